From an optimization exercise on the open Yosys and OpenROAD flow, aimed at small area, a short achievable clock period and few clock cycles per item; shortcuts taken in it are not production practice. The RTL was checked by simulation tests, not by an equivalence proof against the original design. The runs stand in the order in which they began. Some may have run side by side, so a run need not build on the results above it, and the first need not be the original design. Not every run is shown, and edits may drop behaviour that the tests do not exercise. Power and IR drop assume default switching activity.

==> design/flow/run.sh <==
#!/bin/bash
# synth_recipe.tcl (not shown) runs the flow's synth.tcl, then flattens the netlist and writes it again
# the make line also repeats each setting of config.mk as NAME=value (left out here)
make -C /OpenROAD-flow-scripts/flow DESIGN_CONFIG=/design/flow/config.mk WORK_HOME=/design/flow/orfs CLKGATE_MAP_FILE= SYNTH_SCRIPT=/design/flow/synth_recipe.tcl finish
==> design/flow/config.mk <==
export PLATFORM = sky130hd
export DESIGN_NAME = prc_encoder
export DESIGN_NICKNAME = prc_encoder
export VERILOG_FILES = /design/flow/design.v
export SDC_FILE = /design/flow/constraint.sdc
export NUM_CORES = 4
export LEC_CHECK = 0
export CAP_MARGIN = 20
export CORE_MARGIN = 2
export CORE_UTILIZATION = 40
export SLEW_MARGIN = 20
==> design/flow/constraint.sdc <==
create_clock -name core_clock -period 10.0 [get_ports {clk}]
set_input_delay 2.0000 -clock core_clock [delete_from_list [all_inputs] [get_ports {clk}]]
set_output_delay 2.0000 -clock core_clock [all_outputs]
set_load 0.01 [all_outputs]
==> design/flow/design.v <==
module prc_encoder (
    input  wire        clk,
    input  wire        rst,
    input  wire        start,
    input  wire [2:0]  width_mask,
    output wire        ready,
    output wire [9:0]  mem_addr,
    input  wire [31:0] mem_rdata,
    output reg         out_valid,
    output reg  [7:0]  out_byte,
    output reg         done,
    output reg  [12:0] rec_len
);
    localparam [3:0] S_IDLE  = 4'd0,    
                     S_ZCHK  = 4'd1,    
                     S_APREP = 4'd2,    
                     S_ASCAN = 4'd3,    
                     S_AEVAL = 4'd4,    
                     S_WEND  = 4'd5,    
                     S_HDR   = 4'd6,    
                     S_EMODE = 4'd7,    
                     S_EPREP = 4'd8,    
                     S_ESCAN = 4'd9,    
                     S_RICE  = 4'd10,   
                     S_FLUSH = 4'd11,   
                     S_RAW   = 4'd12,   
                     S_DONE  = 4'd13,
                     S_AFIN  = 4'd14,   
                     S_ACH   = 4'd15;   
    localparam [1:0] M_ZERO = 2'd0, M_RUNS = 2'd1, M_RAW = 2'd2, M_ONES = 2'd3;
    reg  [3:0]  state;
    reg  [2:0]  mask;         
    reg  [1:0]  wcode;        
    reg         emit_phase;   
    reg  [4:0]  plane;        
    reg  [12:0] pos;          
    reg         any_one;      
    reg  [12:0] run;          
    reg  [12:0] ones;         
    reg  [12:0] fsum [0:15];  
    reg  [15:0] wbits;        
    reg         have_best;
    reg  [12:0] best_len;
    reg  [1:0]  best_w;
    reg  [1:0]  pmode;
    reg  [3:0]  pk;
    reg  [2:0]  hcnt;         
    reg  [12:0] rz;           
    reg  [12:0] rq;           
    reg  [3:0]  rk;           
    reg         rphase;       
    reg         rlast;        
    reg  [7:0]  acc;
    reg  [2:0]  acnt;
    wire [12:0] nwords   = (wcode == 2'd0) ? 13'd4096 :
                           (wcode == 2'd1) ? 13'd2048 : 13'd1024;
    wire [12:0] last_pos = nwords - 13'd1;
    function [14:0] gbit;
        input [1:0]  wc;
        input [12:0] i;
        input [4:0]  p;
        begin
            case (wc)
                2'd0:    gbit = {i[11:0], 3'b000} + {10'd0, p};
                2'd1:    gbit = {i[10:0], 4'b0000} + {10'd0, p};
                default: gbit = {i[9:0], 5'b00000} + {10'd0, p};
            endcase
        end
    endfunction
    wire [14:0] cur_g   = gbit(wcode, pos, plane);
    wire        cur_bit = mem_rdata[cur_g[4:0]];
    wire        at_last = (pos == last_pos);
    reg  [13:0] nr;           
    reg  [17:0] mterm;
    reg  [3:0]  ecnt;
    reg  [17:0] min_cost;
    reg  [3:0]  min_k;
    wire [17:0] kcost = 18'd6 + {5'd0, fsum[0]} + mterm;
    wire [17:0] raw_cost = {5'd0, nwords} + 18'd2;
    reg  [1:0]  ch_mode;
    reg  [17:0] ch_cost;
    always @(*) begin
        if (ones == 13'd0) begin
            ch_mode = M_ZERO;  ch_cost = 18'd2;
        end else if (ones == nwords) begin
            ch_mode = M_ONES;  ch_cost = 18'd2;
        end else if (min_cost <= raw_cost) begin
            ch_mode = M_RUNS;  ch_cost = min_cost;
        end else begin
            ch_mode = M_RAW;   ch_cost = raw_cost;
        end
    end
    wire [12:0] wlen = 13'd1 + wbits[15:3] + {12'd0, (wbits[2:0] != 3'd0)};
    function [2:0] next_width;   
        input [1:0] wc;
        input [2:0] m;
        begin
            if (wc == 2'd2 && m[1])
                next_width = {1'b1, 2'd1};
            else if (wc != 2'd0 && m[0])
                next_width = {1'b1, 2'd0};
            else
                next_width = {1'b0, 2'd0};
        end
    endfunction
    wire [2:0] nw = next_width(wcode, mask);
    reg put_en;
    reg put_bit;
    always @(*) begin
        put_en  = 1'b0;
        put_bit = 1'b0;
        case (state)
            S_EMODE: begin
                put_en  = 1'b1;
                put_bit = (hcnt < 3'd2) ? pmode[hcnt[0]] : pk[hcnt[1:0] - 2'd2];
            end
            S_ESCAN: if (pmode == M_RAW) begin
                put_en  = 1'b1;
                put_bit = cur_bit;
            end
            S_RICE: begin
                put_en = 1'b1;
                if (!rphase)
                    put_bit = (rq != 13'd0);
                else
                    put_bit = rz[0];
            end
            default: ;
        endcase
    end
    reg [12:0] pos_nx;
    always @(*) begin
        pos_nx = pos;
        case (state)
            S_IDLE:  pos_nx = 13'd0;
            S_ZCHK:  pos_nx = (pos == 13'd1023) ? 13'd0 : pos + 13'd1;
            S_APREP: pos_nx = 13'd0;
            S_ASCAN: pos_nx = pos + 13'd1;
            S_EPREP: pos_nx = 13'd0;
            S_ESCAN: if (pmode == M_RAW || !cur_bit) pos_nx = pos + 13'd1;
            S_RICE:  if (rphase && rk <= 4'd1 || !rphase && rq == 13'd0 && pk == 4'd0)
                         pos_nx = pos + 13'd1;
            S_RAW:   pos_nx = pos + 13'd1;
            S_HDR:   pos_nx = 13'd0;
            default: pos_nx = 13'd0;
        endcase
    end
    reg [14:0] addr_g;
    always @(*) begin
        case (state)
            S_IDLE, S_ZCHK:  addr_g = {pos_nx[9:0], 5'd0};
            S_RAW:           addr_g = {pos_nx[11:0], 3'd0};
            S_HDR:           addr_g = {pos_nx[11:0], 3'd0};
            default:         addr_g = gbit(wcode, pos_nx, plane);
        endcase
    end
    assign mem_addr = addr_g[14:5];
    assign ready = (state == S_IDLE);
    integer j;
    always @(posedge clk) begin
        if (rst) begin
            state     <= S_IDLE;
            pos       <= 13'd0;
            out_valid <= 1'b0;
            out_byte  <= 8'd0;
            done      <= 1'b0;
            rec_len   <= 13'd0;
            acc       <= 8'd0;
            acnt      <= 3'd0;
        end else begin
            pos       <= pos_nx;
            out_valid <= 1'b0;
            done      <= 1'b0;
            if (put_en) begin
                if (acnt == 3'd7) begin
                    out_valid <= 1'b1;
                    out_byte  <= {put_bit, acc[6:0]};
                    rec_len   <= rec_len + 13'd1;
                    acc       <= 8'd0;
                end else begin
                    acc[acnt] <= put_bit;
                end
                acnt <= acnt + 3'd1;
            end
            case (state)
                S_IDLE: if (start) begin
                    mask    <= width_mask;
                    any_one <= 1'b0;
                    rec_len <= 13'd0;
                    acc     <= 8'd0;
                    acnt    <= 3'd0;
                    state   <= S_ZCHK;
                end
                S_ZCHK: begin
                    if (mem_rdata != 32'd0)
                        any_one <= 1'b1;
                    if (pos == 13'd1023) begin
                        if (!any_one && mem_rdata == 32'd0)
                            state <= S_DONE;
                        else if (mask == 3'd0)
                            state <= S_RAW;
                        else begin
                            emit_phase <= 1'b0;
                            have_best  <= 1'b0;
                            wbits      <= 16'd0;
                            wcode      <= mask[2] ? 2'd2 : mask[1] ? 2'd1 : 2'd0;
                            plane      <= mask[2] ? 5'd31 : mask[1] ? 5'd15 : 5'd7;
                            state      <= S_APREP;
                        end
                    end
                end
                S_APREP: begin
                    run  <= 13'd0;
                    ones <= 13'd0;
                    for (j = 0; j < 16; j = j + 1)
                        fsum[j] <= 13'd0;
                    state <= S_ASCAN;
                end
                S_ASCAN: begin
                    if (cur_bit) begin
                        ones <= ones + 13'd1;
                        for (j = 0; j < 16; j = j + 1)
                            fsum[j] <= fsum[j] + (run >> j);
                        run <= 13'd0;
                    end else begin
                        run <= run + 13'd1;
                    end
                    if (at_last)
                        state <= S_AFIN;
                end
                S_AFIN: begin
                    for (j = 0; j < 16; j = j + 1)
                        fsum[j] <= fsum[j] + (run >> j);
                    nr    <= {1'b0, ones} + {13'd0, (run != 13'd0)};
                    mterm <= {5'd0, ones} + {17'd0, (run != 13'd0)};
                    ecnt  <= 4'd0;
                    state <= S_AEVAL;
                end
                S_AEVAL: begin
                    if (ecnt == 4'd0 || kcost < min_cost) begin
                        min_cost <= kcost;
                        min_k    <= ecnt;
                    end
                    for (j = 0; j < 15; j = j + 1)
                        fsum[j] <= fsum[j + 1];
                    mterm <= mterm + {4'd0, nr};
                    ecnt  <= ecnt + 4'd1;
                    if (ecnt == 4'd15)
                        state <= S_ACH;
                end
                S_ACH: begin
                    if (!emit_phase) begin
                        wbits <= wbits + ch_cost[15:0];
                        if (plane == 5'd0)
                            state <= S_WEND;
                        else begin
                            plane <= plane - 5'd1;
                            state <= S_APREP;
                        end
                    end else begin
                        pmode <= ch_mode;
                        pk    <= min_k;
                        hcnt  <= 3'd0;
                        state <= S_EMODE;
                    end
                end
                S_WEND: begin
                    if (!have_best || wlen < best_len) begin
                        have_best <= 1'b1;
                        best_len  <= wlen;
                        best_w    <= wcode;
                    end
                    wbits <= 16'd0;
                    if (nw[2]) begin
                        wcode <= nw[1:0];
                        plane <= (nw[1:0] == 2'd1) ? 5'd15 : 5'd7;
                        state <= S_APREP;
                    end else begin
                        state <= S_HDR;
                    end
                end
                S_HDR: begin
                    if (best_len > 13'd4095) begin
                        state <= S_RAW;
                    end else begin
                        out_valid  <= 1'b1;
                        out_byte   <= {6'd0, best_w};
                        rec_len    <= 13'd1;
                        wcode      <= best_w;
                        plane      <= (best_w == 2'd2) ? 5'd31 :
                                      (best_w == 2'd1) ? 5'd15 : 5'd7;
                        emit_phase <= 1'b1;
                        state      <= S_APREP;
                    end
                end
                S_EMODE: begin
                    hcnt <= hcnt + 3'd1;
                    if (hcnt == 3'd1 && pmode != M_RUNS || hcnt == 3'd5) begin
                        if (pmode == M_RUNS || pmode == M_RAW)
                            state <= S_EPREP;
                        else if (plane == 5'd0)
                            state <= S_FLUSH;
                        else begin
                            plane <= plane - 5'd1;
                            state <= S_APREP;
                        end
                    end
                end
                S_EPREP: begin
                    run   <= 13'd0;
                    state <= S_ESCAN;
                end
                S_ESCAN: begin
                    if (pmode == M_RAW) begin
                        if (at_last) begin
                            if (plane == 5'd0)
                                state <= S_FLUSH;
                            else begin
                                plane <= plane - 5'd1;
                                state <= S_APREP;
                            end
                        end
                    end else if (cur_bit) begin
                        rz     <= run;
                        rq     <= run >> pk;
                        rk     <= pk;
                        rphase <= 1'b0;
                        rlast  <= at_last;
                        run    <= 13'd0;
                        state  <= S_RICE;
                    end else begin
                        run <= run + 13'd1;
                        if (at_last) begin
                            rz     <= run + 13'd1;
                            rq     <= (run + 13'd1) >> pk;
                            rk     <= pk;
                            rphase <= 1'b0;
                            rlast  <= 1'b1;
                            state  <= S_RICE;
                        end
                    end
                end
                S_RICE: begin
                    if (!rphase) begin
                        if (rq != 13'd0)
                            rq <= rq - 13'd1;
                        else if (rk != 4'd0)
                            rphase <= 1'b1;
                    end else begin
                        rz <= rz >> 1;
                        rk <= rk - 4'd1;
                    end
                    if (rphase && rk == 4'd1 || !rphase && rq == 13'd0 && rk == 4'd0) begin
                        if (rlast) begin
                            if (plane == 5'd0)
                                state <= S_FLUSH;
                            else begin
                                plane <= plane - 5'd1;
                                state <= S_APREP;
                            end
                        end else
                            state <= S_ESCAN;
                    end
                end
                S_FLUSH: begin
                    if (acnt != 3'd0) begin
                        out_valid <= 1'b1;
                        out_byte  <= acc;
                        rec_len   <= rec_len + 13'd1;
                        acc       <= 8'd0;
                        acnt      <= 3'd0;
                    end
                    state <= S_DONE;
                end
                S_RAW: begin
                    out_valid <= 1'b1;
                    case (pos[1:0])
                        2'd0: out_byte <= mem_rdata[7:0];
                        2'd1: out_byte <= mem_rdata[15:8];
                        2'd2: out_byte <= mem_rdata[23:16];
                        default: out_byte <= mem_rdata[31:24];
                    endcase
                    rec_len <= pos + 13'd1;
                    if (pos == 13'd4095)
                        state <= S_DONE;
                end
                S_DONE: begin
                    done  <= 1'b1;
                    state <= S_IDLE;
                end
                default: state <= S_IDLE;
            endcase
        end
    end
endmodule
==> notes.md, run 1 <==
* Outcome: finished clean
* PostCTS Resize Cnt at 0
* Die area at 0.06855 mm^2
* Nets at 3110
* Root Buffer: clkbuf_16
* Worst min path class: flop to flop
* Routed WL at 67750 um
* DR iter-0 viols at 1525
* Seq/Total Area, Yosys at 42.01%
* Site Rows at 94
* CP max FO at 9
* GR Util met3 at 2.324%
* ANT nets after route at 0
* H-tree depth at 2
* Dpl cell area at 0.02821 mm^2
* Post-DP HPWL at 47990 um
* Most frequent cells in the layout: 338 x edfxtp_1, 325 x nand2_1, 252 x nor2_1
* Clock sinks at between 300 and 400
* Met1 usage at 24.70%
* Global-route wire length before repair at about 110000 um
* Final period util at 91.37%
* Post-detailed-route wirelength per cell at 18.09 um
* FF+latch count, synth at 389
* Die Span X at 261.8 um
* Synthesized cell area at between 0.02 and 0.03 mm^2
* Power Density at 228.5 mW/mm^2
* GR Util All Layers at 19.57%
* Area Growth Syn to Fin at 12.08%
* Crit path time final at 9137 ps
* Final hold slack at between 400 and 500 ps
* Top-area cell type share of the netlist area at 38.17%
* Leak pwr at 0.01116 uW
* Inserted Clock Buffers at 47
* Drt pass-1 iters at 6
* Final setup viols at 0
* GR Util met2 at a little over a third
* Sequential standard cell area at 0.01117 mm^2
* Worst-Margin Slew at 1198 ps
* CP required at about 8000 ps
* Gr ovfl total at 0
* Final hold violation count at 0
* Fin. max-slew vios at 0
* Die Y at 261.8 um
* Slew headroom at 20.15%
* CTS tree: built
* Critical Path AT at 7140 ps
* Post-Syn Area per Cell at around 9.5 um^2
* Distinct cells, synth at 79
* Async S/R FF share, synth at 0%
* Max Cap Viol at 0
* Share of layout cells above drive strength 1 at roughly 5.4%
* N_diodes at 0
* Critical Path Slowest Stage Cell: a221oi_1
* GP Congestion at 0.9195
* Core area at 0.06575 mm^2
* CP Capture Type: output port
* Synth top area cells: edfxtp_1 38%, ha_1 10%, xnor2_1 4.9%, nand2_1 4.6%, o21ai_0 4.3%
* Worst Clk Skew at about 31 ps
* Crit-path cells: clkdlybuf4s50_1 -> mux4_2 -> mux4_2 -> mux2i_4 -> o21ai_2 -> a221oi_1 -> inv_1 -> ha_1 -> nand2_1 -> o21ba_1 -> nor3_2 -> nand2_1 -> xnor2_1 -> a221o_1 -> o211ai_1 -> clkdlybuf4s50_1
* Area of the multi-input gates at ~0.014 mm^2
* Fillers at 6189
* Bufs and invs on worst path at 3
* Initial Util at 40.44%
* Area leader, netlist: edfxtp_1
* GRT busiest layer: met2
* Peak VDD IR at 0.1680 mV
* Boundary Pins at 72
* Later-pin clock latency in the skew report at 620 ps
* Final Instance Area at 0.02980 mm^2
* Dominant synthesized flop cell: edfxtp_1
* Startpoint Class: primary input
* Max Fclk at around 0.11 GHz
* Synthesis Warnings at 2
* Antenna violations before repair at 0
* DR vias at 20730
* CTS max path bufs at 3
* Clock transition at path regs at about 50 ps
* Crit path kind: primary input to output port
* Most common cell after layout, fill and taps aside: edfxtp_1
* Post-Place Worst Slack at just over 900 ps
* Vias per inst at 5.535
* # Post-CTS Setup Buffers at 0
* Hold Buf Count CTS at 0
* Largest net degree at the start of global routing at between 150 and 200
* Port buffer count at between 70 and 80
* CP max stage delay at 640 ps
* RSZ-0062 raised after global routing: no
* Final setup margin at 863.0 ps
* Cells after synthesis at 2808
* Crit path max-delay family: compound AO/OA/AOI/OAI gates
* Number of global-route vias before repair at roughly 21000
* DRC viols at 0
* Count of flip-flops with a built-in enable after synthesis at 338
* Setup Total Neg Slack at 0 ps
-- path summary, 6_finish.rpt --
kind / depth (start not counted) / slack [ps] / to / startpoint
max: 16 / 860 / mem_addr[5] / mem_rdata[20]
min: 0 / 420 / pk[3]$_DFFE_PP_ / min_k[3]$_DFFE_PP_
max reg2reg: 25 / 3990 / wbits[14]$_SDFFCE_PN0P_ / wcode[1]$_DFFE_PP_
min reg2reg: 0 / 420 / pk[3]$_DFFE_PP_ / min_k[3]$_DFFE_PP_
-- routing by layer --
layer | up-vias | wire length, um
li1 | 10170 | -
met5 | - | 0
met2 | 471 | 33300
met3 | 115 | 2950
met4 | 0 | 1784
met1 | 9976 | 29710
-- power breakdown --
part | leakage [uW] | switching [uW] | total [uW] | internal (uW)
clock | 0.000762 | 735 | 1760 | 1030
sequential | 0.00355 | 289 | 2500 | 2210
combinational | 0.00685 | 1520 | 2540 | 1030
-- cells by family (layout without fill, tap and decap cells) --
| logic type | count (synthesis) | after routing | share of synthesized area [%] |
|---|---|---|---|
| muxes | 46 | 46 | 2.367 |
| buffers and inverters | 283 | 356 | 4.019 |
| and+or+nand+nor | 908 | 908 | 15.61 |
| DFF | 389 | 389 | 42.01 |
| other | 1 | 2 | 0.01410 |
| xor gates and xnor gates | 262 | 262 | 8.631 |
| adders and majority gates | 228 | 228 | 11.15 |
| AOI/OAI and AO/OA | 691 | 691 | 16.19 |
-- layout make-up --
cell class	count	share of cell area (%)
clock inverters	31	1.104
repair buffers	95	3.015
multi-input cells	2137	48.38
inverters	174	2.192
well taps	864	3.628
clock buffers	56	4.195
flip-flops and latches	389	37.49
-- state kept, by name, indices dropped and copies added, names as in the netlist, 3 cells and up --
signal and flops:
acc 8, acnt 3, best_len 13, ecnt 4, fsum 169, hcnt 3
mask 3, min_cost 18, min_k 4, mterm 18, nr 14, ones 13
out_byte 8, pk 4, plane 5, pos 13, rec_len 13, rk 4
rq 13, run 13, rz 13, state 4, wbits 16
-- Yosys cell counts (all sizes together) (19+ instances only) --
master  number
a211oi      19
a21o        47
a21oi      171
and2        21
and3        32
clkbuf      97
dfxtp       51
edfxtp     338
ha         213
inv        170
mux2i       29
nand2      326
nand2b      24
nand3       77
nand4       29
nor2       254
nor2b       41
nor3        44
nor4        26
o21ai      238
o21bai      25
o22ai       25
o31ai       24
xnor2      149
xor2       113
-- stage by stage --
step	cells	util [%]	total power (uW)
after global routing	3746	45.32	7272
after CTS	3746	45.31	6859
after detailed placement	3659	42.91	5058
final	3746	45.32	6808
after global placement	3659	42.91	4992
after floorplan	2809	-	4368
Testbench counts, summed over its fixed seeds: cycles 3,802,852, folios 24.
==> run 2: changes to the inputs <==
==> design/flow/design.v (replaced) <==
module prc_encoder (
    input  wire        clk,
    input  wire        rst,
    input  wire        start,
    input  wire [2:0]  width_mask,
    output wire        ready,
    output wire [9:0]  mem_addr,
    input  wire [31:0] mem_rdata,
    output reg         out_valid,
    output reg  [7:0]  out_byte,
    output reg         done,
    output reg  [12:0] rec_len
);
    localparam integer U = 4;
    localparam [3:0] S_IDLE  = 4'd0,
                     S_PASS  = 4'd1,    
                     S_EVAL  = 4'd2,    
                     S_CSET  = 4'd3,    
                     S_WEND  = 4'd4,    
                     S_EHDR  = 4'd5,    
                     S_ESCH  = 4'd6,    
                     S_FLUSH = 4'd7,    
                     S_RAWP  = 4'd8,    
                     S_RAW   = 4'd9;    
    localparam [1:0] M_ZERO = 2'd0, M_RUNS = 2'd1, M_RAW = 2'd2, M_ONES = 2'd3;
    reg  [3:0]  state;
    reg         ready_r;
    reg  [2:0]  mask;
    reg  [1:0]  cwc;         
    reg         emode;       
    reg         firstp;      
    assign ready = ready_r;
    wire start_acc = ready_r & start;
    function [3:0] ext;
        input [31:0] d;
        input [1:0]  wc;
        input [4:0]  p;
        begin
            ext[0] = d[p];
            ext[1] = (wc == 2'd1) ? d[{1'b1, p[3:0]}] : d[{2'b01, p[2:0]}];
            ext[2] = d[{2'b10, p[2:0]}];
            ext[3] = d[{2'b11, p[2:0]}];
        end
    endfunction
    function [4:0] topp;
        input [1:0] wc;
        topp = (wc == 2'd2) ? 5'd31 : (wc == 2'd1) ? 5'd15 : 5'd7;
    endfunction
    reg  [31:0] or4, and4;
    function triv_z;
        input [31:0] o;
        input [1:0]  wc;
        input [4:0]  p;
        begin
            case (wc)
                2'd2:    triv_z = !o[p];
                2'd1:    triv_z = !o[{1'b0, p[3:0]}] && !o[{1'b1, p[3:0]}];
                default: triv_z = !o[{2'b00, p[2:0]}] && !o[{2'b01, p[2:0]}] &&
                                  !o[{2'b10, p[2:0]}] && !o[{2'b11, p[2:0]}];
            endcase
        end
    endfunction
    function triv_o;
        input [31:0] a;
        input [1:0]  wc;
        input [4:0]  p;
        begin
            case (wc)
                2'd2:    triv_o = a[p];
                2'd1:    triv_o = a[{1'b0, p[3:0]}] && a[{1'b1, p[3:0]}];
                default: triv_o = a[{2'b00, p[2:0]}] && a[{2'b01, p[2:0]}] &&
                                  a[{2'b10, p[2:0]}] && a[{2'b11, p[2:0]}];
            endcase
        end
    endfunction
    reg  [9:0]  raddr;
    reg         rd_on, issue_v, gate;
    reg         arr_v, arr_last, g_v, g_last;
    reg         pdone;
    wire        iss = issue_v | start_acc;
    assign mem_addr = raddr;
    reg  [U-1:0] uact;
    reg  [4:0]   upl [0:U-1];
    reg          uclr;
    wire [U-1:0] ushift;
    wire [12:0]  u_ones [0:U-1];
    wire [U-1:0] u_znz;
    wire [10:0]  u_f1 [0:U-1];
    genvar gu;
    generate
        for (gu = 0; gu < U; gu = gu + 1) begin : gunit
            prc_unit unit (
                .clk(clk), .clr(uclr), .cap(arr_v), .rdata(mem_rdata),
                .wc(cwc), .plane(upl[gu]), .step(g_v & uact[gu]),
                .shift(ushift[gu]), .ones(u_ones[gu]), .znz(u_znz[gu]),
                .f1(u_f1[gu]));
        end
    endgenerate
    reg  [1:0]  eu;
    reg  [3:0]  ek;
    reg         efin;
    reg  [15:0] em, eb;
    reg  [3:0]  ebk;
    wire [12:0] nwords = (cwc == 2'd2) ? 13'd1024 : (cwc == 2'd1) ? 13'd2048 : 13'd4096;
    wire [12:0] e_ones = u_ones[eu];
    wire [13:0] e_nr   = {1'b0, e_ones} + {13'd0, u_znz[eu]};
    wire [12:0] e_z    = nwords - e_ones;
    wire [15:0] e_c0   = 16'd6 + {2'd0, e_nr} + {3'd0, e_z};
    wire [15:0] e_ck   = 16'd6 + em + {5'd0, u_f1[eu]};
    wire        e_zero = (e_ones == 13'd0);
    wire        e_one  = (e_ones == nwords);
    wire [15:0] e_raw  = {3'd0, nwords} + 16'd2;
    wire        e_runs = (eb <= e_raw);
    wire [15:0] e_cost = (e_zero || e_one) ? 16'd2 : e_runs ? eb : e_raw;
    wire [1:0]  e_mode = e_zero ? M_ZERO : e_one ? M_ONES : e_runs ? M_RUNS : M_RAW;
    genvar gs;
    generate
        for (gs = 0; gs < U; gs = gs + 1) begin : gsh
            assign ushift[gs] = (state == S_EVAL) && (eu == gs) && uact[gs] &&
                                !efin && (ek != 4'd0);
        end
    endgenerate
    reg  [4:0]  cp;
    reg         cp_end;
    reg  [2:0]  na;
    reg  [15:0] wbits;
    reg         have_best;
    reg  [12:0] best_len;
    reg  [1:0]  best_w;
    wire [12:0] wlen = 13'd1 + wbits[15:3] + {12'd0, (wbits[2:0] != 3'd0)};
    wire        better = !have_best || wlen < best_len;
    wire [12:0] nb_len = better ? wlen : best_len;
    wire [1:0]  nb_w   = better ? cwc : best_w;
    wire        c_triv = triv_z(or4, cwc, cp) || triv_o(and4, cwc, cp);
    reg  [4:0]  ep, eplane;
    reg         ep_end;
    reg         have_mode;
    reg  [1:0]  npmode, pmode;
    reg  [3:0]  npk, pk;
    wire        e_tz = triv_z(or4, cwc, ep);
    wire        e_to = triv_o(and4, cwc, ep);
    reg  [4:0]  nn;
    reg         nn_v;
    integer     j;
    always @(*) begin
        nn   = 5'd0;
        nn_v = 1'b0;
        for (j = 0; j < 32; j = j + 1)
            if (j < ep && j <= topp(cwc) &&
                !(triv_z(or4, cwc, j[4:0]) || triv_o(and4, cwc, j[4:0]))) begin
                nn   = j[4:0];
                nn_v = 1'b1;
            end
    end
    reg  [3:0]  fb [0:3];
    reg  [3:0]  fl;
    reg  [1:0]  frp, fwp;
    reg  [2:0]  fc;
    wire [2:0]  gn    = (cwc == 2'd2) ? 3'd1 : (cwc == 2'd1) ? 3'd2 : 3'd4;
    wire [3:0]  vmask = (cwc == 2'd2) ? 4'b0001 : (cwc == 2'd1) ? 4'b0011 : 4'b1111;
    reg         s_act, s_raw;
    reg  [11:0] srq;
    reg  [10:0] srl;
    reg  [1:0]  ssp;
    reg         t_v, t_lit;
    reg  [11:0] t_q;        
    reg  [10:0] t_zl;       
    reg  [3:0]  t_len;      
    reg         f_act, f_ph;
    reg  [11:0] f_q;
    reg  [10:0] f_zl;
    reg  [3:0]  f_k;
    reg  [10:0] f_rem;
    reg  [3:0]  f_rl;
    wire        t_free = !t_v || !f_act;
    reg         p_v;
    reg  [7:0]  p_bits;
    reg  [3:0]  p_len;
    reg  [15:0] acc;
    reg  [4:0]  acnt;
    wire [3:0]  hb = fb[frp];
    wire        hl = fl[frp];
    wire [3:0]  rb = hb & vmask & (4'b1111 << ssp);
    wire        rany = |rb;
    wire [1:0]  ff = rb[0] ? 2'd0 : rb[1] ? 2'd1 : rb[2] ? 2'd2 : 2'd3;
    wire [2:0]  ls = rany ? ({1'b0, ff} - {1'b0, ssp}) : (gn - {1'b0, ssp});
    wire [11:0] ssum = {1'b0, srl} + {9'd0, ls};
    wire [11:0] kmask = (12'd1 << pk) - 12'd1;
    wire [11:0] sshr = ssum >> pk;
    wire [11:0] nq = srq + {9'd0, sshr[2:0]};
    wire [10:0] nl = ssum[10:0] & kmask[10:0];
    wire        s_fire = s_act && (fc != 3'd0) && t_free;
    wire        s_lastbit = ({1'b0, ff} == gn - 3'd1);
    wire        s_pop = s_raw || !rany || s_lastbit;
    wire [3:0]  kk  = f_act ? f_k  : pk;
    wire [11:0] sq  = f_act ? f_q  : t_q;
    wire [10:0] szl = f_act ? f_zl : t_zl;
    wire [18:0] code = ({8'd0, szl} << ({1'b0, sq[2:0]} + 4'd1)) |
                       ((19'd1 << sq[2:0]) - 19'd1);
    wire [4:0]  clen = {2'd0, sq[2:0]} + 5'd1 + {1'b0, kk};
    reg         fe_v;
    reg  [7:0]  fe_bits;
    reg  [3:0]  fe_len;
    always @(*) begin
        fe_v = 1'b0;
        fe_bits = 8'd0;
        fe_len = 4'd0;
        if (f_act && f_ph) begin
            fe_v = 1'b1;
            fe_bits = f_rem[7:0];
            fe_len = (f_rl > 4'd8) ? 4'd8 : f_rl;
        end else if (f_act || (t_v && !t_lit)) begin
            fe_v = 1'b1;
            if (sq >= 12'd8) begin
                fe_bits = 8'hFF;
                fe_len = 4'd8;
            end else begin
                fe_bits = code[7:0];
                fe_len = (clen > 5'd8) ? 4'd8 : clen[3:0];
            end
        end else if (t_v) begin
            fe_v = 1'b1;
            fe_bits = t_q[7:0];
            fe_len = t_len;
        end
    end
    wire        pk_out = (acnt >= 5'd8);
    wire [15:0] acc1 = pk_out ? {8'd0, acc[15:8]} : acc;
    wire [4:0]  acnt1 = pk_out ? acnt - 5'd8 : acnt;
    wire [15:0] acc2 = acc1 | (p_v ? ({8'd0, p_bits} << acnt1[2:0]) : 16'd0);
    wire [4:0]  acnt2 = acnt1 + (p_v ? {1'b0, p_len} : 5'd0);
    reg  [11:0] rc;
    wire [11:0] rc2 = rc + 12'd2;
    reg         pass_go;
    integer i;
    always @(posedge clk) begin
        uclr    <= 1'b0;
        if (rst) begin
            state     <= S_IDLE;
            ready_r   <= 1'b1;
            out_valid <= 1'b0;
            done      <= 1'b0;
            rec_len   <= 13'd0;
            raddr     <= 10'd0;
            rd_on     <= 1'b0;
            issue_v   <= 1'b0;
            gate      <= 1'b0;
            arr_v     <= 1'b0;
            arr_last  <= 1'b0;
            g_v       <= 1'b0;
            g_last    <= 1'b0;
            pdone     <= 1'b0;
            s_act     <= 1'b0;
            t_v       <= 1'b0;
            f_act     <= 1'b0;
            p_v       <= 1'b0;
            fc        <= 3'd0;
            frp       <= 2'd0;
            fwp       <= 2'd0;
            acnt      <= 5'd0;
            acc       <= 16'd0;
            uact      <= {U{1'b0}};
        end else begin
            out_valid <= 1'b0;
            done      <= 1'b0;
            arr_v    <= iss;
            arr_last <= iss && (raddr == 10'd1023);
            g_v      <= arr_v;
            g_last   <= arr_last;
            if (g_last)
                pdone <= 1'b1;
            if (state != S_RAW && state != S_RAWP)
                raddr <= raddr + {9'd0, iss};
            if (iss && raddr == 10'd1023) begin
                rd_on   <= 1'b0;
                issue_v <= 1'b0;
            end else
                issue_v <= rd_on && (!gate || ({1'b0, fc} + {3'd0, arr_v} + {3'd0, issue_v}) <= 4'd3);
            if (firstp && arr_v) begin
                or4  <= or4 | mem_rdata;
                and4 <= and4 & mem_rdata;
            end
            if (gate && arr_v) begin
                fb[fwp] <= ext(mem_rdata, cwc, eplane);
                fl[fwp] <= arr_last;
                fwp     <= fwp + 2'd1;
            end
            fc <= fc + {2'd0, gate && arr_v} - {2'd0, s_fire && s_pop};
            if (s_fire && s_pop)
                frp <= frp + 2'd1;
            if (!f_act && t_v)
                t_v <= 1'b0;
            if (f_act && f_ph) begin
                if (f_rl > 4'd8) begin
                    f_rem <= {8'd0, f_rem[10:8]};
                    f_rl  <= f_rl - 4'd8;
                end else
                    f_act <= 1'b0;
            end else if (f_act || (t_v && !t_lit)) begin
                f_k <= kk;
                if (sq >= 12'd8) begin
                    f_act <= 1'b1;
                    f_ph  <= 1'b0;
                    f_q   <= sq - 12'd8;
                    f_zl  <= szl;
                end else if (clen > 5'd8) begin
                    f_act <= 1'b1;
                    f_ph  <= 1'b1;
                    f_rem <= code[18:8];
                    f_rl  <= clen[3:0] - 4'd8;
                end else
                    f_act <= 1'b0;
            end
            p_v    <= fe_v;
            p_bits <= fe_bits;
            p_len  <= fe_len;
            acc  <= acc2;
            acnt <= acnt2;
            if (pk_out) begin
                out_valid <= 1'b1;
                out_byte  <= acc[7:0];
                rec_len   <= rec_len + 13'd1;
            end
            if (s_fire) begin
                if (s_raw) begin
                    t_v   <= 1'b1;
                    t_lit <= 1'b1;
                    t_q   <= {8'd0, hb & vmask};
                    t_len <= {1'b0, gn};
                    if (hl)
                        s_act <= 1'b0;
                end else if (rany) begin
                    t_v   <= 1'b1;
                    t_lit <= 1'b0;
                    t_q   <= nq;
                    t_zl  <= nl;
                    srq   <= 12'd0;
                    srl   <= 11'd0;
                    if (s_lastbit) begin
                        ssp <= 2'd0;
                        if (hl)
                            s_act <= 1'b0;
                    end else
                        ssp <= ff + 2'd1;
                end else begin
                    srq <= nq;
                    srl <= nl;
                    ssp <= 2'd0;
                    if (hl) begin
                        t_v   <= 1'b1;
                        t_lit <= 1'b0;
                        t_q   <= nq;
                        t_zl  <= nl;
                        s_act <= 1'b0;
                    end
                end
            end
            case (state)
                S_IDLE: if (start) begin
                    ready_r <= 1'b0;
                    mask    <= width_mask;
                    rec_len <= 13'd0;
                    acc     <= 16'd0;
                    acnt    <= 5'd0;
                    or4     <= 32'd0;
                    and4    <= 32'hFFFF_FFFF;
                    firstp  <= 1'b1;
                    emode   <= 1'b0;
                    gate    <= 1'b0;
                    rd_on   <= 1'b1;
                    issue_v <= 1'b1;
                    pdone   <= 1'b0;
                    uclr    <= 1'b1;
                    wbits   <= 16'd0;
                    have_best <= 1'b0;
                    cwc     <= width_mask[2] ? 2'd2 : width_mask[1] ? 2'd1 : 2'd0;
                    for (i = 0; i < U; i = i + 1) begin
                        upl[i]  <= topp(width_mask[2] ? 2'd2 : width_mask[1] ? 2'd1 : 2'd0) - i[4:0];
                        uact[i] <= (width_mask != 3'd0);
                    end
                    cp      <= topp(width_mask[2] ? 2'd2 : width_mask[1] ? 2'd1 : 2'd0) - U[4:0];
                    cp_end  <= 1'b0;
                    state   <= S_PASS;
                end
                S_PASS: if (pdone && !s_act) begin
                    eu    <= 2'd0;
                    ek    <= 4'd0;
                    efin  <= 1'b0;
                    state <= S_EVAL;
                end
                S_EVAL: begin
                    if (!uact[eu] || efin) begin
                        if (uact[eu]) begin
                            if (!emode)
                                wbits <= wbits + e_cost;
                            else begin
                                npmode    <= e_mode;
                                npk       <= ebk;
                                have_mode <= 1'b1;
                            end
                        end
                        eu   <= eu + 2'd1;
                        ek   <= 4'd0;
                        efin <= 1'b0;
                        if (eu == U - 1) begin
                            na   <= 3'd0;
                            uact <= {U{1'b0}};
                            if (firstp) begin
                                firstp <= 1'b0;
                                if (or4 == 32'd0) begin
                                    done    <= 1'b1;
                                    ready_r <= 1'b1;
                                    state   <= S_IDLE;
                                end else if (mask == 3'd0)
                                    state <= S_RAWP;
                                else
                                    state <= S_CSET;
                            end else if (emode)
                                state <= S_ESCH;
                            else
                                state <= S_CSET;
                        end
                    end else if (ek == 4'd0) begin
                        eb  <= e_c0;
                        ebk <= 4'd0;
                        em  <= {1'b0, e_nr, 1'b0};
                        ek  <= 4'd1;
                    end else begin
                        if (e_ck < eb) begin
                            eb  <= e_ck;
                            ebk <= ek;
                            em  <= em + {2'd0, e_nr};
                            ek  <= ek + 4'd1;
                            if (ek == 4'd11)
                                efin <= 1'b1;
                        end else
                            efin <= 1'b1;
                    end
                end
                S_CSET: begin
                    if (cp_end || na == U) begin
                        if (na != 3'd0) begin
                            rd_on   <= 1'b1;
                            issue_v <= 1'b1;
                            pdone   <= 1'b0;
                            uclr    <= 1'b1;
                            state   <= S_PASS;
                        end else
                            state <= S_WEND;
                    end else begin
                        if (c_triv)
                            wbits <= wbits + 16'd2;
                        else begin
                            upl[na[1:0]]  <= cp;
                            uact[na[1:0]] <= 1'b1;
                            na            <= na + 3'd1;
                        end
                        if (cp == 5'd0)
                            cp_end <= 1'b1;
                        else
                            cp <= cp - 5'd1;
                    end
                end
                S_WEND: begin
                    have_best <= 1'b1;
                    best_len  <= nb_len;
                    best_w    <= nb_w;
                    wbits  <= 16'd0;
                    na     <= 3'd0;
                    cp_end <= 1'b0;
                    if (cwc == 2'd2 && mask[1]) begin
                        cwc   <= 2'd1;
                        cp    <= 5'd15;
                        state <= S_CSET;
                    end else if (cwc != 2'd0 && mask[0]) begin
                        cwc   <= 2'd0;
                        cp    <= 5'd7;
                        state <= S_CSET;
                    end else if (nb_len > 13'd4095) begin
                        state <= S_RAWP;
                    end else begin
                        cwc   <= nb_w;
                        state <= S_EHDR;
                    end
                end
                S_EHDR: if (t_free) begin
                    t_v       <= 1'b1;
                    t_lit     <= 1'b1;
                    t_q       <= {10'd0, cwc};
                    t_len     <= 4'd8;
                    emode     <= 1'b1;
                    ep        <= topp(cwc);
                    ep_end    <= 1'b0;
                    have_mode <= 1'b0;
                    state     <= S_ESCH;
                end
                S_ESCH: begin
                    if (ep_end)
                        state <= S_FLUSH;
                    else if (e_tz || e_to) begin
                        if (t_free) begin
                            t_v   <= 1'b1;
                            t_lit <= 1'b1;
                            t_q   <= e_tz ? 12'd0 : 12'd3;
                            t_len <= 4'd2;
                            if (ep == 5'd0)
                                ep_end <= 1'b1;
                            else
                                ep <= ep - 5'd1;
                        end
                    end else if (have_mode) begin
                        if (t_free) begin
                            t_v   <= 1'b1;
                            t_lit <= 1'b1;
                            t_q   <= (npmode == M_RUNS) ? {6'd0, npk, npmode} : {10'd0, npmode};
                            t_len <= (npmode == M_RUNS) ? 4'd6 : 4'd2;
                            pmode <= npmode;
                            pk    <= npk;
                            have_mode <= 1'b0;
                            s_act <= 1'b1;
                            s_raw <= (npmode == M_RAW);
                            srq   <= 12'd0;
                            srl   <= 11'd0;
                            ssp   <= 2'd0;
                            eplane <= ep;
                            upl[0]  <= nn;
                            uact[0] <= nn_v;
                            gate    <= 1'b1;
                            rd_on   <= 1'b1;
                            issue_v <= 1'b1;
                            pdone   <= 1'b0;
                            uclr    <= 1'b1;
                            if (ep == 5'd0)
                                ep_end <= 1'b1;
                            else
                                ep <= ep - 5'd1;
                            state <= S_PASS;
                        end
                    end else begin
                        upl[0]  <= ep;
                        uact[0] <= 1'b1;
                        gate    <= 1'b0;
                        rd_on   <= 1'b1;
                        issue_v <= 1'b1;
                        pdone   <= 1'b0;
                        uclr    <= 1'b1;
                        state   <= S_PASS;
                    end
                end
                S_FLUSH: begin
                    if (!t_v && !f_act && !p_v && acnt < 5'd8) begin
                        if (acnt != 5'd0) begin
                            out_valid <= 1'b1;
                            out_byte  <= acc[7:0];
                            rec_len   <= rec_len + 13'd1;
                        end
                        acnt    <= 5'd0;
                        done    <= 1'b1;
                        ready_r <= 1'b1;
                        gate    <= 1'b0;
                        state   <= S_IDLE;
                    end
                end
                S_RAWP: begin
                    raddr <= 10'd0;
                    rc    <= 12'd0;
                    state <= S_RAW;
                end
                S_RAW: begin
                    out_valid <= 1'b1;
                    case (rc[1:0])
                        2'd0:    out_byte <= mem_rdata[7:0];
                        2'd1:    out_byte <= mem_rdata[15:8];
                        2'd2:    out_byte <= mem_rdata[23:16];
                        default: out_byte <= mem_rdata[31:24];
                    endcase
                    rec_len <= {1'b0, rc} + 13'd1;
                    rc      <= rc + 12'd1;
                    raddr   <= rc2[11:2];
                    if (rc == 12'd4095) begin
                        done    <= 1'b1;
                        ready_r <= 1'b1;
                        raddr   <= 10'd0;
                        state   <= S_IDLE;
                    end
                end
                default: state <= S_IDLE;
            endcase
        end
    end
endmodule
module prc_unit (
    input  wire        clk,
    input  wire        clr,      
    input  wire        cap,      
    input  wire [31:0] rdata,
    input  wire [1:0]  wc,
    input  wire [4:0]  plane,
    input  wire        step,     
    input  wire        shift,    
    output reg  [12:0] ones,
    output wire        znz,
    output wire [10:0] f1
);
    reg  [3:0]  b;
    reg  [11:0] z;
    always @(posedge clk)
        if (cap) begin
            b[0] <= rdata[plane];
            b[1] <= (wc == 2'd1) ? rdata[{1'b1, plane[3:0]}] : rdata[{2'b01, plane[2:0]}];
            b[2] <= rdata[{2'b10, plane[2:0]}];
            b[3] <= rdata[{2'b11, plane[2:0]}];
        end
    wire [3:0]  vm = (wc == 2'd2) ? 4'b0001 : (wc == 2'd1) ? 4'b0011 : 4'b1111;
    wire [2:0]  n  = (wc == 2'd2) ? 3'd1 : (wc == 2'd1) ? 3'd2 : 3'd4;
    wire [3:0]  bb = b & vm;
    wire        any = |bb;
    wire [2:0]  L  = bb[0] ? 3'd0 : bb[1] ? 3'd1 : bb[2] ? 3'd2 : bb[3] ? 3'd3 : n;
    wire [2:0]  lp = bb[3] ? 3'd3 : bb[2] ? 3'd2 : bb[1] ? 3'd1 : 3'd0;
    wire [2:0]  tz = n - 3'd1 - lp;
    wire [2:0]  pc = {2'd0, bb[0]} + {2'd0, bb[1]} + {2'd0, bb[2]} + {2'd0, bb[3]};
    wire [11:0] s  = z + {9'd0, L};
    wire [11:0] c  = s ^ z ^ {9'd0, L};      
    wire        ie = (wc == 2'd0) && ((bb[0] && !bb[1] && !bb[2]) || (bb[1] && !bb[2] && !bb[3]));
    wire [1:0]  inc1 = {1'b0, L[1]} + {1'b0, c[1]} + {1'b0, ie} + {L[2], 1'b0};
    assign znz = (z != 12'd0);
    genvar k;
    generate
        for (k = 1; k <= 11; k = k + 1) begin : gf
            reg  [11-k:0] f;
            wire          inc = (k == 2) ? (L[2] | c[2]) : c[k];
            always @(posedge clk) begin
                if (clr)
                    f <= 0;
                else if (shift) begin
                    if (k == 11)
                        f <= 0;
                    else
                        f <= gf[(k == 11) ? 11 : k + 1].f;
                end else if (step) begin
                    if (k == 1)
                        f <= f + inc1;
                    else
                        f <= f + inc;
                end
            end
        end
    endgenerate
    assign f1 = gf[1].f;
    always @(posedge clk) begin
        if (clr) begin
            z    <= 12'd0;
            ones <= 13'd0;
        end else if (step) begin
            z    <= any ? {9'd0, tz} : s;
            ones <= ones + {10'd0, pc};
        end
    end
endmodule
==> run 2 against run 1 <==
Net effect: routed wire length is 130% higher; worst hold slack better by 7.9 ps; area after synthesis is 89% higher; critical endpoint is now wbits[15]$_SDFFCE_PP0P_; largest power group is now sequential cells.
==> notes.md, run 2 <==
* Outcome: finished clean
* Post-route total power at 11090 uW (+63%)
* Reg-to-reg endpoint: wbits[15]$_SDFFCE_PP0P_
* # Post-CTS Setup Buffers at 0 (unchanged)
* Die Span X at 358.2 um (+37%)
* Most common cell after layout, fill and taps aside: nor2_1
* CP Capture Type: flop
* DRC viols at 0 (unchanged)
* Routed WL at 153400 um (+130%)
* Clock transition at path regs at 70 ps (+20 ps)
* Antenna violations before repair at 20 (+20)
* Root Buffer: clkbuf_16
* Largest net degree at the start of global routing at 156 (-8.2%)
* Vias per inst at 5.828 (+5.3%)
* Seq/Total Area, Yosys at 39.25% (-2.8 points)
* Max reg flops at 264 (+56%)
* Net Sw Power at 3951 uW (+56%)
* Gr ovfl total at 0 (unchanged)
* Async S/R FF share, synth at 0% (unchanged)
* CP max FO at 25 (+16)
* PostCTS Resize Cnt at 0 (unchanged)
* Area leader, netlist: edfxtp_1
* Dominant synthesized flop cell: dfxtp_1
* ANT nets after route at 0 (unchanged)
* Initial Util at 40.44% (about the same)
* Share of layout cells above drive strength 1 at 7.211% (+1.8 points)
* Site Rows at 129 (+37%)
* Most frequent cells in the layout: 800 x nor2_1, 673 x nand2_1, 439 x dfxtp_1
* Commonest cells in the netlist: 802 x nor2_1, 673 x nand2_1, 441 x dfxtp_1, 362 x edfxtp_1, 302 x a21oi_1
* Final hold slack at 424.6 ps (+7.891 ps)
* Nets at 5871 (+89%)
* Top-area cell type share of the netlist area at 21.66% (-17 points)
* Count of flip-flops with a built-in enable after synthesis at 362 (+7.1%)
* Global-route wire length before repair at 235400 um (+120%)
* R2R Path Start: eu[0]$_SDFFCE_PN0P_
* Worst reg2reg setup slack at 2800 ps (-1190 ps)
* Largest Register: gunit.unit.gf.f
* Fin. max-slew vios at 0 (unchanged)
* RSZ-0062 raised after global routing: no
* GR Util All Layers at 23.39% (+3.8 points)
* Die Y at 358.2 um (+37%)
* Post-DP HPWL at 109300 um (+130%)
* Final period util at 71.98% (-19 points)
* Synthesized cell area at 0.05019 mm^2 (+89%)
* Comb pwr share at 28.5% (-8.9 points)
* Post-detailed-route wirelength per cell at 21.19 um (+17%)
* Final hold violation count at 0 (unchanged)
* Worst reg2reg path depth at 20 (-20%)
* Hold Buf Count CTS at 0 (unchanged)
* Die area at 0.1283 mm^2 (+87%)
* Worst-Margin Slew at 1059 ps (-138.9 ps)
* Max Cap Viol at 0 (unchanged)
* CTS tree: built
* Synthesis Warnings at 2 (unchanged)
* Setup Total Neg Slack at 0 ps (unchanged)
* Final Instance Area at 0.05566 mm^2 (+87%)
* Sw Share at 35.61% (-1.7 points)
* Critical Path AT at 7670 ps (+530 ps)
* Dpl cell area at 0.05236 mm^2 (+86%)
* Crit path time final at 7198 ps (-1939 ps)
* Clock network power share at 32.5% (+6.6 points)
* Final setup viols at 0 (unchanged)
* Synth top area cells: edfxtp_1 22%, dfxtp_1 18%, ha_1 7.3%, nor2_1 6.0%, nand2_1 5.0%
* Post-Place Worst Slack at 2901 ps (+1969 ps)
* Distinct cells, synth at 91 (+15%)
* Hold path depth at 0 (unchanged)
* Startpoint Class: flop
* GP Congestion at 0.9638 (+4.8%)
* Area Growth Syn to Fin at 10.89%
* Core area at 0.1241 mm^2 (+89%)
* Port buffer count at 71 (unchanged)
* Post-Syn Area per Cell at 8.994 um^2 (-5.0%)
* Boundary Pins at 72 (unchanged)
* Final setup margin at 2802 ps (+1939 ps)
* Crit path kind: flop to flop
* Inserted Clock Buffers at 93 (+98%)
* Clock sinks at 803 (+110%)
* Later-pin clock latency in the skew report at 730 ps (+110 ps)
* Leak pwr at 0.02174 uW (+95%)
* CP required at 10470 ps (+2470 ps)
* Hold EP: npk[1]$_DFFE_PP_
* H-tree depth at 3 (+1)
* Number of global-route vias before repair at 38790 (+88%)
* Largest registers: gunit.unit.gf.f x264, gunit.unit.ones x52, gunit.unit.z x48
* Reg power frac at 39.0% (+2.2 points)
* Cells after synthesis at 5580 (+99%)
* Max Fclk at 0.1389 GHz (+27%)
* Slew headroom at 28.98% (+8.8 points)
* Internal power at 7144 uW (+67%)
* Worst min path class: flop to flop
* DR vias at 42190 (+100%)
* Drt pass-1 iters at 7 (+1)
* Startpoint of the worst hold path: ebk[1]$_SDFFCE_PP0P_
* Top-count cell post-synth: nor2_1
* FF+latch count, synth at 803 (+110%)
* CTS max path bufs at 3 (unchanged)
* Peak VDD IR at 0.1475 mV (-12%)
* Worst Clk Skew at 50.33 ps (+19.36 ps)
* Power Density at 199.3 mW/mm^2 (-13%)
* DR iter-0 viols at 4370 (+190%)
[run 2: cell count changes in the layout (fill, tap and decap cells not counted), moves of 64 or more]
cell and delta:
nand2_1 +348, a21oi_1 +133, dfxtp_1 +388, a311oi_1 +85, nor2_1 +548, a211oi_1 +135
nand3_1 +67, ha_1 +76, mux2_2 +64, xor2_1 +135
[run 2: worst max path at each step]
stage | startpoint | endpoint | depth (start not counted)
after global placement | flop | srq[10]$_DFFE_PN_ | 31
after global routing | eu[0]$_SDFFCE_PN0P_ | wbits[15]$_SDFFCE_PP0P_ | 22
after floorplan | eu[0]$_SDFFCE_PN0P_ | eb[0]$_DFFE_PP_ | 28
final | eu[0]$_SDFFCE_PN0P_ | wbits[15]$_SDFFCE_PP0P_ | 20
after detailed placement | eu[0]$_SDFFCE_PN0P_ | wbits[15]$_SDFFCE_PP0P_ | 20
after CTS | eu[0]$_SDFFCE_PN0P_ | wbits[15]$_SDFFCE_PP0P_ | 20
[run 2: metrics by stage]
step	std cells	util, %
after global routing	7238	44.84
after CTS	7226	44.81
final	7240	44.84
after global placement	7053	42.18
after detailed placement	7053	42.19
after floorplan	5581	-
[run 2: cells by family (layout without fill, tap and decap cells)]
family | count (synthesis) | count (layout) | share of synthesized area (%)
simple gates | 2145 | 2145 | 19.03
compound gates | 1163 | 1163 | 15.59
flops | 803 | 803 | 39.25
buf+inv | 486 | 494 | 3.707
xor+xnor | 436 | 436 | 7.609
fa+ha+maj | 322 | 322 | 8.476
mux | 224 | 224 | 6.337
other cells | 1 | 16 | 0.007472
[run 2: power groups by stage]
stage | clock, uW | combinational, uW | sequential (uW)
2_1_floorplan | 0 | 2290 | 4160
3_3_place_gp | 0 | 3060 | 4380
3_5_place_dp | 0 | 3100 | 4380
4_1_cts | 3680 | 3120 | 4310
5_1_grt | 3800 | 3490 | 4370
6_report | 3600 | 3160 | 4330
[run 2: routing by layer]
metal  up-vias  track usage, %  routed length, um
li1      20030               -                  -
met1     20270           33.59              69710
met2      1601           34.95              66500
met3       285           4.340              12190
met4         4           8.477               4968
met5         -               0                 26
[run 2: worst max-delay path, cell delays in order (launching register included)]
cell,delay (ps)
edfxtp_1,710
inv_1,220
ha_1,590
a222oi_1,370
mux2i_1,240
or3_1,480
nor4_1,680
o21a_1,500
nor2_1,120
and2_1,180
ha_1,190
a21o_1,180
a21o_1,200
a2111oi_0,600
nor3_1,170
a2111oi_0,600
nor3b_1,160
o21a_1,210
o21ai_0,260
a211o_1,180
a22oi_1,80
[run 2: final cells by class]
cell class | instances | area, um^2
diodes | 14 | 35.03
clock buffers | 136 | 2826
clock inverters | 37 | 429.2
fillers | 11960 | 68460
inverters | 191 | 719.4
multi-input cells | 4292 | 28730
flip-flops and latches | 803 | 19700
well taps | 1637 | 2048
repair buffers | 130 | 1161
Testbench counts for the RTL of run 2, summed over its fixed seeds: cycles 761,801, folios 24.
==> run 3: changes to the inputs <==
==> design/flow/design.v (replaced) <==
module prc_encoder (
    input  wire        clk,
    input  wire        rst,
    input  wire        start,
    input  wire [2:0]  width_mask,
    output wire        ready,
    output wire [9:0]  mem_addr,
    input  wire [31:0] mem_rdata,
    output reg         out_valid,
    output reg  [7:0]  out_byte,
    output reg         done,
    output reg  [12:0] rec_len
);
    localparam integer U = 4;
    localparam [3:0] S_IDLE   = 4'd0,
                     S_PASS   = 4'd1,    
                     S_EVAL   = 4'd2,    
                     S_CSET   = 4'd3,    
                     S_WEND   = 4'd4,    
                     S_EHDR   = 4'd5,    
                     S_ESCH   = 4'd6,    
                     S_ESTART = 4'd7,    
                     S_FLUSH  = 4'd8,    
                     S_RAWP   = 4'd9,    
                     S_RAW    = 4'd10;   
    localparam [1:0] M_ZERO = 2'd0, M_RUNS = 2'd1, M_RAW = 2'd2, M_ONES = 2'd3;
    reg  [3:0]  state;
    reg         ready_r;
    reg  [2:0]  mask;
    reg  [1:0]  cwc;         
    reg         emode;       
    reg         firstp;      
    wire        asc = (cwc != 2'd2);    
    assign ready = ready_r;
    wire start_acc = ready_r & start;
    function [3:0] ext;
        input [31:0] d;
        input [1:0]  wc;
        input [4:0]  p;
        begin
            ext[0] = d[p];
            ext[1] = (wc == 2'd1) ? d[{1'b1, p[3:0]}] : d[{2'b01, p[2:0]}];
            ext[2] = d[{2'b10, p[2:0]}];
            ext[3] = d[{2'b11, p[2:0]}];
        end
    endfunction
    function [4:0] topp;
        input [1:0] wc;
        topp = (wc == 2'd2) ? 5'd31 : (wc == 2'd1) ? 5'd15 : 5'd7;
    endfunction
    reg  [31:0] or4, and4;
    function triv_z;
        input [31:0] o;
        input [1:0]  wc;
        input [4:0]  p;
        begin
            case (wc)
                2'd2:    triv_z = !o[p];
                2'd1:    triv_z = !o[{1'b0, p[3:0]}] && !o[{1'b1, p[3:0]}];
                default: triv_z = !o[{2'b00, p[2:0]}] && !o[{2'b01, p[2:0]}] &&
                                  !o[{2'b10, p[2:0]}] && !o[{2'b11, p[2:0]}];
            endcase
        end
    endfunction
    function triv_o;
        input [31:0] a;
        input [1:0]  wc;
        input [4:0]  p;
        begin
            case (wc)
                2'd2:    triv_o = a[p];
                2'd1:    triv_o = a[{1'b0, p[3:0]}] && a[{1'b1, p[3:0]}];
                default: triv_o = a[{2'b00, p[2:0]}] && a[{2'b01, p[2:0]}] &&
                                  a[{2'b10, p[2:0]}] && a[{2'b11, p[2:0]}];
            endcase
        end
    endfunction
    reg  [9:0]  raddr;
    reg         rd_on, issue_v, gate;
    reg         arr_v, arr_last, g_v, g_last;
    reg         pdone;
    wire        iss = issue_v | start_acc;
    assign mem_addr = raddr;
    reg  [U-1:0] uact;
    reg  [4:0]   upl [0:U-1];
    reg          uclr;
    wire [U-1:0] ushift;
    wire [12:0]  u_ones [0:U-1];
    wire [U-1:0] u_znz;
    wire [10:0]  u_f1 [0:U-1];
    genvar gu;
    generate
        for (gu = 0; gu < U; gu = gu + 1) begin : gunit
            prc_unit unit (
                .clk(clk), .clr(uclr), .cap(arr_v), .rdata(mem_rdata),
                .wc(cwc), .plane(upl[gu]), .step(g_v & uact[gu]),
                .shift(ushift[gu]), .ones(u_ones[gu]), .znz(u_znz[gu]),
                .f1(u_f1[gu]));
        end
    endgenerate
    reg  [1:0]  eu;
    reg  [3:0]  ek;
    reg  [1:0]  eph;         
    reg  [13:0] ev_nr;       
    reg  [15:0] em;          
    reg  [15:0] eb;          
    reg  [3:0]  ebk;
    reg         ev_zero, ev_one;
    wire [12:0] nwords = (cwc == 2'd2) ? 13'd1024 : (cwc == 2'd1) ? 13'd2048 : 13'd4096;
    wire [12:0] e_ones = u_ones[eu];
    wire [13:0] e_nr   = {1'b0, e_ones} + {13'd0, u_znz[eu]};
    wire [15:0] e_ck   = em + {5'd0, u_f1[eu]};
    reg  [15:0] c_r;         
    reg  [3:0]  ck_r;
    reg         cr_v, iss_end;
    wire        e_runs = (eb <= {3'd0, nwords} - 16'd4);
    wire [15:0] e_cost = (ev_zero || ev_one) ? 16'd2 : e_runs ? eb + 16'd6 : {3'd0, nwords} + 16'd2;
    wire [1:0]  e_mode = ev_zero ? M_ZERO : ev_one ? M_ONES : e_runs ? M_RUNS : M_RAW;
    genvar gs;
    generate
        for (gs = 0; gs < U; gs = gs + 1) begin : gsh
            assign ushift[gs] = (state == S_EVAL) && (eu == gs) && (eph == 2'd1) && !iss_end;
        end
    endgenerate
    reg  [4:0]  cp;
    reg         cp_end;
    reg  [2:0]  na;
    reg  [15:0] wbits;       
    reg  [15:0] wadd;        
    reg  [15:0] thr;         
    reg         aborted;
    reg         have_best;
    reg  [1:0]  best_w;
    wire        c_triv = triv_z(or4, cwc, cp) || triv_o(and4, cwc, cp);
    wire        w_ab = aborted || (wbits >= thr);
    wire [15:0] wround = (wbits + 16'd7) & 16'hFFF8;
    reg  [4:0]  ep, eplane;
    reg         ep_end;
    reg  [1:0]  npmode;
    reg  [3:0]  npk, pk;
    reg  [2:0]  tm_v;        
    reg  [2:0]  tm_raw;
    reg  [3:0]  tm_k [0:2];
    wire        e_tz = triv_z(or4, cwc, ep);
    wire        e_to = triv_o(and4, cwc, ep);
    reg  [4:0]  nn, nn_r;
    reg         nn_v, nn_vr;
    integer     j;
    always @(*) begin
        nn   = 5'd0;
        nn_v = 1'b0;
        for (j = 0; j < 32; j = j + 1)
            if (j < ep && j <= topp(cwc) &&
                !(triv_z(or4, cwc, j[4:0]) || triv_o(and4, cwc, j[4:0]))) begin
                nn   = j[4:0];
                nn_v = 1'b1;
            end
    end
    reg  [3:0]  fb [0:3];
    reg  [3:0]  fl;
    reg  [2:0]  fc;
    wire [2:0]  gn    = (cwc == 2'd2) ? 3'd1 : (cwc == 2'd1) ? 3'd2 : 3'd4;
    wire [3:0]  vmask = (cwc == 2'd2) ? 4'b0001 : (cwc == 2'd1) ? 4'b0011 : 4'b1111;
    reg         s_act, s_raw;
    reg  [11:0] sr;          
    reg  [1:0]  ssp;         
    reg         t_v, t_lit;
    reg  [11:0] t_d;
    reg  [3:0]  t_len;
    reg         y_v;
    reg  [8:0]  y_uq;
    reg  [18:0] y_tail;
    reg  [4:0]  y_tlen;
    wire        y_free = !y_v || (y_uq == 9'd0 && y_tlen <= 5'd8);
    wire        t_free = !t_v || y_free;
    reg         p_v;
    reg  [7:0]  p_bits;
    reg  [3:0]  p_len;
    reg  [15:0] acc;
    reg  [4:0]  acnt;
    wire [3:0]  hb = fb[0];
    wire        hl = fl[0];
    wire [3:0]  rb = hb & vmask & (4'b1111 << ssp);
    wire        rany = |rb;
    wire [1:0]  ff = rb[0] ? 2'd0 : rb[1] ? 2'd1 : rb[2] ? 2'd2 : 2'd3;
    wire [2:0]  ls = rany ? ({1'b0, ff} - {1'b0, ssp}) : (gn - {1'b0, ssp});
    wire [11:0] sr1 = sr + 12'd1, sr2 = sr + 12'd2, sr3 = sr + 12'd3, sr4 = sr + 12'd4;
    wire [11:0] zsum = (ls == 3'd0) ? sr : (ls == 3'd1) ? sr1 : (ls == 3'd2) ? sr2 :
                       (ls == 3'd3) ? sr3 : sr4;
    wire        s_fire = s_act && (fc != 3'd0) && t_free;
    wire        s_lastbit = ({1'b0, ff} == gn - 3'd1);
    wire        s_pop = s_raw || !rany || s_lastbit;
    wire [11:0] kmask = (12'd1 << pk) - 12'd1;
    wire [11:0] tq    = t_d >> pk;
    wire [10:0] tzl   = t_d[10:0] & kmask[10:0];
    wire [18:0] tcode = ({8'd0, tzl} << ({1'b0, tq[2:0]} + 4'd1)) |
                        ((19'd1 << tq[2:0]) - 19'd1);
    wire [4:0]  tclen = {2'd0, tq[2:0]} + 5'd1 + {1'b0, pk};
    wire        fe_v    = y_v;
    wire [7:0]  fe_bits = (y_uq != 9'd0) ? 8'hFF : y_tail[7:0];
    wire [3:0]  fe_len  = (y_uq != 9'd0) ? 4'd8 : (y_tlen > 5'd8) ? 4'd8 : y_tlen[3:0];
    wire        pk_out = acnt[3];
    wire [15:0] acc1 = pk_out ? {8'd0, acc[15:8]} : acc;
    wire [2:0]  acnt1 = acnt[2:0];
    wire [15:0] acc2 = acc1 | (p_v ? ({8'd0, p_bits} << acnt1) : 16'd0);
    wire [4:0]  acnt2 = {2'd0, acnt1} + (p_v ? {1'b0, p_len} : 5'd0);
    reg  [11:0] rc;
    wire [11:0] rc2 = rc + 12'd2;
    integer i;
    always @(posedge clk) begin
        uclr <= 1'b0;
        wadd <= 16'd0;
        wbits <= wbits + wadd;
        nn_r  <= nn;
        nn_vr <= nn_v;
        if (rst) begin
            state     <= S_IDLE;
            ready_r   <= 1'b1;
            out_valid <= 1'b0;
            done      <= 1'b0;
            rec_len   <= 13'd0;
            raddr     <= 10'd0;
            rd_on     <= 1'b0;
            issue_v   <= 1'b0;
            gate      <= 1'b0;
            arr_v     <= 1'b0;
            arr_last  <= 1'b0;
            g_v       <= 1'b0;
            g_last    <= 1'b0;
            pdone     <= 1'b0;
            s_act     <= 1'b0;
            t_v       <= 1'b0;
            y_v       <= 1'b0;
            p_v       <= 1'b0;
            fc        <= 3'd0;
            acnt      <= 5'd0;
            acc       <= 16'd0;
            uact      <= {U{1'b0}};
        end else begin
            out_valid <= 1'b0;
            done      <= 1'b0;
            arr_v    <= iss;
            arr_last <= iss && (raddr == 10'd1023);
            g_v      <= arr_v;
            g_last   <= arr_last;
            if (g_last)
                pdone <= 1'b1;
            if (state != S_RAW)
                raddr <= raddr + {9'd0, iss};
            if (iss && raddr == 10'd1023) begin
                rd_on   <= 1'b0;
                issue_v <= 1'b0;
            end else
                issue_v <= rd_on && (!gate || ({1'b0, fc} + {3'd0, arr_v} + {3'd0, issue_v}) <= 4'd3);
            if (firstp && arr_v) begin
                or4  <= or4 | mem_rdata;
                and4 <= and4 & mem_rdata;
            end
            if (s_fire && s_pop) begin
                for (i = 0; i < 3; i = i + 1) begin
                    fb[i] <= fb[i + 1];
                    fl[i] <= fl[i + 1];
                end
            end
            if (gate && arr_v) begin
                fb[fc - {2'd0, s_fire && s_pop}] <= ext(mem_rdata, cwc, eplane);
                fl[fc - {2'd0, s_fire && s_pop}] <= arr_last;
            end
            fc <= fc + {2'd0, gate && arr_v} - {2'd0, s_fire && s_pop};
            if (y_v) begin
                if (y_uq != 9'd0)
                    y_uq <= y_uq - 9'd1;
                else if (y_tlen > 5'd8) begin
                    y_tail <= {8'd0, y_tail[18:8]};
                    y_tlen <= y_tlen - 5'd8;
                end else
                    y_v <= 1'b0;
            end
            if (t_v && y_free) begin
                t_v <= 1'b0;
                y_v <= 1'b1;
                if (t_lit) begin
                    y_uq   <= 9'd0;
                    y_tail <= {11'd0, t_d[7:0]};
                    y_tlen <= {1'b0, t_len};
                end else begin
                    y_uq   <= tq[11:3];
                    y_tail <= tcode;
                    y_tlen <= tclen;
                end
            end
            p_v    <= fe_v;
            p_bits <= fe_bits;
            p_len  <= fe_len;
            acc  <= acc2;
            acnt <= acnt2;
            if (pk_out) begin
                out_valid <= 1'b1;
                out_byte  <= acc[7:0];
                rec_len   <= rec_len + 13'd1;
            end
            if (s_fire) begin
                if (s_raw) begin
                    t_v   <= 1'b1;
                    t_lit <= 1'b1;
                    t_d   <= {8'd0, hb & vmask};
                    t_len <= {1'b0, gn};
                    if (hl)
                        s_act <= 1'b0;
                end else if (rany) begin
                    t_v   <= 1'b1;
                    t_lit <= 1'b0;
                    t_d   <= zsum;
                    sr    <= 12'd0;
                    if (s_lastbit) begin
                        ssp <= 2'd0;
                        if (hl)
                            s_act <= 1'b0;
                    end else
                        ssp <= ff + 2'd1;
                end else begin
                    sr  <= zsum;
                    ssp <= 2'd0;
                    if (hl) begin
                        t_v   <= 1'b1;
                        t_lit <= 1'b0;
                        t_d   <= zsum;
                        s_act <= 1'b0;
                    end
                end
            end
            case (state)
                S_IDLE: if (start) begin
                    ready_r <= 1'b0;
                    mask    <= width_mask;
                    rec_len <= 13'd0;
                    acc     <= 16'd0;
                    acnt    <= 5'd0;
                    or4     <= 32'd0;
                    and4    <= 32'hFFFF_FFFF;
                    firstp  <= 1'b1;
                    tm_v    <= 3'd0;
                    emode   <= 1'b0;
                    gate    <= 1'b0;
                    rd_on   <= 1'b1;
                    issue_v <= 1'b1;
                    pdone   <= 1'b0;
                    uclr    <= 1'b1;
                    wbits   <= 16'd0;
                    thr     <= 16'd32753;
                    aborted <= 1'b0;
                    have_best <= 1'b0;
                    cp_end  <= 1'b0;
                    if (width_mask[2]) begin
                        cwc <= 2'd2;
                        cp  <= 5'd31 - U[4:0];
                        for (i = 0; i < U; i = i + 1)
                            upl[i] <= 5'd31 - i[4:0];
                    end else begin
                        cwc <= width_mask[1] ? 2'd1 : 2'd0;
                        cp  <= U[4:0];
                        for (i = 0; i < U; i = i + 1)
                            upl[i] <= i[4:0];
                    end
                    uact  <= (width_mask != 3'd0) ? {U{1'b1}} : {U{1'b0}};
                    state <= S_PASS;
                end
                S_PASS: if (pdone && !s_act) begin
                    eu    <= 2'd0;
                    eph   <= 2'd0;
                    state <= S_EVAL;
                end
                S_EVAL: begin
                    if (!uact[eu] || eph == 2'd2) begin
                        if (uact[eu]) begin
                            if (!emode) begin
                                wadd <= e_cost;
                                if ((asc || !tm_v[cwc]) && (e_mode == M_RUNS || e_mode == M_RAW)) begin
                                    tm_v[cwc]   <= 1'b1;
                                    tm_raw[cwc] <= e_mode[1];
                                    tm_k[cwc]   <= ebk;
                                end
                            end else begin
                                npmode <= e_mode;
                                npk    <= ebk;
                            end
                        end
                        eu  <= eu + 2'd1;
                        eph <= 2'd0;
                        if (eu == U - 1) begin
                            na   <= 3'd0;
                            uact <= {U{1'b0}};
                            if (firstp) begin
                                firstp <= 1'b0;
                                if (or4 == 32'd0) begin
                                    done    <= 1'b1;
                                    ready_r <= 1'b1;
                                    state   <= S_IDLE;
                                end else if (mask == 3'd0)
                                    state <= S_RAWP;
                                else
                                    state <= S_CSET;
                            end else if (emode)
                                state <= S_ESCH;
                            else
                                state <= S_CSET;
                        end
                    end else if (eph == 2'd0) begin
                        ev_nr   <= e_nr;
                        em      <= {1'b0, e_nr, 1'b0};
                        eb      <= {3'd0, nwords} + {15'd0, u_znz[eu]};
                        ebk     <= 4'd0;
                        ek      <= 4'd1;
                        ev_zero <= (e_ones == 13'd0);
                        ev_one  <= (e_ones == nwords);
                        cr_v    <= 1'b0;
                        iss_end <= 1'b0;
                        eph     <= 2'd1;
                    end else begin
                        if (!iss_end) begin
                            c_r  <= e_ck;
                            ck_r <= ek;
                            cr_v <= 1'b1;
                            em   <= em + {2'd0, ev_nr};
                            ek   <= ek + 4'd1;
                            if (ek == 4'd11)
                                iss_end <= 1'b1;
                        end else
                            cr_v <= 1'b0;
                        if (cr_v) begin
                            if (c_r < eb) begin
                                eb  <= c_r;
                                ebk <= ck_r;
                                if (ck_r == 4'd11)
                                    eph <= 2'd2;
                            end else
                                eph <= 2'd2;
                        end
                    end
                end
                S_CSET: begin
                    if (wbits >= thr) begin
                        aborted <= 1'b1;
                        state   <= S_WEND;
                    end else if (cp_end || na == U) begin
                        if (na != 3'd0) begin
                            rd_on   <= 1'b1;
                            issue_v <= 1'b1;
                            pdone   <= 1'b0;
                            uclr    <= 1'b1;
                            state   <= S_PASS;
                        end else
                            state <= S_WEND;
                    end else begin
                        if (c_triv)
                            wadd <= 16'd2;
                        else begin
                            upl[na[1:0]]  <= cp;
                            uact[na[1:0]] <= 1'b1;
                            na            <= na + 3'd1;
                        end
                        if (asc ? (cp == topp(cwc)) : (cp == 5'd0))
                            cp_end <= 1'b1;
                        else
                            cp <= asc ? cp + 5'd1 : cp - 5'd1;
                    end
                end
                S_WEND: begin
                    if (!w_ab) begin
                        have_best <= 1'b1;
                        best_w    <= cwc;
                        thr       <= wround - 16'd7;
                    end
                    wbits   <= 16'd0;
                    na      <= 3'd0;
                    uact    <= {U{1'b0}};
                    cp      <= 5'd0;
                    cp_end  <= 1'b0;
                    aborted <= 1'b0;
                    if (cwc == 2'd2 && mask[1]) begin
                        cwc   <= 2'd1;
                        state <= S_CSET;
                    end else if (cwc != 2'd0 && mask[0]) begin
                        cwc   <= 2'd0;
                        state <= S_CSET;
                    end else if (w_ab && !have_best) begin
                        state <= S_RAWP;
                    end else begin
                        if (w_ab)
                            cwc <= best_w;
                        state <= S_EHDR;
                    end
                end
                S_EHDR: if (t_free) begin
                    t_v    <= 1'b1;
                    t_lit  <= 1'b1;
                    t_d    <= {10'd0, cwc};
                    t_len  <= 4'd8;
                    emode  <= 1'b1;
                    ep     <= topp(cwc);
                    ep_end <= 1'b0;
                    npmode <= tm_raw[cwc] ? M_RAW : M_RUNS;
                    npk    <= tm_k[cwc];
                    state  <= S_ESCH;
                end
                S_ESCH: begin
                    if (ep_end)
                        state <= S_FLUSH;
                    else if (e_tz || e_to) begin
                        if (t_free) begin
                            t_v   <= 1'b1;
                            t_lit <= 1'b1;
                            t_d   <= e_tz ? 12'd0 : 12'd3;
                            t_len <= 4'd2;
                            if (ep == 5'd0)
                                ep_end <= 1'b1;
                            else
                                ep <= ep - 5'd1;
                        end
                    end else
                        state <= S_ESTART;
                end
                S_ESTART: if (t_free) begin
                    t_v     <= 1'b1;
                    t_lit   <= 1'b1;
                    t_d     <= (npmode == M_RUNS) ? {6'd0, npk, npmode} : {10'd0, npmode};
                    t_len   <= (npmode == M_RUNS) ? 4'd6 : 4'd2;
                    pk      <= npk;
                    s_act   <= 1'b1;
                    s_raw   <= (npmode == M_RAW);
                    sr      <= 12'd0;
                    ssp     <= 2'd0;
                    eplane  <= ep;
                    upl[0]  <= nn_r;
                    uact[0] <= nn_vr;
                    gate    <= 1'b1;
                    rd_on   <= 1'b1;
                    issue_v <= 1'b1;
                    pdone   <= 1'b0;
                    uclr    <= 1'b1;
                    if (ep == 5'd0)
                        ep_end <= 1'b1;
                    else
                        ep <= ep - 5'd1;
                    state <= S_PASS;
                end
                S_FLUSH: begin
                    if (!t_v && !y_v && !p_v && !acnt[3]) begin
                        if (acnt != 5'd0) begin
                            out_valid <= 1'b1;
                            out_byte  <= acc[7:0];
                            rec_len   <= rec_len + 13'd1;
                        end
                        acnt    <= 5'd0;
                        done    <= 1'b1;
                        ready_r <= 1'b1;
                        gate    <= 1'b0;
                        state   <= S_IDLE;
                    end
                end
                S_RAWP: begin
                    rc    <= 12'd0;
                    state <= S_RAW;
                end
                S_RAW: begin
                    out_valid <= 1'b1;
                    case (rc[1:0])
                        2'd0:    out_byte <= mem_rdata[7:0];
                        2'd1:    out_byte <= mem_rdata[15:8];
                        2'd2:    out_byte <= mem_rdata[23:16];
                        default: out_byte <= mem_rdata[31:24];
                    endcase
                    rec_len <= {1'b0, rc} + 13'd1;
                    rc      <= rc + 12'd1;
                    raddr   <= rc2[11:2];
                    if (rc == 12'd4095) begin
                        done    <= 1'b1;
                        ready_r <= 1'b1;
                        raddr   <= 10'd0;
                        state   <= S_IDLE;
                    end
                end
                default: state <= S_IDLE;
            endcase
        end
    end
endmodule
module prc_unit (
    input  wire        clk,
    input  wire        clr,      
    input  wire        cap,      
    input  wire [31:0] rdata,
    input  wire [1:0]  wc,
    input  wire [4:0]  plane,
    input  wire        step,     
    input  wire        shift,    
    output reg  [12:0] ones,
    output wire        znz,
    output wire [10:0] f1
);
    reg  [3:0]  b;
    reg  [11:0] z;
    always @(posedge clk)
        if (cap) begin
            b[0] <= rdata[plane];
            b[1] <= (wc == 2'd1) ? rdata[{1'b1, plane[3:0]}] : rdata[{2'b01, plane[2:0]}];
            b[2] <= rdata[{2'b10, plane[2:0]}];
            b[3] <= rdata[{2'b11, plane[2:0]}];
        end
    wire [3:0]  vm = (wc == 2'd2) ? 4'b0001 : (wc == 2'd1) ? 4'b0011 : 4'b1111;
    wire [2:0]  n  = (wc == 2'd2) ? 3'd1 : (wc == 2'd1) ? 3'd2 : 3'd4;
    wire [3:0]  bb = b & vm;
    wire        any = |bb;
    wire [2:0]  L  = bb[0] ? 3'd0 : bb[1] ? 3'd1 : bb[2] ? 3'd2 : bb[3] ? 3'd3 : n;
    wire [2:0]  lp = bb[3] ? 3'd3 : bb[2] ? 3'd2 : bb[1] ? 3'd1 : 3'd0;
    wire [2:0]  tz = n - 3'd1 - lp;
    wire [2:0]  pc = {2'd0, bb[0]} + {2'd0, bb[1]} + {2'd0, bb[2]} + {2'd0, bb[3]};
    wire [11:0] z1 = z + 12'd1, z2 = z + 12'd2, z3 = z + 12'd3, z4 = z + 12'd4;
    wire [11:0] s  = (L == 3'd0) ? z : (L == 3'd1) ? z1 : (L == 3'd2) ? z2 : (L == 3'd3) ? z3 : z4;
    wire [11:0] c  = s ^ z ^ {9'd0, L};      
    wire        ie = (wc == 2'd0) && ((bb[0] && !bb[1] && !bb[2]) || (bb[1] && !bb[2] && !bb[3]));
    wire [1:0]  inc1 = {1'b0, L[1]} + {1'b0, c[1]} + {1'b0, ie} + {L[2], 1'b0};
    reg         dv;
    reg  [1:0]  d1;
    reg  [11:2] dk;
    reg  [2:0]  dpc;
    assign znz = (z != 12'd0);
    always @(posedge clk) begin
        if (clr) begin
            z  <= 12'd0;
            dv <= 1'b0;
        end else begin
            dv <= step;
            if (step)
                z <= any ? {9'd0, tz} : s;
        end
        d1  <= inc1;
        dk  <= {c[11:3], L[2] | c[2]};
        dpc <= pc;
    end
    genvar k;
    generate
        for (k = 1; k <= 11; k = k + 1) begin : gf
            reg  [11-k:0] f;
            always @(posedge clk) begin
                if (clr)
                    f <= 0;
                else if (shift) begin
                    if (k == 11)
                        f <= 0;
                    else
                        f <= gf[(k == 11) ? 11 : k + 1].f;
                end else if (dv) begin
                    if (k == 1)
                        f <= f + d1;
                    else
                        f <= f + dk[k];
                end
            end
        end
    endgenerate
    assign f1 = gf[1].f;
    always @(posedge clk) begin
        if (clr)
            ones <= 13'd0;
        else if (dv)
            ones <= ones + {10'd0, dpc};
    end
endmodule
==> run 3 against run 2 <==
Net effect: cell area increased by 6.7%; power increased by 26%; clock power increased by 11%; worst hold slack improved by 38 ps; clock skew increased by 28 ps; routed wire length decreased by 0.45%; first-iteration DRC count decreased by 5.7%; register-to-register slack improved by 1700 ps; largest cell class unchanged; highest routed layer unchanged.
==> notes.md, run 3 <==
* Final setup viols at 0 (unchanged)
* Worst min path class: flop to flop
* GR Util All Layers at 21.77% (-1.6 points)
* Crit path kind: flop to flop
* Mux share of post-synthesis cell area at 7.858% (+1.5 points)
* Top-area cell type share of the netlist area at 20.79% (-0.87 points)
* Synthesis Warnings at 2 (unchanged)
* RSZ-0062 raised after global routing: no
* H-tree depth at 3 (unchanged)
* Most frequent cells in the layout: 785 x nor2_1, 534 x dfxtp_1, 496 x nand2_1
* Async S/R FF share, synth at 0% (unchanged)
* PostCTS Resize Cnt at 0 (unchanged)
* Worst-Margin Slew at 1134 ps (+75.33 ps)
* Port buffer count at 71 (unchanged)
* Site Rows at 134 (+3.9%)
* Seq/Total Area, Yosys at 40.93% (+1.7 points)
* Xor/xnor cell area share of the yosys netlist at 6.915% (-0.69 points)
* Leak pwr at 0.02280 uW (+4.9%)
* Area Growth Syn to Fin at 10.79% (about the same)
* Power Density at 236.0 mW/mm^2 (+18%)
* Fillers at 12830 (+7.2%)
* Outcome: finished clean
* DR vias at 43780 (+3.8%)
* CP required at 10460 ps (about the same)
* Synth top area cells: edfxtp_1 21%, dfxtp_1 20%, ha_1 6.2%, nor2_1 5.5%, mux2i_1 4.1%
* Largest registers: gunit.unit.gf.f x264, gunit.unit.ones x52, gunit.unit.z x48
* Max Cap Viol at 0 (unchanged)
* Clock transition at path regs at 60 ps (about the same)
* Commonest cells in the netlist: 786 x nor2_1, 539 x dfxtp_1, 500 x nand2_1, 371 x edfxtp_1, 293 x a21oi_1
* Slew headroom at 23.36% (-5.6 points)
* Critical Path AT at 5920 ps (-1750 ps)
* Crit path time final at 5453 ps (-1745 ps)
* Most common cell after layout, fill and taps aside: nor2_1
* Nets at 6059 (+3.2%)
* Gr ovfl total at 0 (unchanged)
* Post-DP HPWL at 107600 um (-1.6%)
* Post-Syn Area per Cell at 9.211 um^2 (+2.4%)
* Max Fclk at 0.1834 GHz (+32%)
* Max reg flops at 264 (unchanged)
* Largest family of logic cells by synthesized area: simple AND/OR/NAND/NOR gates
* Die Span X at 370.0 um (+3.3%)
* Setup Total Neg Slack at 0 ps (unchanged)
* Clock sinks at 910 (+13%)
* Vias per inst at 5.764 (-1.1%)
* Adder-cell share of the synthesized area at 7.062% (-1.4 points)
* Fin. max-slew vios at 0 (unchanged)
* Boundary Pins at 72 (unchanged)
* Simple-gate share of the synthesized area at 17.26% (-1.8 points)
* Peak VDD IR at 0.1461 mV (-0.96%)
* Final period util at 54.53% (-17 points)
* GP Congestion at 0.9384 (-2.6%)
* Drt pass-1 iters at 8 (+1)
* Later-pin clock latency in the skew report at 740 ps (about the same)
* Final hold violation count at 0 (unchanged)
* Count of flip-flops with a built-in enable after synthesis at 371 (+2.5%)
* CTS max path bufs at 3 (unchanged)
* DRC viols at 0 (unchanged)
* Number of global-route vias before repair at 41360 (+6.6%)
* Startpoint Class: flop
* Core area at 0.1331 mm^2 (+7.3%)
* Complex-gate fraction of the synthesized area at 15.94% (+0.35 points)
* Antenna violations before repair at 3 (-85%)
* Initial Util at 40.25% (-0.19 points)
* Area leader, netlist: edfxtp_1
* Largest Register: gunit.unit.gf.f
* Top-count cell post-synth: nor2_1
* Largest net degree at the start of global routing at 111 (-29%)
* # Post-CTS Setup Buffers at 0 (unchanged)
* ANT nets after route at 0 (unchanged)
* DR iter-0 viols at 4123 (-5.7%)
* CP Capture Type: flop
* Post-detailed-route wirelength per cell at 20.11 um (-5.1%)
* Distinct cells, synth at 99 (+8.8%)
* Share of layout cells above drive strength 1 at 7.023% (-0.19 points)
* Worst Clk Skew at 78.73 ps (+28.40 ps)
* Routed WL at 152700 um (-0.45%)
* CP max FO at 29 (+16%)
* Dominant synthesized flop cell: dfxtp_1
* Global-route wire length before repair at 238800 um (+1.5%)
* Root Buffer: clkbuf_16
* Synthesized cell area at 0.05358 mm^2 (+6.8%)
* Hold Buf Count CTS at 0 (unchanged)
* Inserted Clock Buffers at 104 (+12%)
* Cells after synthesis at 5817 (+4.2%)
* Post-route total power at 14010 uW (+26%)
* Die area at 0.1369 mm^2 (+6.7%)
* FF+latch count, synth at 910 (+13%)
* CTS tree: built
* Die Y at 370.0 um (+3.3%)
[run 3: changes by cell type after synthesis, moves of 53 or more]
cell and change:
nand2_1 -173, mux2i_1 +134, a211oi_1 +102, dfxtp_1 +98, a311oi_1 -83, inv_1 +53
[run 3: critical path, cell delays in order, from the launching register on]
cell and delay, ps:
edfxtp_1 1010, mux4_2 620, nand2_1 90, a21oi_1 70, a21oi_1 870, inv_1 330, ha_1 1060, nor3b_1 120
a31o_2 250, a32oi_1 130, o21ai_0 120, o21ai_0 340, a221oi_1 140
[run 3: worst paths after layout]
| kind | from | slack [ps] | to | cells past startpoint |
|---|---|---|---|---|
| setup / recovery | pk[1]$_DFFE_PP_ | 4550 | y_tail[9]$_DFFE_PP_ | 12 |
| hold / removal | acc[14]$_SDFF_PP0_ | 460 | acc[14]$_SDFF_PP0_ | 2 |
| hold reg to reg | acc[14]$_SDFF_PP0_ | 460 | acc[14]$_SDFF_PP0_ | 2 |
| setup reg to reg | pk[1]$_DFFE_PP_ | 4550 | y_tail[9]$_DFFE_PP_ | 12 |
[run 3: final cells by class]
cell class	instances	area, um^2	area share, %
Inverter	245	922.1	1.553
Clock buffer	150	2957	4.981
Sequential cell	910	21940	36.96
Timing Repair Buffer	126	1130	1.903
Multi-Input combinational cell	4346	29570	49.82
Tap cell	1768	2212	3.727
Antenna cell	3	7.507	0.01265
Clock inverter	47	619.3	1.043
[run 3: logic make-up (layout without fill, tap and decap cells)]
family / Yosys count / after routing
and+or+nand+nor: 2023 / 2023
AOI/OAI and AO/OA: 1282 / 1282
DFF: 910 / 910
buffers and inverters: 563 / 568
xor gates and xnor gates: 423 / 423
muxes: 327 / 327
adders and majority gates: 288 / 288
other: 1 / 6
[run 3: routing by layer]
| metal | track usage [%] | up-vias | part of all wire, % |
|---|---|---|---|
| met4 | 7.255 | 2 | 3.0 |
| met3 | 3.410 | 268 | 6.8 |
| li1 | - | 20910 | - |
| met1 | 31.16 | 21170 | 46 |
| met5 | 0 | - | 0.0059 |
| met2 | 33.39 | 1433 | 44 |
[run 3: stage by stage]
step | std cells | instance area, um^2 | util [%] | hold WS (ps) | worst slack, ps
3_5_place_dp | 7394 | 55760 | 41.89 | 458.0 | 4671
5_1_grt | 7593 | 59360 | 44.59 | 492.8 | 4101
6_report | 7595 | 59360 | 44.59 | 462.4 | 4547
4_1_cts | 7591 | 59340 | 44.57 | 466.6 | 4649
3_3_place_gp | 7392 | 55740 | 41.87 | 458.9 | 4768
2_1_floorplan | 5819 | 53590 | - | 424.4 | 3043
[run 3: power by group]
part           internal (uW)  switching [uW]  leakage (uW)
Sequential              4860            1090       0.00777
Combinational           1710            2350        0.0133
Clock                   2330            1660       0.00175
Testbench counts for the RTL of run 3, summed over its fixed seeds: cycles 717,342, folios 24.
==> run 4: changes to the inputs <==
--- a/design/flow/config.mk
+++ b/design/flow/config.mk
@@ -6,6 +6,8 @@
 export NUM_CORES = 4
 export LEC_CHECK = 0
+export ABC_CLOCK_PERIOD_IN_PS = 4000
 export CAP_MARGIN = 20
 export CORE_MARGIN = 2
 export CORE_UTILIZATION = 40
+export SETUP_SLACK_MARGIN = 5
 export SLEW_MARGIN = 20
==> run 4 against run 3 <==
Net effect: maximum frequency rose by 15%; first-iteration DRC count rose by 1.6%; core utilization barely moved; largest cell class unchanged; die area did not move; via count fell by 1.1%; clock-buffer cell count fell by 13; synthesized cell count did not move; critical path depth rose by 3; still clean; global-route usage fell by 0.27 points.
==> notes.md, run 4 <==
* Async S/R FF share, synth at 0% (unchanged)
* Inserted Clock Buffers at 102 (-1.9%)
* Worst min path class: flop to flop
* Fillers at 12850 (+0.21%)
* Critical Path Slowest Stage Cell: or4_1
* GR Util All Layers at 21.50% (-0.27 points)
* Worst reg2reg setup slack at 5280 ps (+730 ps)
* Routed WL at 151000 um (-1.1%)
* Port buffer count at 71 (unchanged)
* Met2 wire len at 65970 um (-1.2%)
* Clock transition at path regs at 60 ps (about the same)
* Site Rows at 134 (unchanged)
* Area leader, netlist: edfxtp_1
* Crit-path cells: inv_1 -> ha_2 -> or2b_1 -> a21oi_2 -> a21o_4 -> o21ai_0 -> ha_1 -> fa_1 -> or4_1 -> nand2_1 -> o31ai_1 -> a221oi_1 -> o221ai_1 -> o21bai_1 -> a31oi_1
* Commonest cells in the netlist: 786 x nor2_1, 539 x dfxtp_1, 500 x nand2_1, 371 x edfxtp_1, 293 x a21oi_1
* Core area at 0.1331 mm^2 (unchanged)
* Worst reg2reg path depth at 15 (+3)
* Die area at 0.1369 mm^2 (unchanged)
* Area Growth Syn to Fin at 10.76% (about the same)
* Final Instance Area at 0.05934 mm^2 (about the same)
* Leak pwr at 0.02276 uW (-0.15%)
* Startpoint of the worst hold path: acc[14]$_SDFF_PP0_
* Setup Total Neg Slack at 0 ps (unchanged)
* CTS max path bufs at 3 (unchanged)
* DRC viols at 0 (unchanged)
* Max Fclk at 0.2117 GHz (+15%)
* Die Span X at 370.0 um (unchanged)
* Crit path time final at 4724 ps (-729.3 ps)
* Final period util at 47.24% (-7.3 points)
* Distinct cells, synth at 99 (unchanged)
* Vias per inst at 5.709 (-0.95%)
* Fin. max-slew vios at 0 (unchanged)
* CTS tree: built
* Startpoint Class: flop
* Reg-to-reg endpoint: t_d[1]$_DFFE_PN_
* Metal-1 WL at 70110 um (-1.2%)
* Slew headroom at 27.97% (+4.6 points)
* CP max FO at 17 (-41%)
* Drt pass-1 iters at 6 (-2)
* CP max stage delay at 620 ps (-440 ps)
* Post-DP HPWL at 106800 um (-0.76%)
* Crit path kind: flop to flop
* Hold Buf Count CTS at 0 (unchanged)
* H-tree depth at 3 (unchanged)
* Nets at 6052 (-0.12%)
* RSZ-0062 raised after global routing: no
* Post-Syn Area per Cell at 9.211 um^2 (unchanged)
* Post-route total power at 13920 uW (-0.63%)
* Max Cap Viol at 0 (unchanged)
* Dpl cell area at 0.05574 mm^2 (about the same)
* FF+latch count, synth at 910 (unchanged)
* Most common cell after layout, fill and taps aside: nor2_1
* Synthesis Warnings at 2 (unchanged)
* Top-area cell type share of the netlist area at 20.79% (unchanged)
* Synthesized cell area at 0.05358 mm^2 (unchanged)
* GP Congestion at 0.9514 (+1.4%)
* Crit path launch: cwc[0]$_DFFE_PP_
* DR vias at 43310 (-1.1%)
* Max Used Layer: met5
* Hold EP: acc[14]$_SDFF_PP0_
* ANT nets after route at 0 (unchanged)
* Max reg flops at 264 (unchanged)
* Die Y at 370.0 um (unchanged)
* Power Density at 234.6 mW/mm^2 (-0.61%)
* Number of global-route vias before repair at 40880 (-1.2%)
* Root Buffer: clkbuf_16
* Cells after synthesis at 5817 (unchanged)
* Top-count cell post-synth: nor2_1
* Peak VDD IR at 0.1324 mV (-9.3%)
* DR iter-0 viols at 4187 (+1.6%)
* Boundary Pins at 72 (unchanged)
* Clock sinks at 910 (unchanged)
* Worst Clk Skew at 44.31 ps (-34.42 ps)
* Worst-Margin Slew at 1072 ps (-61.99 ps)
* R2R Path Start: cwc[0]$_DFFE_PP_
* Largest registers: gunit.unit.gf.f x264, gunit.unit.ones x52, gunit.unit.z x48
* Outcome: finished clean
* Largest Register: gunit.unit.gf.f
* Gr ovfl total at 0 (unchanged)
* Share of layout cells above drive strength 1 at 7.088% (+0.065 points)
* Dominant synthesized flop cell: dfxtp_1
* Count of flip-flops with a built-in enable after synthesis at 371 (unchanged)
* Met3 WL post-DR at 11140 um (+6.9%)
* Global-route wire length before repair at 235900 um (-1.2%)
* Initial Util at 40.25% (unchanged)
* Synth top area cells: edfxtp_1 21%, dfxtp_1 20%, ha_1 6.2%, nor2_1 5.5%, mux2i_1 4.1%
* Hold path depth at 2 (unchanged)
* Post-detailed-route wirelength per cell at 19.91 um (-0.99%)
* Most frequent cells in the layout: 785 x nor2_1, 534 x dfxtp_1, 496 x nand2_1
* CP Capture Type: flop
* Seq/Total Area, Yosys at 40.93% (unchanged)
* Later-pin clock latency in the skew report at 720 ps (-20 ps)
* Critical Path AT at 5180 ps (-740 ps)
* Final hold slack at 470.8 ps (+8.472 ps)
* CP required at 10460 ps (about the same)
* Antenna violations before repair at 6 (+3)
* Final hold violation count at 0 (unchanged)
* Final setup viols at 0 (unchanged)
* Largest net degree at the start of global routing at 160 (+44%)
## run 4: cell types whose count changed in the layout (fill, tap and decap cells not counted), sizes merged
cell	previous run	this run
buf	56	51
bufinv	10	9
clkbuf	150	137
clkinv	31	38
diode	3	5
inv	248	249
## run 4: cells by family (layout without fill, tap and decap cells)
group	count (synthesis)	after routing	share of synthesized area, %
flops	910	910	40.93
mux	327	327	7.858
simple gates	2023	2023	17.26
compound gates	1282	1282	15.94
other cells	1	8	0.006999
xor+xnor	423	423	6.915
fa+ha+maj	288	288	7.062
buf+inv	563	557	4.031
## run 4: routing by layer
layer	vias to the layer above	GRT usage [%]
met5	-	0
li1	20870	-
met4	2	6.512
met3	244	3.614
met1	20750	30.93
met2	1444	32.91
## run 4: stage by stage
step	std cells	setup slack [ps]	util, %
2_1_floorplan	5819	5027	-
3_3_place_gp	7387	4907	41.85
3_5_place_dp	7388	4833	41.87
4_1_cts	7579	5001	44.52
5_1_grt	7583	5048	44.57
6_report	7586	5276	44.58
## run 4: worst max-delay path, delay by kind of cell, from the launching register on
| family | cells | cell delay [ps] |
|---|---|---|
| flops | 1 | 530 |
| fa+ha+maj | 3 | 990 |
| buf+inv | 1 | 170 |
| simple gates | 3 | 1150 |
| compound gates | 8 | 1650 |
## run 4: cell type report
class / instances / area [um^2] / area share (%)
diodes: 5 / 12.51 / 0.02108
clock buffers: 137 / 2929 / 4.936
clock inverters: 54 / 595.6 / 1.004
inverters: 245 / 922.1 / 1.554
multi-input cells: 4346 / 29630 / 49.93
flip-flops and latches: 910 / 21940 / 36.97
well taps: 1768 / 2212 / 3.728
repair buffers: 121 / 1105 / 1.862
## run 4: worst max path at each step
stage | end | slack (ps) | cells past startpoint
after detailed placement | y_tail[9]$_DFFE_PP_ | 4830 | 12
after global placement | y_tail[9]$_DFFE_PP_ | 4910 | 12
after floorplan | sr[10]$_DFFE_PN_ | 5030 | 18
final | t_d[1]$_DFFE_PN_ | 5280 | 15
after CTS | fl[2]$_DFFE_PN_ | 5000 | 15
after global routing | gunit[3].unit.z[7]$_SDFFE_PP0P_ | 5050 | 12
## run 4: power by group
group	total [uW]	switching (uW)	leakage, uW	internal [uW]
clock network	3920	1620	0.00174	2300
registers	5970	1110	0.00777	4860
logic	4030	2320	0.0133	1710
total	13900	5050	0.0228	8880
## run 4: timing repair
action / 4_1_cts / 5_1_grt
pin swaps: 1 / 1
setup buffers: 0 / 2
resized for setup: 2 / 7
endpoints found under the setup margin: 11 / 57
==> run 5: changes to the inputs <==
--- a/design/flow/design.v
+++ b/design/flow/design.v
@@ -160,9 +160,16 @@
     reg  [3:0]  fl;
     reg  [2:0]  fc;
-    wire [2:0]  gn    = (cwc == 2'd2) ? 3'd1 : (cwc == 2'd1) ? 3'd2 : 3'd4;
-    wire [3:0]  vmask = (cwc == 2'd2) ? 4'b0001 : (cwc == 2'd1) ? 4'b0011 : 4'b1111;
+    reg  [2:0]  gn;
+    reg  [1:0]  glast;
+    reg  [3:0]  vmask;
+    always @(posedge clk) begin
+        gn    <= (cwc == 2'd2) ? 3'd1 : (cwc == 2'd1) ? 3'd2 : 3'd4;
+        glast <= (cwc == 2'd2) ? 2'd0 : (cwc == 2'd1) ? 2'd1 : 2'd3;
+        vmask <= (cwc == 2'd2) ? 4'b0001 : (cwc == 2'd1) ? 4'b0011 : 4'b1111;
+    end
     reg         s_act, s_raw;
     reg  [11:0] sr;          
     reg  [1:0]  ssp;         
+    reg  [2:0]  srn;         
     reg         t_v, t_lit;
     reg  [11:0] t_d;
@@ -184,10 +191,11 @@
     wire        rany = |rb;
     wire [1:0]  ff = rb[0] ? 2'd0 : rb[1] ? 2'd1 : rb[2] ? 2'd2 : 2'd3;
-    wire [2:0]  ls = rany ? ({1'b0, ff} - {1'b0, ssp}) : (gn - {1'b0, ssp});
+    wire [1:0]  ffs = ff - ssp;
+    wire [2:0]  ls = rany ? {1'b0, ffs} : srn;
     wire [11:0] sr1 = sr + 12'd1, sr2 = sr + 12'd2, sr3 = sr + 12'd3, sr4 = sr + 12'd4;
     wire [11:0] zsum = (ls == 3'd0) ? sr : (ls == 3'd1) ? sr1 : (ls == 3'd2) ? sr2 :
                        (ls == 3'd3) ? sr3 : sr4;
     wire        s_fire = s_act && (fc != 3'd0) && t_free;
-    wire        s_lastbit = ({1'b0, ff} == gn - 3'd1);
+    wire        s_lastbit = (ff == glast);
     wire        s_pop = s_raw || !rany || s_lastbit;
     wire [11:0] kmask = (12'd1 << pk) - 12'd1;
@@ -315,11 +323,15 @@
                     if (s_lastbit) begin
                         ssp <= 2'd0;
+                        srn <= gn;
                         if (hl)
                             s_act <= 1'b0;
-                    end else
+                    end else begin
                         ssp <= ff + 2'd1;
+                        srn <= srn - {1'b0, ffs} - 3'd1;
+                    end
                 end else begin
                     sr  <= zsum;
                     ssp <= 2'd0;
+                    srn <= gn;
                     if (hl) begin
                         t_v   <= 1'b1;
@@ -531,4 +543,5 @@
                     sr      <= 12'd0;
                     ssp     <= 2'd0;
+                    srn     <= gn;
                     eplane  <= ep;
                     upl[0]  <= nn_r;
==> run 5 against run 4 <==
Net effect: still clean; non-clock buffer count increased by 19; power decreased by 12%; register-to-register slack improved by 50 ps; synthesized cell count rose by 1.1%; first-iteration DRC count down 9.7%; cell count grew 1.3%; via count rose by 1.1%; routed wire length increased by 0.39%; core utilization rose by 0.33 points; global-route usage grew 0.13 points; combinational power down 26%; sequential cell count up 9; largest cell class unchanged; highest routed layer is now met4.
==> notes.md, run 5 <==
* Critical Path Slowest Stage Cell: edfxtp_1
* DRC viols at 0 (unchanged)
* Gr ovfl total at 0 (unchanged)
* Clock transition at path regs at 60 ps (about the same)
* Inserted Clock Buffers at 104 (+2.0%)
* Sequential standard cell area at 0.02215 mm^2 (+0.96%)
* Clock sinks at 919 (+0.99%)
* Area of the multi-input gates at 0.02964 mm^2 (about the same)
* Leak pwr at 0.02320 uW (+1.9%)
* Area Growth Syn to Fin at 11.40%
* Crit path kind: flop to flop
* Final setup margin at 5324 ps (+47.75 ps)
* Share of layout cells above drive strength 1 at 7.188% (+0.10 points)
* Cells after synthesis at 5882 (+1.1%)
* Distinct cells, synth at 93 (-6.1%)
* CTS tree: built
* Commonest cells in the netlist: 778 x nor2_1, 563 x nand2_1, 545 x dfxtp_1, 374 x edfxtp_1, 294 x a21oi_1
* Number of global-route vias before repair at 41540 (+1.6%)
* Root Buffer: clkbuf_16
* Slew headroom at 29.69% (+1.7 points)
* Die Span X at 370.7 um (+0.20%)
* Port buffer count at 71 (unchanged)
* Dominant synthesized flop cell: dfxtp_1
* Reg power frac at 41.7% (-1.2 points)
* GR Util All Layers at 21.63% (+0.13 points)
* Post-detailed-route wirelength per cell at 19.73 um (-0.88%)
* Dpl cell area at 0.05608 mm^2 (+0.60%)
* Count of flip-flops with a built-in enable after synthesis at 374 (+0.81%)
* DR vias at 43800 (+1.1%)
* Outcome: finished clean
* Worst Clk Skew at 54.65 ps (+10.33 ps)
* Die area at 0.1374 mm^2 (+0.40%)
* Largest Register: gunit.unit.gf.f
* CP Capture Type: flop
* CTS max path bufs at 3 (unchanged)
* Max Fclk at 0.2138 GHz (+1.0%)
* Startpoint Class: flop
* Worst-Margin Slew at 1049 ps (-23.20 ps)
* Critical Path AT at 5180 ps (about the same)
* R2R Path Start: pk[2]$_DFFE_PP_
* Vias per inst at 5.701 (-0.15%)
* Net Sw Power at 4144 uW (-18%)
* Boundary Pins at 72 (unchanged)
* Crit-path cells: clkinv_1 -> mux4_2 -> mux2_2 -> ha_1 -> ha_1 -> clkinv_1 -> mux4_2 -> o21ai_0 -> a21oi_1 -> a21o_1
* H-tree depth at 3 (unchanged)
* Die Y at 370.7 um (+0.20%)
* Antenna violations before repair at 3 (-3)
* Area leader, netlist: edfxtp_1
* Top-area cell type share of the netlist area at 20.88% (+0.083 points)
* Drt pass-1 iters at 9 (+3)
* Synthesis Warnings at 2 (unchanged)
* Worst reg2reg setup slack at 5320 ps (+50 ps)
* Most common cell after layout, fill and taps aside: nor2_1
* ANT nets after route at 0 (unchanged)
* Later-pin clock latency in the skew report at 730 ps (about the same)
* Global-route wire length before repair at 238400 um (+1.1%)
* Final setup viols at 0 (unchanged)
* Clock network power share at 34.1% (+5.9 points)
* CP max FO at 21 (+4)
* CP max stage delay at 760 ps (+140 ps)
* RSZ-0062 raised after global routing: no
* Initial Util at 40.31% (+0.062 points)
* Startpoint of the worst hold path: acc[14]$_SDFF_PP0_
* Final period util at 46.76% (-0.48 points)
* Crit path time final at 4676 ps (-47.75 ps)
* Nets at 6149 (+1.6%)
* Setup Total Neg Slack at 0 ps (unchanged)
* CP required at 10500 ps (+40 ps)
* Post-placement cell count at 7478 (+1.2%)
* Core area at 0.1335 mm^2 (+0.25%)
* FF+latch count, synth at 919 (+0.99%)
* Comb pwr share at 24.2% (-4.8 points)
* Peak VDD IR at 0.1314 mV (-0.82%)
* Fin. max-slew vios at 0 (unchanged)
* Async S/R FF share, synth at 0% (unchanged)
* Final hold slack at 471.0 ps (+0.1200 ps)
* Sw Share at 33.75% (-2.5 points)
* Power Density at 204.9 mW/mm^2 (-13%)
* Non-filler instance count after layout at 7683 (+1.3%)
* Max Cap Viol at 0 (unchanged)
* Synthesized cell area at 0.05380 mm^2 (+0.41%)
* Seq/Total Area, Yosys at 41.16% (+0.23 points)
* Crit path launch: pk[2]$_DFFE_PP_
* Final hold violation count at 0 (unchanged)
* GP Congestion at 0.9584 (+0.74%)
* DR iter-0 viols at 3779 (-9.7%)
* Reg-to-reg endpoint: y_tail[9]$_DFFE_PP_
* Worst setup path endpoint: y_tail[9]$_DFFE_PP_
* Post-DP HPWL at 108100 um (+1.3%)
* Fillers at 12930 (+0.61%)
* Post-Syn Area per Cell at 9.146 um^2 (-0.70%)
* Worst reg2reg path depth at 10 (-5)
* Final Instance Area at 0.05993 mm^2 (+0.98%)
* Internal power at 8136 uW (-8.3%)
* Max reg flops at 264 (unchanged)
* Routed WL at 151600 um (+0.39%)
* Worst min path class: flop to flop
* Post-Place Worst Slack at 4929 ps (+96.25 ps)
* Top-count cell post-synth: nor2_1
* Site Rows at 134 (unchanged)
* Synth top area cells: edfxtp_1 21%, dfxtp_1 20%, ha_1 6.2%, nor2_1 5.4%, nand2_1 3.9%
* Largest net degree at the start of global routing at 103 (-36%)
* Largest registers: gunit.unit.gf.f x264, gunit.unit.ones x52, gunit.unit.z x48
* Most frequent cells in the layout: 778 x nor2_1, 558 x nand2_1, 540 x dfxtp_1
-- run 5: worst max-delay path, delay by kind of cell (launching register included) --
kind	cells	cell delay, ps
multiplexers	3	1500
adder cells (fa/ha/maj)	2	920
buffers and inverters	2	840
flip-flops	1	760
AO/OA/AOI/OAI	3	400
-- run 5: repair_timing --
| action | CTS | global route |
|---|---|---|
| endpoints found under the setup margin | 1 | 4 |
| hold buffers | 0 | 0 |
| gates resized for setup | 0 | 4 |
| setup buffers | 2 | 4 |
-- run 5: worst min path at each step --
stage / depth (start not counted) / endpoint
floorplan: 0 / eplane[1]$_DFFE_PP_
global placement: 2 / rd_on$_SDFF_PP0_
detailed placement: 1 / pdone$_SDFF_PP0_
CTS: 1 / pdone$_SDFF_PP0_
global route: 1 / pdone$_SDFF_PP0_
finish: 2 / acc[14]$_SDFF_PP0_
-- run 5: power groups by stage --
stage / registers, uW / logic, uW / clock network (uW)
5_1_grt: 5180 / 3300 / 4420
3_3_place_gp: 5170 / 2890 / 0
6_report: 5120 / 2970 / 4190
4_1_cts: 5100 / 2960 / 4280
3_5_place_dp: 5180 / 2940 / 0
2_1_floorplan: 4890 / 2200 / 0
-- run 5: metrics by stage --
stage | utilization [%] | power [uW]
3_3_place_gp | 42.01 | 8065
6_report | 44.90 | 12280
4_1_cts | 44.86 | 12340
2_1_floorplan | - | 7093
3_5_place_dp | 42.02 | 8117
5_1_grt | 44.90 | 12900
-- run 5: area by class of cell --
type                    instances  share of cell area, %
flip-flops and latches        919                  36.96
well taps                    1768                  3.691
inverters                     244                  1.537
clock inverters                74                  1.656
diodes                          2               0.008351
clock buffers                 123                  4.645
repair buffers                140                  2.042
multi-input cells            4413                  49.46
-- run 5: logic make-up after synthesis --
| kind of cell | Yosys count | synth area share (%) |
|---|---|---|
| compound gates | 1286 | 15.73 |
| flops | 919 | 41.16 |
| other cells | 1 | 0.006971 |
| simple gates | 2102 | 17.78 |
| fa+ha+maj | 289 | 7.056 |
| xor+xnor | 426 | 6.936 |
| buf+inv | 552 | 3.947 |
| mux | 307 | 7.389 |
-- run 5: metal layers --
| layer | vias up | part of all wire, % | global-route usage [%] |
|---|---|---|---|
| met1 | 21040 | 46 | 30.59 |
| met2 | 1346 | 44 | 33.33 |
| met5 | - | 0 | 0 |
| met4 | 0 | 3.3 | 8.035 |
| li1 | 21150 | - | - |
| met3 | 264 | 6.7 | 3.241 |
Testbench counts for the RTL of run 5, summed over its fixed seeds: cycles 717,342, folios 24.
==> run 6: changes to the inputs <==
==> design/flow/flow/run.sh (new file) <==
#!/bin/bash
set -euo pipefail
bash standard.sh SETUP_SLACK_MARGIN=6.5 finish > flow_make.log 2>&1
==> design/flow/standard.sh (new file) <==
#!/bin/bash
# synth_recipe.tcl (not shown) runs the flow's synth.tcl, then flattens the netlist and writes it again
# the make line also repeats each setting of config.mk as NAME=value (left out here)
make -C /OpenROAD-flow-scripts/flow DESIGN_CONFIG=/design/flow/config.mk WORK_HOME=/design/flow/orfs CLKGATE_MAP_FILE= SYNTH_SCRIPT=/design/flow/synth_recipe.tcl "${@:-finish}"
--- a/design/flow/config.mk
+++ b/design/flow/config.mk
@@ -6,8 +6,7 @@
 export NUM_CORES = 4
 export LEC_CHECK = 0
-export ABC_CLOCK_PERIOD_IN_PS = 4000
+export ABC_CLOCK_PERIOD_IN_PS = 3500
 export CAP_MARGIN = 20
 export CORE_MARGIN = 2
 export CORE_UTILIZATION = 40
-export SETUP_SLACK_MARGIN = 5
 export SLEW_MARGIN = 20
removed: design/flow/run.sh
==> run 6 against run 5 <==
Net effect: sequential power hardly changed; critical path depth is 5 higher; routed wire length is 5.3% higher; sequential cell count stayed put; area after synthesis stayed put; critical path type unchanged; largest cell class unchanged.
==> notes.md, run 6 <==
* Outcome: finished clean
* Share of layout cells above drive strength 1 at 11.38% (+4.2 points)
* Commonest cells in the netlist: 778 x nor2_1, 563 x nand2_1, 545 x dfxtp_1, 374 x edfxtp_1, 294 x a21oi_1
* Gr ovfl total at 0 (unchanged)
* Max Cap Viol at 0 (unchanged)
* Synthesized cell area at 0.05380 mm^2 (unchanged)
* GR Util All Layers at 22.68% (+1.0 points)
* Count of flip-flops with a built-in enable after synthesis at 374 (unchanged)
* RSZ-0062 raised after global routing: yes
* Leak pwr at 0.02405 uW (+3.7%)
* Die Span X at 370.7 um (unchanged)
* Boundary Pins at 72 (unchanged)
* Clock transition at path regs at 60 ps (about the same)
* Peak VDD IR at 0.1764 mV (+34%)
* DRC viols at 0 (unchanged)
* Power Density at 203.4 mW/mm^2 (-0.72%)
* Antenna violations before repair at 9 (+6)
* Dominant synthesized flop cell: dfxtp_1
* Later-pin clock latency in the skew report at 750 ps (+20 ps)
* Internal power at 8308 uW (+2.1%)
* Clock sinks at 919 (unchanged)
* Cells after synthesis at 5882 (unchanged)
* Worst Clk Skew at 55.51 ps (+0.8642 ps)
* H-tree depth at 3 (unchanged)
* Metal-1 WL at 72570 um (+3.6%)
* Worst reg2reg setup slack at 6290 ps (+970 ps)
* Die area at 0.1374 mm^2 (unchanged)
* Sw Share at 33.92% (+0.17 points)
* Max reg flops at 264 (unchanged)
* Fin. max-slew vios at 0 (unchanged)
* CTS tree: built
* Max Fclk at 0.2696 GHz (+26%)
* Crit path launch: eu[1]$_SDFFCE_PN0P_
* Fillers at 12680 (-1.9%)
* R2R Path Start: eu[1]$_SDFFCE_PN0P_
* Startpoint of the worst hold path: npk[2]$_DFFE_PP_
* Initial Util at 40.31% (unchanged)
* Inserted Clock Buffers at 105 (+0.96%)
* Most common cell after layout, fill and taps aside: nor2_1
* Clock network power share at 33.6% (-0.5 points)
* Final hold violation count at 0 (unchanged)
* Area leader, netlist: edfxtp_1
* Vias per inst at 5.734 (+0.58%)
* Met2 wire len at 70880 um (+6.6%)
* Largest registers: gunit.unit.gf.f x264, gunit.unit.ones x52, gunit.unit.z x48
* Slew headroom at 17.72% (-12 points)
* Distinct cells, synth at 93 (unchanged)
* Net Sw Power at 4264 uW (+2.9%)
* FF+latch count, synth at 919 (unchanged)
* Final Instance Area at 0.06180 mm^2 (+3.1%)
* DR iter-0 viols at 3945 (+4.4%)
* CTS max path bufs at 3 (unchanged)
* Site Rows at 134 (unchanged)
* Number of global-route vias before repair at 41650 (+0.26%)
* Critical Path AT at 4180 ps (-1000 ps)
* Area Growth Syn to Fin at 14.88%
* Seq/Total Area, Yosys at 41.16% (unchanged)
* ANT nets after route at 0 (unchanged)
* Reg power frac at 40.7% (-1.0 points)
* Largest Register: gunit.unit.gf.f
* CP max FO at 5 (-76%)
* Synth top area cells: edfxtp_1 21%, dfxtp_1 20%, ha_1 6.2%, nor2_1 5.4%, nand2_1 3.9%
* Post-DP HPWL at 110900 um (+2.6%)
* Global-route wire length before repair at 247300 um (+3.7%)
* CP Capture Type: flop
* Post-detailed-route wirelength per cell at 20.53 um (+4.1%)
* Synthesis Warnings at 2 (unchanged)
* Final period util at 37.09% (-9.7 points)
* Most frequent cells in the layout: 769 x nor2_1, 552 x nand2_1, 521 x dfxtp_1
* Hold Buf Count CTS at 0 (unchanged)
* Max Used Layer: met5
* Top-area cell type share of the netlist area at 20.88% (unchanged)
* Post-Syn Area per Cell at 9.146 um^2 (unchanged)
* Crit path time final at 3709 ps (-967.5 ps)
* Worst-Margin Slew at 1227 ps (+177.8 ps)
* DR vias at 44590 (+1.8%)
* Final setup viols at 0 (unchanged)
* Root Buffer: clkbuf_16
* Nets at 6239 (+1.5%)
* Crit path kind: flop to flop
* Startpoint Class: flop
* Die Y at 370.7 um (unchanged)
* Top-count cell post-synth: nor2_1
* Met3 WL post-DR at 11270 um (+12%)
* Port buffer count at 71 (unchanged)
* Dpl cell area at 0.05611 mm^2 (about the same)
* Worst min path class: flop to flop
* Largest net degree at the start of global routing at 142 (+38%)
* GP Congestion at 0.9565 (-0.20%)
* Core area at 0.1335 mm^2 (unchanged)
* Routed WL at 159700 um (+5.3%)
* Async S/R FF share, synth at 0% (unchanged)
* Comb pwr share at 25.6% (+1.4 points)
* Setup Total Neg Slack at 0 ps (unchanged)
* Drt pass-1 iters at 9 (unchanged)
* CP required at 10470 ps (-30 ps)
## run 6: per-layer routing
layer,up-vias,GRT usage [%]
met3,301,3.652
met2,1527,34.80
li1,21340,-
met1,21420,32.38
met5,-,0
met4,4,7.498
## run 6: repair_timing
action,in CTS,in global routing
resized for setup,201,127
setup endpoints to repair,489,297
pin swaps,21,30
setup buffers,73,26
gates cloned,3,3
## run 6: critical path: stages (launching register included)
cell	delay [ps]
edfxtp_1	520
ha_4	250
buf_4	170
a222oi_1	480
mux2i_1	200
ha_1	390
a21o_1	160
a21oi_2	60
o21bai_1	170
a21oi_2	80
nor2b_1	130
o21ai_2	70
a21oi_2	200
buf_4	150
nor4_1	40
or3_1	370
## run 6: power groups by stage
stage | Combinational [uW] | Clock (uW) | Sequential, uW
floorplan | 2220 | 0 | 4890
global placement | 2910 | 0 | 5180
detailed placement | 2950 | 0 | 5180
CTS | 3110 | 4320 | 5100
global route | 3560 | 4470 | 5180
finish | 3220 | 4230 | 5120
## run 6: final timing paths
| check | to | depth (start not counted) |
|---|---|---|
| worst min register to register | pk[2]$_DFFE_PP_ | 0 |
| worst min-delay path | pk[2]$_DFFE_PP_ | 0 |
| worst max-delay path | c_r[14]$_DFFE_PP_ | 15 |
| worst max register to register | c_r[14]$_DFFE_PP_ | 15 |
## run 6: layout make-up
type                       instances  area [um^2]  share of cell area [%]
timing repair buffer             228         2113                   3.419
multi-input combinational       4414        30480                   49.32
sequential                       919        22180                   35.89
tap                             1768         2212                   3.579
clock inverter                    42        646.9                   1.047
clock buffer                     157         3196                   5.171
antenna                            5        12.51                 0.02025
inverter                         244        958.4                   1.551
## run 6: cells by family after synthesis
group / share of synthesized area (%)
fa+ha+maj: 7.056
other cells: 0.006971
flops: 41.16
xor+xnor: 6.936
simple gates: 17.78
buf+inv: 3.947
mux: 7.389
compound gates: 15.73
## run 6: per-stage QoR
step | hold slack, ps | std cells | setup WS [ps] | util (%) | total power [uW]
detailed placement | 452.7 | 7466 | 5221 | 42.05 | 8137
CTS | 451.5 | 7741 | 6218 | 45.70 | 12530
global placement | 443.4 | 7466 | 5313 | 42.05 | 8089
finish | 447.2 | 7777 | 6291 | 46.31 | 12570
global route | 461.5 | 7773 | 6106 | 46.30 | 13220
floorplan | 420.6 | 5884 | 6253 | - | 7111
==> run 7: changes to the inputs <==
--- a/design/flow/design.v
+++ b/design/flow/design.v
@@ -31,5 +31,4 @@
     reg         emode;       
     reg         firstp;      
-    wire        asc = (cwc != 2'd2);    
     assign ready = ready_r;
     wire start_acc = ready_r & start;
@@ -110,5 +109,8 @@
     wire [12:0] e_ones = u_ones[eu];
     wire [13:0] e_nr   = {1'b0, e_ones} + {13'd0, u_znz[eu]};
-    wire [15:0] e_ck   = em + {5'd0, u_f1[eu]};
+    reg  [10:0] ev_f;        
+    reg  [3:0]  ka;
+    reg         fa_v;
+    wire [15:0] e_ck   = em + {5'd0, ev_f};
     reg  [15:0] c_r;         
     reg  [3:0]  ck_r;
@@ -364,15 +366,8 @@
                     have_best <= 1'b0;
                     cp_end  <= 1'b0;
-                    if (width_mask[2]) begin
-                        cwc <= 2'd2;
-                        cp  <= 5'd31 - U[4:0];
-                        for (i = 0; i < U; i = i + 1)
-                            upl[i] <= 5'd31 - i[4:0];
-                    end else begin
-                        cwc <= width_mask[1] ? 2'd1 : 2'd0;
-                        cp  <= U[4:0];
-                        for (i = 0; i < U; i = i + 1)
-                            upl[i] <= i[4:0];
-                    end
+                    cwc <= width_mask[2] ? 2'd2 : width_mask[1] ? 2'd1 : 2'd0;
+                    cp  <= U[4:0];
+                    for (i = 0; i < U; i = i + 1)
+                        upl[i] <= i[4:0];
                     uact  <= (width_mask != 3'd0) ? {U{1'b1}} : {U{1'b0}};
                     state <= S_PASS;
@@ -388,5 +383,5 @@
                             if (!emode) begin
                                 wadd <= e_cost;
-                                if ((asc || !tm_v[cwc]) && (e_mode == M_RUNS || e_mode == M_RAW)) begin
+                                if (e_mode == M_RUNS || e_mode == M_RAW) begin
                                     tm_v[cwc]   <= 1'b1;
                                     tm_raw[cwc] <= e_mode[1];
@@ -427,17 +422,23 @@
                         ev_one  <= (e_ones == nwords);
                         cr_v    <= 1'b0;
+                        fa_v    <= 1'b0;
                         iss_end <= 1'b0;
                         eph     <= 2'd1;
                     end else begin
                         if (!iss_end) begin
-                            c_r  <= e_ck;
-                            ck_r <= ek;
-                            cr_v <= 1'b1;
-                            em   <= em + {2'd0, ev_nr};
+                            ev_f <= u_f1[eu];
+                            ka   <= ek;
+                            fa_v <= 1'b1;
                             ek   <= ek + 4'd1;
                             if (ek == 4'd11)
                                 iss_end <= 1'b1;
                         end else
-                            cr_v <= 1'b0;
+                            fa_v <= 1'b0;
+                        if (fa_v) begin
+                            c_r  <= e_ck;
+                            ck_r <= ka;
+                            em   <= em + {2'd0, ev_nr};
+                        end
+                        cr_v <= fa_v;
                         if (cr_v) begin
                             if (c_r < eb) begin
@@ -472,8 +473,8 @@
                             na            <= na + 3'd1;
                         end
-                        if (asc ? (cp == topp(cwc)) : (cp == 5'd0))
+                        if (cp == topp(cwc))
                             cp_end <= 1'b1;
                         else
-                            cp <= asc ? cp + 5'd1 : cp - 5'd1;
+                            cp <= cp + 5'd1;
                     end
                 end
==> run 7 against run 6 <==
Net effect: still clean; worst hold slack got worse by 29 ps; critical path depth decreased by 14; cell area fell by 0.19%; combinational power is about 30% higher; register-to-register slack better by 290 ps; cell count decreased by 0.55%; die area grew 1.0%; sequential power up 17%; power up 12%.
==> notes.md, run 7 <==
* Distinct cells, synth at 108 (+16%)
* Synthesized cell area at 0.05434 mm^2 (+1.0%)
* Inserted Clock Buffers at 105 (unchanged)
* GR Util All Layers at 22.87% (+0.20 points)
* Reg-to-reg endpoint: nn_r[0]$_SDFF_PP0_
* Hold path depth at 0 (unchanged)
* GP Congestion at 0.9532 (-0.35%)
* RSZ-0062 raised after global routing: yes
* Final Instance Area at 0.06168 mm^2 (-0.19%)
* Die area at 0.1388 mm^2 (+1.0%)
* Critical Path Slowest Stage Cell: edfxtp_1
* Number of global-route vias before repair at 42520 (+2.1%)
* Area leader, netlist: edfxtp_1
* CTS max path bufs at 3 (unchanged)
* Post-detailed-route wirelength per cell at 20.92 um (+1.9%)
* Leak pwr at 0.02408 uW (+0.13%)
* Max Fclk at 0.2889 GHz (+7.1%)
* Crit-path cells: clkdlybuf4s15_2
* Bufs and invs on worst path at 1 (-1)
* CP max FO at 2 (-3)
* Outcome: finished clean
* Fin. max-slew vios at 0 (unchanged)
* DR vias at 44870 (+0.62%)
* Startpoint Class: flop
* Most common cell after layout, fill and taps aside: nor2_1
* Drt pass-1 iters at 8 (-1)
* Fillers at 12840 (+1.3%)
* Power Density at 227.5 mW/mm^2 (+12%)
* ANT nets after route at 0 (unchanged)
* Seq/Total Area, Yosys at 41.46% (+0.31 points)
* Top-count cell post-synth: nor2_1
* Vias per inst at 5.802 (+1.2%)
* Post-Syn Area per Cell at 9.295 um^2 (+1.6%)
* DR iter-0 viols at 4713 (+19%)
* Routed WL at 161800 um (+1.3%)
* Commonest cells in the netlist: 795 x nor2_1, 545 x dfxtp_1, 502 x nand2_1, 387 x edfxtp_1, 296 x a21oi_1
* Area Growth Syn to Fin at 13.52%
* Startpoint of the worst hold path: ka[2]$_DFFE_PP_
* Hold EP: ck_r[2]$_DFFE_PP_
* Slew headroom at 26.66% (+8.9 points)
* Peak VDD IR at 0.1619 mV (-8.2%)
* Hold Buf Count CTS at 0 (unchanged)
* Worst-Margin Slew at 1096 ps (-130.8 ps)
* Worst reg2reg path depth at 12 (-3)
* Max reg flops at 264 (unchanged)
* DRC viols at 0 (unchanged)
* CP Capture Type: output port
* CP max stage delay at 440 ps (-80 ps)
* H-tree depth at 3 (unchanged)
* Die Span X at 372.6 um (+0.50%)
* Crit path max-delay family: flip-flops
* Largest registers: gunit.unit.gf.f x264, gunit.unit.ones x52, gunit.unit.z x48
* Largest net degree at the start of global routing at 111 (-22%)
* Final hold violation count at 0 (unchanged)
* Gr ovfl total at 0 (unchanged)
* Clock transition at path regs at 60 ps (about the same)
* Post-DP HPWL at 114200 um (+2.9%)
* Count of flip-flops with a built-in enable after synthesis at 387 (+3.5%)
* R2R Path Start: cwc[1]$_DFFE_PP_
* Port buffer count at 71 (unchanged)
* Post-layout util at 45.65% (-0.66 points)
* Dominant synthesized flop cell: dfxtp_1
* Worst min path class: flop to flop
* Clock sinks at 932 (+1.4%)
* CP required at 8000 ps (-2470 ps)
* Root Buffer: clkbuf_16
* Setup Total Neg Slack at 0 ps (unchanged)
* Die Y at 372.6 um (+0.50%)
* Crit path kind: flop to output port
* Synthesis Warnings at 2 (unchanged)
* Cells after synthesis at 5846 (-0.61%)
* Largest Register: gunit.unit.gf.f
* CTS tree: built
* Async S/R FF share, synth at 0% (unchanged)
* Worst Clk Skew at 47.16 ps (-8.349 ps)
* FF+latch count, synth at 932 (+1.4%)
* Critical Path AT at 1460 ps (-2720 ps)
* Core area at 0.1351 mm^2 (+1.3%)
* Nets at 6182 (-0.91%)
* Final setup viols at 0 (unchanged)
* Final period util at 34.61% (-2.5 points)
* Share of layout cells above drive strength 1 at 10.73% (-0.65 points)
* Worst reg2reg setup slack at 6580 ps (+290 ps)
* Top-area cell type share of the netlist area at 21.39% (+0.51 points)
* Antenna violations before repair at 9 (unchanged)
* Boundary Pins at 72 (unchanged)
* Site Rows at 135 (+0.75%)
* Max Cap Viol at 0 (unchanged)
* Global-route wire length before repair at 251200 um (+1.6%)
* Later-pin clock latency in the skew report at 730 ps (-20 ps)
* Most frequent cells in the layout: 779 x nor2_1, 517 x dfxtp_1, 493 x nand2_1
* Synth top area cells: edfxtp_1 21%, dfxtp_1 20%, ha_1 6.1%, nor2_1 5.5%, xor2_1 3.9%
* Initial Util at 40.21% (-0.097 points)
* Dpl cell area at 0.05649 mm^2 (+0.66%)
* Crit path time final at 3461 ps (-247.5 ps)
[run 7: changes by cell type in the layout (fill, tap and decap cells not counted), sizes merged, moves of 11 or more]
cell | before | now
edfxtp | 374 | 387
and2 | 60 | 71
xnor2 | 193 | 182
and3 | 71 | 54
dlymetal6s2s | 10 | 29
nor2 | 778 | 803
a31oi | 59 | 47
nor3 | 96 | 85
nand2 | 567 | 502
buf | 161 | 143
clkdlybuf4s50 | 20 | 6
[run 7: how the worst max path moves through the flow]
stage                                from                               end  slack, ps  cells after the start
floorplan                             rst               have_best$_DFFE_PP_       6440                      3
global placement                      rst               rc[5]$_SDFFCE_PN0P_       5040                      4
detailed placement                    rst               rc[5]$_SDFFCE_PN0P_       4950                      4
CTS                                   rst                 c_r[13]$_DFFE_PP_       6480                      6
global route             cwc[0]$_DFFE_PP_  gunit[1].unit.z[10]$_SDFFE_PP0P_       6430                     14
finish              out_byte[5]$_DFFE_PN_                       out_byte[5]       6540                      1
[run 7: area by class of cell]
cell class / count / area, um^2 / share of cell area, %
multi-input combinational: 4363 / 30410 / 49.30
sequential: 932 / 22590 / 36.62
clock buffer: 155 / 3014 / 4.886
tap: 1781 / 2228 / 3.613
timing repair buffer: 209 / 2033 / 3.296
inverter: 246 / 962.2 / 1.560
clock inverter: 42 / 427.9 / 0.6937
antenna: 5 / 12.51 / 0.02028
timing repair inverter: 1 / 7.507 / 0.01217
[run 7: power breakdown]
part / internal (uW) / switching, uW
clock network: 2220 / 1640
registers: 4930 / 1070
logic: 1750 / 2410
total: 8910 / 5130
[run 7: routing by layer]
layer  routed length [um]  part of all wire (%)  GRT usage, %  vias to the layer above
met5                   34                 0.021             0                        -
met4                 6728                   4.2         8.828                        4
met3                11830                   7.3         3.719                      377
met2                71410                    44         35.48                     1643
met1                71800                    44         31.86                    21590
li1                     -                     -             -                    21260
[run 7: cells by family (layout without fill, tap and decap cells)]
family                   Yosys count  count (layout)  share of synthesized area, %
AO/OA/AOI/OAI                   1281            1281                         15.71
XOR/XNOR                         425             425                         6.850
adder cells (fa/ha/maj)          286             286                         6.903
buffers and inverters            554             653                         4.066
flip-flops                       932             932                         41.46
multiplexers                     303             303                         7.359
other                              1               8                      0.006901
AND/OR/NAND/NOR                 2064            2065                         17.64
[run 7: repair_timing]
item                                    4_1_cts  5_1_grt
pin swaps                                    18       22
setup buffers                                54       29
endpoints found under the hold margin         0        0
endpoints found under the setup margin      707      255
resized for setup                           209      134
cloned                                        6        1
[run 7: through the flow]
| stage | worst slack (ps) | instances | power (uW) | hold WS, ps |
|---|---|---|---|---|
| 6_report | 6539 | 7734 | 14040 | 418.1 |
| 5_1_grt | 6428 | 7729 | 14790 | 421.4 |
| 4_1_cts | 6479 | 7698 | 13960 | 418.8 |
| 3_5_place_dp | 4951 | 7441 | 9896 | 404.5 |
| 3_3_place_gp | 5045 | 7441 | 9820 | 406.4 |
| 2_1_floorplan | 6436 | 5848 | 8562 | 400.3 |
Testbench counts for the RTL of run 7, summed over its fixed seeds: cycles 700,352, folios 24.
==> run 8: changes to the inputs <==
==> design/flow/flow/run.sh (replaced) <==
#!/bin/bash
set -euo pipefail
bash standard.sh SETUP_SLACK_MARGIN=7.0 finish > flow_make.log 2>&1
==> run 8 against run 7 <==
Net effect: clock skew is 16 ps lower; maximum frequency is 0.78% higher; synthesized cell count unchanged; die area unchanged; area after synthesis stayed put; largest power group unchanged.
==> notes.md, run 8 <==
* Outcome: finished clean
* Synthesized cell area at 0.05434 mm^2 (unchanged)
* Bufs and invs on worst path at 1 (unchanged)
* Synthesis Warnings at 2 (unchanged)
* Top-area cell type share of the netlist area at 21.39% (unchanged)
* Antenna violations before repair at 4 (-5)
* CP max FO at 2 (unchanged)
* CTS tree: built
* Simple-gate share of the synthesized area at 17.64% (unchanged)
* Reg-to-reg endpoint: y_tail[15]$_SDFFCE_PP0P_
* Peak VDD IR at 0.1823 mV (+13%)
* Inserted Clock Buffers at 103 (-1.9%)
* CTS max path bufs at 3 (unchanged)
* Synth top area cells: edfxtp_1 21%, dfxtp_1 20%, ha_1 6.1%, nor2_1 5.5%, xor2_1 3.9%
* Worst-Margin Slew at 1169 ps (+72.92 ps)
* Worst reg2reg setup slack at 6710 ps (+130 ps)
* Worst Clk Skew at 30.75 ps (-16.41 ps)
* Adder-cell share of the synthesized area at 6.903% (unchanged)
* CP max stage delay at 530 ps (+90 ps)
* Top-count cell post-synth: nor2_1
* GP Congestion at 0.9523 (about the same)
* Complex-gate fraction of the synthesized area at 15.71% (unchanged)
* Drt pass-1 iters at 9 (+1)
* Hold EP: ck_r[0]$_DFFE_PP_
* Max reg flops at 264 (unchanged)
* Die area at 0.1388 mm^2 (unchanged)
* Die Y at 372.6 um (unchanged)
* Largest net degree at the start of global routing at 83 (-25%)
* Max Fclk at 0.2912 GHz (+0.78%)
* Setup Total Neg Slack at 0 ps (unchanged)
* Nets at 6464 (+4.6%)
* Slew headroom at 21.97% (-4.7 points)
* Later-pin clock latency in the skew report at 730 ps (about the same)
* Startpoint Class: flop
* Largest registers: gunit.unit.gf.f x264, gunit.unit.ones x52, gunit.unit.z x48
* Clock sinks at 932 (unchanged)
* Die Span X at 372.6 um (unchanged)
* Area leader, netlist: edfxtp_1
* Gr ovfl total at 0 (unchanged)
* Root Buffer: clkbuf_16
* Fin. max-slew vios at 0 (unchanged)
* H-tree depth at 3 (unchanged)
* Area Growth Syn to Fin at 23.55%
* Non-filler instance count after layout at 8013 (+3.6%)
* Post-placement cell count at 7444 (+0.040%)
* Largest Register: gunit.unit.gf.f
* DR vias at 46790 (+4.3%)
* Largest family of logic cells by synthesized area: simple AND/OR/NAND/NOR gates
* Most common cell after layout, fill and taps aside: nor2_1
* Post-detailed-route wirelength per cell at 21.34 um (+2.0%)
* Async S/R FF share, synth at 0% (unchanged)
* Worst min path class: flop to flop
* Leak pwr at 0.02602 uW (+8.1%)
* Core area at 0.1351 mm^2 (unchanged)
* R2R Path Start: pk[1]$_DFFE_PP_
* Global-route wire length before repair at 257100 um (+2.4%)
* Number of global-route vias before repair at 43710 (+2.8%)
* Vias per inst at 5.839 (+0.65%)
* Final setup viols at 0 (unchanged)
* CP required at 8000 ps (about the same)
* DRC viols at 0 (unchanged)
* Cells after synthesis at 5846 (unchanged)
* CP Capture Type: output port
* Crit-path cells: buf_6
* RSZ-0062 raised after global routing: yes
* Power Density at 222.4 mW/mm^2 (-2.3%)
* Mux share of post-synthesis cell area at 7.359% (unchanged)
* Commonest cells in the netlist: 795 x nor2_1, 545 x dfxtp_1, 502 x nand2_1, 387 x edfxtp_1, 296 x a21oi_1
* Share of layout cells above drive strength 1 at 21.65% (+11 points)
* GR Util All Layers at 23.38% (+0.50 points)
* Count of flip-flops with a built-in enable after synthesis at 387 (unchanged)
* Clock transition at path regs at 60 ps (about the same)
* Most frequent cells in the layout: 751 x nor2_1, 496 x dfxtp_1, 465 x nand2_1
* Post-Syn Area per Cell at 9.295 um^2 (unchanged)
* Routed WL at 171000 um (+5.7%)
* Site Rows at 135 (unchanged)
* Hold Buf Count CTS at 0 (unchanged)
* FF+latch count, synth at 932 (unchanged)
* Max Cap Viol at 0 (unchanged)
* DR iter-0 viols at 4712 (-0.021%)
* Initial Util at 40.21% (unchanged)
* Dominant synthesized flop cell: dfxtp_1
* Final period util at 34.34% (-0.27 points)
* Xor/xnor cell area share of the yosys netlist at 6.850% (unchanged)
* Startpoint of the worst hold path: ka[0]$_DFFE_PP_
* Hold path depth at 0 (unchanged)
* Crit path max-delay family: flip-flops
* Critical Path AT at 1430 ps (-30 ps)
* Post-DP HPWL at 113600 um (-0.44%)
* Port buffer count at 71 (unchanged)
* ANT nets after route at 0 (unchanged)
* Crit path kind: flop to output port
* Critical Path Slowest Stage Cell: edfxtp_1
* Distinct cells, synth at 108 (unchanged)
* Worst reg2reg path depth at 14 (+2)
* Final hold violation count at 0 (unchanged)
* Seq/Total Area, Yosys at 41.46% (unchanged)
* Boundary Pins at 72 (unchanged)
* Crit path time final at 3434 ps (-26.95 ps)
## run 8: cell counts after synthesis
No cell type changed its count.
## run 8: layout make-up
| class | count | area (um^2) |
|---|---|---|
| fillers | 12410 | 67990 |
| diodes | 1 | 2.502 |
| repair inverters | 2 | 12.51 |
| well taps | 1781 | 2228 |
| flip-flops and latches | 932 | 22670 |
| inverters | 246 | 1030 |
| clock buffers | 144 | 2889 |
| multi-input cells | 4366 | 33020 |
| clock inverters | 52 | 481.7 |
| repair buffers | 489 | 4803 |
## run 8: stage by stage
step	hold slack, ps	util (%)	worst slack (ps)	total power, uW	instance area [um^2]
5_1_grt	447.6	49.68	6507	15680	67130
4_1_cts	424.0	47.59	6492	14400	64310
3_5_place_dp	409.8	42.23	5613	9994	57070
2_1_floorplan	400.3	-	6645	8639	55080
6_report	424.1	49.68	6566	14930	67140
3_3_place_gp	405.1	42.22	5685	9927	57060
## run 8: cells by family after synthesis
| kind of cell | count (synthesis) |
|---|---|
| xor+xnor | 425 |
| flops | 932 |
| mux | 303 |
| buf+inv | 554 |
| compound gates | 1281 |
| simple gates | 2064 |
| other cells | 1 |
| fa+ha+maj | 286 |
## run 8: where the power goes
group          switching, uW  internal [uW]
combinational           2740           2280
sequential              1130           4940
clock                   1660           2180
## run 8: worst max path at each step
stage                                     start                         endpoint  cells after the start
after floorplan                   mem_rdata[19]               fb[1][1]$_DFFE_PP_                      7
after global placement                    start            rec_len[4]$_SDFF_PP0_                      7
after detailed placement       cwc[1]$_DFFE_PP_  gunit[1].unit.z[9]$_SDFFE_PP0P_                     15
after CTS                 out_byte[3]$_DFFE_PN_                      out_byte[3]                      1
after global routing      out_byte[3]$_DFFE_PN_                      out_byte[3]                      1
final                     out_byte[3]$_DFFE_PN_                      out_byte[3]                      1
## run 8: layer usage
layer | vias up | global-route usage (%) | share of wire, %
met5 | - | 0 | 0.0076
met4 | 2 | 8.426 | 3.6
met3 | 367 | 3.931 | 7.9
met2 | 1840 | 36.60 | 45
met1 | 22730 | 32.42 | 44
li1 | 21850 | - | -
## run 8: what timing repair did
item / in CTS / in global routing
gates resized for setup: 768 / 455
setup buffers: 229 / 122
cloned: 10 / 11
setup endpoints to repair: 850 / 573
pin swaps: 120 / 198
==> run 9: changes to the inputs <==
==> design/flow/flow/run.sh (replaced) <==
#!/bin/bash
set -euo pipefail
bash standard.sh SETUP_SLACK_MARGIN=6.5 finish > flow_make.log 2>&1
--- a/design/flow/config.mk
+++ b/design/flow/config.mk
@@ -6,4 +6,5 @@
 export NUM_CORES = 4
 export LEC_CHECK = 0
+export ABC_AREA = 1
 export ABC_CLOCK_PERIOD_IN_PS = 3500
 export CAP_MARGIN = 20
==> run 9 against run 8 <==
Net effect: cell area fell by 5.5%; core utilization fell by 3.6 points; critical path depth did not move; global-route usage rose by 0.079 points; sequential power fell by 21%; synthesized cell count rose by 25%; clock power rose by 7.0%; worst hold slack got worse by 7.1 ps; area after synthesis rose by 2.3%; register-to-register slack got worse by 120 ps; critical path type unchanged; critical endpoint is now rec_len[5]; largest cell class unchanged.
==> notes.md, run 9 <==
* CP max stage delay at 420 ps (-110 ps)
* Critical Path Slowest Stage Cell: dfxtp_1
* Port buffer count at 71 (unchanged)
* Area Growth Syn to Fin at 14.10%
* Routed WL at 171700 um (+0.40%)
* CTS tree: built
* Max Fclk at 0.2906 GHz (-0.20%)
* Seq/Total Area, Yosys at 40.54% (-0.93 points)
* DR iter-0 viols at 4541 (-3.6%)
* Sw Share at 36.16% (-0.90 points)
* Most common cell after layout, fill and taps aside: nand2_1
* ANT nets after route at 0 (unchanged)
* DR vias at 49850 (+6.5%)
* Critical Path AT at 1440 ps (about the same)
* Comb pwr share at 28.3% (-5.3 points)
* CP Capture Type: output port
* Dpl cell area at 0.05798 mm^2 (+1.6%)
* Synthesis Warnings at 2 (unchanged)
* Synth top area cells: edfxtp_1 21%, dfxtp_1 20%, nand2_1 8.6%, inv_1 7.2%, o21ai_0 6.3%
* Boundary Pins at 72 (unchanged)
* Peak VDD IR at 0.1407 mV (-23%)
* Clock network power share at 33.0% (+7.3 points)
* Final setup viols at 0 (unchanged)
* Bufs and invs on worst path at 1 (unchanged)
* FF+latch count, synth at 932 (unchanged)
* Fillers at 13550 (+9.2%)
* Worst Clk Skew at 62.26 ps (+31.51 ps)
* Site Rows at 136 (+0.74%)
* GP Congestion at 0.9543 (+0.21%)
* Synthesized cell area at 0.05558 mm^2 (+2.3%)
* Post-DP HPWL at 123700 um (+8.9%)
* Crit path time final at 3441 ps (+6.720 ps)
* Top-count cell post-synth: nand2_1
* Power Density at 196.3 mW/mm^2 (-12%)
* Clock transition at path regs at 60 ps (about the same)
* DRC viols at 0 (unchanged)
* Post-detailed-route wirelength per cell at 18.55 um (-13%)
* Post-Place Worst Slack at 4522 ps (-1091 ps)
* Inserted Clock Buffers at 106 (+2.9%)
* Vias per inst at 5.387 (-7.7%)
* Fin. max-slew vios at 0 (unchanged)
* Async S/R FF share, synth at 0% (unchanged)
* Setup Total Neg Slack at 0 ps (unchanged)
* Nets at 7693 (+19%)
* Worst-Margin Slew at 1070 ps (-99.23 ps)
* Top-area cell type share of the netlist area at 20.91% (-0.48 points)
* Final hold slack at 417.1 ps (-7.051 ps)
* Worst min path class: flop to flop
* Area leader, netlist: edfxtp_1
* RSZ-0062 raised after global routing: yes
* Die Span X at 376.8 um (+1.1%)
* Post-route total power at 12450 uW (-17%)
* N_diodes at 0 (-1)
* Slew headroom at 28.14% (+6.2 points)
* Global-route wire length before repair at 266000 um (+3.5%)
* Largest Register: gunit.unit.gf.f
* Largest registers: gunit.unit.gf.f x264, gunit.unit.ones x52, gunit.unit.z x48
* Core area at 0.1377 mm^2 (+1.9%)
* Final hold violation count at 0 (unchanged)
* Leak pwr at 0.02666 uW (+2.4%)
* Outcome: finished clean
* Clock sinks at 932 (unchanged)
* Cells after synthesis at 7293 (+25%)
* Max reg flops at 264 (unchanged)
* H-tree depth at 3 (unchanged)
* Final Instance Area at 0.06342 mm^2 (-5.5%)
* Net Sw Power at 4502 uW (-19%)
* Final setup margin at 6559 ps (-6.720 ps)
* Commonest cells in the netlist: 1269 x nand2_1, 1067 x inv_1, 705 x o21ai_0, 680 x nor2_1, 581 x a21oi_1
* CP max FO at 4 (+2)
* Drt pass-1 iters at 7 (-2)
* Final period util at 34.41% (+0.067 points)
* GR Util All Layers at 23.46% (+0.079 points)
* Reg power frac at 38.6% (-2.1 points)
* Dominant synthesized flop cell: dfxtp_1
* Max Cap Viol at 0 (unchanged)
* Antenna violations before repair at 6 (+2)
* Count of flip-flops with a built-in enable after synthesis at 387 (unchanged)
* Number of global-route vias before repair at 47140 (+7.8%)
* Startpoint Class: flop
* Root Buffer: clkbuf_16
* Die area at 0.1419 mm^2 (+2.3%)
* Largest net degree at the start of global routing at 84 (+1.2%)
* Later-pin clock latency in the skew report at 750 ps (+20 ps)
* Initial Util at 40.37% (+0.16 points)
* Crit path max-delay family: flip-flops
* Gr ovfl total at 0 (unchanged)
* Die Y at 376.8 um (+1.1%)
* Crit path kind: flop to output port
* Internal power at 7948 uW (-15%)
* CP required at 8000 ps (about the same)
* Most frequent cells in the layout: 1253 x nand2_1, 1048 x inv_1, 693 x o21ai_0
* Post-Syn Area per Cell at 7.621 um^2 (-18%)
* Distinct cells, synth at 86 (-20%)
* Share of layout cells above drive strength 1 at 9.639% (-12 points)
* Crit-path cells: dlygate4sd2_1
* CTS max path bufs at 3 (unchanged)
-- run 9: repair_timing --
| action | in CTS | in global routing |
|---|---|---|
| gates resized for setup | 147 | 159 |
| gates cloned | 1 | 4 |
| hold buffers | 0 | 0 |
| pin swaps | 12 | 27 |
| endpoints found under the setup margin | 569 | 330 |
| setup buffers | 41 | 45 |
-- run 9: per-stage QoR --
step	instances	util [%]
floorplan	7295	-
global placement	8964	42.11
detailed placement	8964	42.11
CTS	9204	45.32
global route	9253	46.07
finish	9253	46.07
-- run 9: final timing paths --
check                           slack (ps)  cells past startpoint                   from           endpoint
worst min-delay path                   420                      0        ka[1]$_DFFE_PP_  ck_r[1]$_DFFE_PP_
worst max register to register        6590                     20    ep[0]$_SDFFCE_PP1P_   t_d[3]$_DFFE_PN_
worst min register to register         420                      0        ka[1]$_DFFE_PP_  ck_r[1]$_DFFE_PP_
worst max-delay path                  6560                      1  rec_len[5]$_SDFF_PP0_         rec_len[5]
-- run 9: routing by layer --
metal / routed length [um] / up-vias / GRT usage (%) / part of all wire (%)
li1: - / 24600 / - / -
met1: 79540 / 23520 / 32.89 / 46
met2: 76070 / 1444 / 36.99 / 44
met3: 10950 / 281 / 3.638 / 6.4
met4: 5127 / 0 / 7.291 / 3.0
met5: 0 / - / 0 / 0
-- run 9: cell type report --
type	instances	area (um^2)	area share, %
Sequential cell	932	22570	35.59
Multi-Input combinational cell	4951	28380	44.76
Clock buffer	148	3114	4.911
Inverter	1169	4548	7.172
Timing Repair inverter	2	12.51	0.01973
Tap cell	1794	2245	3.540
Clock inverter	50	580.6	0.9155
Timing Repair Buffer	207	1967	3.102
-- run 9: kinds of logic (layout without fill, tap and decap cells) --
logic type | count (synthesis) | count (layout) | share of synthesized area (%)
flip-flops | 932 | 932 | 40.54
buffers and inverters | 1413 | 1576 | 9.723
other | 1 | 3 | 0.006747
AND/OR/NAND/NOR | 2570 | 2570 | 19.79
adder cells (fa/ha/maj) | 286 | 286 | 6.749
multiplexers | 22 | 22 | 0.4052
AO/OA/AOI/OAI | 1807 | 1808 | 18.63
XOR/XNOR | 262 | 262 | 4.156
-- run 9: power groups by stage --
stage,Clock (uW),Combinational [uW],Sequential [uW]
3_3_place_gp,0,3230,4870
6_report,4110,3530,4810
2_1_floorplan,0,2290,4700
3_5_place_dp,0,3270,4870
5_1_grt,4340,3910,4850
4_1_cts,4200,3370,4800
==> run 10: changes to the inputs <==
--- a/design/flow/config.mk
+++ b/design/flow/config.mk
@@ -6,8 +6,7 @@
 export NUM_CORES = 4
 export LEC_CHECK = 0
-export ABC_AREA = 1
 export ABC_CLOCK_PERIOD_IN_PS = 3500
 export CAP_MARGIN = 20
 export CORE_MARGIN = 2
-export CORE_UTILIZATION = 40
+export CORE_UTILIZATION = 60
 export SLEW_MARGIN = 20
==> run 10 against run 9 <==
Net effect: via count is 9.8% lower; synthesized cell count is 20% lower; critical path type is now flop to flop; area after synthesis is 2.2% lower; sequential share of layout area is 1.6 points higher; sequential power is 25% higher.
==> notes.md, run 10 <==
* GP Congestion at 0.9756 (+2.2%)
* Max reg flops at 264 (unchanged)
* Area leader, netlist: edfxtp_1
* DRC viols at 0 (unchanged)
* Clock sinks at 932 (unchanged)
* Die Y at 304.9 um (-19%)
* Sw Share at 36.29% (+0.13 points)
* Async S/R FF share, synth at 0% (unchanged)
* Post-detailed-route wirelength per cell at 21.82 um (+18%)
* Most frequent cells in the layout: 780 x nor2_1, 520 x dfxtp_1, 493 x nand2_1
* Crit path kind: flop to flop
* Count of flip-flops with a built-in enable after synthesis at 387 (unchanged)
* Initial Util at 60.46% (+20 points)
* Clock network power share at 27.8% (-5.2 points)
* Distinct cells, synth at 108 (+26%)
* Boundary Pins at 72 (unchanged)
* CTS tree: built
* Internal power at 8914 uW (+12%)
* Outcome: finished clean
* Slew headroom at 17.82% (-10 points)
* DR vias at 44960 (-9.8%)
* H-tree depth at 3 (unchanged)
* Root Buffer: clkbuf_16
* Port buffer count at 71 (unchanged)
* Die Span X at 304.9 um (-19%)
* CP max FO at 12 (+8)
* Synthesis Warnings at 2 (unchanged)
* Worst min path class: flop to flop
* Net Sw Power at 5078 uW (+13%)
* FF+latch count, synth at 932 (unchanged)
* Critical Path AT at 4050 ps (+2610 ps)
* Core area at 0.08987 mm^2 (-35%)
* Worst-Margin Slew at 1220 ps (+150.2 ps)
* Gr ovfl total at 0 (unchanged)
* Post-Syn Area per Cell at 9.295 um^2 (+22%)
* Max Cap Viol at 0 (unchanged)
* CP Capture Type: flop
* Global-route wire length before repair at 241900 um (-9.1%)
* Drt pass-1 iters at 10 (+3)
* Final hold violation count at 0 (unchanged)
* Cells after synthesis at 5846 (-20%)
* Final setup viols at 0 (unchanged)
* GR Util All Layers at 32.52% (+9.1 points)
* R2R Path Start: pk[1]$_DFFE_PP_
* Die area at 0.09299 mm^2 (-34%)
* Nets at 6158 (-20%)
* Area Growth Syn to Fin at 11.66%
* Worst reg2reg setup slack at 6520 ps (-70 ps)
* Largest net degree at the start of global routing at 111 (+32%)
* Final setup margin at 6519 ps (-39.92 ps)
* Comb pwr share at 29.3% (+1.0 points)
* Fin. max-slew vios at 0 (unchanged)
* Non-filler instance count after layout at 7092 (-23%)
* Final period util at 34.81% (+0.40 points)
* Worst Clk Skew at 26.94 ps (-35.32 ps)
* CP required at 10570 ps (+2570 ps)
* Seq/Total Area, Yosys at 41.46% (+0.93 points)
* Reg-to-reg endpoint: y_tail[8]$_DFFE_PP_
* Max Fclk at 0.2873 GHz (-1.1%)
* Startpoint Class: flop
* Peak VDD IR at 0.1661 mV (+18%)
* Worst reg2reg path depth at 13 (-35%)
* Hold Buf Count CTS at 0 (unchanged)
* Routed WL at 154800 um (-9.8%)
* Inserted Clock Buffers at 101 (-4.7%)
* Post-DP HPWL at 107900 um (-13%)
* Largest registers: gunit.unit.gf.f x264, gunit.unit.ones x52, gunit.unit.z x48
* Worst setup path endpoint: y_tail[8]$_DFFE_PP_
* Top-area cell type share of the netlist area at 21.39% (+0.48 points)
* Share of layout cells above drive strength 1 at 9.992% (+0.35 points)
* DR iter-0 viols at 4526 (-0.33%)
* Clock transition at path regs at 60 ps (about the same)
* RSZ-0062 raised after global routing: yes
* Later-pin clock latency in the skew report at 710 ps (-40 ps)
* Post-route total power at 13990 uW (+12%)
* Post-placement cell count at 6838 (-24%)
* ANT nets after route at 0 (unchanged)
* Post-Place Worst Slack at 5144 ps (+621.8 ps)
* CTS max path bufs at 3 (unchanged)
* Dominant synthesized flop cell: dfxtp_1
* Leak pwr at 0.02395 uW (-10%)
* Synthesized cell area at 0.05434 mm^2 (-2.2%)
* Commonest cells in the netlist: 795 x nor2_1, 545 x dfxtp_1, 502 x nand2_1, 387 x edfxtp_1, 296 x a21oi_1
* Most common cell after layout, fill and taps aside: nor2_1
* Crit path launch: pk[1]$_DFFE_PP_
* Largest Register: gunit.unit.gf.f
* Top-count cell post-synth: nor2_1
* Crit path time final at 3481 ps (+39.92 ps)
* Reg power frac at 43.0% (+4.4 points)
* Site Rows at 110 (-19%)
* Vias per inst at 6.340 (+18%)
* Number of global-route vias before repair at 42870 (-9.1%)
* Power Density at 230.6 mW/mm^2 (+17%)
* Antenna violations before repair at 2 (-4)
* Setup Total Neg Slack at 0 ps (unchanged)
* Synth top area cells: edfxtp_1 21%, dfxtp_1 20%, ha_1 6.1%, nor2_1 5.5%, xor2_1 3.9%
==> run 10: power groups by stage <==
stage                     combinational (uW)  sequential (uW)  clock, uW
final                                   4090             6010       3890
after global placement                  3760             6040          0
after detailed placement                3840             6050          0
after CTS                               3960             5970       3930
after global routing                    4520             6120       4070
after floorplan                         2930             5630          0
==> run 10: worst min-delay path by stage <==
| stage | depth (start not counted) | start | to |
|---|---|---|---|
| floorplan | 0 | ka[0]$_DFFE_PP_ | ck_r[0]$_DFFE_PP_ |
| global placement | 0 | ka[2]$_DFFE_PP_ | ck_r[2]$_DFFE_PP_ |
| detailed placement | 0 | ka[2]$_DFFE_PP_ | ck_r[2]$_DFFE_PP_ |
| CTS | 0 | ka[2]$_DFFE_PP_ | ck_r[2]$_DFFE_PP_ |
| global route | 0 | ka[2]$_DFFE_PP_ | ck_r[2]$_DFFE_PP_ |
| finish | 0 | ka[2]$_DFFE_PP_ | ck_r[2]$_DFFE_PP_ |
==> run 10: metal layers <==
metal  up-vias  part of all wire (%)  track usage [%]
met3       355                   8.8            6.912
met4         2                   3.6            11.35
li1      21200                     -                -
met1     21540                    44            46.30
met2      1869                    44            49.02
met5         -                0.0084                0
==> run 10: stage by stage <==
step / area [um^2] / utilization, % / hold WS [ps]
global route: 60670 / 67.51 / 429.0
floorplan: 54410 / - / 400.3
finish: 60680 / 67.51 / 421.7
global placement: 55730 / 62.01 / 403.2
detailed placement: 55730 / 62.01 / 405.6
CTS: 59990 / 66.75 / 420.0
==> run 10: final cells by class <==
class                      instances  area (um^2)
fill                            7371        29200
timing repair buffer             190         1799
sequential                       932        22570
multi-input combinational       4362        30420
tap                             1176         1471
antenna                            1        2.502
inverter                         246        964.7
clock buffer                     141         2950
timing repair inverter             1        7.507
clock inverter                    43        490.5
==> run 10: cell families (layout without fill, tap and decap cells) <==
kind of cell	Yosys count	count (layout)	share of synthesized area, %
and+or+nand+nor	2064	2064	17.64
AOI/OAI and AO/OA	1281	1281	15.71
DFF	932	932	41.46
buffers and inverters	554	621	4.066
xor gates and xnor gates	425	425	6.850
muxes	303	303	7.359
adders and majority gates	286	286	6.903
other	1	4	0.006901
==> run 10: repair_timing <==
action	CTS	global route
cloned	3	1
resized for setup	168	119
setup buffers	45	19
pin swaps	13	13
endpoints found under the setup margin	637	260
==> run 10: critical path, stage by stage, from the launching register on <==
cell      delay (ps)
edfxtp_1         400
buf_12           150
mux4_2           580
and2_1           230
nor2_4           170
inv_4             90
ha_4             190
ha_1             230
nand2b_4         170
or2_2            320
nor3_4           280
nor2_4            90
a221oi_2         310
a21o_1           110
==> run 11: changes to the inputs <==
--- a/design/flow/design.v
+++ b/design/flow/design.v
@@ -129,5 +129,5 @@
     reg  [2:0]  na;
     reg  [15:0] wbits;       
-    reg  [15:0] wadd;        
+    reg  [12:0] wadd;        
     reg  [15:0] thr;         
     reg         aborted;
@@ -215,11 +215,11 @@
     wire [15:0] acc2 = acc1 | (p_v ? ({8'd0, p_bits} << acnt1) : 16'd0);
     wire [4:0]  acnt2 = {2'd0, acnt1} + (p_v ? {1'b0, p_len} : 5'd0);
-    reg  [11:0] rc;
+    wire [11:0] rc = sr;     
     wire [11:0] rc2 = rc + 12'd2;
     integer i;
     always @(posedge clk) begin
         uclr <= 1'b0;
-        wadd <= 16'd0;
-        wbits <= wbits + wadd;
+        wadd <= 13'd0;
+        wbits <= wbits + {3'd0, wadd};
         nn_r  <= nn;
         nn_vr <= nn_v;
@@ -307,7 +307,15 @@
             if (pk_out) begin
                 out_valid <= 1'b1;
-                out_byte  <= acc[7:0];
                 rec_len   <= rec_len + 13'd1;
             end
+            if (state == S_RAW)
+                case (rc[1:0])
+                    2'd0:    out_byte <= mem_rdata[7:0];
+                    2'd1:    out_byte <= mem_rdata[15:8];
+                    2'd2:    out_byte <= mem_rdata[23:16];
+                    default: out_byte <= mem_rdata[31:24];
+                endcase
+            else
+                out_byte <= acc[7:0];
             if (s_fire) begin
                 if (s_raw) begin
@@ -382,5 +390,5 @@
                         if (uact[eu]) begin
                             if (!emode) begin
-                                wadd <= e_cost;
+                                wadd <= e_cost[12:0];
                                 if (e_mode == M_RUNS || e_mode == M_RAW) begin
                                     tm_v[cwc]   <= 1'b1;
@@ -467,5 +475,5 @@
                     end else begin
                         if (c_triv)
-                            wadd <= 16'd2;
+                            wadd <= 13'd2;
                         else begin
                             upl[na[1:0]]  <= cp;
@@ -563,5 +571,4 @@
                         if (acnt != 5'd0) begin
                             out_valid <= 1'b1;
-                            out_byte  <= acc[7:0];
                             rec_len   <= rec_len + 13'd1;
                         end
@@ -574,17 +581,11 @@
                 end
                 S_RAWP: begin
-                    rc    <= 12'd0;
+                    sr    <= 12'd0;
                     state <= S_RAW;
                 end
                 S_RAW: begin
                     out_valid <= 1'b1;
-                    case (rc[1:0])
-                        2'd0:    out_byte <= mem_rdata[7:0];
-                        2'd1:    out_byte <= mem_rdata[15:8];
-                        2'd2:    out_byte <= mem_rdata[23:16];
-                        default: out_byte <= mem_rdata[31:24];
-                    endcase
                     rec_len <= {1'b0, rc} + 13'd1;
-                    rc      <= rc + 12'd1;
+                    sr      <= rc + 12'd1;
                     raddr   <= rc2[11:2];
                     if (rc == 12'd4095) begin
--- a/design/flow/config.mk
+++ b/design/flow/config.mk
@@ -9,4 +9,4 @@
 export CAP_MARGIN = 20
 export CORE_MARGIN = 2
-export CORE_UTILIZATION = 60
+export CORE_UTILIZATION = 40
 export SLEW_MARGIN = 20
==> run 11 against run 10 <==
Net effect: clock-buffer cell count down 2; area after synthesis down 0.80%; cell area up 0.31%; largest cell class unchanged.
==> notes.md, run 11 <==
* Outcome: finished clean
* Sequential standard cell area at 0.02215 mm^2 (-1.9%)
* Die Y at 371.1 um (+22%)
* Post-detailed-route wirelength per cell at 19.87 um (-9.0%)
* Largest net degree at the start of global routing at 94 (-15%)
* Cells after synthesis at 5859 (+0.22%)
* Site Rows at 134 (+22%)
* Power Density at 217.8 mW/mm^2 (-5.5%)
* Clock sinks at 917 (-1.6%)
* CP required at 10450 ps (-120 ps)
* DRC viols at 0 (unchanged)
* Critical Path Slowest Stage Cell: o31ai_1
* Drt pass-1 iters at 7 (-3)
* Port buffer count at 71 (unchanged)
* Post-route total power at 13260 uW (-5.3%)
* Worst Clk Skew at 33.80 ps (+6.852 ps)
* Synthesized cell area at 0.05390 mm^2 (-0.80%)
* Worst reg2reg path depth at 10 (-3)
* Commonest cells in the netlist: 773 x nor2_1, 542 x dfxtp_1, 520 x nand2_1, 375 x edfxtp_1, 332 x a21oi_1
* Vias per inst at 5.755 (-9.2%)
* Fillers at 12690 (+72%)
* Crit path kind: flop to flop
* FF+latch count, synth at 917 (-1.6%)
* Post-Syn Area per Cell at 9.200 um^2 (-1.0%)
* CTS tree: built
* Area Growth Syn to Fin at 12.91%
* Antenna violations before repair at 0 (-2)
* Dominant synthesized flop cell: dfxtp_1
* Setup Total Neg Slack at 0 ps (unchanged)
* Share of layout cells above drive strength 1 at 10.05% (+0.057 points)
* Crit-path cells: buf_6 -> clkinv_2 -> and3_1 -> o21ai_0 -> o221ai_1 -> nor4_1 -> a21oi_2 -> o31ai_1 -> nand3_1 -> a31o_2
* DR iter-0 viols at 4358 (-3.7%)
* Max Fclk at 0.2888 GHz (+0.53%)
* Hold path depth at 0 (unchanged)
* Hold Buf Count CTS at 0 (unchanged)
* Distinct cells, synth at 112 (+3.7%)
* Synthesis Warnings at 2 (unchanged)
* Die area at 0.1377 mm^2 (+48%)
* Gr ovfl total at 0 (unchanged)
* ANT nets after route at 0 (unchanged)
* Largest registers: gunit.unit.gf.f x264, gunit.unit.ones x52, gunit.unit.z x48
* CP max FO at 38 (+26)
* Count of flip-flops with a built-in enable after synthesis at 375 (-3.1%)
* DR vias at 44260 (-1.6%)
* Post-DP HPWL at 108300 um (+0.33%)
* Later-pin clock latency in the skew report at 710 ps (about the same)
* Critical Path AT at 3910 ps (-140 ps)
* Leak pwr at 0.02382 uW (-0.53%)
* Bufs and invs on worst path at 2 (unchanged)
* Inserted Clock Buffers at 104 (+3.0%)
* Most common cell after layout, fill and taps aside: nor2_1
* CTS max path bufs at 3 (unchanged)
* Worst-Margin Slew at 1117 ps (-103.2 ps)
* Most frequent cells in the layout: 767 x nor2_1, 518 x dfxtp_1, 514 x nand2_1
* H-tree depth at 3 (unchanged)
* Largest Register: gunit.unit.gf.f
* Number of global-route vias before repair at 41610 (-2.9%)
* Area of the multi-input gates at 0.03007 mm^2 (-1.1%)
* GP Congestion at 0.9648 (-1.1%)
* Clock transition at path regs at 60 ps (about the same)
* Final period util at 34.63% (-0.18 points)
* WP depth at 10 (-3)
* Max reg flops at 264 (unchanged)
* Nets at 6153 (-0.081%)
* CP Capture Type: flop
* Final hold violation count at 0 (unchanged)
* RSZ-0062 raised after global routing: yes
* Global-route wire length before repair at 240300 um (-0.63%)
* Crit path time final at 3463 ps (-18.44 ps)
* Core area at 0.1336 mm^2 (+49%)
* Routed WL at 152800 um (-1.3%)
* Boundary Pins at 72 (unchanged)
* Synth top area cells: edfxtp_1 21%, dfxtp_1 20%, ha_1 6.0%, nor2_1 5.4%, xor2_1 4.0%
* Fin. max-slew vios at 0 (unchanged)
* CP max stage delay at 440 ps (-140 ps)
* Crit path max-delay family: compound AO/OA/AOI/OAI gates
* Max Cap Viol at 0 (unchanged)
* Final hold slack at 419.2 ps (-2.500 ps)
* GR Util All Layers at 21.80% (-11 points)
* Root Buffer: clkbuf_16
* Die Span X at 371.1 um (+22%)
* Top-count cell post-synth: nor2_1
* Initial Util at 40.34% (-20 points)
* Seq/Total Area, Yosys at 41.02% (-0.44 points)
* Slew headroom at 24.98% (+7.2 points)
* Async S/R FF share, synth at 0% (unchanged)
* Top-area cell type share of the netlist area at 20.89% (-0.50 points)
* Startpoint Class: flop
* Final setup viols at 0 (unchanged)
* Peak VDD IR at 0.1305 mV (-21%)
* Area leader, netlist: edfxtp_1
* Worst min path class: flop to flop
* Worst reg2reg setup slack at 6540 ps (+20 ps)
run 11: cell count changes in the layout (fill, tap and decap cells not counted), sizes merged, moves of 15 or more:
cell,change
and3,+24
o22ai,+16
mux2i,-21
nand2,+23
nor2,-25
a21oi,+35
nand3,-27
o211ai,+15
run 11: worst paths after layout:
path	startpoint	to
worst min register to register	ka[0]$_DFFE_PP_	ck_r[0]$_DFFE_PP_
worst max-delay path	ep[0]$_SDFFCE_PP1P_	t_d[1]$_DFFE_PN_
worst max register to register	ep[0]$_SDFFCE_PP1P_	t_d[1]$_DFFE_PN_
worst min-delay path	ka[0]$_DFFE_PP_	ck_r[0]$_DFFE_PP_
run 11: power by group:
part	switching (uW)	internal, uW	leakage (uW)
combinational	2230	1480	0.0142
sequential	818	4590	0.00783
clock	1620	2510	0.00182
total	4670	8580	0.0238
run 11: kinds of logic (layout without fill, tap and decap cells):
group | Yosys count | after routing | share of synthesized area [%]
AO/OA/AOI/OAI | 1342 | 1343 | 16.52
buffers and inverters | 566 | 627 | 4.148
AND/OR/NAND/NOR | 2047 | 2047 | 17.61
multiplexers | 279 | 279 | 6.917
XOR/XNOR | 426 | 426 | 6.922
flip-flops | 917 | 917 | 41.02
other | 0 | 1 | 0
adder cells (fa/ha/maj) | 282 | 282 | 6.866
run 11: timing repair:
| item | CTS | global route |
|---|---|---|
| gates resized for setup | 134 | 88 |
| endpoints found under the setup margin | 367 | 275 |
| cloned | 2 | 0 |
| endpoints found under the hold margin | 0 | 0 |
| setup buffers | 39 | 28 |
| pin swaps | 10 | 13 |
run 11: through the flow:
step | utilization (%) | cell area, um^2 | worst slack [ps] | std cells
6_report | 45.55 | 60860 | 6537 | 7690
5_1_grt | 45.55 | 60860 | 6416 | 7689
4_1_cts | 45.16 | 60350 | 6438 | 7661
3_5_place_dp | 41.89 | 55970 | 5173 | 7426
3_3_place_gp | 41.89 | 55970 | 5254 | 7426
2_1_floorplan | - | 53950 | 6291 | 5859
run 11: final cells by class:
| class | instances | share of cell area [%] |
|---|---|---|
| Antenna cell | 1 | 0.004112 |
| Clock buffer | 139 | 4.901 |
| Clock inverter | 55 | 1.186 |
| Inverter | 242 | 1.569 |
| Multi-Input combinational cell | 4377 | 49.41 |
| Sequential cell | 917 | 36.39 |
| Tap cell | 1768 | 3.635 |
| Timing Repair Buffer | 190 | 2.894 |
| Timing Repair inverter | 1 | 0.01233 |
run 11: routing by layer:
layer,vias up,wire length [um],GRT usage (%)
li1,21180,-,-
met1,21280,69980,31.26
met2,1538,67030,33.38
met3,260,11260,3.539
met4,0,4503,7.023
met5,-,0,0
run 11: worst reg2reg max path: stages, from the launching register on:
cell	delay [ps]
edfxtp_1	340
buf_6	320
clkinv_2	280
and3_1	200
o21ai_0	340
o221ai_1	310
nor4_1	390
a21oi_2	180
o31ai_1	440
nand3_1	140
a31o_2	260
Testbench counts for the RTL of run 11, summed over its fixed seeds: cycles 700,352, folios 24.
==> run 12: changes to the inputs <==
--- a/design/flow/design.v
+++ b/design/flow/design.v
@@ -101,4 +101,5 @@
     reg  [3:0]  ek;
     reg  [1:0]  eph;         
+    reg  [15:0] ed;          
     reg  [13:0] ev_nr;       
     reg  [15:0] em;          
@@ -113,7 +114,5 @@
     reg         fa_v;
     wire [15:0] e_ck   = em + {5'd0, ev_f};
-    reg  [15:0] c_r;         
-    reg  [3:0]  ck_r;
-    reg         cr_v, iss_end;
+    reg         iss_end;
     wire        e_runs = (eb <= {3'd0, nwords} - 16'd4);
     wire [15:0] e_cost = (ev_zero || ev_one) ? 16'd2 : e_runs ? eb + 16'd6 : {3'd0, nwords} + 16'd2;
@@ -122,5 +121,5 @@
     generate
         for (gs = 0; gs < U; gs = gs + 1) begin : gsh
-            assign ushift[gs] = (state == S_EVAL) && (eu == gs) && (eph == 2'd1) && !iss_end;
+            assign ushift[gs] = (state == S_EVAL) && (eu == gs) && eph[0] && !iss_end;
         end
     endgenerate
@@ -183,7 +182,4 @@
     wire        y_free = !y_v || (y_uq == 9'd0 && y_tlen <= 5'd8);
     wire        t_free = !t_v || y_free;
-    reg         p_v;
-    reg  [7:0]  p_bits;
-    reg  [3:0]  p_len;
     reg  [15:0] acc;
     reg  [4:0]  acnt;
@@ -213,6 +209,6 @@
     wire [15:0] acc1 = pk_out ? {8'd0, acc[15:8]} : acc;
     wire [2:0]  acnt1 = acnt[2:0];
-    wire [15:0] acc2 = acc1 | (p_v ? ({8'd0, p_bits} << acnt1) : 16'd0);
-    wire [4:0]  acnt2 = {2'd0, acnt1} + (p_v ? {1'b0, p_len} : 5'd0);
+    wire [15:0] acc2 = acc1 | (fe_v ? ({8'd0, fe_bits} << acnt1) : 16'd0);
+    wire [4:0]  acnt2 = {2'd0, acnt1} + (fe_v ? {1'b0, fe_len} : 5'd0);
     wire [11:0] rc = sr;     
     wire [11:0] rc2 = rc + 12'd2;
@@ -242,5 +238,4 @@
             t_v       <= 1'b0;
             y_v       <= 1'b0;
-            p_v       <= 1'b0;
             fc        <= 3'd0;
             acnt      <= 5'd0;
@@ -300,7 +295,4 @@
                 end
             end
-            p_v    <= fe_v;
-            p_bits <= fe_bits;
-            p_len  <= fe_len;
             acc  <= acc2;
             acnt <= acnt2;
@@ -429,9 +421,12 @@
                         ev_zero <= (e_ones == 13'd0);
                         ev_one  <= (e_ones == nwords);
-                        cr_v    <= 1'b0;
                         fa_v    <= 1'b0;
                         iss_end <= 1'b0;
-                        eph     <= 2'd1;
+                        eph     <= 2'd3;
                     end else begin
+                        if (eph == 2'd3) begin
+                            ed  <= eb - em;
+                            eph <= 2'd1;
+                        end
                         if (!iss_end) begin
                             ev_f <= u_f1[eu];
@@ -444,14 +439,10 @@
                             fa_v <= 1'b0;
                         if (fa_v) begin
-                            c_r  <= e_ck;
-                            ck_r <= ka;
-                            em   <= em + {2'd0, ev_nr};
-                        end
-                        cr_v <= fa_v;
-                        if (cr_v) begin
-                            if (c_r < eb) begin
-                                eb  <= c_r;
-                                ebk <= ck_r;
-                                if (ck_r == 4'd11)
+                            em <= em + {2'd0, ev_nr};
+                            if (!ed[15] && {5'd0, ev_f} < ed) begin
+                                eb  <= e_ck;
+                                ed  <= {5'd0, ev_f} - {2'd0, ev_nr};
+                                ebk <= ka;
+                                if (ka == 4'd11)
                                     eph <= 2'd2;
                             end else
@@ -568,5 +559,5 @@
                 end
                 S_FLUSH: begin
-                    if (!t_v && !y_v && !p_v && !acnt[3]) begin
+                    if (!t_v && !y_v && !acnt[3]) begin
                         if (acnt != 5'd0) begin
                             out_valid <= 1'b1;
==> run 12 against run 11 <==
Net effect: maximum frequency is 2.2% lower; clock-buffer cell count up 4; highest routed layer is now met5; critical path type is now primary input to flop; routed wire length is 3.8% higher.
==> notes.md, run 12 <==
* Outcome: finished clean
* Top-count cell post-synth: nor2_1
* Setup Total Neg Slack at 0 ps (unchanged)
* Final period util at 35.41% (+0.78 points)
* Most frequent cells in the layout: 786 x nor2_1, 544 x nand2_1, 524 x dfxtp_1
* Post-Syn Area per Cell at 9.046 um^2 (-1.7%)
* Reg-to-reg endpoint: t_lit$_DFFE_PN_
* Final hold violation count at 0 (unchanged)
* Synthesized cell area at 0.05439 mm^2 (+0.89%)
* Later-pin clock latency in the skew report at 730 ps (+20 ps)
* CP Capture Type: flop
* Drt pass-1 iters at 8 (+1)
* DRC viols at 0 (unchanged)
* Crit path max-delay family: buffers and inverters
* Post-DP HPWL at 110800 um (+2.4%)
* Hold Buf Count CTS at 0 (unchanged)
* N_diodes at 0 (-1)
* Final setup margin at 6459 ps (-78.21 ps)
* Share of layout cells above drive strength 1 at 9.179% (-0.87 points)
* CP max FO at 37 (-2.6%)
* Post-Place Worst Slack at 5099 ps (-74.10 ps)
* Distinct cells, synth at 96 (-14%)
* Die Span X at 372.7 um (+0.44%)
* Bufs and invs on worst path at 2 (unchanged)
* Worst reg2reg path depth at 11 (+1)
* Most common cell after layout, fill and taps aside: nor2_1
* Max Fclk at 0.2824 GHz (-2.2%)
* Antenna violations before repair at 4 (+4)
* Worst min path class: flop to flop
* Cell mode on critical path: nor2_1
* ANT nets after route at 0 (unchanged)
* Global-route wire length before repair at 246400 um (+2.5%)
* Fin. max-slew vios at 0 (unchanged)
* Cells after synthesis at 6012 (+2.6%)
* GP Congestion at 0.9202 (-4.6%)
* Number of global-route vias before repair at 43040 (+3.5%)
* Root Buffer: clkbuf_16
* Worst reg2reg setup slack at 6570 ps (+30 ps)
* Count of flip-flops with a built-in enable after synthesis at 358 (-4.5%)
* Largest registers: gunit.unit.gf.f x264, gunit.unit.ones x52, gunit.unit.z x48
* Crit path time final at 3541 ps (+78.21 ps)
* Worst Clk Skew at 35.06 ps (+1.265 ps)
* Dominant synthesized flop cell: dfxtp_1
* Nets at 6318 (+2.7%)
* DR vias at 45500 (+2.8%)
* Top-area cell type share of the netlist area at 19.91% (-0.98 points)
* Seq/Total Area, Yosys at 39.68% (-1.3 points)
* Clock sinks at 899 (-2.0%)
* GR Util All Layers at 21.97% (+0.17 points)
* Inserted Clock Buffers at 101 (-2.9%)
* Post-placement cell count at 7591 (+2.2%)
* Vias per inst at 5.805 (+0.86%)
* Boundary Pins at 72 (unchanged)
* Routed WL at 158600 um (+3.8%)
* Crit path kind: primary input to flop
* Site Rows at 135 (+0.75%)
* Peak VDD IR at 0.1527 mV (+17%)
* Core area at 0.1351 mm^2 (+1.1%)
* R2R Path Start: ep[2]$_SDFFCE_PP1P_
* Leak pwr at 0.02397 uW (+0.62%)
* Non-filler instance count after layout at 7838 (+1.9%)
* Max reg flops at 264 (unchanged)
* CP max stage delay at 690 ps (+250 ps)
* Synth top area cells: dfxtp_1 20%, edfxtp_1 20%, ha_1 6.5%, nor2_1 5.5%, xor2_1 4.1%
* Critical Path Slowest Stage Cell: clkdlybuf4s50_1
* FF+latch count, synth at 899 (-2.0%)
* Power Density at 204.6 mW/mm^2 (-6.1%)
* DR iter-0 viols at 4324 (-0.78%)
* Port buffer count at 71 (unchanged)
* Clock transition at path regs at 60 ps (about the same)
* Post-detailed-route wirelength per cell at 20.23 um (+1.8%)
* Die Y at 372.7 um (+0.44%)
* Area Growth Syn to Fin at 12.50%
* Critical Path AT at 3900 ps (about the same)
* Hold EP: pk[2]$_DFFE_PP_
* CTS tree: built
* Final setup viols at 0 (unchanged)
* Max Cap Viol at 0 (unchanged)
* Largest Register: gunit.unit.gf.f
* Gr ovfl total at 0 (unchanged)
* Commonest cells in the netlist: 800 x nor2_1, 556 x nand2_1, 541 x dfxtp_1, 358 x edfxtp_1, 324 x a21oi_1
* Initial Util at 40.25% (-0.092 points)
* CP required at 10360 ps (-90 ps)
* Async S/R FF share, synth at 0% (unchanged)
* Synthesis Warnings at 2 (unchanged)
* Hold path depth at 0 (unchanged)
* Worst-Margin Slew at 1072 ps (-44.77 ps)
* RSZ-0062 raised after global routing: yes
* Crit-path cells: clkdlybuf4s50_1 -> nand3_1 -> buf_4 -> nor2_1 -> nor2_1 -> o31ai_4
* Die area at 0.1389 mm^2 (+0.89%)
* Startpoint of the worst hold path: npk[2]$_DFFE_PP_
* H-tree depth at 3 (unchanged)
* Slew headroom at 27.99% (+3.0 points)
* Startpoint Class: primary input
* Post-layout util at 45.28% (-0.27 points)
* Area leader, netlist: dfxtp_1
* Largest net degree at the start of global routing at 111 (+18%)
* CTS max path bufs at 3 (unchanged)
==> run 12: power breakdown <==
group          internal, uW  switching [uW]
clock                  2360            1590
combinational          1310            1870
sequential             4540             844
total                  8210            4310
==> run 12: kinds of logic (layout without fill, tap and decap cells) <==
group | count (synthesis) | after routing | share of synthesized area, %
AO/OA/AOI/OAI | 1373 | 1373 | 16.66
XOR/XNOR | 447 | 447 | 7.199
adder cells (fa/ha/maj) | 306 | 306 | 7.385
buffers and inverters | 577 | 621 | 4.143
flip-flops | 899 | 899 | 39.68
multiplexers | 305 | 305 | 7.323
AND/OR/NAND/NOR | 2105 | 2106 | 17.61
==> run 12: metal layers <==
| metal | global-route usage, % | share of wire [%] | vias up |
|---|---|---|---|
| li1 | - | - | 21660 |
| met1 | 31.06 | 46 | 21910 |
| met2 | 33.71 | 44 | 1604 |
| met3 | 3.129 | 6.9 | 323 |
| met4 | 8.774 | 3.8 | 2 |
| met5 | 0 | 0.0082 | - |
==> run 12: final cells by class <==
class	count	area, um^2
clock buffer	143	2940
clock inverter	43	574.3
fill	13090	73950
inverter	251	957.2
multi-input combinational	4537	31180
sequential	899	21610
tap	1781	2228
timing repair buffer	184	1698
==> run 12: worst max-delay path by stage <==
| stage | from | end | slack [ps] | depth (start not counted) |
|---|---|---|---|---|
| final | start | upl[0][1]$_SDFFCE_PN0P_ | 6460 | 6 |
| after global routing | start | raddr[4]$_SDFF_PP0_ | 6410 | 9 |
| after CTS | pk[0]$_DFFE_PP_ | y_tail[9]$_DFFE_PP_ | 6410 | 12 |
| after detailed placement | pk[0]$_DFFE_PP_ | y_tail[9]$_DFFE_PP_ | 5100 | 11 |
| after global placement | pk[0]$_DFFE_PP_ | y_tail[9]$_DFFE_PP_ | 5140 | 11 |
| after floorplan | rst | ev_f[0]$_DFFE_PP_ | 6400 | 5 |
==> run 12: worst register-to-register path, cell delays in order (launching register included) <==
cell      delay (ps)
edfxtp_1         320
buf_4            340
or2_1            460
nor2_1           110
a221oi_1         590
mux2_2           290
a221o_1          280
a41oi_4          220
nand2_2          140
a21oi_4           90
buf_12           150
a211o_1          220
==> run 12: repair_timing <==
item                                   CTS  global route
setup buffers                           27            30
gates cloned                             3             1
pin swaps                                7            10
endpoints found under the hold margin    0             0
setup endpoints to repair              297           187
resized for setup                      112            96
==> run 12: per-stage QoR <==
step	hold slack (ps)	cell area (um^2)	power, uW
2_1_floorplan	424.4	54530	7398
3_3_place_gp	441.2	56570	8407
3_5_place_dp	441.9	56570	8466
4_1_cts	453.5	60550	12510
5_1_grt	473.1	61180	13170
6_report	459.7	61180	12520
Testbench counts for the RTL of run 12, summed over its fixed seeds: cycles 699,077, folios 24.
==> run 13: changes to the inputs <==
--- a/design/flow/config.mk
+++ b/design/flow/config.mk
@@ -6,5 +6,4 @@
 export NUM_CORES = 4
 export LEC_CHECK = 0
-export ABC_CLOCK_PERIOD_IN_PS = 3500
 export CAP_MARGIN = 20
 export CORE_MARGIN = 2
==> run 13 against run 12 <==
Net effect: die area is the same; global-route usage unchanged; core utilization unchanged; via count did not move; largest cell class unchanged.
==> notes.md, run 13 <==
* Dpl cell area at 0.05657 mm^2 (unchanged)
* Max Fclk at 0.2824 GHz (unchanged)
* Distinct cells, synth at 96 (unchanged)
* Synth top area cells: dfxtp_1 20%, edfxtp_1 20%, ha_1 6.5%, nor2_1 5.5%, xor2_1 4.1%
* DRC viols at 0 (unchanged)
* Initial Util at 40.25% (unchanged)
* Dominant synthesized flop cell: dfxtp_1
* Peak VDD IR at 0.1527 mV (unchanged)
* Post-DP HPWL at 110800 um (unchanged)
* Crit path time final at 3541 ps (unchanged)
* Final period util at 35.41% (unchanged)
* Worst Clk Skew at 35.06 ps (unchanged)
* Fin. max-slew vios at 0 (unchanged)
* Post-layout util at 45.28% (unchanged)
* CTS tree: built
* Die Span X at 372.7 um (unchanged)
* Worst min path class: flop to flop
* Die area at 0.1389 mm^2 (unchanged)
* Site Rows at 135 (unchanged)
* CTS max path bufs at 3 (unchanged)
* GR Util All Layers at 21.97% (unchanged)
* Max reg flops at 264 (unchanged)
* Number of global-route vias before repair at 43040 (unchanged)
* Boundary Pins at 72 (unchanged)
* Port buffer count at 71 (unchanged)
* Largest Register: gunit.unit.gf.f
* CP max FO at 37 (unchanged)
* Area leader, netlist: dfxtp_1
* Share of layout cells above drive strength 1 at 9.179% (unchanged)
* Synthesis Warnings at 2 (unchanged)
* Top-area cell type share of the netlist area at 19.91% (unchanged)
* Nets at 6318 (unchanged)
* Leak pwr at 0.02397 uW (unchanged)
* CP Capture Type: flop
* Vias per inst at 5.805 (unchanged)
* Async S/R FF share, synth at 0% (unchanged)
* Setup Total Neg Slack at 0 ps (unchanged)
* Later-pin clock latency in the skew report at 730 ps (about the same)
* Synthesized cell area at 0.05439 mm^2 (unchanged)
* Clock sinks at 899 (unchanged)
* Antenna violations before repair at 4 (unchanged)
* Hold Buf Count CTS at 0 (unchanged)
* Drt pass-1 iters at 8 (unchanged)
* Critical Path Slowest Stage Cell: clkdlybuf4s50_1
* GP Congestion at 0.9202 (unchanged)
* Slew headroom at 27.99% (unchanged)
* Die Y at 372.7 um (unchanged)
* H-tree depth at 3 (unchanged)
* Crit-path cells: clkdlybuf4s50_1 -> nand3_1 -> buf_4 -> nor2_1 -> nor2_1 -> o31ai_4
* CP required at 10360 ps (about the same)
* N_diodes at 0 (unchanged)
* Outcome: finished clean
* Largest net degree at the start of global routing at 111 (unchanged)
* ANT nets after route at 0 (unchanged)
* Inserted Clock Buffers at 101 (unchanged)
* Post-Syn Area per Cell at 9.046 um^2 (unchanged)
* Clock transition at path regs at 60 ps (about the same)
* Cell mode on critical path: nor2_1
* Commonest cells in the netlist: 800 x nor2_1, 556 x nand2_1, 541 x dfxtp_1, 358 x edfxtp_1, 324 x a21oi_1
* Worst-Margin Slew at 1072 ps (unchanged)
* FF+latch count, synth at 899 (unchanged)
* Post-detailed-route wirelength per cell at 20.23 um (unchanged)
* Top-count cell post-synth: nor2_1
* Crit path kind: primary input to flop
* Global-route wire length before repair at 246400 um (unchanged)
* Final Instance Area at 0.06118 mm^2 (unchanged)
* RSZ-0062 raised after global routing: yes
* Core area at 0.1351 mm^2 (unchanged)
* Seq/Total Area, Yosys at 39.68% (unchanged)
* Gr ovfl total at 0 (unchanged)
* Most common cell after layout, fill and taps aside: nor2_1
* Final setup viols at 0 (unchanged)
* Final hold violation count at 0 (unchanged)
* DR vias at 45500 (unchanged)
* Power Density at 204.6 mW/mm^2 (unchanged)
* Critical Path AT at 3900 ps (about the same)
* Count of flip-flops with a built-in enable after synthesis at 358 (unchanged)
* Root Buffer: clkbuf_16
* Cells after synthesis at 6012 (unchanged)
* DR iter-0 viols at 4324 (unchanged)
* Largest registers: gunit.unit.gf.f x264, gunit.unit.ones x52, gunit.unit.z x48
* Area Growth Syn to Fin at 12.50% (unchanged)
* Post-route total power at 12520 uW (unchanged)
* Startpoint Class: primary input
* CP max stage delay at 690 ps (about the same)
* Most frequent cells in the layout: 786 x nor2_1, 544 x nand2_1, 524 x dfxtp_1
* Routed WL at 158600 um (unchanged)
* Max Cap Viol at 0 (unchanged)
## run 13: cell counts in the layout (fill, tap and decap cells not counted)
No cell type changed its count.
## run 13: layer usage
| layer | vias up | wire, um | global-route usage (%) |
|---|---|---|---|
| met3 | 323 | 10880 | 3.129 |
| met2 | 1604 | 69370 | 33.71 |
| met5 | - | 13 | 0 |
| li1 | 21660 | - | - |
| met4 | 2 | 6075 | 8.774 |
| met1 | 21910 | 72240 | 31.06 |
## run 13: critical path: cells and delay by family
| family | cells | cell delay [ps] |
|---|---|---|
| and+or+nand+nor | 3 | 720 |
| buffers and inverters | 2 | 1020 |
| AOI/OAI and AO/OA | 1 | 130 |
## run 13: cell families after synthesis
| family | share of synthesized area [%] |
|---|---|
| XOR/XNOR | 7.199 |
| multiplexers | 7.323 |
| AND/OR/NAND/NOR | 17.61 |
| adder cells (fa/ha/maj) | 7.385 |
| AO/OA/AOI/OAI | 16.66 |
| flip-flops | 39.68 |
| buffers and inverters | 4.143 |
## run 13: cell type report
cell class	count	area [um^2]
clock inverters	43	574.3
fillers	13090	73950
flip-flops and latches	899	21610
well taps	1781	2228
inverters	251	957.2
multi-input cells	4537	31180
repair buffers	184	1698
clock buffers	143	2940
## run 13: per-stage QoR
step / setup WS [ps] / std cells / hold slack, ps
after floorplan: 6400 / 6012 / 424.4
after CTS: 6412 / 7807 / 453.5
after global placement: 5138 / 7591 / 441.2
after global routing: 6406 / 7838 / 473.1
after detailed placement: 5099 / 7591 / 441.9
final: 6459 / 7838 / 459.7
## run 13: power by group
group / total [uW] / internal [uW] / switching [uW]
Clock: 3950 / 2360 / 1590
Combinational: 3180 / 1310 / 1870
Sequential: 5380 / 4540 / 844
Total: 12500 / 8210 / 4310
## run 13: timing repair
item	CTS	global route
pin swaps	7	10
endpoints found under the setup margin	297	187
setup buffers	27	30
cloned	3	1
hold endpoints to repair	0	0
resized for setup	112	96
## run 13: path summary, 6_finish.rpt
kind / startpoint / to / slack, ps / depth (start not counted)
worst max-delay path: start / upl[0][1]$_SDFFCE_PN0P_ / 6460 / 6
worst min-delay path: npk[2]$_DFFE_PP_ / pk[2]$_DFFE_PP_ / 460 / 0
worst max register to register: ep[2]$_SDFFCE_PP1P_ / t_lit$_DFFE_PN_ / 6570 / 11
worst min register to register: npk[2]$_DFFE_PP_ / pk[2]$_DFFE_PP_ / 460 / 0
==> run 14: changes to the inputs <==
==> design/flow/flow/run.sh (replaced) <==
#!/bin/bash
set -euo pipefail
bash standard.sh SETUP_SLACK_MARGIN=6.7 finish > flow_make.log 2>&1
--- a/design/flow/config.mk
+++ b/design/flow/config.mk
@@ -6,4 +6,5 @@
 export NUM_CORES = 4
 export LEC_CHECK = 0
+export ABC_CLOCK_PERIOD_IN_PS = 3500
 export CAP_MARGIN = 20
 export CORE_MARGIN = 2
==> run 14 against run 13 <==
Net effect: first-iteration DRC count decreased by 1.1%; still clean; critical path type is now flop to output port; core utilization grew 0.89 points; global-route usage grew 0.19 points; cell area rose by 2.0%.
==> notes.md, run 14 <==
* Outcome: finished clean
* Fillers at 12900 (-1.4%)
* Slew headroom at 20.04% (-7.9 points)
* GP Congestion at 0.9497 (+3.2%)
* Clock transition at path regs at 60 ps (about the same)
* Antenna violations before repair at 3 (-1)
* Worst Clk Skew at 40.95 ps (+5.890 ps)
* Worst reg2reg setup slack at 6760 ps (+190 ps)
* Initial Util at 40.25% (unchanged)
* Distinct cells, synth at 96 (unchanged)
* Most frequent cells in the layout: 781 x nor2_1, 534 x nand2_1, 505 x dfxtp_1
* Gr ovfl total at 0 (unchanged)
* DR iter-0 viols at 4276 (-1.1%)
* Critical Path AT at 1250 ps (-2650 ps)
* Share of layout cells above drive strength 1 at 12.52% (+3.3 points)
* Die Y at 372.7 um (unchanged)
* Fin. max-slew vios at 0 (unchanged)
* ANT nets after route at 0 (unchanged)
* Crit path max-delay family: flip-flops
* Commonest cells in the netlist: 800 x nor2_1, 556 x nand2_1, 541 x dfxtp_1, 358 x edfxtp_1, 324 x a21oi_1
* Number of global-route vias before repair at 42950 (-0.21%)
* Largest registers: gunit.unit.gf.f x264, gunit.unit.ones x52, gunit.unit.z x48
* Max Fclk at 0.3073 GHz (+8.8%)
* Final period util at 32.54% (-2.9 points)
* Boundary Pins at 72 (unchanged)
* Post-Syn Area per Cell at 9.046 um^2 (unchanged)
* Leak pwr at 0.02441 uW (+1.9%)
* Largest Register: gunit.unit.gf.f
* CTS tree: built
* Post-route total power at 12520 uW (about the same)
* Clock sinks at 899 (unchanged)
* Hold Buf Count CTS at 0 (unchanged)
* CP max stage delay at 380 ps (-310 ps)
* Area Growth Syn to Fin at 14.70%
* Largest net degree at the start of global routing at 111 (unchanged)
* Async S/R FF share, synth at 0% (unchanged)
* Power Density at 200.7 mW/mm^2 (-1.9%)
* Root Buffer: clkbuf_16
* Inserted Clock Buffers at 100 (-0.99%)
* Vias per inst at 5.764 (-0.71%)
* Worst min path class: flop to flop
* Bufs and invs on worst path at 1 (-1)
* Post-DP HPWL at 111300 um (+0.44%)
* Die area at 0.1389 mm^2 (unchanged)
* GR Util All Layers at 22.16% (+0.19 points)
* Nets at 6393 (+1.2%)
* Final hold violation count at 0 (unchanged)
* Peak VDD IR at 0.1711 mV (+12%)
* Worst-Margin Slew at 1190 ps (+118.2 ps)
* CP max FO at 1 (-97%)
* Dominant synthesized flop cell: dfxtp_1
* Count of flip-flops with a built-in enable after synthesis at 358 (unchanged)
* Seq/Total Area, Yosys at 39.68% (unchanged)
* Core area at 0.1351 mm^2 (unchanged)
* Crit path kind: flop to output port
* Cells after synthesis at 6012 (unchanged)
* Crit path time final at 3254 ps (-286.5 ps)
* Drt pass-1 iters at 9 (+1)
* Synthesis Warnings at 2 (unchanged)
* Port buffer count at 71 (unchanged)
* Global-route wire length before repair at 247800 um (+0.57%)
* Setup Total Neg Slack at 0 ps (unchanged)
* Routed WL at 161100 um (+1.6%)
* Post-layout util at 46.16% (+0.89 points)
* Most common cell after layout, fill and taps aside: nor2_1
* CTS max path bufs at 3 (unchanged)
* DR vias at 45610 (+0.26%)
* Synthesized cell area at 0.05439 mm^2 (unchanged)
* Post-detailed-route wirelength per cell at 20.35 um (+0.60%)
* CP Capture Type: output port
* Site Rows at 135 (unchanged)
* Max Cap Viol at 0 (unchanged)
* FF+latch count, synth at 899 (unchanged)
* H-tree depth at 3 (unchanged)
* Critical Path Slowest Stage Cell: edfxtp_1
* Synth top area cells: dfxtp_1 20%, edfxtp_1 20%, ha_1 6.5%, nor2_1 5.5%, xor2_1 4.1%
* Later-pin clock latency in the skew report at 730 ps (about the same)
* Area leader, netlist: dfxtp_1
* CP required at 8000 ps (-2360 ps)
* Crit-path cells: buf_2
* Die Span X at 372.7 um (unchanged)
* Final setup viols at 0 (unchanged)
* Top-area cell type share of the netlist area at 19.91% (unchanged)
* Max reg flops at 264 (unchanged)
* DRC viols at 0 (unchanged)
* Startpoint Class: flop
* Final hold slack at 465.1 ps (+5.411 ps)
* RSZ-0062 raised after global routing: yes
* Top-count cell post-synth: nor2_1
[run 14: repair_timing]
item / in CTS / in global routing
gates resized for setup: 312 / 188
setup buffers: 80 / 53
setup endpoints to repair: 523 / 410
gates cloned: 3 / 3
pin swaps: 18 / 53
[run 14: per-layer routing]
metal | vias up | GRT usage [%] | wire length, um
met2 | 1450 | 34.41 | 71180
li1 | 21850 | - | -
met5 | - | 0 | 13
met1 | 22020 | 31.52 | 74540
met3 | 299 | 2.922 | 10070
met4 | 2 | 7.839 | 5274
[run 14: final cells by class]
type / count / area, um^2 / share of cell area, %
tap: 1781 / 2228 / 3.572
timing repair buffer: 261 / 2389 / 3.829
clock inverter: 38 / 426.7 / 0.6840
inverter: 251 / 977.2 / 1.567
clock buffer: 147 / 2962 / 4.748
antenna: 1 / 2.502 / 0.004012
sequential: 899 / 21660 / 34.72
multi-input combinational: 4536 / 31740 / 50.88
[run 14: cell families after synthesis]
group / Yosys count / synth area share [%]
and+or+nand+nor: 2105 / 17.61
AOI/OAI and AO/OA: 1373 / 16.66
DFF: 899 / 39.68
buffers and inverters: 577 / 4.143
xor gates and xnor gates: 447 / 7.199
adders and majority gates: 306 / 7.385
muxes: 305 / 7.323
[run 14: where the power goes]
part           internal [uW]  total (uW)  switching (uW)
clock network           2230        3830            1600
logic                   1400        3310            1910
registers               4540        5380             838
total                   8170       12500            4350
[run 14: worst min-delay path, cell delays in order, from the launching register on]
cell     delay (ps)
dfxtp_1         300
nand2_1          60
a21oi_1          50
[run 14: per-stage QoR]
| stage | cells | setup slack, ps | area [um^2] |
|---|---|---|---|
| 2_1_floorplan | 6012 | 6401 | 54610 |
| 3_3_place_gp | 7589 | 5124 | 56610 |
| 3_5_place_dp | 7589 | 5071 | 56620 |
| 4_1_cts | 7857 | 6587 | 61160 |
| 5_1_grt | 7913 | 6574 | 62380 |
| 6_report | 7914 | 6746 | 62380 |
[run 14: path summary, 6_finish.rpt]
path / startpoint / endpoint / cells after the start
max: out_byte[1]$_DFFE_PN_ / out_byte[1] / 1
min: acc[8]$_SDFF_PP0_ / acc[8]$_SDFF_PP0_ / 2
max reg2reg: ep[1]$_SDFFCE_PP1P_ / t_d[3]$_DFFE_PN_ / 11
min reg2reg: acc[8]$_SDFF_PP0_ / acc[8]$_SDFF_PP0_ / 2
==> run 15: changes to the inputs <==
==> design/flow/flow/run.sh (replaced) <==
#!/bin/bash
set -euo pipefail
bash standard.sh SETUP_SLACK_MARGIN=6.8 finish > flow_make.log 2>&1
==> run 15 against run 14 <==
Net effect: worst hold slack better by 1.7 ps; non-clock buffer count up 44; highest routed layer unchanged; sequential share of layout area down 0.46 points; synthesized cell count did not move; register-to-register slack got worse by 20 ps; power rose by 0.71%; cell area grew 1.4%; critical path depth rose by 12; still clean on timing, DRC and antenna; clock power about the same; global-route usage grew 0.75 points; cell count up 0.64%; routed wire length is 3.7% higher.
==> notes.md, run 15 <==
* Peak VDD IR at 0.1428 mV (-17%)
* Routed WL at 167100 um (+3.7%)
* Post-DP HPWL at 114000 um (+2.4%)
* CTS tree: built
* Die Span X at 372.7 um (unchanged)
* Synthesis Warnings at 2 (unchanged)
* Final setup viols at 0 (unchanged)
* Largest Register: gunit.unit.gf.f
* Die area at 0.1389 mm^2 (unchanged)
* Die Y at 372.7 um (unchanged)
* Site Rows at 135 (unchanged)
* Post-Syn Area per Cell at 9.046 um^2 (unchanged)
* Worst min path class: flop to flop
* CP Capture Type: flop
* Boundary Pins at 72 (unchanged)
* Setup Total Neg Slack at 0 ps (unchanged)
* Final setup margin at 6740 ps (-5.640 ps)
* Initial Util at 40.25% (unchanged)
* Port buffer count at 71 (unchanged)
* DR vias at 46320 (+1.5%)
* CTS max path bufs at 3 (unchanged)
* Final period util at 32.60% (+0.056 points)
* Top-count cell post-synth: nor2_1
* ANT nets after route at 0 (unchanged)
* Count of flip-flops with a built-in enable after synthesis at 358 (unchanged)
* DR iter-0 viols at 4512 (+5.5%)
* Final hold violation count at 0 (unchanged)
* H-tree depth at 3 (unchanged)
* Inserted Clock Buffers at 100 (unchanged)
* Post-Place Worst Slack at 5074 ps (+2.830 ps)
* Outcome: finished clean
* Core area at 0.1351 mm^2 (unchanged)
* Drt pass-1 iters at 10 (+1)
* Top-area cell type share of the netlist area at 19.91% (unchanged)
* Root Buffer: clkbuf_16
* Startpoint Class: flop
* Largest net degree at the start of global routing at 165 (+49%)
* Largest registers: gunit.unit.gf.f x264, gunit.unit.ones x52, gunit.unit.z x48
* Antenna violations before repair at 5 (+2)
* Clock sinks at 899 (unchanged)
* Clock transition at path regs at 60 ps (about the same)
* RSZ-0062 raised after global routing: yes
* CP required at 10460 ps (+2460 ps)
* Cells after synthesis at 6012 (unchanged)
* Crit path time final at 3260 ps (+5.640 ps)
* Nets at 6441 (+0.75%)
* CP max FO at 14 (+13)
* Area Growth Syn to Fin at 16.27%
* DRC viols at 0 (unchanged)
* Number of global-route vias before repair at 43060 (+0.25%)
* Async S/R FF share, synth at 0% (unchanged)
* GR Util All Layers at 22.91% (+0.75 points)
* FF+latch count, synth at 899 (unchanged)
* Share of layout cells above drive strength 1 at 14.33% (+1.8 points)
* Slew headroom at 29.99% (+9.9 points)
* Commonest cells in the netlist: 800 x nor2_1, 556 x nand2_1, 541 x dfxtp_1, 358 x edfxtp_1, 324 x a21oi_1
* Global-route wire length before repair at 254900 um (+2.9%)
* Leak pwr at 0.02470 uW (+1.2%)
* Max reg flops at 264 (unchanged)
* Vias per inst at 5.815 (+0.90%)
* Dominant synthesized flop cell: dfxtp_1
* Power Density at 199.4 mW/mm^2 (-0.65%)
* Post-detailed-route wirelength per cell at 20.98 um (+3.1%)
* Fillers at 12730 (-1.4%)
* Crit path kind: flop to flop
* Most common cell after layout, fill and taps aside: nor2_1
* GP Congestion at 0.9185 (-3.3%)
* Area leader, netlist: dfxtp_1
* Worst-Margin Slew at 1050 ps (-140.0 ps)
* Worst Clk Skew at 28.74 ps (-12.21 ps)
* Gr ovfl total at 0 (unchanged)
* Synthesized cell area at 0.05439 mm^2 (unchanged)
* Critical Path AT at 3720 ps (+2470 ps)
* Later-pin clock latency in the skew report at 740 ps (about the same)
* Most frequent cells in the layout: 774 x nor2_1, 534 x nand2_1, 500 x dfxtp_1
* Distinct cells, synth at 96 (unchanged)
* Fin. max-slew vios at 0 (unchanged)
* Max Cap Viol at 0 (unchanged)
* Max Fclk at 0.3068 GHz (-0.17%)
* Synth top area cells: dfxtp_1 20%, edfxtp_1 20%, ha_1 6.5%, nor2_1 5.5%, xor2_1 4.1%
* Seq/Total Area, Yosys at 39.68% (unchanged)
run 15: routing by layer:
layer	vias to the layer above	track usage, %	part of all wire [%]	routed length [um]
met4	2	8.337	3.2	5429
met2	1791	34.37	43	72020
met3	288	3.263	7.7	12840
met1	22300	33.34	46	76810
met5	-	0	0.0066	11
li1	21940	-	-	-
run 15: layout make-up:
cell class	count	area, um^2	share of cell area, %
timing repair buffer	305	2794	4.418
sequential	899	21660	34.26
multi-input combinational	4540	32130	50.82
clock inverter	50	590.6	0.9340
clock buffer	137	2824	4.466
antenna	2	5.005	0.007915
inverter	251	992.2	1.569
tap	1781	2228	3.524
run 15: worst max-delay path, cell delays in order, from the launching register on:
cell and delay, ps:
edfxtp_1 510, buf_12 210, buf_12 150, buf_6 110
mux2i_1 110, o2bb2ai_1 180, a221oi_2 90, mux2_4 290
a221o_1 460, a41oi_4 370, nand2_2 120, a21oi_4 160
buf_12 150, o21ai_0 80
run 15: final timing paths:
kind | slack (ps) | startpoint | cells after the start | endpoint
worst max register to register | 6740 | ep[0]$_SDFFCE_PP1P_ | 13 | t_d[3]$_DFFE_PN_
worst max-delay path | 6740 | ep[0]$_SDFFCE_PP1P_ | 13 | t_d[3]$_DFFE_PN_
worst min-delay path | 470 | acc[10]$_SDFF_PP0_ | 2 | acc[10]$_SDFF_PP0_
worst min register to register | 470 | acc[10]$_SDFF_PP0_ | 2 | acc[10]$_SDFF_PP0_
run 15: cell families (layout without fill, tap and decap cells):
logic type / Yosys count / after routing / synth area share, %
multiplexers: 305 / 305 / 7.323
adder cells (fa/ha/maj): 306 / 306 / 7.385
XOR/XNOR: 447 / 447 / 7.199
other: 0 / 2 / 0
AND/OR/NAND/NOR: 2105 / 2108 / 17.61
flip-flops: 899 / 899 / 39.68
AO/OA/AOI/OAI: 1373 / 1374 / 16.66
buffers and inverters: 577 / 743 / 4.143
run 15: per-stage QoR:
stage | cells | cell area (um^2) | hold slack (ps) | utilization [%] | power, uW
finish | 7965 | 63230 | 466.9 | 46.79 | 12610
global route | 7963 | 63230 | 488.6 | 46.79 | 13250
CTS | 7888 | 61860 | 468.3 | 45.78 | 12510
detailed placement | 7583 | 56700 | 459.2 | 41.96 | 8490
global placement | 7583 | 56690 | 441.6 | 41.95 | 8428
floorplan | 6012 | 54740 | 424.4 | - | 7415
run 15: power by group:
part           total (uW)  leakage, uW  switching, uW  internal (uW)
clock                3820      0.00168           1640           2180
sequential           5390      0.00770            855           4540
combinational        3400       0.0153           1960           1440
total               12600       0.0247           4450           8160
run 15: timing repair:
item / 4_1_cts / 5_1_grt
pin swaps: 38 / 59
gates cloned: 7 / 5
setup buffers: 111 / 70
resized for setup: 397 / 234
setup endpoints to repair: 445 / 323
hold buffers: 0 / 0
==> run 16: changes to the inputs <==
==> design/flow/flow/run.sh (replaced) <==
#!/bin/bash
set -euo pipefail
bash standard.sh SETUP_SLACK_MARGIN=6.9 finish > flow_make.log 2>&1
==> run 16 against run 15 <==
Net effect: clock skew up 8.7 ps; via count about the same; still clean on timing, DRC and antenna; die area unchanged; area after synthesis unchanged; worst setup slack worse by 99 ps; clock-buffer cell count down 5.
==> notes.md, run 16 <==
* CTS tree: built
* Slew headroom at 28.22% (-1.8 points)
* ANT nets after route at 0 (unchanged)
* Crit path time final at 3359 ps (+98.84 ps)
* Area Growth Syn to Fin at 18.56%
* Startpoint Class: flop
* CP max stage delay at 410 ps (-100 ps)
* Share of layout cells above drive strength 1 at 16.96% (+2.6 points)
* GP Congestion at 0.9432 (+2.7%)
* Xor/xnor cell area share of the yosys netlist at 7.199% (unchanged)
* Reg-to-reg endpoint: fl[2]$_DFFE_PN_
* Final period util at 33.59% (+0.99 points)
* Dominant synthesized flop cell: dfxtp_1
* Post-DP HPWL at 109400 um (-4.0%)
* Max reg flops at 264 (unchanged)
* Top-area cell type share of the netlist area at 19.91% (unchanged)
* Vias per inst at 5.753 (-1.1%)
* Drt pass-1 iters at 6 (-4)
* Initial Util at 40.25% (unchanged)
* Area leader, netlist: dfxtp_1
* Largest registers: gunit.unit.gf.f x264, gunit.unit.ones x52, gunit.unit.z x48
* Max Used Layer: met4
* Distinct cells, synth at 96 (unchanged)
* Clock transition at path regs at 60 ps (about the same)
* Synth top area cells: dfxtp_1 20%, edfxtp_1 20%, ha_1 6.5%, nor2_1 5.5%, xor2_1 4.1%
* RSZ-0062 raised after global routing: yes
* CP required at 10550 ps (+90 ps)
* Number of global-route vias before repair at 42980 (-0.19%)
* CP max FO at 3 (-11)
* Nets at 6520 (+1.2%)
* Die area at 0.1389 mm^2 (unchanged)
* Simple-gate share of the synthesized area at 17.61% (unchanged)
* Critical Path Slowest Stage Cell: edfxtp_1
* Routed WL at 162600 um (-2.7%)
* Outcome: finished clean
* Adder-cell share of the synthesized area at 7.385% (unchanged)
* Largest net degree at the start of global routing at 142 (-14%)
* Crit path max-delay family: simple AND/OR/NAND/NOR gates
* Inserted Clock Buffers at 102 (+2.0%)
* Worst reg2reg path depth at 17 (+4)
* Core area at 0.1351 mm^2 (unchanged)
* Largest Register: gunit.unit.gf.f
* Worst reg2reg setup slack at 6640 ps (-100 ps)
* CP Capture Type: flop
* CTS max path bufs at 3 (unchanged)
* Critical Path AT at 3910 ps (+190 ps)
* Metal-1 WL at 73330 um (-4.5%)
* Post-route total power at 12740 uW (+1.0%)
* Hold path depth at 2 (unchanged)
* Clock sinks at 899 (unchanged)
* Synthesis Warnings at 2 (unchanged)
* Max Cap Viol at 0 (unchanged)
* Peak VDD IR at 0.1652 mV (+16%)
* Later-pin clock latency in the skew report at 720 ps (-20 ps)
* Post-Syn Area per Cell at 9.046 um^2 (unchanged)
* DRC viols at 0 (unchanged)
* Port buffer count at 71 (unchanged)
* Hold Buf Count CTS at 0 (unchanged)
* Worst min path class: flop to flop
* N_diodes at 0 (-2)
* Gr ovfl total at 0 (unchanged)
* Boundary Pins at 72 (unchanged)
* Largest family of logic cells by synthesized area: simple AND/OR/NAND/NOR gates
* Dpl cell area at 0.05681 mm^2 (+0.20%)
* Met3 WL post-DR at 11370 um (-11%)
* Leak pwr at 0.02523 uW (+2.2%)
* Synthesized cell area at 0.05439 mm^2 (unchanged)
* Global-route wire length before repair at 247200 um (-3.0%)
* Count of flip-flops with a built-in enable after synthesis at 358 (unchanged)
* Seq/Total Area, Yosys at 39.68% (unchanged)
* Fin. max-slew vios at 0 (unchanged)
* Power Density at 197.5 mW/mm^2 (-0.92%)
* FF+latch count, synth at 899 (unchanged)
* Worst Clk Skew at 37.49 ps (+8.748 ps)
* Crit-path cells: inv_2 -> ha_4 -> nor4b_4 -> nand2_2 -> o211ai_1 -> buf_6 -> nand2_4 -> o21bai_4 -> inv_2 -> ha_4 -> ha_4 -> ha_4 -> xor2_2 -> nor2b_4 -> nor2b_4 -> nand4_1 -> o21ai_1
* Die Y at 372.7 um (unchanged)
* Complex-gate fraction of the synthesized area at 16.66% (unchanged)
* Setup Total Neg Slack at 0 ps (unchanged)
* Site Rows at 135 (unchanged)
* Root Buffer: clkbuf_16
* Commonest cells in the netlist: 800 x nor2_1, 556 x nand2_1, 541 x dfxtp_1, 358 x edfxtp_1, 324 x a21oi_1
* Met2 wire len at 73070 um (+1.5%)
* Final hold violation count at 0 (unchanged)
* DR vias at 46280 (-0.084%)
* Cells after synthesis at 6012 (unchanged)
* Most frequent cells in the layout: 773 x nor2_1, 518 x nand2_1, 500 x dfxtp_1
* Die Span X at 372.7 um (unchanged)
* GR Util All Layers at 22.08% (-0.83 points)
* Async S/R FF share, synth at 0% (unchanged)
* Final Instance Area at 0.06448 mm^2 (+2.0%)
* Hold EP: acc[10]$_SDFF_PP0_
* Most common cell after layout, fill and taps aside: nor2_1
* DR iter-0 viols at 4208 (-6.7%)
* Antenna violations before repair at 3 (-2)
* Bufs and invs on worst path at 3 (-1)
* R2R Path Start: y_uq[1]$_DFFE_PP_
* Crit path kind: flop to flop
* Worst-Margin Slew at 1077 ps (+26.42 ps)
* Final hold slack at 464.4 ps (-2.413 ps)
* Cell mode on critical path: ha_4
* Post-detailed-route wirelength per cell at 20.22 um (-3.6%)
* Startpoint of the worst hold path: acc[10]$_SDFF_PP0_
* H-tree depth at 3 (unchanged)
* Mux share of post-synthesis cell area at 7.323% (unchanged)
* Top-count cell post-synth: nor2_1
* Final setup viols at 0 (unchanged)
* Max Fclk at 0.2977 GHz (-2.9%)
==> run 16: tightest hold or removal path, cell delays in order (launching register included) <==
cell     delay, ps
dfxtp_1        310
nand2_1         60
a21oi_1         50
==> run 16: metal layers <==
layer | GRT usage [%] | up-vias
met1 | 31.38 | 22290
met2 | 34.39 | 1561
met4 | 7.041 | 0
met5 | 0 | -
met3 | 3.276 | 307
li1 | - | 22130
==> run 16: layout make-up <==
class,count,area [um^2]
Fill cell,12690,70650
Multi-Input combinational cell,4538,32550
Sequential cell,899,21660
Timing Repair Buffer,383,3553
Clock buffer,132,2869
Tap cell,1781,2228
Inverter,251,1018
Clock inverter,59,586.8
Timing Repair inverter,1,8.758
==> run 16: worst max path at each step <==
stage	start	to	slack, ps	cells past startpoint
floorplan	rst	ev_f[0]$_DFFE_PP_	6400	5
global placement	start	upl[0][0]$_SDFFCE_PN0P_	5160	5
detailed placement	pk[1]$_DFFE_PP_	y_tail[9]$_DFFE_PP_	5450	11
CTS	out_byte[7]$_DFFE_PN_	out_byte[7]	6710	1
global route	y_uq[1]$_DFFE_PP_	fl[2]$_DFFE_PN_	6500	17
finish	y_uq[1]$_DFFE_PP_	fl[2]$_DFFE_PN_	6640	17
==> run 16: where the power goes <==
part	switching, uW	total, uW	internal, uW
registers	831	5370	4540
logic	1970	3480	1510
clock network	1600	3880	2280
total	4400	12700	8330
==> run 16: logic make-up after synthesis <==
logic type                 after synthesis
muxes                                  305
AOI/OAI and AO/OA                     1373
buffers and inverters                  577
DFF                                    899
xor gates and xnor gates               447
and+or+nand+nor                       2105
adders and majority gates              306
==> run 16: per-stage QoR <==
| stage | worst slack (ps) | cells | utilization, % |
|---|---|---|---|
| after CTS | 6706 | 7905 | 46.11 |
| final | 6641 | 8044 | 47.72 |
| after global placement | 5158 | 7584 | 42.03 |
| after global routing | 6503 | 8044 | 47.72 |
| after detailed placement | 5451 | 7585 | 42.04 |
| after floorplan | 6401 | 6012 | - |
==> run 16: timing repair <==
item	4_1_cts	5_1_grt
pin swaps	44	98
gates cloned	6	10
setup buffers	123	129
setup endpoints to repair	658	379
gates resized for setup	454	345

==> re-timing with driven ports <==
The flow's constraints put no driver on any port. The routed layouts listed below were extracted and timed again, unchanged, in two steps.
Step 1 assumes that a clkbuf_16 drives the clock port and a buf_2 every other input.
Step 2 moves the port delays by t, midway between the first and last clock arrival at a register: inputs arrive t later, outputs are due t later. That takes back most of the time a late clock gives input paths.
Three values: ideal, step 1, step 2; two values: the first two.
run	t (ns)	setup WS [ns]	worst hold slack (ns)
run 1	0.657	0.863 / 0.834 / 0.834	0.417 / 0.417 / 0.417
run 2	0.794	2.802 / 2.802 / 2.802	0.425 / 0.425 / 0.425
run 3	0.784	4.547 / 4.547 / 4.547	0.462 / 0.462 / 0.462
run 4	0.782	5.276 / 5.276 / 5.137	0.471 / 0.471 / 0.471
run 5	0.791	5.324 / 5.324 / 5.324	0.471 / 0.471 / 0.471
run 6	0.807	6.291 / 6.291 / 5.742	0.447 / 0.447 / 0.447
run 7	0.782	6.539 / 6.465 / 5.832	0.418 / 0.418 / 0.418
run 8	0.789	6.566 / 6.492 / 6.226	0.424 / 0.424 / 0.424
run 9	0.805	6.559 / 6.476 / 5.817	0.417 / 0.417 / 0.417
run 10	0.772	6.519 / 6.470 / 5.815	0.422 / 0.422 / 0.422
run 11	0.768	6.537 / 6.518 / 5.838	0.419 / 0.419 / 0.419
run 12	0.775	6.459 / 6.398 / 5.623	0.460 / 0.460 / 0.460
run 13	0.775	6.459 / 6.398 / 5.623	0.460 / 0.460 / 0.460
run 14	0.778	6.746 / 6.674 / 5.993	0.465 / 0.465 / 0.465
run 15	0.794	6.740 / 6.668 / 5.983	0.467 / 0.467 / 0.467
run 16	0.771	6.641 / 6.641 / 6.107	0.464 / 0.464 / 0.464
After both steps every run listed still meets setup and hold.
